This design comes from an exercise in tuning for small area, a short achievable clock period and few clock cycles per item on the open sky130 flow, not from production work. Function was checked by simulation only, so behaviour that the tests miss may differ from the original. The runs stand in the order in which they began. Some may have run side by side, so a run need not build on the results above it, and the first need not be the original design. Some runs may be left out. An edit can pass the tests and still lose a function that they never use.

==> design.v <==
module lk7_svf (
    input  wire        clk,
    input  wire        rst,
    input  wire        in_valid,
    output wire        in_ready,
    input  wire        in_ch,
    input  wire        in_clr,
    input  wire [1:0]  in_mode,
    input  wire [1:0]  in_nsec,
    input  wire [31:0] in_x,
    input  wire [31:0] in_a1,
    input  wire [31:0] in_a2,
    input  wire [31:0] in_a3,
    input  wire [31:0] in_k,
    output wire        out_valid,
    output wire [31:0] out_y
);
    localparam [2:0] S_IDLE = 3'd0,
                     S_P0   = 3'd1,    
                     S_P1   = 3'd2,    
                     S_P2   = 3'd3,    
                     S_P3   = 3'd4,    
                     S_P4   = 3'd5,    
                     S_DONE = 3'd6;
    function [31:0] sat37;
        input signed [36:0] v;
        begin
            if (v > 37'sd2147483647)
                sat37 = 32'h7FFF_FFFF;
            else if (v < -37'sd2147483648)
                sat37 = 32'h8000_0000;
            else
                sat37 = v[31:0];
        end
    endfunction
    function signed [34:0] rnd30;
        input signed [64:0] p;
        reg signed [64:0] t;
        begin
            t = p + 65'sd536870912;
            rnd30 = t[64:30];
        end
    endfunction
    reg [2:0]   state;
    reg         ch_r;
    reg         sec_r;
    reg [1:0]   mode_r;
    reg         two_r;
    reg [31:0]  x_r, a1_r, a2_r, a3_r, k_r;
    reg [31:0]  v3_r, v1_r, v2_r, y_r;
    reg signed [64:0] acc_r;
    reg [127:0] ic1_q;
    reg [127:0] ic2_q;
    wire [1:0]  idx    = {ch_r, sec_r};
    wire [31:0] cur_ic1 = ic1_q[idx*32 +: 32];
    wire [31:0] cur_ic2 = ic2_q[idx*32 +: 32];
    reg  [31:0] mul_a, mul_b;
    always @(*) begin
        case (state)
            S_P0:    begin mul_a = a1_r; mul_b = cur_ic1; end
            S_P1:    begin mul_a = a2_r; mul_b = v3_r;    end
            S_P2:    begin mul_a = a2_r; mul_b = cur_ic1; end
            S_P3:    begin mul_a = a3_r; mul_b = v3_r;    end
            default: begin mul_a = k_r;  mul_b = v1_r;    end
        endcase
    end
    wire signed [63:0] prod = $signed(mul_a) * $signed(mul_b);
    wire signed [64:0] sum  = acc_r + {prod[63], prod};
    wire signed [36:0] x_ext   = {{5{x_r[31]}}, x_r};
    wire signed [36:0] ic1_ext = {{5{cur_ic1[31]}}, cur_ic1};
    wire signed [36:0] ic2_ext = {{5{cur_ic2[31]}}, cur_ic2};
    wire signed [34:0] rsum    = rnd30(sum);
    wire signed [36:0] rsum_ext = {{2{rsum[34]}}, rsum};
    wire [31:0] v3_n = sat37(x_ext - ic2_ext);
    wire [31:0] v1_n = sat37(rsum_ext);
    wire [31:0] v2_n = sat37(ic2_ext + rsum_ext);
    wire signed [36:0] v1_ext = {{5{v1_r[31]}}, v1_r};
    wire signed [36:0] v2_ext = {{5{v2_n[31]}}, v2_n};
    wire signed [36:0] v2r_ext = {{5{v2_r[31]}}, v2_r};
    wire [31:0] ic1_n = sat37((v1_ext <<< 1) - ic1_ext);
    wire [31:0] ic2_n = sat37((v2_ext <<< 1) - ic2_ext);
    wire signed [34:0] kv = rnd30({prod[63], prod});
    wire signed [36:0] kv_ext = {{2{kv[34]}}, kv};
    wire [31:0] hp_n    = sat37(x_ext - kv_ext - v2r_ext);
    wire [31:0] notch_n = sat37(x_ext - kv_ext);
    reg        sec_end;
    reg [31:0] sec_y;
    always @(*) begin
        sec_end = 1'b0;
        sec_y   = v2_n;
        if (state == S_P3 && !mode_r[1]) begin
            sec_end = 1'b1;
            sec_y   = mode_r[0] ? v1_r : v2_n;
        end else if (state == S_P4) begin
            sec_end = 1'b1;
            sec_y   = mode_r[0] ? notch_n : hp_n;
        end
    end
    assign in_ready  = (state == S_IDLE);
    assign out_valid = (state == S_DONE);
    assign out_y     = y_r;
    always @(posedge clk) begin
        if (rst) begin
            state  <= S_IDLE;
            ic1_q  <= 128'd0;
            ic2_q  <= 128'd0;
            ch_r   <= 1'b0;
            sec_r  <= 1'b0;
            mode_r <= 2'd0;
            two_r  <= 1'b0;
            x_r    <= 32'd0;
            a1_r   <= 32'd0;
            a2_r   <= 32'd0;
            a3_r   <= 32'd0;
            k_r    <= 32'd0;
            v3_r   <= 32'd0;
            v1_r   <= 32'd0;
            v2_r   <= 32'd0;
            y_r    <= 32'd0;
            acc_r  <= 65'sd0;
        end else begin
            case (state)
                S_IDLE: begin
                    if (in_valid) begin
                        ch_r   <= in_ch;
                        sec_r  <= 1'b0;
                        mode_r <= in_mode;
                        two_r  <= in_nsec[1];
                        x_r    <= in_x;
                        a1_r   <= in_a1;
                        a2_r   <= in_a2;
                        a3_r   <= in_a3;
                        k_r    <= in_k;
                        if (in_clr) begin
                            ic1_q[{in_ch, 1'b0}*32 +: 32] <= 32'd0;
                            ic1_q[{in_ch, 1'b1}*32 +: 32] <= 32'd0;
                            ic2_q[{in_ch, 1'b0}*32 +: 32] <= 32'd0;
                            ic2_q[{in_ch, 1'b1}*32 +: 32] <= 32'd0;
                        end
                        if (in_nsec == 2'd0) begin
                            y_r   <= in_x;
                            state <= S_DONE;
                        end else begin
                            state <= S_P0;
                        end
                    end
                end
                S_P0: begin
                    v3_r  <= v3_n;
                    acc_r <= {prod[63], prod};
                    state <= S_P1;
                end
                S_P1: begin
                    v1_r  <= v1_n;
                    state <= S_P2;
                end
                S_P2: begin
                    acc_r <= {prod[63], prod};
                    state <= S_P3;
                end
                S_P3: begin
                    v2_r <= v2_n;
                    ic1_q[idx*32 +: 32] <= ic1_n;
                    ic2_q[idx*32 +: 32] <= ic2_n;
                    if (mode_r[1])
                        state <= S_P4;
                end
                S_P4: ;
                default: state <= S_IDLE;    
            endcase
            if (sec_end) begin
                if (two_r && !sec_r) begin
                    x_r   <= sec_y;
                    sec_r <= 1'b1;
                    state <= S_P0;
                end else begin
                    y_r   <= sec_y;
                    state <= S_DONE;
                end
            end
        end
    end
endmodule
==> run.sh <==
#!/bin/bash
# synth_recipe.tcl (not shown) runs the flow's synth.tcl, then flattens the netlist and writes it again
# the make line also repeats each setting of config.mk as NAME=value (left out here)
make -C /OpenROAD-flow-scripts/flow DESIGN_CONFIG=/design/flow/config.mk WORK_HOME=/design/flow/orfs CLKGATE_MAP_FILE= SYNTH_SCRIPT=/design/flow/synth_recipe.tcl finish
==> config.mk <==
export PLATFORM = sky130hd
export DESIGN_NAME = lk7_svf
export DESIGN_NICKNAME = lk7_svf
export VERILOG_FILES = /design/flow/design.v
export SDC_FILE = /design/flow/constraint.sdc
export NUM_CORES = 4
export LEC_CHECK = 0
export CAP_MARGIN = 20
export CORE_MARGIN = 2
export CORE_UTILIZATION = 40
export PLACE_DENSITY = 0.6
export SLEW_MARGIN = 20
==> constraint.sdc <==
create_clock -name core_clock -period 20.0 [get_ports {clk}]
set_input_delay 4.0000 -clock core_clock [delete_from_list [all_inputs] [get_ports {clk}]]
set_output_delay 4.0000 -clock core_clock [all_outputs]
set_load 0.01 [all_outputs]
==> metrics.md, run 1 <==
| Metric | Value |
|---|---|
| Outcome | `timing/DRC/antenna clean` |
| Largest net degree at the start of global routing | `115` |
| WP data required | `20,610 ps` |
| Syn nets | `11.40k` |
| Critical-path top delay cell | `a2111oi_0` |
| Max incr delay on CP | `660 ps` |
| Hold Crit Class | `reg2reg` |
| Gr usage total | `0.3030` |
| CTS buffer count | `77` |
| Max-cap violations | `0` |
| Most area-hungry cell type in the Yosys netlist | `fa_1` |
| Mapped cell area | `80,070 um2` |
| Drt wl/cell | `25.63 um` |
| Depth of the worst hold-timing path | `2` |
| Hold Path End | `a3_r[23]` |
| Mux cell area share after synthesis | `0.03567` |
| Crit end category | `register` |
| Crit start category | `register` |
| Most instantiated library cell after synthesis | `nand2_1` |
| Sink Count | `616` |
| Post-synth EDFFs | `0` |
| H-tree Lvls | `3` |
| Share of layout cells above drive strength 1 | `0.07365` |
| R2R cell count | `66` |
| Seq/Total Area, Yosys | `0.1540` |
| RSZ-0062 raised after global routing | `no` |
| Most used cell, CP | `fa_1` |
| Congestion Overflow GR | `0` |
| Synth Instances | `9,621` |
| Top-Level Pins | `203` |
| Vias per cell | `5.867` |
| Final net count | `11.37k` |
| Full die area | `203,800 um2` |
| Die X | `451.4 um` |
| Largest family of logic cells by synthesized area | `adder cells` |
| Initial antenna violation count | `18` |
| Synth Register Bits | `616` |
| Setup CP Type | `reg2reg` |
| Core ar. | `199,200 um2` |
| Ys async rst share | `0` |
| Slew Limit Fails | `0` |
| Num rows | `164` |
| Fmax | `0.05250 GHz` |
| Final Wtd Congestion | `1.010` |
| Synth Flop Type | `dfxtp_1` |
| Worst skew pair latency | `740 ps` |
| Area of the multi-input gates | `61,510 um2` |
| Final hold violations | `0` |
| Post-synthesis adder-cell area fraction | `0.3528` |
| Synth cell count leaders | `nand2_1 (1,220), inv_1 (1,189), nor2_1 (1,123)` |
| Reg-to-reg endpoint | `ic2_q[34]` |
| Post-synthesis compound-gate area fraction | `0.1768` |
| Area fraction of the dominant cell type after synthesis | `0.2720` |
| Register area | `12,350 um2` |
| Hold path start | `a3_r[23]` |
| Largest registers | `ic1_q x128, ic2_q x128, acc_r x64` |
| DP HPWL | `253,900 um` |
| Clock transition at the registers of the reported paths | `60 ps` |
| Xor and xnor fraction of the mapped netlist area | `0.03319` |
| Drt pass-1 iters | `6` |
| DRC viols | `0` |
| FILL cells | `19.75k` |
| Number of global-route vias before repair | `71.65k` |
| Reg-to-reg startpoint | `state[0]` |
| CTS tree | `done` |
| Port bufs | `202` |
| Critical path peak fanout | `54` |
| Routed Wire Length | `315,600 um` |
| Post-DRT Antenna Nets | `0` |
| Ys Warns | `1` |
| Internal reg-to-reg setup slack | `950 ps` |
| Worst Tran Pin Value | `1201 ps` |
| Initial Util | `0.4019` |
| Avg Inst Size Synth | `8.322 um2` |
| Endpoints failing setup | `0` |
| Longest Clk Path Bufs | `3` |
| Simple-gate portion of the synthesized area | `0.1642` |
| Clk root buf | `clkbuf_16` |
| Library cells used by synthesis | `111` |
| Setup TNS Final | `0 ps` |
| Via count | `72.26k` |
| Initial DRC Count | `6,840` |
| Period utilization | `0.9524` |
| Slew headroom | `0.1945` |
| Post-layout minimum cycle time | `19,050 ps` |
| Worst EP arrival | `19,660 ps` |
| Top post-synthesis cells by area | `fa_1 (27%), dfxtp_1 (15%), ha_1 (8.1%), nand2_1 (5.7%), inv_1 (5.6%)` |
| Die Span Y | `451.4 um` |
| First-pass GRT wire length | `463,500 um` |
| Area Overhead vs Synth | `10.44%` |
| Hold Buf Count CTS | `0` |
| Worst Skew | `52.90 ps` |
## placed cells by master (no fill, tap or decap), drive strengths merged, types with 51 or more instances in the layout
| master | netlist | layout |
|---|---|---|
| nand3 | 82 | 82 |
| nand2b | 100 | 100 |
| mux4 | 64 | 64 |
| o21ai | 284 | 284 |
| buf | 120 | 239 |
| mux2i | 102 | 102 |
| a31oi | 57 | 57 |
| o21a | 62 | 62 |
| xor2 | 101 | 101 |
| dfxtp | 616 | 616 |
| o21bai | 66 | 66 |
| a21o | 184 | 184 |
| and2 | 51 | 51 |
| a221oi | 180 | 180 |
| a21oi | 777 | 777 |
| nor3 | 121 | 121 |
| nand2 | 1222 | 1222 |
| inv | 1189 | 1195 |
| fa | 1088 | 1088 |
| nor2 | 1128 | 1128 |
| clkbuf | 423 | 102 |
| clkdlybuf4s50 | 0 | 201 |
| xnor2 | 199 | 199 |
| a31o | 55 | 55 |
| ha | 517 | 517 |
| and3 | 56 | 56 |
| nor2b | 73 | 73 |
| a211oi | 155 | 155 |
## worst max-delay path, delay by kind of cell, from the launching register on
family	cells	cell delay, ps
adder cells (fa/ha/maj)	13	5850
AO/OA/AOI/OAI	20	4770
AND/OR/NAND/NOR	17	3830
buffers and inverters	11	1800
XOR/XNOR	3	1010
multiplexers	2	930
flip-flops	1	530
## cell type report
cell class | count | area share
multi-input cells | 7271 | 0.6956
flip-flops and latches | 616 | 0.1396
inverters | 1191 | 0.05056
repair buffers | 440 | 0.04526
well taps | 2656 | 0.03758
clock buffers | 102 | 0.02492
clock inverters | 34 | 0.006254
diodes | 6 | 0.0001698
## metrics by stage
step	utilization	hold slack, ps	worst slack [ps]	instance area, um2	cells
after floorplan	-	420.4	2491	80070	9621
after global placement	0.4290	429.1	722.0	85470	12170
after detailed placement	0.4290	435.8	592.1	85480	12170
after CTS	0.4428	450.5	498.1	88230	12310
after global routing	0.4438	471.0	29.56	88420	12310
final	0.4438	453.3	952.0	88430	12320
## metal layers
| metal | routed length (um) | vias to the layer above | global-route usage |
|---|---|---|---|
| li1 | - | 31970 | - |
| met1 | 130100 | 36570 | 0.4088 |
| met2 | 144000 | 3050 | 0.4785 |
| met3 | 26010 | 652 | 0.05018 |
| met4 | 15450 | 14 | 0.1327 |
| met5 | 101 | - | 0 |
## logic make-up after synthesis
group | after synthesis
AO/OA/AOI/OAI | 2118
AND/OR/NAND/NOR | 3047
adder cells (fa/ha/maj) | 1605
buffers and inverters | 1734
multiplexers | 201
XOR/XNOR | 300
flip-flops | 616
## how the worst max path moves through the flow
stage / from / endpoint / slack, ps
final: state[0] / ic2_q[34] / 950
after floorplan: state[1] / ic2_q[35] / 2490
after CTS: sec_r / ic2_q[26] / 500
after global placement: sec_r / ic2_q[16] / 720
after global routing: state[0] / ic2_q[57] / 30
after detailed placement: sec_r / ic2_q[14] / 590
## timing repair
action	4_1_cts	5_1_grt
resized for setup	0	15
endpoints found under the setup margin	0	124
setup buffers	0	3
endpoints found under the hold margin	0	0
Testbench counts, summed over its fixed seeds: cycles 84,357, items 9,600.
Power of run 1 is left out: the tool's default activity adds up to more than one toggle a clock period on the data nets, which glitch-free logic cannot reach.
==> run 2: too many edits to list; what changed since run 1 <==
design.v: 183 -> 2387 lines; modules unchanged: 0
  lk7_svf: edited, 183 -> 150 lines
  bmul: new, 2237 lines, shown in part
==> module lk7_svf as of run 2 <==
module lk7_svf (
    input  wire        clk,
    input  wire        rst,
    input  wire        in_valid,
    output wire        in_ready,
    input  wire        in_ch,
    input  wire        in_clr,
    input  wire [1:0]  in_mode,
    input  wire [1:0]  in_nsec,
    input  wire [31:0] in_x,
    input  wire [31:0] in_a1,
    input  wire [31:0] in_a2,
    input  wire [31:0] in_a3,
    input  wire [31:0] in_k,
    output wire        out_valid,
    output wire [31:0] out_y
);
    function [31:0] sat37;
        input [36:0] v;
        begin
            if (v[36:31] == 6'b000000 || v[36:31] == 6'b111111)
                sat37 = v[31:0];
            else if (v[36])
                sat37 = 32'h8000_0000;
            else
                sat37 = 32'h7FFF_FFFF;
        end
    endfunction
    reg        vr;
    reg        f_ch, f_clr;
    reg [1:0]  f_mode, f_nsec;
    reg [31:0] f_x, f_a1, f_a2, f_a3, f_k;
    always @(posedge clk) begin
        vr     <= in_valid;
        f_ch   <= in_ch;
        f_clr  <= in_clr;
        f_mode <= in_mode;
        f_nsec <= in_nsec;
        f_x    <= in_x;
        f_a1   <= in_a1;
        f_a2   <= in_a2;
        f_a3   <= in_a3;
        f_k    <= in_k;
    end
    reg        busy;      
    reg [1:0]  stp;       
    reg        sec;       
    reg        acc;       
    reg        ov_r;
    reg [31:0] oy_r;
    wire go      = ~busy & vr & ~acc;            
    wire act     = busy | go;
    wire pass    = (f_nsec == 2'd0);
    wire lastsec = sec | ~f_nsec[1];
    wire hpn     = f_mode[1];
    wire do_p0   = (stp == 2'd0) & (busy | (go & ~pass));
    wire do_p1   = busy & (stp == 2'd1);
    wire do_p2   = busy & (stp == 2'd2);
    wire sec_end = (do_p1 & ~hpn) | do_p2;
    assign in_ready  = act & (pass | (lastsec & (((stp == 2'd0) & ~hpn) | ((stp == 2'd1) & hpn))));
    assign out_valid = ov_r;
    assign out_y     = oy_r;
    reg [31:0] ic1_q [0:3];
    reg [31:0] ic2_q [0:3];
    wire [1:0]  idx  = {f_ch, sec};
    wire [31:0] ic1c = ic1_q[idx];
    wire [31:0] ic2c = ic2_q[idx];
    wire        clr0 = go & f_clr;                
    wire [31:0] ic1g = clr0 ? 32'd0 : ic1c;
    wire [31:0] ic2g = clr0 ? 32'd0 : ic2c;
    reg  [31:0] xs_r;         
    reg  [31:0] v3_r, v1_r, v2_r;
    reg  [63:0] pa_r, pb_r;   
    wire [31:0] xcur = sec ? xs_r : f_x;
    wire [31:0] v3_n = sat37({{5{xcur[31]}}, xcur} - {{5{ic2g[31]}}, ic2g});
    wire [31:0] dop  = (stp == 2'd0) ? ic1g : (stp == 2'd1) ? v3_r : v1_r;
    wire [31:0] m1   = (stp == 2'd0) ? f_a1 : (stp == 2'd1) ? f_a2 : f_k;
    wire [31:0] m2   = (stp == 2'd0) ? f_a2 : f_a3;
    wire [64:0] c1   = (stp == 2'd1) ? {pa_r[63], pa_r} : 65'h0_2000_0000;
    wire [64:0] c2   = (stp == 2'd1) ? {pb_r[63], pb_r}
                                     : {{3{ic2g[31]}}, ic2g, 30'h2000_0000};
    wire [64:0] s1, s2;
    bmul t1 (.a(dop), .b(m1), .c(c1), .s(s1));
    bmul t2 (.a(dop), .b(m2), .c(c2), .s(s2));
    wire [31:0] v1_n = sat37({{2{s1[64]}}, s1[64:30]});
    wire [31:0] v2_n = sat37({{2{s2[64]}}, s2[64:30]});
    wire [31:0] ic1_n = sat37({{4{v1_n[31]}}, v1_n, 1'b0} - {{5{ic1c[31]}}, ic1c});
    wire [31:0] ic2_n = sat37({{4{v2_n[31]}}, v2_n, 1'b0} - {{5{ic2c[31]}}, ic2c});
    wire [36:0] v2m  = f_mode[0] ? 37'd0 : {{5{v2_r[31]}}, v2_r};
    wire [31:0] hp_n = sat37({{5{xcur[31]}}, xcur} - {{2{s1[64]}}, s1[64:30]} - v2m);
    wire [31:0] yv   = do_p2 ? hp_n : (f_mode[0] ? v1_n : v2_n);
    integer i;
    always @(posedge clk) begin
        if (do_p0) begin
            v3_r <= v3_n;
            pa_r <= s1[63:0];
            pb_r <= s2[63:0];
        end
        if (do_p1) begin
            v1_r <= v1_n;
            v2_r <= v2_n;
        end
        if (sec_end & ~lastsec)
            xs_r <= yv;
        if (rst) begin
            for (i = 0; i < 4; i = i + 1) begin
                ic1_q[i] <= 32'd0;
                ic2_q[i] <= 32'd0;
            end
        end else if (clr0) begin
            ic1_q[{f_ch, 1'b0}] <= 32'd0;
            ic1_q[{f_ch, 1'b1}] <= 32'd0;
            ic2_q[{f_ch, 1'b0}] <= 32'd0;
            ic2_q[{f_ch, 1'b1}] <= 32'd0;
        end else if (do_p1) begin
            ic1_q[idx] <= ic1_n;
            ic2_q[idx] <= ic2_n;
        end
    end
    always @(posedge clk) begin
        if (rst) begin
            busy <= 1'b0;
            stp  <= 2'd0;
            sec  <= 1'b0;
            acc  <= 1'b0;
            ov_r <= 1'b0;
        end else begin
            acc  <= in_ready & in_valid;
            ov_r <= (go & pass) | (sec_end & lastsec);
            if (go & pass)
                oy_r <= f_x;
            else if (sec_end & lastsec)
                oy_r <= yv;
            if (do_p0) begin
                busy <= 1'b1;
                stp  <= 2'd1;
            end else if (do_p1 & hpn) begin
                stp  <= 2'd2;
            end else if (sec_end) begin
                stp  <= 2'd0;
                if (lastsec) begin
                    busy <= 1'b0;
                    sec  <= 1'b0;
                end else begin
                    sec  <= 1'b1;
                end
            end
        end
    end
endmodule
==> module bmul as of run 2, first 34 of 2237 lines <==
module bmul (
    input  wire [31:0] a,
    input  wire [31:0] b,
    input  wire [64:0] c,
    output wire [64:0] s
);
    wire one0 = b[0] ^ 1'b0;
    wire two0 = (b[1] & ~b[0] & ~1'b0) | (~b[1] & b[0] & 1'b0);
    wire neg0 = b[1];
    wire [32:0] pp0;
    assign pp0[0] = ((one0 & a[0]) | (two0 & 1'b0)) ^ neg0;
    assign pp0[1] = ((one0 & a[1]) | (two0 & a[0])) ^ neg0;
    assign pp0[2] = ((one0 & a[2]) | (two0 & a[1])) ^ neg0;
    assign pp0[3] = ((one0 & a[3]) | (two0 & a[2])) ^ neg0;
    assign pp0[4] = ((one0 & a[4]) | (two0 & a[3])) ^ neg0;
    assign pp0[5] = ((one0 & a[5]) | (two0 & a[4])) ^ neg0;
    assign pp0[6] = ((one0 & a[6]) | (two0 & a[5])) ^ neg0;
    assign pp0[7] = ((one0 & a[7]) | (two0 & a[6])) ^ neg0;
    assign pp0[8] = ((one0 & a[8]) | (two0 & a[7])) ^ neg0;
    assign pp0[9] = ((one0 & a[9]) | (two0 & a[8])) ^ neg0;
    assign pp0[10] = ((one0 & a[10]) | (two0 & a[9])) ^ neg0;
    assign pp0[11] = ((one0 & a[11]) | (two0 & a[10])) ^ neg0;
    assign pp0[12] = ((one0 & a[12]) | (two0 & a[11])) ^ neg0;
    assign pp0[13] = ((one0 & a[13]) | (two0 & a[12])) ^ neg0;
    assign pp0[14] = ((one0 & a[14]) | (two0 & a[13])) ^ neg0;
    assign pp0[15] = ((one0 & a[15]) | (two0 & a[14])) ^ neg0;
    assign pp0[16] = ((one0 & a[16]) | (two0 & a[15])) ^ neg0;
    assign pp0[17] = ((one0 & a[17]) | (two0 & a[16])) ^ neg0;
    assign pp0[18] = ((one0 & a[18]) | (two0 & a[17])) ^ neg0;
    assign pp0[19] = ((one0 & a[19]) | (two0 & a[18])) ^ neg0;
    assign pp0[20] = ((one0 & a[20]) | (two0 & a[19])) ^ neg0;
    assign pp0[21] = ((one0 & a[21]) | (two0 & a[20])) ^ neg0;
    assign pp0[22] = ((one0 & a[22]) | (two0 & a[21])) ^ neg0;
    assign pp0[23] = ((one0 & a[23]) | (two0 & a[22])) ^ neg0;
--- a/config.mk
+++ b/config.mk
@@ -5,6 +5,7 @@
 export SDC_FILE = /design/flow/constraint.sdc
 export NUM_CORES = 4
 export LEC_CHECK = 0
+export ABC_AREA = 1
 export CAP_MARGIN = 20
 export CORE_MARGIN = 2
 export CORE_UTILIZATION = 40
==> metrics.md, run 2 <==
| Metric | Value |
|---|---|
| Outcome | `timing/DRC/antenna clean` |
| Post-synth EDFFs | `288` |
| Slew headroom | `0.2190` |
| Top-Level Pins | `203` |
| Top Metal Used | `met5` |
| Met1 WL | `169,600 um` |
| Largest registers | `ic1_q x128, ic2_q x128` |
| Post-DP Area | `97,160 um2` |
| Final Wtd Congestion | `0.9985` |
| Clock transition at the registers of the reported paths | `70 ps` |
| Crit start category | `register` |
| Commonest non-fill, non-tap cell in the layout | `nand2_1` |
| Synth cell count leaders | `nand2_1 (2,320), inv_1 (1,778), xor2_1 (1,145)` |
| Worst skew pair latency | `810 ps` |
| Syn nets | `13.57k` |
| Synth Instances | `12.04k` |
| Routed Wire Length | `443,300 um` |
| Via count | `89.38k` |
| Vias per cell | `5.995` |
| Max incr delay on CP | `870 ps` |
| Endpoints failing setup | `0` |
| R2R cell count | `54` |
| Synth Flop Type | `dfxtp_1` |
| CP Launch Point | `stp[1]` |
| Internal reg-to-reg setup slack | `3040 ps` |
| Worst Skew | `86.69 ps` |
| Post-layout minimum cycle time | `16,960 ps` |
| Library cells used by synthesis | `60` |
| Die X | `484.1 um` |
| Fmax | `0.05896 GHz` |
| Sink Count | `717` |
| Met2 Wirelength | `190,600 um` |
| Design Area, Final | `100,200 um2` |
| Hold Crit Class | `reg2reg` |
| Reg-to-reg startpoint | `stp[1]` |
| Crit end category | `register` |
| Die Span Y | `484.1 um` |
| Hold path start | `ic2_q[1][30]` |
| Reg-to-reg endpoint | `oy_r[4]` |
| Area Overhead vs Synth | `8.689%` |
| Gr usage total | `0.3691` |
| Seq/Total Area, Yosys | `0.1870` |
| Met3 routed WL | `49,230 um` |
| Port bufs | `202` |
| Critical path peak fanout | `48` |
| DRC viols | `0` |
| DP HPWL | `327,800 um` |
| Post-synthesis adder-cell area fraction | `0.2631` |
| Longest Clk Path Bufs | `3` |
| Slew Limit Fails | `0` |
| Top post-synthesis cells by area | `fa_1 (21%), xor2_1 (11%), nand2_1 (9.4%), edfxtp_1 (9.4%), dfxtp_1 (9.3%)` |
| Post-synthesis compound-gate area fraction | `0.1512` |
| Synth Register Bits | `717` |
| Most instantiated library cell after synthesis | `nand2_1` |
| WP data required | `20,620 ps` |
| Largest net degree at the start of global routing | `120` |
| CTS buffer count | `89` |
| Full die area | `234,300 um2` |
| Largest family of logic cells by synthesized area | `adder cells` |
| Period utilization | `0.8480` |
| Ys Warns | `1` |
| Depth of the worst hold-timing path | `2` |
| Clk root buf | `clkbuf_16` |
| Xor and xnor fraction of the mapped netlist area | `0.1199` |
| Share of layout cells above drive strength 1 | `0.04723` |
| Final net count | `13.34k` |
| Max-cap violations | `0` |
| Congestion Overflow GR | `0` |
| Hold Buf Count CTS | `0` |
| Initial Util | `0.4018` |
| Avg Inst Size Synth | `7.657 um2` |
| Commonest cells after routing, fill and taps aside | `nand2_1 (2,306), inv_1 (1,765), xor2_1 (1,145)` |
| Num rows | `176` |
| Ys async rst share | `0` |
| Mapped cell area | `92,190 um2` |
| Area fraction of the dominant cell type after synthesis | `0.2072` |
| Critical-path top delay cell | `xor2_1` |
| Setup TNS Final | `0 ps` |
| Mux cell area share after synthesis | `0.0004343` |
| Post-DRT Antenna Nets | `0` |
| Final hold slack | `463.0 ps` |
| CTS tree | `done` |
| RSZ-0062 raised after global routing | `no` |
| Initial antenna violation count | `20` |
| Drt pass-1 iters | `10` |
| Number of global-route vias before repair | `90.24k` |
| Most area-hungry cell type in the Yosys netlist | `fa_1` |
| Worst Tran Pin Value | `1166 ps` |
| H-tree Lvls | `3` |
| Most used cell, CP | `nand2_1` |
| Setup bufs post-CTS | `0` |
| First-pass GRT wire length | `634,800 um` |
| Initial DRC Count | `11.31k` |
| Setup CP Type | `reg2reg` |
| Drt wl/cell | `29.74 um` |
| Worst EP arrival | `17,580 ps` |
| Simple-gate portion of the synthesized area | `0.1681` |
| Final hold violations | `0` |
| Resize count post-CTS | `0` |
| Core ar. | `229,500 um2` |
| Hold Path End | `ic2_q[1][30]` |
[run 2: changes by cell type in the layout (fill, tap and decap cells not counted), sizes merged, moves of 105 or more]
cell | before | now
o22ai | 10 | 1007
a211oi | 155 | 3
inv | 1195 | 1817
a21o | 184 | 26
xor2 | 101 | 1146
a221oi | 180 | 45
nor2 | 1128 | 653
nand2 | 1222 | 2327
ha | 517 | 412
nand3 | 82 | 657
a21oi | 777 | 671
fa | 1088 | 954
edfxtp | 0 | 288
dfxtp | 616 | 429
[run 2: critical path: cells and delay by family (launching register included)]
kind,cells,cell delay [ps]
simple gates,18,3470
buf+inv,11,3030
flops,1,780
fa+ha+maj,9,4390
compound gates,13,3180
xor+xnor,3,1620
[run 2: layout make-up]
type | count | area, um2
fill | 23260 | 129300
multi-input combinational | 8748 | 65490
sequential | 717 | 17240
inverter | 1824 | 6854
tap | 3026 | 3786
timing repair buffer | 421 | 3780
clock buffer | 112 | 2457
clock inverter | 55 | 568.0
antenna | 6 | 15.01
[run 2: how the worst max path moves through the flow]
stage / cells after the start / end / slack [ps]
global route: 60 / oy_r[30] / 2630
CTS: 56 / oy_r[30] / 3620
detailed placement: 56 / oy_r[30] / 3740
global placement: 56 / oy_r[21] / 3540
finish: 54 / oy_r[4] / 3040
floorplan: 7 / busy / 7260
[run 2: stage by stage]
| stage | worst slack (ps) | cells | util |
|---|---|---|---|
| after floorplan | 7256 | 12040 | - |
| after global placement | 3536 | 14730 | 0.4231 |
| after detailed placement | 3738 | 14740 | 0.4234 |
| after CTS | 3616 | 14900 | 0.4366 |
| after global routing | 2633 | 14900 | 0.4366 |
| final | 3040 | 14910 | 0.4367 |
[run 2: cell families after synthesis]
logic type / count (synthesis)
AND/OR/NAND/NOR: 3787
buffers and inverters: 2574
AO/OA/AOI/OAI: 2331
adder cells (fa/ha/maj): 1366
XOR/XNOR: 1260
flip-flops: 717
multiplexers: 4
[run 2: per-layer routing]
metal	GRT usage	vias up
met1	0.4583	43640
met5	0.002858	-
met2	0.5617	5630
met3	0.1080	1527
li1	-	38560
met4	0.2304	22
Testbench counts for the RTL of run 2, summed over its fixed seeds: cycles 35,549, items 9,600.
Power of run 2 is left out for the same reason.
==> run 3: changes to the inputs <==
--- a/config.mk
+++ b/config.mk
@@ -5,7 +5,7 @@
 export SDC_FILE = /design/flow/constraint.sdc
 export NUM_CORES = 4
 export LEC_CHECK = 0
-export ABC_AREA = 1
+export ABC_CLOCK_PERIOD_IN_PS = 6000
 export CAP_MARGIN = 20
 export CORE_MARGIN = 2
 export CORE_UTILIZATION = 40
==> metrics.md, run 3 <==
| Metric | Value |
|---|---|
| Library cells used by synthesis | `121` |
| Slew Limit Fails | `0` |
| Die X | `489.3 um` |
| Synth Instances | `11.43k` |
| Final Wtd Congestion | `1.030` |
| Max incr delay on CP | `920 ps` |
| Largest registers | `ic1_q x128, ic2_q x128` |
| Port bufs | `202` |
| Avg Inst Size Synth | `8.241 um2` |
| Syn nets | `12.97k` |
| Most used cell, CP | `fa_1` |
| Critical-path top delay cell | `a2111oi_0` |
| Initial Util | `0.4014` |
| H-tree Lvls | `3` |
| Commonest cells after routing, fill and taps aside | `inv_1 (1,180), o21ai_0 (1,034), a21oi_1 (1,005)` |
| DP HPWL | `330,800 um` |
| Gr usage total | `0.3758` |
| Top-Level Pins | `203` |
| Drt wl/cell | `32.51 um` |
| Num rows | `178` |
| Grt peak-use layer | `met2` |
| Post-DRT Antenna Nets | `0` |
| Area Overhead vs Synth | `8.575%` |
| Core ar. | `234,700 um2` |
| RSZ-0062 raised after global routing | `no` |
| Longest Clk Path Bufs | `3` |
| Final hold slack | `447.6 ps` |
| Period utilization | `0.9048` |
| Synth Flop Type | `dfxtp_1` |
| Clk root buf | `clkbuf_16` |
| WP data required | `20,660 ps` |
| Seq/Total Area, Yosys | `0.1829` |
| Setup CP Type | `reg2reg` |
| Post-layout minimum cycle time | `18,100 ps` |
| Mapped cell area | `94,220 um2` |
| Via count | `94.16k` |
| Area of the multi-input gates | `69,250 um2` |
| CTS tree | `done` |
| Number of global-route vias before repair | `89.66k` |
| Placed Cells | `14.00k` |
| Endpoints failing setup | `0` |
| Fin cells | `14.18k` |
| Hold Buf Count CTS | `0` |
| Register area | `17,250 um2` |
| Clock transition at the registers of the reported paths | `70 ps` |
| Crit end category | `register` |
| Share of layout cells above drive strength 1 | `0.07782` |
| Initial antenna violation count | `26` |
| Worst Skew | `93.81 ps` |
| Final hold violations | `0` |
| M2 GR Usage | `0.5546` |
| Worst Tran Pin Value | `1293 ps` |
| Ys Warns | `1` |
| Post-synth EDFFs | `288` |
| Worst EP arrival | `18,760 ps` |
| Fmax | `0.05526 GHz` |
| Final net count | `12.48k` |
| Commonest non-fill, non-tap cell in the layout | `inv_1` |
| Die Span Y | `489.3 um` |
| Largest net degree at the start of global routing | `81` |
| Routed Wire Length | `460,900 um` |
| Outcome | `timing/DRC/antenna clean` |
| Most area-hungry cell type in the Yosys netlist | `fa_1` |
| Crit start category | `register` |
| Resize count post-CTS | `0` |
| Drt pass-1 iters | `7` |
| Setup ws final | `1903 ps` |
| Ys async rst share | `0` |
| Post-Place Worst Slack | `2605 ps` |
| Setup bufs post-CTS | `0` |
| Critical path peak fanout | `39` |
| Area fraction of the dominant cell type after synthesis | `0.2027` |
| First-pass GRT wire length | `657,200 um` |
| CTS buffer count | `87` |
| Slew headroom | `0.1378` |
| Worst skew pair latency | `820 ps` |
| Congestion Overflow GR | `0` |
| Met1 Use GR | `0.4721` |
| Sink Count | `717` |
| Synth Register Bits | `717` |
| Routing usage on met3 | `0.1167` |
| Top post-synthesis cells by area | `fa_1 (20%), edfxtp_1 (9.2%), dfxtp_1 (9.1%), xnor2_1 (6.1%), o22ai_1 (5.7%)` |
| Initial DRC Count | `14.57k` |
| DRC viols | `0` |
| Full die area | `239,500 um2` |
| Max-cap violations | `0` |
| Vias per cell | `6.642` |
| Hold Crit Class | `reg2reg` |
| Synth cell count leaders | `inv_1 (1,183), o21ai_0 (1,043), a21oi_1 (1,029)` |
| Most instantiated library cell after synthesis | `inv_1` |
| Setup TNS Final | `0 ps` |
| FILL cells | `23.43k` |
## run 3: cell families (layout without fill, tap and decap cells)
| logic type | Yosys count | after routing | share of synthesized area |
|---|---|---|---|
| AOI/OAI and AO/OA | 4130 | 4130 | 0.2702 |
| xor gates and xnor gates | 787 | 787 | 0.07315 |
| adders and majority gates | 1377 | 1377 | 0.2586 |
| buffers and inverters | 2284 | 1864 | 0.09236 |
| DFF | 717 | 717 | 0.1829 |
| muxes | 213 | 213 | 0.03214 |
| other | 0 | 13 | 0 |
| and+or+nand+nor | 1925 | 1925 | 0.09063 |
## run 3: metrics by stage
step / instance area (um2) / utilization
floorplan: 94220 / -
global placement: 99210 / 0.4226
detailed placement: 99260 / 0.4229
CTS: 102200 / 0.4356
global route: 102300 / 0.4357
finish: 102300 / 0.4358
## run 3: worst paths after layout
check        cells after the start            to          from  slack (ps)
max reg2reg                     51       oy_r[2]        stp[0]        1900
max                             51       oy_r[2]        stp[0]        1900
min reg2reg                      2  ic1_q[3][29]  ic1_q[3][29]         450
min                              2  ic1_q[3][29]  ic1_q[3][29]         450
## run 3: worst max-delay path, delay by kind of cell, from the launching register on
family	cells	cell delay, ps
AO/OA/AOI/OAI	19	6620
XOR/XNOR	4	1350
adder cells (fa/ha/maj)	9	4370
buffers and inverters	6	1710
flip-flops	1	660
multiplexers	2	470
AND/OR/NAND/NOR	11	2540
## run 3: routing by layer
layer	routed length, um	vias up
li1	-	39240
met1	170200	46160
met2	194200	7040
met3	58190	1689
met4	38180	24
met5	155	-
## run 3: layout make-up
| type | count | share of cell area |
|---|---|---|
| timing repair buffer | 506 | 0.04246 |
| clock inverter | 49 | 0.005675 |
| sequential | 717 | 0.1686 |
| clock buffer | 111 | 0.02345 |
| inverter | 1198 | 0.04400 |
| multi-input combinational | 8432 | 0.6769 |
| antenna | 13 | 0.0003180 |
| tap | 3150 | 0.03853 |
Power of run 3 is left out for the same reason.
==> run 4: too many edits to list; what changed since run 3 <==
design.v: 2387 -> 4329 lines; modules unchanged: 0
  lk7_svf: edited, 150 -> 182 lines
  benc: new, 72 lines
  bmt1: new, 1787 lines, shown in part
  bmt2: new, 1656 lines, not shown
  padd30: new, 194 lines
  padd35: new, 227 lines, not shown
  padd33: new, 211 lines
  removed: bmul
==> module lk7_svf as of run 4 <==
module lk7_svf (
    input  wire        clk,
    input  wire        rst,
    input  wire        in_valid,
    output wire        in_ready,
    input  wire        in_ch,
    input  wire        in_clr,
    input  wire [1:0]  in_mode,
    input  wire [1:0]  in_nsec,
    input  wire [31:0] in_x,
    input  wire [31:0] in_a1,
    input  wire [31:0] in_a2,
    input  wire [31:0] in_a3,
    input  wire [31:0] in_k,
    output wire        out_valid,
    output wire [31:0] out_y
);
    function [31:0] sat35;
        input [34:0] v;
        begin
            if (v[34:31] == 4'b0000 || v[34:31] == 4'b1111)
                sat35 = v[31:0];
            else if (v[34])
                sat35 = 32'h8000_0000;
            else
                sat35 = 32'h7FFF_FFFF;
        end
    endfunction
    function [31:0] upd;
        input [34:0] s;
        input [34:0] z;
        input        b;
        begin
            if (!(s[34:31] == 4'b0000 || s[34:31] == 4'b1111))
                upd = s[34] ? 32'h8000_0000 : 32'h7FFF_FFFF;
            else if (z[34:30] == 5'b00000 || z[34:30] == 5'b11111)
                upd = {z[30:0], b};
            else
                upd = z[34] ? 32'h8000_0000 : 32'h7FFF_FFFF;
        end
    endfunction
    reg        vr;
    reg        f_ch, f_clr;
    reg [1:0]  f_mode, f_nsec;
    reg [31:0] f_x, f_a1, f_a2, f_a3, f_k;
    always @(posedge clk) begin
        vr     <= in_valid;
        f_ch   <= in_ch;
        f_clr  <= in_clr;
        f_mode <= in_mode;
        f_nsec <= in_nsec;
        f_x    <= in_x;
        f_a1   <= in_a1;
        f_a2   <= in_a2;
        f_a3   <= in_a3;
        f_k    <= in_k;
    end
    reg        busy;      
    reg        p0, p1, p2;   
    reg        sec;       
    reg        acc;       
    reg        ov_r;
    reg [31:0] oy_r;
    wire go      = ~busy & vr & ~acc;            
    wire act     = busy | go;
    wire pass    = (f_nsec == 2'd0);
    wire lastsec = sec | ~f_nsec[1];
    wire hpn     = f_mode[1];
    wire do_p0   = p0 & (busy | (go & ~pass));
    wire do_p1   = p1;
    wire do_p2   = p2;
    wire sec_end = (p1 & ~hpn) | p2;
    wire done    = (go & pass) | (sec_end & lastsec);
    wire busy_n  = do_p0 | (busy & ~done);
    assign in_ready  = act & (pass | (lastsec & ((p0 & ~hpn) | (p1 & hpn))));
    assign out_valid = ov_r;
    assign out_y     = oy_r;
    reg [31:0] ic1_q [0:3];
    reg [31:0] ic2_q [0:3];
    wire [1:0]  idx  = {f_ch, sec};
    wire [31:0] ic1c = ic1_q[idx];
    wire [31:0] ic2c = ic2_q[idx];
    wire        clr0 = go & f_clr;                
    wire [31:0] ic2g = clr0 ? 32'd0 : ic2c;
    reg  [31:0] dop_r;        
    reg  [31:0] xs_r;         
    reg  [31:0] v2_r;
    reg  [63:0] pa_r, pb_r;   
    wire [31:0] xcur = sec ? xs_r : f_x;
    wire [34:0] v3d;
    wire [32:0] xm;
    wire        g_v3, p_v3, g_xm, p_xm;
    padd35 sub_v3 (.a({{3{xcur[31]}}, xcur}), .b(~{{3{ic2g[31]}}, ic2g}), .cin(1'b1),
                   .s(v3d), .gout(g_v3), .pout(p_v3));
    padd33 sub_xm (.a({xcur[31], xcur}), .b(~(f_mode[0] ? 33'd0 : {v2_r[31], v2_r})), .cin(1'b1),
                   .s(xm), .gout(g_xm), .pout(p_xm));
    wire [31:0] v3_n = sat35(v3d);
    wire [15:0] b_one, b_two, b_neg;
    wire [15:0] b_cor;
    benc enc (.b(dop_r), .one(b_one), .two(b_two), .neg(b_neg), .cor(b_cor));
    wire [31:0] m1 = ({32{p0}} & f_a1) | ({32{p1}} & f_a2) | ({32{p2}} & ~f_k);
    wire [31:0] m2 = ({32{p0}} & f_a2) | ({32{~p0}} & f_a3);
    wire [64:0] c1 = ({65{p0}} & 65'h0_2000_0000)
                   | ({65{p1}} & {pa_r[63], pa_r})
                   | ({65{p2}} & {{33{dop_r[31]}}, dop_r});
    wire [64:0] l1 = {65{p2}} & {{2{xm[32]}}, xm, 30'h1FFF_FFFF};
    wire [64:0] c2 = p0 ? {{3{ic2g[31]}}, ic2g, 30'h2000_0000} : {pb_r[63], pb_r};
    wire [34:0] r1, r2;
    wire        g_r1, p_r1, g_r2, p_r2;
    padd35 neg_r1 (.a(~{{4{ic1c[31]}}, ic1c[31:1]}), .b(35'd0), .cin(~ic1c[0]),
                   .s(r1), .gout(g_r1), .pout(p_r1));
    padd35 neg_r2 (.a(~{{4{ic2c[31]}}, ic2c[31:1]}), .b(35'd0), .cin(~ic2c[0]),
                   .s(r2), .gout(g_r2), .pout(p_r2));
    wire [64:0] s1, s2;
    wire [34:0] z1, z2;
    bmt1 t1 (.a(m1), .one(b_one), .two(b_two), .neg(b_neg), .cor(b_cor), .c(c1), .l(l1), .r(r1), .s(s1), .z(z1));
    bmt2 t2 (.a(m2), .one(b_one), .two(b_two), .neg(b_neg), .cor(b_cor), .c(c2), .r(r2), .s(s2), .z(z2));
    wire [31:0] v1_n  = sat35(s1[64:30]);
    wire [31:0] v2_n  = sat35(s2[64:30]);
    wire [31:0] ic1_n = upd(s1[64:30], z1, ic1c[0]);
    wire [31:0] ic2_n = upd(s2[64:30], z2, ic2c[0]);
    wire [31:0] yv    = p2 ? v1_n : (f_mode[0] ? v1_n : v2_n);
    wire        wr0    = do_p1 & (idx == {in_ch, 1'b0});
    wire [31:0] ic1_nr = in_clr ? 32'd0 : (wr0 ? ic1_n : ic1_q[{in_ch, 1'b0}]);
    integer i;
    always @(posedge clk) begin
        if (do_p0) begin
            pa_r <= s1[63:0];
            pb_r <= s2[63:0];
        end
        if (do_p1)
            v2_r <= v2_n;
        if (sec_end & ~lastsec)
            xs_r <= yv;
        if (do_p0)
            dop_r <= v3_n;
        else if (do_p1 & hpn)
            dop_r <= v1_n;
        else if (sec_end & ~lastsec)
            dop_r <= ic1_q[{f_ch, 1'b1}];
        else
            dop_r <= ic1_nr;
        if (rst) begin
            for (i = 0; i < 4; i = i + 1) begin
                ic1_q[i] <= 32'd0;
                ic2_q[i] <= 32'd0;
            end
        end else if (clr0) begin
            ic1_q[{f_ch, 1'b0}] <= 32'd0;
            ic1_q[{f_ch, 1'b1}] <= 32'd0;
            ic2_q[{f_ch, 1'b0}] <= 32'd0;
            ic2_q[{f_ch, 1'b1}] <= 32'd0;
        end else if (do_p1) begin
            ic1_q[idx] <= ic1_n;
            ic2_q[idx] <= ic2_n;
        end
    end
    always @(posedge clk) begin
        if (rst) begin
            busy <= 1'b0;
            p0   <= 1'b1;
            p1   <= 1'b0;
            p2   <= 1'b0;
            sec  <= 1'b0;
            acc  <= 1'b0;
            ov_r <= 1'b0;
        end else begin
            acc  <= in_ready & in_valid;
            ov_r <= done;
            if (go & pass)
                oy_r <= f_x;
            else if (sec_end & lastsec)
                oy_r <= yv;
            busy <= busy_n;
            p0   <= ~do_p0 & (p0 | sec_end);
            p1   <= do_p0;
            p2   <= do_p1 & hpn;
            if (sec_end)
                sec <= ~lastsec;
        end
    end
endmodule
==> module benc as of run 4 <==
module benc (
    input  wire [31:0] b,
    output wire [15:0] one,
    output wire [15:0] two,
    output wire [15:0] neg,
    output wire [15:0] cor
);
    assign one[0] = b[0] ^ 1'b0;
    assign two[0] = (b[1] & ~b[0] & ~1'b0) | (~b[1] & b[0] & 1'b0);
    assign neg[0] = b[1];
    assign cor[0] = b[1] | ~(one[0] | two[0]);
    assign one[1] = b[2] ^ b[1];
    assign two[1] = (b[3] & ~b[2] & ~b[1]) | (~b[3] & b[2] & b[1]);
    assign neg[1] = b[3];
    assign cor[1] = b[3] | ~(one[1] | two[1]);
    assign one[2] = b[4] ^ b[3];
    assign two[2] = (b[5] & ~b[4] & ~b[3]) | (~b[5] & b[4] & b[3]);
    assign neg[2] = b[5];
    assign cor[2] = b[5] | ~(one[2] | two[2]);
    assign one[3] = b[6] ^ b[5];
    assign two[3] = (b[7] & ~b[6] & ~b[5]) | (~b[7] & b[6] & b[5]);
    assign neg[3] = b[7];
    assign cor[3] = b[7] | ~(one[3] | two[3]);
    assign one[4] = b[8] ^ b[7];
    assign two[4] = (b[9] & ~b[8] & ~b[7]) | (~b[9] & b[8] & b[7]);
    assign neg[4] = b[9];
    assign cor[4] = b[9] | ~(one[4] | two[4]);
    assign one[5] = b[10] ^ b[9];
    assign two[5] = (b[11] & ~b[10] & ~b[9]) | (~b[11] & b[10] & b[9]);
    assign neg[5] = b[11];
    assign cor[5] = b[11] | ~(one[5] | two[5]);
    assign one[6] = b[12] ^ b[11];
    assign two[6] = (b[13] & ~b[12] & ~b[11]) | (~b[13] & b[12] & b[11]);
    assign neg[6] = b[13];
    assign cor[6] = b[13] | ~(one[6] | two[6]);
    assign one[7] = b[14] ^ b[13];
    assign two[7] = (b[15] & ~b[14] & ~b[13]) | (~b[15] & b[14] & b[13]);
    assign neg[7] = b[15];
    assign cor[7] = b[15] | ~(one[7] | two[7]);
    assign one[8] = b[16] ^ b[15];
    assign two[8] = (b[17] & ~b[16] & ~b[15]) | (~b[17] & b[16] & b[15]);
    assign neg[8] = b[17];
    assign cor[8] = b[17] | ~(one[8] | two[8]);
    assign one[9] = b[18] ^ b[17];
    assign two[9] = (b[19] & ~b[18] & ~b[17]) | (~b[19] & b[18] & b[17]);
    assign neg[9] = b[19];
    assign cor[9] = b[19] | ~(one[9] | two[9]);
    assign one[10] = b[20] ^ b[19];
    assign two[10] = (b[21] & ~b[20] & ~b[19]) | (~b[21] & b[20] & b[19]);
    assign neg[10] = b[21];
    assign cor[10] = b[21] | ~(one[10] | two[10]);
    assign one[11] = b[22] ^ b[21];
    assign two[11] = (b[23] & ~b[22] & ~b[21]) | (~b[23] & b[22] & b[21]);
    assign neg[11] = b[23];
    assign cor[11] = b[23] | ~(one[11] | two[11]);
    assign one[12] = b[24] ^ b[23];
    assign two[12] = (b[25] & ~b[24] & ~b[23]) | (~b[25] & b[24] & b[23]);
    assign neg[12] = b[25];
    assign cor[12] = b[25] | ~(one[12] | two[12]);
    assign one[13] = b[26] ^ b[25];
    assign two[13] = (b[27] & ~b[26] & ~b[25]) | (~b[27] & b[26] & b[25]);
    assign neg[13] = b[27];
    assign cor[13] = b[27] | ~(one[13] | two[13]);
    assign one[14] = b[28] ^ b[27];
    assign two[14] = (b[29] & ~b[28] & ~b[27]) | (~b[29] & b[28] & b[27]);
    assign neg[14] = b[29];
    assign cor[14] = b[29] | ~(one[14] | two[14]);
    assign one[15] = b[30] ^ b[29];
    assign two[15] = (b[31] & ~b[30] & ~b[29]) | (~b[31] & b[30] & b[29]);
    assign neg[15] = b[31];
    assign cor[15] = b[31] | ~(one[15] | two[15]);
endmodule
==> module bmt1 as of run 4, first 35 of 1787 lines <==
module bmt1 (
    input  wire [31:0] a,
    input  wire [15:0] one,
    input  wire [15:0] two,
    input  wire [15:0] neg,
    input  wire [15:0] cor,
    input  wire [64:0] c,
    input  wire [64:0] l,
    input  wire [34:0] r,
    output wire [64:0] s,
    output wire [34:0] z
);
    wire [32:0] pp0;
    assign pp0[0] = ((one[0] & a[0]) | (two[0] & 1'b0)) ^ neg[0];
    assign pp0[1] = ((one[0] & a[1]) | (two[0] & a[0])) ^ neg[0];
    assign pp0[2] = ((one[0] & a[2]) | (two[0] & a[1])) ^ neg[0];
    assign pp0[3] = ((one[0] & a[3]) | (two[0] & a[2])) ^ neg[0];
    assign pp0[4] = ((one[0] & a[4]) | (two[0] & a[3])) ^ neg[0];
    assign pp0[5] = ((one[0] & a[5]) | (two[0] & a[4])) ^ neg[0];
    assign pp0[6] = ((one[0] & a[6]) | (two[0] & a[5])) ^ neg[0];
    assign pp0[7] = ((one[0] & a[7]) | (two[0] & a[6])) ^ neg[0];
    assign pp0[8] = ((one[0] & a[8]) | (two[0] & a[7])) ^ neg[0];
    assign pp0[9] = ((one[0] & a[9]) | (two[0] & a[8])) ^ neg[0];
    assign pp0[10] = ((one[0] & a[10]) | (two[0] & a[9])) ^ neg[0];
    assign pp0[11] = ((one[0] & a[11]) | (two[0] & a[10])) ^ neg[0];
    assign pp0[12] = ((one[0] & a[12]) | (two[0] & a[11])) ^ neg[0];
    assign pp0[13] = ((one[0] & a[13]) | (two[0] & a[12])) ^ neg[0];
    assign pp0[14] = ((one[0] & a[14]) | (two[0] & a[13])) ^ neg[0];
    assign pp0[15] = ((one[0] & a[15]) | (two[0] & a[14])) ^ neg[0];
    assign pp0[16] = ((one[0] & a[16]) | (two[0] & a[15])) ^ neg[0];
    assign pp0[17] = ((one[0] & a[17]) | (two[0] & a[16])) ^ neg[0];
    assign pp0[18] = ((one[0] & a[18]) | (two[0] & a[17])) ^ neg[0];
    assign pp0[19] = ((one[0] & a[19]) | (two[0] & a[18])) ^ neg[0];
    assign pp0[20] = ((one[0] & a[20]) | (two[0] & a[19])) ^ neg[0];
    assign pp0[21] = ((one[0] & a[21]) | (two[0] & a[20])) ^ neg[0];
==> module padd30 as of run 4 <==
module padd30 (
    input  wire [29:0] a,
    input  wire [29:0] b,
    input  wire cin,
    output wire [29:0] s,
    output wire gout,
    output wire pout
);
    wire [29:0] p0 = a ^ b;
    wire [29:0] g0 = a & b;
    wire gg1 = g0[1] | (p0[1] & g0[0]);
    wire pp1 = p0[1] & p0[0];
    wire gg2 = g0[3] | (p0[3] & g0[2]);
    wire pp2 = p0[3] & p0[2];
    wire gg3 = g0[5] | (p0[5] & g0[4]);
    wire pp3 = p0[5] & p0[4];
    wire gg4 = g0[7] | (p0[7] & g0[6]);
    wire pp4 = p0[7] & p0[6];
    wire gg5 = g0[9] | (p0[9] & g0[8]);
    wire pp5 = p0[9] & p0[8];
    wire gg6 = g0[11] | (p0[11] & g0[10]);
    wire pp6 = p0[11] & p0[10];
    wire gg7 = g0[13] | (p0[13] & g0[12]);
    wire pp7 = p0[13] & p0[12];
    wire gg8 = g0[15] | (p0[15] & g0[14]);
    wire pp8 = p0[15] & p0[14];
    wire gg9 = g0[17] | (p0[17] & g0[16]);
    wire pp9 = p0[17] & p0[16];
    wire gg10 = g0[19] | (p0[19] & g0[18]);
    wire pp10 = p0[19] & p0[18];
    wire gg11 = g0[21] | (p0[21] & g0[20]);
    wire pp11 = p0[21] & p0[20];
    wire gg12 = g0[23] | (p0[23] & g0[22]);
    wire pp12 = p0[23] & p0[22];
    wire gg13 = g0[25] | (p0[25] & g0[24]);
    wire pp13 = p0[25] & p0[24];
    wire gg14 = g0[27] | (p0[27] & g0[26]);
    wire pp14 = p0[27] & p0[26];
    wire gg15 = g0[29] | (p0[29] & g0[28]);
    wire pp15 = p0[29] & p0[28];
    wire gg16 = gg2 | (pp2 & gg1);
    wire pp16 = pp2 & pp1;
    wire gg17 = gg3 | (pp3 & gg2);
    wire pp17 = pp3 & pp2;
    wire gg18 = gg4 | (pp4 & gg3);
    wire pp18 = pp4 & pp3;
    wire gg19 = gg5 | (pp5 & gg4);
    wire pp19 = pp5 & pp4;
    wire gg20 = gg6 | (pp6 & gg5);
    wire pp20 = pp6 & pp5;
    wire gg21 = gg7 | (pp7 & gg6);
    wire pp21 = pp7 & pp6;
    wire gg22 = gg8 | (pp8 & gg7);
    wire pp22 = pp8 & pp7;
    wire gg23 = gg9 | (pp9 & gg8);
    wire pp23 = pp9 & pp8;
    wire gg24 = gg10 | (pp10 & gg9);
    wire pp24 = pp10 & pp9;
    wire gg25 = gg11 | (pp11 & gg10);
    wire pp25 = pp11 & pp10;
    wire gg26 = gg12 | (pp12 & gg11);
    wire pp26 = pp12 & pp11;
    wire gg27 = gg13 | (pp13 & gg12);
    wire pp27 = pp13 & pp12;
    wire gg28 = gg14 | (pp14 & gg13);
    wire pp28 = pp14 & pp13;
    wire gg29 = gg15 | (pp15 & gg14);
    wire pp29 = pp15 & pp14;
    wire gg30 = gg17 | (pp17 & gg1);
    wire pp30 = pp17 & pp1;
    wire gg31 = gg18 | (pp18 & gg16);
    wire pp31 = pp18 & pp16;
    wire gg32 = gg19 | (pp19 & gg17);
    wire pp32 = pp19 & pp17;
    wire gg33 = gg20 | (pp20 & gg18);
    wire pp33 = pp20 & pp18;
    wire gg34 = gg21 | (pp21 & gg19);
    wire pp34 = pp21 & pp19;
    wire gg35 = gg22 | (pp22 & gg20);
    wire pp35 = pp22 & pp20;
    wire gg36 = gg23 | (pp23 & gg21);
    wire pp36 = pp23 & pp21;
    wire gg37 = gg24 | (pp24 & gg22);
    wire pp37 = pp24 & pp22;
    wire gg38 = gg25 | (pp25 & gg23);
    wire pp38 = pp25 & pp23;
    wire gg39 = gg26 | (pp26 & gg24);
    wire pp39 = pp26 & pp24;
    wire gg40 = gg27 | (pp27 & gg25);
    wire pp40 = pp27 & pp25;
    wire gg41 = gg28 | (pp28 & gg26);
    wire pp41 = pp28 & pp26;
    wire gg42 = gg29 | (pp29 & gg27);
    wire pp42 = pp29 & pp27;
    wire gg43 = gg32 | (pp32 & gg1);
    wire pp43 = pp32 & pp1;
    wire gg44 = gg33 | (pp33 & gg16);
    wire pp44 = pp33 & pp16;
    wire gg45 = gg34 | (pp34 & gg30);
    wire pp45 = pp34 & pp30;
    wire gg46 = gg35 | (pp35 & gg31);
    wire pp46 = pp35 & pp31;
    wire gg47 = gg36 | (pp36 & gg32);
    wire pp47 = pp36 & pp32;
    wire gg48 = gg37 | (pp37 & gg33);
    wire pp48 = pp37 & pp33;
    wire gg49 = gg38 | (pp38 & gg34);
    wire pp49 = pp38 & pp34;
    wire gg50 = gg39 | (pp39 & gg35);
    wire pp50 = pp39 & pp35;
    wire gg51 = gg40 | (pp40 & gg36);
    wire pp51 = pp40 & pp36;
    wire gg52 = gg41 | (pp41 & gg37);
    wire pp52 = pp41 & pp37;
    wire gg53 = gg42 | (pp42 & gg38);
    wire pp53 = pp42 & pp38;
    wire gg54 = gg47 | (pp47 & gg1);
    wire pp54 = pp47 & pp1;
    wire gg55 = gg48 | (pp48 & gg16);
    wire pp55 = pp48 & pp16;
    wire gg56 = gg49 | (pp49 & gg30);
    wire pp56 = pp49 & pp30;
    wire gg57 = gg50 | (pp50 & gg31);
    wire pp57 = pp50 & pp31;
    wire gg58 = gg51 | (pp51 & gg43);
    wire pp58 = pp51 & pp43;
    wire gg59 = gg52 | (pp52 & gg44);
    wire pp59 = pp52 & pp44;
    wire gg60 = gg53 | (pp53 & gg45);
    wire pp60 = pp53 & pp45;
    wire gg61 = g0[2] | (p0[2] & gg1);
    wire pp61 = p0[2] & pp1;
    wire gg62 = g0[4] | (p0[4] & gg16);
    wire pp62 = p0[4] & pp16;
    wire gg63 = g0[6] | (p0[6] & gg30);
    wire pp63 = p0[6] & pp30;
    wire gg64 = g0[8] | (p0[8] & gg31);
    wire pp64 = p0[8] & pp31;
    wire gg65 = g0[10] | (p0[10] & gg43);
    wire pp65 = p0[10] & pp43;
    wire gg66 = g0[12] | (p0[12] & gg44);
    wire pp66 = p0[12] & pp44;
    wire gg67 = g0[14] | (p0[14] & gg45);
    wire pp67 = p0[14] & pp45;
    wire gg68 = g0[16] | (p0[16] & gg46);
    wire pp68 = p0[16] & pp46;
    wire gg69 = g0[18] | (p0[18] & gg54);
    wire pp69 = p0[18] & pp54;
    wire gg70 = g0[20] | (p0[20] & gg55);
    wire pp70 = p0[20] & pp55;
    wire gg71 = g0[22] | (p0[22] & gg56);
    wire pp71 = p0[22] & pp56;
    wire gg72 = g0[24] | (p0[24] & gg57);
    wire pp72 = p0[24] & pp57;
    wire gg73 = g0[26] | (p0[26] & gg58);
    wire pp73 = p0[26] & pp58;
    wire gg74 = g0[28] | (p0[28] & gg59);
    wire pp74 = p0[28] & pp59;
    wire [30:0] c;
    assign c[0] = cin;
    assign c[1] = g0[0] | (p0[0] & cin);
    assign c[2] = gg1 | (pp1 & cin);
    assign c[3] = gg61 | (pp61 & cin);
    assign c[4] = gg16 | (pp16 & cin);
    assign c[5] = gg62 | (pp62 & cin);
    assign c[6] = gg30 | (pp30 & cin);
    assign c[7] = gg63 | (pp63 & cin);
    assign c[8] = gg31 | (pp31 & cin);
    assign c[9] = gg64 | (pp64 & cin);
    assign c[10] = gg43 | (pp43 & cin);
    assign c[11] = gg65 | (pp65 & cin);
    assign c[12] = gg44 | (pp44 & cin);
    assign c[13] = gg66 | (pp66 & cin);
    assign c[14] = gg45 | (pp45 & cin);
    assign c[15] = gg67 | (pp67 & cin);
    assign c[16] = gg46 | (pp46 & cin);
    assign c[17] = gg68 | (pp68 & cin);
    assign c[18] = gg54 | (pp54 & cin);
    assign c[19] = gg69 | (pp69 & cin);
    assign c[20] = gg55 | (pp55 & cin);
    assign c[21] = gg70 | (pp70 & cin);
    assign c[22] = gg56 | (pp56 & cin);
    assign c[23] = gg71 | (pp71 & cin);
    assign c[24] = gg57 | (pp57 & cin);
    assign c[25] = gg72 | (pp72 & cin);
    assign c[26] = gg58 | (pp58 & cin);
    assign c[27] = gg73 | (pp73 & cin);
    assign c[28] = gg59 | (pp59 & cin);
    assign c[29] = gg74 | (pp74 & cin);
    assign c[30] = gg60 | (pp60 & cin);
    assign s = p0 ^ c[29:0];
    assign gout = gg60;
    assign pout = pp60;
endmodule
==> module padd33 as of run 4 <==
module padd33 (
    input  wire [32:0] a,
    input  wire [32:0] b,
    input  wire cin,
    output wire [32:0] s,
    output wire gout,
    output wire pout
);
    wire [32:0] p0 = a ^ b;
    wire [32:0] g0 = a & b;
    wire gg1 = g0[1] | (p0[1] & g0[0]);
    wire pp1 = p0[1] & p0[0];
    wire gg2 = g0[3] | (p0[3] & g0[2]);
    wire pp2 = p0[3] & p0[2];
    wire gg3 = g0[5] | (p0[5] & g0[4]);
    wire pp3 = p0[5] & p0[4];
    wire gg4 = g0[7] | (p0[7] & g0[6]);
    wire pp4 = p0[7] & p0[6];
    wire gg5 = g0[9] | (p0[9] & g0[8]);
    wire pp5 = p0[9] & p0[8];
    wire gg6 = g0[11] | (p0[11] & g0[10]);
    wire pp6 = p0[11] & p0[10];
    wire gg7 = g0[13] | (p0[13] & g0[12]);
    wire pp7 = p0[13] & p0[12];
    wire gg8 = g0[15] | (p0[15] & g0[14]);
    wire pp8 = p0[15] & p0[14];
    wire gg9 = g0[17] | (p0[17] & g0[16]);
    wire pp9 = p0[17] & p0[16];
    wire gg10 = g0[19] | (p0[19] & g0[18]);
    wire pp10 = p0[19] & p0[18];
    wire gg11 = g0[21] | (p0[21] & g0[20]);
    wire pp11 = p0[21] & p0[20];
    wire gg12 = g0[23] | (p0[23] & g0[22]);
    wire pp12 = p0[23] & p0[22];
    wire gg13 = g0[25] | (p0[25] & g0[24]);
    wire pp13 = p0[25] & p0[24];
    wire gg14 = g0[27] | (p0[27] & g0[26]);
    wire pp14 = p0[27] & p0[26];
    wire gg15 = g0[29] | (p0[29] & g0[28]);
    wire pp15 = p0[29] & p0[28];
    wire gg16 = g0[31] | (p0[31] & g0[30]);
    wire pp16 = p0[31] & p0[30];
    wire gg17 = gg2 | (pp2 & gg1);
    wire pp17 = pp2 & pp1;
    wire gg18 = gg3 | (pp3 & gg2);
    wire pp18 = pp3 & pp2;
    wire gg19 = gg4 | (pp4 & gg3);
    wire pp19 = pp4 & pp3;
    wire gg20 = gg5 | (pp5 & gg4);
    wire pp20 = pp5 & pp4;
    wire gg21 = gg6 | (pp6 & gg5);
    wire pp21 = pp6 & pp5;
    wire gg22 = gg7 | (pp7 & gg6);
    wire pp22 = pp7 & pp6;
    wire gg23 = gg8 | (pp8 & gg7);
    wire pp23 = pp8 & pp7;
    wire gg24 = gg9 | (pp9 & gg8);
    wire pp24 = pp9 & pp8;
    wire gg25 = gg10 | (pp10 & gg9);
    wire pp25 = pp10 & pp9;
    wire gg26 = gg11 | (pp11 & gg10);
    wire pp26 = pp11 & pp10;
    wire gg27 = gg12 | (pp12 & gg11);
    wire pp27 = pp12 & pp11;
    wire gg28 = gg13 | (pp13 & gg12);
    wire pp28 = pp13 & pp12;
    wire gg29 = gg14 | (pp14 & gg13);
    wire pp29 = pp14 & pp13;
    wire gg30 = gg15 | (pp15 & gg14);
    wire pp30 = pp15 & pp14;
    wire gg31 = gg16 | (pp16 & gg15);
    wire pp31 = pp16 & pp15;
    wire gg32 = gg18 | (pp18 & gg1);
    wire pp32 = pp18 & pp1;
    wire gg33 = gg19 | (pp19 & gg17);
    wire pp33 = pp19 & pp17;
    wire gg34 = gg20 | (pp20 & gg18);
    wire pp34 = pp20 & pp18;
    wire gg35 = gg21 | (pp21 & gg19);
    wire pp35 = pp21 & pp19;
    wire gg36 = gg22 | (pp22 & gg20);
    wire pp36 = pp22 & pp20;
    wire gg37 = gg23 | (pp23 & gg21);
    wire pp37 = pp23 & pp21;
    wire gg38 = gg24 | (pp24 & gg22);
    wire pp38 = pp24 & pp22;
    wire gg39 = gg25 | (pp25 & gg23);
    wire pp39 = pp25 & pp23;
    wire gg40 = gg26 | (pp26 & gg24);
    wire pp40 = pp26 & pp24;
    wire gg41 = gg27 | (pp27 & gg25);
    wire pp41 = pp27 & pp25;
    wire gg42 = gg28 | (pp28 & gg26);
    wire pp42 = pp28 & pp26;
    wire gg43 = gg29 | (pp29 & gg27);
    wire pp43 = pp29 & pp27;
    wire gg44 = gg30 | (pp30 & gg28);
    wire pp44 = pp30 & pp28;
    wire gg45 = gg31 | (pp31 & gg29);
    wire pp45 = pp31 & pp29;
    wire gg46 = gg34 | (pp34 & gg1);
    wire pp46 = pp34 & pp1;
    wire gg47 = gg35 | (pp35 & gg17);
    wire pp47 = pp35 & pp17;
    wire gg48 = gg36 | (pp36 & gg32);
    wire pp48 = pp36 & pp32;
    wire gg49 = gg37 | (pp37 & gg33);
    wire pp49 = pp37 & pp33;
    wire gg50 = gg38 | (pp38 & gg34);
    wire pp50 = pp38 & pp34;
    wire gg51 = gg39 | (pp39 & gg35);
    wire pp51 = pp39 & pp35;
    wire gg52 = gg40 | (pp40 & gg36);
    wire pp52 = pp40 & pp36;
    wire gg53 = gg41 | (pp41 & gg37);
    wire pp53 = pp41 & pp37;
    wire gg54 = gg42 | (pp42 & gg38);
    wire pp54 = pp42 & pp38;
    wire gg55 = gg43 | (pp43 & gg39);
    wire pp55 = pp43 & pp39;
    wire gg56 = gg44 | (pp44 & gg40);
    wire pp56 = pp44 & pp40;
    wire gg57 = gg45 | (pp45 & gg41);
    wire pp57 = pp45 & pp41;
    wire gg58 = gg50 | (pp50 & gg1);
    wire pp58 = pp50 & pp1;
    wire gg59 = gg51 | (pp51 & gg17);
    wire pp59 = pp51 & pp17;
    wire gg60 = gg52 | (pp52 & gg32);
    wire pp60 = pp52 & pp32;
    wire gg61 = gg53 | (pp53 & gg33);
    wire pp61 = pp53 & pp33;
    wire gg62 = gg54 | (pp54 & gg46);
    wire pp62 = pp54 & pp46;
    wire gg63 = gg55 | (pp55 & gg47);
    wire pp63 = pp55 & pp47;
    wire gg64 = gg56 | (pp56 & gg48);
    wire pp64 = pp56 & pp48;
    wire gg65 = gg57 | (pp57 & gg49);
    wire pp65 = pp57 & pp49;
    wire gg66 = g0[2] | (p0[2] & gg1);
    wire pp66 = p0[2] & pp1;
    wire gg67 = g0[4] | (p0[4] & gg17);
    wire pp67 = p0[4] & pp17;
    wire gg68 = g0[6] | (p0[6] & gg32);
    wire pp68 = p0[6] & pp32;
    wire gg69 = g0[8] | (p0[8] & gg33);
    wire pp69 = p0[8] & pp33;
    wire gg70 = g0[10] | (p0[10] & gg46);
    wire pp70 = p0[10] & pp46;
    wire gg71 = g0[12] | (p0[12] & gg47);
    wire pp71 = p0[12] & pp47;
    wire gg72 = g0[14] | (p0[14] & gg48);
    wire pp72 = p0[14] & pp48;
    wire gg73 = g0[16] | (p0[16] & gg49);
    wire pp73 = p0[16] & pp49;
    wire gg74 = g0[18] | (p0[18] & gg58);
    wire pp74 = p0[18] & pp58;
    wire gg75 = g0[20] | (p0[20] & gg59);
    wire pp75 = p0[20] & pp59;
    wire gg76 = g0[22] | (p0[22] & gg60);
    wire pp76 = p0[22] & pp60;
    wire gg77 = g0[24] | (p0[24] & gg61);
    wire pp77 = p0[24] & pp61;
    wire gg78 = g0[26] | (p0[26] & gg62);
    wire pp78 = p0[26] & pp62;
    wire gg79 = g0[28] | (p0[28] & gg63);
    wire pp79 = p0[28] & pp63;
    wire gg80 = g0[30] | (p0[30] & gg64);
    wire pp80 = p0[30] & pp64;
    wire gg81 = g0[32] | (p0[32] & gg65);
    wire pp81 = p0[32] & pp65;
    wire [33:0] c;
    assign c[0] = cin;
    assign c[1] = g0[0] | (p0[0] & cin);
    assign c[2] = gg1 | (pp1 & cin);
    assign c[3] = gg66 | (pp66 & cin);
    assign c[4] = gg17 | (pp17 & cin);
    assign c[5] = gg67 | (pp67 & cin);
    assign c[6] = gg32 | (pp32 & cin);
    assign c[7] = gg68 | (pp68 & cin);
    assign c[8] = gg33 | (pp33 & cin);
    assign c[9] = gg69 | (pp69 & cin);
    assign c[10] = gg46 | (pp46 & cin);
    assign c[11] = gg70 | (pp70 & cin);
    assign c[12] = gg47 | (pp47 & cin);
    assign c[13] = gg71 | (pp71 & cin);
    assign c[14] = gg48 | (pp48 & cin);
    assign c[15] = gg72 | (pp72 & cin);
    assign c[16] = gg49 | (pp49 & cin);
    assign c[17] = gg73 | (pp73 & cin);
    assign c[18] = gg58 | (pp58 & cin);
    assign c[19] = gg74 | (pp74 & cin);
    assign c[20] = gg59 | (pp59 & cin);
    assign c[21] = gg75 | (pp75 & cin);
    assign c[22] = gg60 | (pp60 & cin);
    assign c[23] = gg76 | (pp76 & cin);
    assign c[24] = gg61 | (pp61 & cin);
    assign c[25] = gg77 | (pp77 & cin);
    assign c[26] = gg62 | (pp62 & cin);
    assign c[27] = gg78 | (pp78 & cin);
    assign c[28] = gg63 | (pp63 & cin);
    assign c[29] = gg79 | (pp79 & cin);
    assign c[30] = gg64 | (pp64 & cin);
    assign c[31] = gg80 | (pp80 & cin);
    assign c[32] = gg65 | (pp65 & cin);
    assign c[33] = gg81 | (pp81 & cin);
    assign s = p0 ^ c[32:0];
    assign gout = gg81;
    assign pout = pp81;
endmodule
--- a/config.mk
+++ b/config.mk
@@ -5,7 +5,7 @@
 export SDC_FILE = /design/flow/constraint.sdc
 export NUM_CORES = 4
 export LEC_CHECK = 0
-export ABC_CLOCK_PERIOD_IN_PS = 6000
+export ABC_AREA = 1
 export CAP_MARGIN = 20
 export CORE_MARGIN = 2
 export CORE_UTILIZATION = 40
==> metrics.md, run 4 <==
| Metric | Value |
|---|---|
| Routed Wire Length | `394,500 um` |
| Post-DRT Antenna Nets | `0` |
| Most instantiated library cell after synthesis | `nand2_1` |
| Drt pass-1 iters | `9` |
| Crit start category | `register` |
| Top post-synthesis cells by area | `fa_1 (25%), xor2_1 (10%), dfxtp_1 (10%), nand2_1 (9.5%), inv_1 (7.8%)` |
| Most area-hungry cell type in the Yosys netlist | `fa_1` |
| Synth Flop Type | `dfxtp_1` |
| Outcome | `timing/DRC/antenna clean` |
| Fmax | `0.08159 GHz` |
| Final hold slack | `461.2 ps` |
| Number of global-route vias before repair | `84.82k` |
| Vias per cell | `5.862` |
| Final net count | `12.96k` |
| Largest registers | `ic1_q x128, ic2_q x128` |
| Mux cell area share after synthesis | `0.004881` |
| Via count | `84.21k` |
| Port bufs | `202` |
| Largest net degree at the start of global routing | `87` |
| Worst Skew | `72.61 ps` |
| H-tree Lvls | `3` |
| DP HPWL | `278,700 um` |
| Drt wl/cell | `27.46 um` |
| DRC viols | `0` |
| Full die area | `229,400 um2` |
| Syn nets | `13.26k` |
| Clock transition at the registers of the reported paths | `60 ps` |
| Fin cells | `14.37k` |
| WP data required | `20,650 ps` |
| Sink Count | `686` |
| Initial Util | `0.4020` |
| Hold Buf Count CTS | `0` |
| Ys async rst share | `0` |
| Avg Inst Size Synth | `7.784 um2` |
| Post-synth EDFFs | `224` |
| Setup bufs post-CTS | `0` |
| Max incr delay on CP | `790 ps` |
| Setup CP Type | `reg2reg` |
| CTS tree | `done` |
| Mapped cell area | `90,230 um2` |
| Post-layout minimum cycle time | `12,260 ps` |
| First-pass GRT wire length | `576,400 um` |
| Gr usage total | `0.3384` |
| Post-synthesis compound-gate area fraction | `0.1362` |
| Post-layout util | `0.4381` |
| Post-synthesis adder-cell area fraction | `0.3000` |
| Xor and xnor fraction of the mapped netlist area | `0.1129` |
| Hold path start | `ic2_q[0][21]` |
| Slew headroom | `0.1891` |
| Hold Path End | `ic2_q[0][21]` |
| Synth cell count leaders | `nand2_1 (2,294), inv_1 (1,877), fa_1 (1,115)` |
| Initial antenna violation count | `16` |
| Endpoints failing setup | `0` |
| Internal reg-to-reg setup slack | `7740 ps` |
| Reg-to-reg endpoint | `oy_r[1]` |
| Final Wtd Congestion | `0.9888` |
| Core ar. | `224,500 um2` |
| Congestion Overflow GR | `0` |
| Commonest non-fill, non-tap cell in the layout | `nand2_1` |
| Initial DRC Count | `10.42k` |
| RSZ-0062 raised after global routing | `no` |
| Worst EP arrival | `12,910 ps` |
| Library cells used by synthesis | `59` |
| Depth of the worst hold-timing path | `2` |
| Resize count post-CTS | `0` |
| Area Overhead vs Synth | `8.999%` |
| Placed Cells | `14.20k` |
| Setup TNS Final | `0 ps` |
| Synth Register Bits | `686` |
| Clk root buf | `clkbuf_16` |
| R2R cell count | `35` |
| CTS buffer count | `86` |
| Num rows | `174` |
| Hold Crit Class | `reg2reg` |
| Final hold violations | `0` |
| Simple-gate portion of the synthesized area | `0.1539` |
| Reg-to-reg startpoint | `dop_r[9]` |
| Slew Limit Fails | `0` |
| Ys Warns | `1` |
| Longest Clk Path Bufs | `3` |
| Period utilization | `0.6128` |
| Die X | `478.9 um` |
| Area fraction of the dominant cell type after synthesis | `0.2474` |
| Seq/Total Area, Yosys | `0.1771` |
| Critical-path top delay cell | `buf_4` |
| Worst skew pair latency | `810 ps` |
| Top-Level Pins | `203` |
| Synth Instances | `11.59k` |
| Commonest cells after routing, fill and taps aside | `nand2_1 (2,290), inv_1 (1,866), fa_1 (1,115)` |
| Die Span Y | `478.9 um` |
| Largest family of logic cells by synthesized area | `adder cells` |
| Worst Tran Pin Value | `1216 ps` |
| Share of layout cells above drive strength 1 | `0.05410` |
| Crit end category | `register` |
| Critical path peak fanout | `67` |
| Max-cap violations | `0` |
[run 4: cell types whose count changed in the layout (fill, tap and decap cells not counted), moves of 79 or more]
| cell | before | now |
|---|---|---|
| a21o_1 | 156 | 18 |
| a22oi_1 | 87 | 8 |
| fa_1 | 954 | 1115 |
| o221ai_1 | 313 | 23 |
| nand3_1 | 134 | 399 |
| o22ai_1 | 853 | 938 |
| buf_4 | 302 | 200 |
| inv_1 | 1180 | 1866 |
| o21ai_0 | 1034 | 351 |
| xor2_1 | 134 | 1064 |
| a21oi_1 | 1005 | 537 |
| xnor2_1 | 637 | 99 |
| nand2_1 | 820 | 2290 |
[run 4: routing by layer]
layer / GRT usage / routed length [um] / vias to the layer above
met4: 0.1875 / 27140 / 16
met3: 0.1049 / 49410 / 1407
li1: - / - / 36180
met5: 0 / 102 / -
met1: 0.4383 / 152700 / 40990
met2: 0.5009 / 165200 / 5627
[run 4: cell type report]
class	count	area, um2
fill	22370	126100
multi-input combinational	8202	64700
sequential	686	16010
inverter	1914	7194
tap	2992	3744
timing repair buffer	405	3586
clock buffer	115	2516
clock inverter	46	576.8
antenna	7	17.52
[run 4: how the worst max path moves through the flow]
stage / start / endpoint / slack, ps / cells past startpoint
floorplan: p2 / dop_r[24] / 10900 / 46
global placement: dop_r[7] / oy_r[3] / 8230 / 33
detailed placement: dop_r[9] / oy_r[3] / 8200 / 35
CTS: dop_r[9] / oy_r[2] / 8160 / 35
global route: dop_r[9] / oy_r[2] / 7500 / 35
finish: dop_r[9] / oy_r[1] / 7740 / 35
[run 4: stage by stage]
step / setup WS (ps) / instance area, um2
2_1_floorplan: 10900 / 90230
3_3_place_gp: 8226 / 95180
3_5_place_dp: 8201 / 95220
4_1_cts: 8159 / 98320
5_1_grt: 7505 / 98330
6_report: 7743 / 98350
[run 4: logic make-up (layout without fill, tap and decap cells)]
logic type | after synthesis | in the layout
AOI/OAI and AO/OA | 2078 | 2078
xor gates and xnor gates | 1163 | 1163
adders and majority gates | 1494 | 1494
buffers and inverters | 2704 | 2480
DFF | 686 | 686
muxes | 44 | 44
other | 0 | 7
and+or+nand+nor | 3423 | 3423
[run 4: worst max-delay path, delay by kind of cell, from the launching register on]
family | cells | cell delay (ps)
buf+inv | 9 | 3450
flops | 1 | 330
xor+xnor | 1 | 200
simple gates | 13 | 2440
compound gates | 5 | 1950
fa+ha+maj | 7 | 3510
Testbench counts for the RTL of run 4, summed over its fixed seeds: cycles 35,549, items 9,600.
Power of run 4 is left out for the same reason.
==> run 5: changes to the inputs <==
==> flow/run.sh (new file) <==
#!/bin/bash
# Own flow: the standard layout (standard.sh) unchanged, except that
# OpenROAD's repair_timing is asked to keep SETUP_SLACK_MARGIN ns of setup
# slack at the design's clock, so that it sizes the critical paths for a
# shorter achieved period.  Clock, constraints and steps are the standard ones.
set -euo pipefail
export SETUP_SLACK_MARGIN=11
bash standard.sh > standard.log 2>&1
==> standard.sh (new file) <==
#!/bin/bash
# synth_recipe.tcl (not shown) runs the flow's synth.tcl, then flattens the netlist and writes it again
# the make line also repeats each setting of config.mk as NAME=value (left out here)
make -C /OpenROAD-flow-scripts/flow DESIGN_CONFIG=/design/flow/config.mk WORK_HOME=/design/flow/orfs CLKGATE_MAP_FILE= SYNTH_SCRIPT=/design/flow/synth_recipe.tcl "${@:-finish}"
removed: run.sh
==> metrics.md, run 5 <==
| Metric | Value |
|---|---|
| Outcome | `timing/DRC/antenna clean` |
| Routed Wire Length | `429,700 um` |
| Most used cell, CP | `nand2_1` |
| Crit start category | `register` |
| Ys async rst share | `0` |
| Commonest cells after routing, fill and taps aside | `nand2_1 (2,239), inv_1 (1,860), fa_1 (1,099)` |
| Critical-path top delay cell | `o21ai_2` |
| Post-Place Worst Slack | `7723 ps` |
| Slew headroom | `0.2050` |
| Ys Warns | `1` |
| Synth cell count leaders | `nand2_1 (2,294), inv_1 (1,877), fa_1 (1,115)` |
| Avg Inst Size Synth | `7.784 um2` |
| Share of layout cells above drive strength 1 | `0.09519` |
| Max incr delay on CP | `830 ps` |
| Hold Path End | `ic2_q[0][0]` |
| Post-layout minimum cycle time | `9002 ps` |
| Internal reg-to-reg setup slack | `11,000 ps` |
| Library cells used by synthesis | `59` |
| Top-Level Pins | `203` |
| Endpoints failing setup | `0` |
| Most area-hungry cell type in the Yosys netlist | `fa_1` |
| Reg-to-reg endpoint | `oy_r[2]` |
| Clk root buf | `clkbuf_16` |
| Core ar. | `224,500 um2` |
| Number of global-route vias before repair | `86.22k` |
| Initial Util | `0.4020` |
| Worst EP arrival | `9560 ps` |
| Worst skew pair latency | `820 ps` |
| H-tree Lvls | `3` |
| Drt pass-1 iters | `15` |
| Slew Limit Fails | `0` |
| RSZ-0062 raised after global routing | `yes` |
| Top post-synthesis cells by area | `fa_1 (25%), xor2_1 (10%), dfxtp_1 (10%), nand2_1 (9.5%), inv_1 (7.8%)` |
| Critical path peak fanout | `27` |
| Post-DRT Antenna Nets | `0` |
| Worst Skew | `74.05 ps` |
| Worst Tran Pin Value | `1192 ps` |
| R2R cell count | `40` |
| Initial antenna violation count | `23` |
| Max-cap violations | `0` |
| Area fraction of the dominant cell type after synthesis | `0.2474` |
| Hold path start | `ic2_q[0][0]` |
| Final Wtd Congestion | `1.019` |
| Depth of the worst hold-timing path | `2` |
| First-pass GRT wire length | `601,800 um` |
| Congestion Overflow GR | `0` |
| Final net count | `13.19k` |
| Fmax | `0.1111 GHz` |
| Largest net degree at the start of global routing | `114` |
| Synth Register Bits | `686` |
| Vias per cell | `6.021` |
| Via count | `87.92k` |
| WP data required | `20,560 ps` |
| DRC viols | `0` |
| Hold Crit Class | `reg2reg` |
| Setup TNS Final | `0 ps` |
| CTS buffer count | `87` |
| Commonest non-fill, non-tap cell in the layout | `nand2_1` |
| Synth Instances | `11.59k` |
| Full die area | `229,400 um2` |
| Gr usage total | `0.3562` |
| Die Span Y | `478.9 um` |
| Syn nets | `13.26k` |
| CTS tree | `done` |
| Setup ws final | `11,000 ps` |
| Area Overhead vs Synth | `16.05%` |
| Largest registers | `ic1_q x128, ic2_q x128` |
| Port bufs | `202` |
| Reg-to-reg startpoint | `dop_r[22]` |
| DP HPWL | `283,600 um` |
| Sink Count | `686` |
| Post-synth EDFFs | `224` |
| Period utilization | `0.4501` |
| Most instantiated library cell after synthesis | `nand2_1` |
| Seq/Total Area, Yosys | `0.1771` |
| Num rows | `174` |
| Longest Clk Path Bufs | `3` |
| Final hold violations | `0` |
| Setup CP Type | `reg2reg` |
| Die X | `478.9 um` |
| Drt wl/cell | `29.43 um` |
| Clock transition at the registers of the reported paths | `60 ps` |
| Initial DRC Count | `12.92k` |
| Crit end category | `register` |
| Synth Flop Type | `dfxtp_1` |
| Mapped cell area | `90,230 um2` |
[run 5: cell types whose count changed in the layout (fill, tap and decap cells not counted), sizes merged, moves of 7 or more]
cell    change
buf       +148
clkbuf     +30
clkinv     +23
bufbuf     +21
inv        -12
bufinv      +8
nand2       +7
[run 5: timing repair]
action                     CTS  global route
pin swaps                   19            60
setup buffers               56            76
gates cloned                39            40
resized for setup          453           373
hold buffers                 0             0
setup endpoints to repair  452           381
[run 5: how the worst max path moves through the flow]
stage | startpoint | end | slack, ps
6_report | dop_r[22] | oy_r[2] | 11000
5_1_grt | dop_r[0] | ic2_q[0][1] | 10850
4_1_cts | sec | dop_r[3] | 11000
3_5_place_dp | dop_r[17] | oy_r[8] | 7720
3_3_place_gp | dop_r[17] | oy_r[8] | 7660
2_1_floorplan | p2 | dop_r[24] | 11160
[run 5: metal layers]
layer	track usage	vias up	part of all wire
met5	0.003728	-	0.0012
li1	-	36700	-
met3	0.1300	1865	0.14
met2	0.5166	6620	0.41
met4	0.2159	32	0.082
met1	0.4502	42710	0.37
[run 5: final cells by class]
type	count	area, um2
clock buffer	108	2431
timing repair buffer	611	7906
antenna	13	32.53
clock inverter	54	747.0
multi-input combinational	8212	66140
tap	2992	3744
fill	21740	119700
timing repair inverter	13	96.34
sequential	686	16080
inverter	1914	7528
[run 5: kinds of logic after synthesis]
logic type,synth area share
muxes,0.004881
adders and majority gates,0.3000
and+or+nand+nor,0.1539
buffers and inverters,0.1152
AOI/OAI and AO/OA,0.1362
DFF,0.1771
xor gates and xnor gates,0.1129
[run 5: metrics by stage]
stage / hold slack, ps / std cells / util / area (um2)
after global placement: 448.0 / 14210 / 0.4245 / 95290
after CTS: 462.3 / 14470 / 0.4530 / 101700
after detailed placement: 452.9 / 14220 / 0.4251 / 95420
after floorplan: 440.1 / 11590 / - / 90230
after global routing: 480.0 / 14590 / 0.4664 / 104700
final: 458.8 / 14600 / 0.4665 / 104700
[run 5: worst max-delay path, delay by kind of cell (launching register included)]
kind                       cells  cell delay, ps
and+or+nand+nor               19            2130
buffers and inverters         10             950
AOI/OAI and AO/OA              3            1460
xor gates and xnor gates       1             200
DFF                            1             550
adders and majority gates      7            3410
Power of run 5 is left out for the same reason.
==> run 6: changes to the inputs <==
--- a/design.v
+++ b/design.v
@@ -60,7 +60,6 @@
     reg        sec;       
     reg        acc;       
     reg        ov_r;
-    reg [31:0] oy_r;
     wire go      = ~busy & vr & ~acc;            
     wire act     = busy | go;
     wire pass    = (f_nsec == 2'd0);
@@ -74,7 +73,7 @@
     wire busy_n  = do_p0 | (busy & ~done);
     assign in_ready  = act & (pass | (lastsec & ((p0 & ~hpn) | (p1 & hpn))));
     assign out_valid = ov_r;
-    assign out_y     = oy_r;
+    assign out_y     = xo_r;
     reg [31:0] ic1_q [0:3];
     reg [31:0] ic2_q [0:3];
     wire [1:0]  idx  = {f_ch, sec};
@@ -83,38 +82,37 @@
     wire        clr0 = go & f_clr;                
     wire [31:0] ic2g = clr0 ? 32'd0 : ic2c;
     reg  [31:0] dop_r;        
-    reg  [31:0] xs_r;         
-    reg  [31:0] v2_r;
-    reg  [63:0] pa_r, pb_r;   
-    wire [31:0] xcur = sec ? xs_r : f_x;
+    reg  [31:0] xo_r;         
+    reg  [63:0] pa_r;         
+    reg  [63:0] pb_r;         
+    wire [31:0] v2_r = pb_r[31:0];
+    wire [31:0] xcur = sec ? xo_r : f_x;    
     wire [34:0] v3d;
     wire [32:0] xm;
     wire        g_v3, p_v3, g_xm, p_xm;
     padd35 sub_v3 (.a({{3{xcur[31]}}, xcur}), .b(~{{3{ic2g[31]}}, ic2g}), .cin(1'b1),
                    .s(v3d), .gout(g_v3), .pout(p_v3));
-    padd33 sub_xm (.a({xcur[31], xcur}), .b(~(f_mode[0] ? 33'd0 : {v2_r[31], v2_r})), .cin(1'b1),
+    padd33 sub_xm (.a({xo_r[31], xo_r}), .b(~(f_mode[0] ? 33'd0 : {v2_r[31], v2_r})), .cin(1'b1),
                    .s(xm), .gout(g_xm), .pout(p_xm));
     wire [31:0] v3_n = sat35(v3d);
     wire [15:0] b_one, b_two, b_neg;
     wire [15:0] b_cor;
     benc enc (.b(dop_r), .one(b_one), .two(b_two), .neg(b_neg), .cor(b_cor));
-    wire [31:0] m1 = ({32{p0}} & f_a1) | ({32{p1}} & f_a2) | ({32{p2}} & ~f_k);
-    wire [31:0] m2 = ({32{p0}} & f_a2) | ({32{~p0}} & f_a3);
-    wire [64:0] c1 = ({65{p0}} & 65'h0_2000_0000)
+    wire [31:0] m1 = p2 ? ~f_k : f_a2;
+    wire [31:0] m2 = p0 ? f_a1 : f_a3;
+    wire [64:0] c1 = ({65{p0}} & {{3{ic2g[31]}}, ic2g, 30'h2000_0000})
                    | ({65{p1}} & {pa_r[63], pa_r})
                    | ({65{p2}} & {{33{dop_r[31]}}, dop_r});
     wire [64:0] l1 = {65{p2}} & {{2{xm[32]}}, xm, 30'h1FFF_FFFF};
-    wire [64:0] c2 = p0 ? {{3{ic2g[31]}}, ic2g, 30'h2000_0000} : {pb_r[63], pb_r};
-    wire [34:0] r1, r2;
-    wire        g_r1, p_r1, g_r2, p_r2;
-    padd35 neg_r1 (.a(~{{4{ic1c[31]}}, ic1c[31:1]}), .b(35'd0), .cin(~ic1c[0]),
-                   .s(r1), .gout(g_r1), .pout(p_r1));
-    padd35 neg_r2 (.a(~{{4{ic2c[31]}}, ic2c[31:1]}), .b(35'd0), .cin(~ic2c[0]),
-                   .s(r2), .gout(g_r2), .pout(p_r2));
+    wire [64:0] c2 = p0 ? 65'h0_2000_0000 : {pb_r[63], pb_r};
+    wire [34:0] r1 = ~{{4{ic1c[31]}}, ic1c[31:1]};
+    wire [34:0] r2 = ~{{4{ic2c[31]}}, ic2c[31:1]};
     wire [64:0] s1, s2;
     wire [34:0] z1, z2;
-    bmt1 t1 (.a(m1), .one(b_one), .two(b_two), .neg(b_neg), .cor(b_cor), .c(c1), .l(l1), .r(r1), .s(s1), .z(z1));
-    bmt2 t2 (.a(m2), .one(b_one), .two(b_two), .neg(b_neg), .cor(b_cor), .c(c2), .r(r2), .s(s2), .z(z2));
+    bmt1 t1 (.a(m1), .one(b_one), .two(b_two), .neg(b_neg), .c(c1), .l(l1),
+             .r(r1), .e(~ic1c[0]), .s(s1), .z(z1));
+    bmt2 t2 (.a(m2), .one(b_one), .two(b_two), .neg(b_neg), .c(c2),
+             .r(r2), .e(~ic2c[0]), .s(s2), .z(z2));
     wire [31:0] v1_n  = sat35(s1[64:30]);
     wire [31:0] v2_n  = sat35(s2[64:30]);
     wire [31:0] ic1_n = upd(s1[64:30], z1, ic1c[0]);
@@ -125,13 +123,15 @@
     integer i;
     always @(posedge clk) begin
         if (do_p0) begin
-            pa_r <= s1[63:0];
-            pb_r <= s2[63:0];
+            pa_r <= s2[63:0];
+            pb_r <= s1[63:0];
+        end else if (do_p1) begin
+            pb_r[31:0] <= v2_n;
         end
-        if (do_p1)
-            v2_r <= v2_n;
-        if (sec_end & ~lastsec)
-            xs_r <= yv;
+        if ((go & pass) | (do_p0 & ~sec))
+            xo_r <= f_x;
+        else if (sec_end)
+            xo_r <= yv;
         if (do_p0)
             dop_r <= v3_n;
         else if (do_p1 & hpn)
@@ -167,10 +167,6 @@
         end else begin
             acc  <= in_ready & in_valid;
             ov_r <= done;
-            if (go & pass)
-                oy_r <= f_x;
-            else if (sec_end & lastsec)
-                oy_r <= yv;
             busy <= busy_n;
             p0   <= ~do_p0 & (p0 | sec_end);
             p1   <= do_p0;
@@ -261,6 +257,7 @@
     input  wire [64:0] c,
     input  wire [64:0] l,
     input  wire [34:0] r,
+    input  wire e,
     output wire [64:0] s,
     output wire [34:0] z
 );
@@ -2037,7 +2034,7 @@
     wire [34:0] us = r0[64:30] ^ r1[64:30] ^ r;
     wire [34:0] uc = (r0[64:30] & r1[64:30]) | (r0[64:30] & r) | (r1[64:30] & r);
     wire gz, pz;
-    padd35 az (.a(us), .b({uc[33:0], 1'b0}), .cin(c30), .s(z), .gout(gz), .pout(pz));
+    padd35 az (.a(us), .b({uc[33:0], e}), .cin(c30), .s(z), .gout(gz), .pout(pz));
 endmodule
 module bmt2 (
     input  wire [31:0] a,
@@ -2047,6 +2044,7 @@
     input  wire [15:0] cor,
     input  wire [64:0] c,
     input  wire [34:0] r,
+    input  wire e,
     output wire [64:0] s,
     output wire [34:0] z
 );
@@ -3693,7 +3691,7 @@
     wire [34:0] us = r0[64:30] ^ r1[64:30] ^ r;
     wire [34:0] uc = (r0[64:30] & r1[64:30]) | (r0[64:30] & r) | (r1[64:30] & r);
     wire gz, pz;
-    padd35 az (.a(us), .b({uc[33:0], 1'b0}), .cin(c30), .s(z), .gout(gz), .pout(pz));
+    padd35 az (.a(us), .b({uc[33:0], e}), .cin(c30), .s(z), .gout(gz), .pout(pz));
 endmodule
 module padd30 (
     input  wire [29:0] a,
--- a/flow/run.sh
+++ b/flow/run.sh
@@ -4,5 +4,5 @@
 # slack at the design's clock, so that it sizes the critical paths for a
 # shorter achieved period.  Clock, constraints and steps are the standard ones.
 set -euo pipefail
-export SETUP_SLACK_MARGIN=11
+export SETUP_SLACK_MARGIN=12
 bash standard.sh > standard.log 2>&1
==> metrics.md, run 6 <==
| Metric | Value |
|---|---|
| Outcome | `timing/DRC/antenna clean` |
| Avg Inst Size Synth | `7.793 um2` |
| Via count | `92.41k` |
| Endpoints failing setup | `0` |
| Top post-synthesis cells by area | `fa_1 (26%), dfxtp_1 (11%), xor2_1 (11%), nand2_1 (8.6%), inv_1 (8.0%)` |
| Initial DRC Count | `14.85k` |
| Register area | `14,150 um2` |
| Synth Flop Type | `dfxtp_1` |
| Top-Level Pins | `203` |
| Drt wl/cell | `33.56 um` |
| Number of global-route vias before repair | `89.20k` |
| Final net count | `13.29k` |
| First-pass GRT wire length | `669,900 um` |
| Slew Limit Fails | `0` |
| Crit end category | `register` |
| Setup TNS Final | `0 ps` |
| Critical-path top delay cell | `o211ai_1` |
| Share of layout cells above drive strength 1 | `0.2379` |
| Post-DP Area | `91,440 um2` |
| Synth cell count leaders | `nand2_1 (1,993), inv_1 (1,844), fa_1 (1,117)` |
| Full die area | `221,200 um2` |
| CTS tree | `done` |
| Fmax | `0.1148 GHz` |
| Die X | `470.3 um` |
| Syn nets | `12.82k` |
| Core ar. | `216,500 um2` |
| Final hold slack | `464.0 ps` |
| Max incr delay on CP | `990 ps` |
| Post-Place Worst Slack | `8683 ps` |
| Post-layout minimum cycle time | `8708 ps` |
| Initial antenna violation count | `43` |
| Area of the multi-input gates | `71,180 um2` |
| Num rows | `171` |
| Most instantiated library cell after synthesis | `nand2_1` |
| Most area-hungry cell type in the Yosys netlist | `fa_1` |
| Worst Skew | `131.5 ps` |
| Worst EP arrival | `9370 ps` |
| Critical path peak fanout | `8` |
| Synth Instances | `11.16k` |
| Period utilization | `0.4354` |
| Worst Tran Pin Value | `1320 ps` |
| Hold Buf Count CTS | `0` |
| Ys Warns | `1` |
| Max-cap violations | `0` |
| H-tree Lvls | `3` |
| Crit start category | `register` |
| Largest registers | `ic1_q x128, ic2_q x128` |
| Initial Util | `0.4016` |
| Final hold violations | `0` |
| Slew headroom | `0.1105` |
| Seq/Total Area, Yosys | `0.1616` |
| WP data required | `20,660 ps` |
| Final Wtd Congestion | `1.041` |
| FILL cells | `19.54k` |
| RSZ-0062 raised after global routing | `yes` |
| Setup ws final | `11,290 ps` |
| Commonest cells after routing, fill and taps aside | `inv_1 (1,685), nand2_1 (1,613), fa_1 (1,048)` |
| Clk root buf | `clkbuf_16` |
| Drt pass-1 iters | `13` |
| CTS buffer count | `76` |
| Largest net degree at the start of global routing | `71` |
| Die Span Y | `470.3 um` |
| Commonest non-fill, non-tap cell in the layout | `inv_1` |
| Hold Crit Class | `reg2reg` |
| Port bufs | `202` |
| Design Area, Final | `114,800 um2` |
| Area fraction of the dominant cell type after synthesis | `0.2571` |
| Area Overhead vs Synth | `32.01%` |
| Post-synth EDFFs | `160` |
| Library cells used by synthesis | `65` |
| Congestion Overflow GR | `0` |
| Mapped cell area | `86,960 um2` |
| Routed Wire Length | `489,200 um` |
| Sink Count | `622` |
| Longest Clk Path Bufs | `3` |
| Worst skew pair latency | `800 ps` |
| Gr usage total | `0.4224` |
| Post-DRT Antenna Nets | `0` |
| DP HPWL | `300,900 um` |
| Synth Register Bits | `622` |
| Clock transition at the registers of the reported paths | `60 ps` |
| Setup CP Type | `reg2reg` |
| Vias per cell | `6.341` |
| Ys async rst share | `0` |
| DRC viols | `0` |
==> run 6: cell types whose count changed in the layout (fill, tap and decap cells not counted), sizes merged, moves of 25 or more <==
cell / previous run / this run
a31oi: 11 / 44
bufbuf: 21 / 81
o211ai: 23 / 48
and2: 34 / 1
nor2: 550 / 501
nand2: 2346 / 2050
nand3: 416 / 308
a221oi: 40 / 11
a21oi: 539 / 600
o21ai: 389 / 432
inv: 1908 / 1875
edfxtp: 224 / 160
buf: 352 / 852
==> run 6: metrics by stage <==
step | util | std cells
2_1_floorplan | - | 11160
6_report | 0.5302 | 14570
5_1_grt | 0.5299 | 14550
4_1_cts | 0.5054 | 14340
3_3_place_gp | 0.4222 | 13640
3_5_place_dp | 0.4223 | 13640
==> run 6: per-layer routing <==
metal,up-vias,share of wire,track usage
met1,45010,0.34,0.4967
met5,-,0.0024,0.03266
met4,40,0.11,0.3359
li1,36580,-,-
met2,8123,0.39,0.5736
met3,2652,0.16,0.2114
==> run 6: final timing paths <==
check | start | end | slack (ps) | depth (start not counted)
worst max-delay path | sec | ic1_q[2][12] | 11290 | 38
worst min-delay path | ic1_q[1][29] | ic1_q[1][29] | 460 | 2
worst max register to register | sec | ic1_q[2][12] | 11290 | 38
worst min register to register | ic1_q[1][29] | ic1_q[1][29] | 460 | 2
==> run 6: cell type report <==
cell class / instances / area share
Multi-Input combinational cell: 7859 / 0.6200
Sequential cell: 622 / 0.1233
Timing Repair Buffer: 1156 / 0.1335
Tap cell: 2854 / 0.03111
Clock buffer: 106 / 0.01888
Timing Repair inverter: 26 / 0.002714
Antenna cell: 34 / 0.0007411
Inverter: 1888 / 0.06648
Clock inverter: 29 / 0.003237
==> run 6: critical path, delay by kind of cell (launching register included) <==
family | cells | cell delay, ps
AO/OA/AOI/OAI | 4 | 1560
AND/OR/NAND/NOR | 17 | 1750
flip-flops | 1 | 480
buffers and inverters | 9 | 850
adder cells (fa/ha/maj) | 8 | 3940
==> run 6: repair_timing <==
item,CTS,global route
setup buffers,421,170
pin swaps,442,460
cloned,141,27
resized for setup,1904,765
setup endpoints to repair,429,360
==> run 6: kinds of logic (layout without fill, tap and decap cells) <==
kind of cell / count (synthesis) / count (layout) / synth area share
buffers and inverters: 2687 / 3205 / 0.1187
multiplexers: 23 / 23 / 0.002662
other: 0 / 34 / 0
AND/OR/NAND/NOR: 2938 / 2946 / 0.1367
adder cells (fa/ha/maj): 1494 / 1494 / 0.3114
XOR/XNOR: 1140 / 1140 / 0.1149
flip-flops: 622 / 622 / 0.1616
AO/OA/AOI/OAI: 2255 / 2256 / 0.1541
Testbench counts for the RTL of run 6, summed over its fixed seeds: cycles 35,549, items 9,600.
Power of run 6 is left out for the same reason.
==> run 7: changes to the inputs <==
--- a/design.v
+++ b/design.v
@@ -60,6 +60,7 @@
     reg        sec;       
     reg        acc;       
     reg        ov_r;
+    reg        rdy_r;     
     wire go      = ~busy & vr & ~acc;            
     wire act     = busy | go;
     wire pass    = (f_nsec == 2'd0);
@@ -71,7 +72,14 @@
     wire sec_end = (p1 & ~hpn) | p2;
     wire done    = (go & pass) | (sec_end & lastsec);
     wire busy_n  = do_p0 | (busy & ~done);
-    assign in_ready  = act & (pass | (lastsec & ((p0 & ~hpn) | (p1 & hpn))));
+    wire p0_n    = ~do_p0 & (p0 | sec_end);
+    wire p1_n    = do_p0;
+    wire sec_n   = sec_end ? ~lastsec : sec;
+    wire go_n    = ~busy_n & in_valid & ~(rdy_r & in_valid);
+    wire rdy_n   = (busy_n | go_n)
+                 & ((in_nsec == 2'd0)
+                    | ((sec_n | ~in_nsec[1]) & ((p0_n & ~in_mode[1]) | (p1_n & in_mode[1]))));
+    assign in_ready  = rdy_r;
     assign out_valid = ov_r;
     assign out_y     = xo_r;
     reg [31:0] ic1_q [0:3];
@@ -164,15 +172,16 @@
             sec  <= 1'b0;
             acc  <= 1'b0;
             ov_r <= 1'b0;
+            rdy_r <= 1'b0;
         end else begin
+            rdy_r <= rdy_n;
             acc  <= in_ready & in_valid;
             ov_r <= done;
             busy <= busy_n;
-            p0   <= ~do_p0 & (p0 | sec_end);
-            p1   <= do_p0;
+            p0   <= p0_n;
+            p1   <= p1_n;
             p2   <= do_p1 & hpn;
-            if (sec_end)
-                sec <= ~lastsec;
+            sec  <= sec_n;
         end
     end
 endmodule
--- a/flow/run.sh
+++ b/flow/run.sh
@@ -4,5 +4,5 @@
 # slack at the design's clock, so that it sizes the critical paths for a
 # shorter achieved period.  Clock, constraints and steps are the standard ones.
 set -euo pipefail
-export SETUP_SLACK_MARGIN=12
+export SETUP_SLACK_MARGIN=11
 bash standard.sh > standard.log 2>&1
==> metrics.md, run 7 <==
| Metric | Value |
|---|---|
| Most used cell, CP | `fa_1` |
| Longest Clk Path Bufs | `3` |
| Crit start category | `register` |
| Mapped cell area | `86,590 um2` |
| DP HPWL | `301,300 um` |
| DRC viols | `0` |
| FILL cells | `20.93k` |
| Setup TNS Final | `0 ps` |
| H-tree Lvls | `3` |
| Max incr delay on CP | `960 ps` |
| R2R cell count | `30` |
| Largest net degree at the start of global routing | `121` |
| Post-Place Worst Slack | `8269 ps` |
| Via count | `86.19k` |
| Sink Count | `623` |
| Post-layout minimum cycle time | `9124 ps` |
| Most instantiated library cell after synthesis | `nand2_1` |
| Slew Limit Fails | `0` |
| CP top delay family | `adder cells` |
| Max-cap violations | `0` |
| Worst setup path endpoint | `xo_r[2]` |
| Critical path peak fanout | `25` |
| RSZ-0062 raised after global routing | `yes` |
| Placed Cells | `13.57k` |
| Synth cell count leaders | `nand2_1 (1,965), inv_1 (1,808), fa_1 (1,117)` |
| Top-Level Pins | `203` |
| Port bufs | `202` |
| Cell depth of the worst setup path | `30` |
| Crit end category | `register` |
| Die Span Y | `469.3 um` |
| Drt wl/cell | `32.04 um` |
| Gr usage total | `0.3828` |
| CTS buffer count | `82` |
| Worst skew pair latency | `790 ps` |
| Slew headroom | `0.1129` |
| Number of global-route vias before repair | `81.94k` |
| CP Launch Point | `dop_r[3]` |
| Full die area | `220,200 um2` |
| Setup CP Type | `reg2reg` |
| Initial antenna violation count | `16` |
| Period utilization | `0.4562` |
| Area Overhead vs Synth | `16.85%` |
| Endpoints failing setup | `0` |
| Commonest non-fill, non-tap cell in the layout | `nand2_1` |
| CP Buf/Inv Count | `7` |
| Fmax | `0.1096 GHz` |
| Setup ws final | `10,880 ps` |
| WP data required | `20,630 ps` |
| Congestion Overflow GR | `0` |
| Worst Tran Pin Value | `1321 ps` |
| Die X | `469.3 um` |
| Clk root buf | `clkbuf_16` |
| Fin cells | `13.99k` |
| Ys async rst share | `0` |
| Synth Flop Type | `dfxtp_1` |
| Synth Instances | `11.11k` |
| Worst Skew | `71.77 ps` |
| CTS tree | `done` |
| Post-synth EDFFs | `160` |
| Post-DRT Antenna Nets | `0` |
| Routed Wire Length | `448,200 um` |
| Critical-path top delay cell | `xor2_1` |
| Clock transition at the registers of the reported paths | `70 ps` |
| Commonest cells after routing, fill and taps aside | `nand2_1 (1,889), inv_1 (1,756), fa_1 (1,084)` |
| Area fraction of the dominant cell type after synthesis | `0.2582` |
| Largest registers | `ic1_q x128, ic2_q x128` |
| Final Wtd Congestion | `1.042` |
| Hold Crit Class | `reg2reg` |
| Ys Warns | `1` |
| Post-layout util | `0.4710` |
| Share of layout cells above drive strength 1 | `0.1089` |
| Syn nets | `12.77k` |
| Initial Util | `0.4031` |
| Reg-to-reg startpoint | `dop_r[3]` |
| Core ar. | `214,800 um2` |
| Avg Inst Size Synth | `7.795 um2` |
| Initial DRC Count | `12.68k` |
| Seq/Total Area, Yosys | `0.1625` |
| Outcome | `timing/DRC/antenna clean` |
| Top post-synthesis cells by area | `fa_1 (26%), dfxtp_1 (11%), xor2_1 (10%), nand2_1 (8.5%), inv_1 (7.8%)` |
| Final hold violations | `0` |
| Reg-to-reg endpoint | `xo_r[2]` |
| Library cells used by synthesis | `59` |
| Internal reg-to-reg setup slack | `10,880 ps` |
| Most area-hungry cell type in the Yosys netlist | `fa_1` |
| Vias per cell | `6.161` |
| Num rows | `170` |
| Drt pass-1 iters | `7` |
| Synth Register Bits | `623` |
| Worst EP arrival | `9750 ps` |
| Final net count | `12.73k` |
| First-pass GRT wire length | `610,000 um` |
==> run 7: cell types whose count changed in the layout (fill, tap and decap cells not counted), moves of 136 or more <==
cell and change:
a21oi_1 +192, a21oi_2 -162, buf_4 -312, nand2_1 +276
nand2_2 -141, nand3_1 +152, nand3_2 -136
==> run 7: timing repair <==
item                       4_1_cts  5_1_grt
hold buffers                     0        0
setup endpoints to repair      416      350
gates cloned                    28       48
resized for setup              480      551
pin swaps                       33      124
setup buffers                   50      123
hold endpoints to repair         0        0
==> run 7: worst min-delay path, stage by stage (launching register included) <==
cell	delay, ps
dfxtp_1	300
nand2_1	60
a21oi_1	50
==> run 7: worst min-delay path by stage <==
stage	to	start	depth (start not counted)	slack, ps
after floorplan	ic2_q[1][10]	ic2_q[1][10]	2	440
after global placement	ic2_q[1][23]	ic2_q[1][23]	2	450
after detailed placement	ic2_q[2][28]	ic2_q[2][28]	2	450
after CTS	ic2_q[2][7]	ic2_q[2][7]	2	460
after global routing	ic2_q[2][7]	ic2_q[2][7]	2	470
final	ic2_q[1][16]	ic2_q[1][16]	2	460
==> run 7: logic make-up after synthesis <==
| group | count (synthesis) | synth area share |
|---|---|---|
| muxes | 27 | 0.003121 |
| and+or+nand+nor | 2925 | 0.1375 |
| adders and majority gates | 1494 | 0.3127 |
| xor gates and xnor gates | 1138 | 0.1153 |
| AOI/OAI and AO/OA | 2255 | 0.1520 |
| buffers and inverters | 2647 | 0.1169 |
| DFF | 623 | 0.1625 |
==> run 7: metal layers <==
metal | routed length, um | track usage | up-vias | share of wire
met5 | 120 | 0 | - | 0.00027
met4 | 38890 | 0.2406 | 16 | 0.087
met3 | 63920 | 0.1342 | 1856 | 0.14
met2 | 181700 | 0.5488 | 6845 | 0.41
met1 | 163600 | 0.4899 | 42090 | 0.37
li1 | - | - | 35380 | -
==> run 7: layout make-up <==
| cell class | instances | area (um2) | area share |
|---|---|---|---|
| antenna | 19 | 47.55 | 0.0004699 |
| inverter | 1849 | 7331 | 0.07245 |
| timing repair inverter | 6 | 52.55 | 0.0005193 |
| tap | 2838 | 3551 | 0.03509 |
| sequential | 623 | 14170 | 0.1400 |
| clock buffer | 115 | 2278 | 0.02252 |
| clock inverter | 34 | 425.4 | 0.004204 |
| multi-input combinational | 7854 | 64940 | 0.6418 |
| timing repair buffer | 652 | 8384 | 0.08286 |
==> run 7: metrics by stage <==
stage          area (um2)  hold slack [ps]
3_5_place_dp        91090            452.9
4_1_cts             96780            461.7
2_1_floorplan       86590            442.2
3_3_place_gp        91060            449.0
5_1_grt            101100            473.5
6_report           101200            461.2
Testbench counts for the RTL of run 7, summed over its fixed seeds: cycles 35,549, items 9,600.
Power of run 7 is left out for the same reason.
==> run 8: changes to the inputs <==
--- a/design.v
+++ b/design.v
@@ -91,9 +91,9 @@
     wire [31:0] ic2g = clr0 ? 32'd0 : ic2c;
     reg  [31:0] dop_r;        
     reg  [31:0] xo_r;         
-    reg  [63:0] pa_r;         
-    reg  [63:0] pb_r;         
-    wire [31:0] v2_r = pb_r[31:0];
+    reg  [64:0] c1_r;         
+    reg  [64:0] c2_r;         
+    wire [31:0] v2_r = c2_r[31:0];
     wire [31:0] xcur = sec ? xo_r : f_x;    
     wire [34:0] v3d;
     wire [32:0] xm;
@@ -106,20 +106,15 @@
     wire [15:0] b_one, b_two, b_neg;
     wire [15:0] b_cor;
     benc enc (.b(dop_r), .one(b_one), .two(b_two), .neg(b_neg), .cor(b_cor));
-    wire [31:0] m1 = p2 ? ~f_k : f_a2;
-    wire [31:0] m2 = p0 ? f_a1 : f_a3;
-    wire [64:0] c1 = ({65{p0}} & {{3{ic2g[31]}}, ic2g, 30'h2000_0000})
-                   | ({65{p1}} & {pa_r[63], pa_r})
-                   | ({65{p2}} & {{33{dop_r[31]}}, dop_r});
+    reg  [31:0] m1, m2;       
     wire [64:0] l1 = {65{p2}} & {{2{xm[32]}}, xm, 30'h1FFF_FFFF};
-    wire [64:0] c2 = p0 ? 65'h0_2000_0000 : {pb_r[63], pb_r};
     wire [34:0] r1 = ~{{4{ic1c[31]}}, ic1c[31:1]};
     wire [34:0] r2 = ~{{4{ic2c[31]}}, ic2c[31:1]};
     wire [64:0] s1, s2;
     wire [34:0] z1, z2;
-    bmt1 t1 (.a(m1), .one(b_one), .two(b_two), .neg(b_neg), .c(c1), .l(l1),
+    bmt1 t1 (.a(m1), .one(b_one), .two(b_two), .neg(b_neg), .c(c1_r), .l(l1),
              .r(r1), .e(~ic1c[0]), .s(s1), .z(z1));
-    bmt2 t2 (.a(m2), .one(b_one), .two(b_two), .neg(b_neg), .c(c2),
+    bmt2 t2 (.a(m2), .one(b_one), .two(b_two), .neg(b_neg), .c(c2_r),
              .r(r2), .e(~ic2c[0]), .s(s2), .z(z2));
     wire [31:0] v1_n  = sat35(s1[64:30]);
     wire [31:0] v2_n  = sat35(s2[64:30]);
@@ -128,13 +123,33 @@
     wire [31:0] yv    = p2 ? v1_n : (f_mode[0] ? v1_n : v2_n);
     wire        wr0    = do_p1 & (idx == {in_ch, 1'b0});
     wire [31:0] ic1_nr = in_clr ? 32'd0 : (wr0 ? ic1_n : ic1_q[{in_ch, 1'b0}]);
+    wire [31:0] ic2_nr = in_clr ? 32'd0 : (wr0 ? ic2_n : ic2_q[{in_ch, 1'b0}]);
+    wire [31:0] ic2_s1 = ic2_q[{f_ch, 1'b1}];
     integer i;
     always @(posedge clk) begin
         if (do_p0) begin
-            pa_r <= s2[63:0];
-            pb_r <= s1[63:0];
-        end else if (do_p1) begin
-            pb_r[31:0] <= v2_n;
+            m1 <= f_a2;
+            m2 <= f_a3;
+        end else if (do_p1 & hpn) begin
+            m1 <= ~f_k;
+            m2 <= f_a3;
+        end else if (sec_end & ~lastsec) begin
+            m1 <= f_a2;
+            m2 <= f_a1;
+        end else begin
+            m1 <= in_a2;
+            m2 <= in_a1;
+        end
+        if (do_p0) begin
+            c1_r <= {s2[63], s2[63:0]};
+            c2_r <= {s1[63], s1[63:0]};
+        end else if (do_p1 & hpn) begin
+            c1_r <= {{33{v1_n[31]}}, v1_n};
+            c2_r <= {33'd0, v2_n};
+        end else begin
+            c1_r <= (sec_end & ~lastsec) ? {{3{ic2_s1[31]}}, ic2_s1, 30'h2000_0000}
+                                         : {{3{ic2_nr[31]}}, ic2_nr, 30'h2000_0000};
+            c2_r <= 65'h0_2000_0000;
         end
         if ((go & pass) | (do_p0 & ~sec))
             xo_r <= f_x;
==> metrics.md, run 8 <==
| Metric | Value |
|---|---|
| Die Span Y | `473.9 um` |
| Hold Path End | `m1[4]` |
| CTS tree | `done` |
| Synth cell count leaders | `nand2_1 (2,329), inv_1 (1,824), fa_1 (1,117)` |
| Final net count | `13.14k` |
| Initial antenna violation count | `38` |
| Initial DRC Count | `12.99k` |
| Largest registers | `ic1_q x128, ic2_q x128` |
| CTS buffer count | `86` |
| Die X | `473.9 um` |
| Largest net degree at the start of global routing | `117` |
| Setup TNS Final | `0 ps` |
| Port bufs | `202` |
| Hold path start | `f_k[4]` |
| Met3 routed WL | `69,880 um` |
| H-tree Lvls | `3` |
| Syn nets | `13.18k` |
| Max-cap violations | `0` |
| Vias per cell | `6.109` |
| Setup CP Type | `reg2reg` |
| Internal reg-to-reg setup slack | `10,880 ps` |
| Top post-synthesis cells by area | `fa_1 (25%), dfxtp_1 (15%), xor2_1 (11%), nand2_1 (9.9%), inv_1 (7.8%)` |
| Worst EP arrival | `9710 ps` |
| Critical-path top delay cell | `fa_2` |
| Sink Count | `687` |
| Final Wtd Congestion | `1.048` |
| Avg Inst Size Synth | `7.670 um2` |
| Fmax | `0.1097 GHz` |
| Commonest non-fill, non-tap cell in the layout | `nand2_1` |
| Met2 Wirelength | `183,100 um` |
| Synth Register Bits | `687` |
| Post-layout minimum cycle time | `9119 ps` |
| Core ar. | `219,500 um2` |
| RSZ-0062 raised after global routing | `yes` |
| Seq/Total Area, Yosys | `0.1593` |
| Ys async rst share | `0` |
| Max incr delay on CP | `670 ps` |
| Initial Util | `0.4024` |
| Reg-to-reg endpoint | `dop_r[17]` |
| Full die area | `224,600 um2` |
| Clk root buf | `clkbuf_16` |
| Outcome | `timing/DRC/antenna clean` |
| Area fraction of the dominant cell type after synthesis | `0.2532` |
| Critical path peak fanout | `17` |
| FILL cells | `21.64k` |
| First-pass GRT wire length | `641,500 um` |
| Number of global-route vias before repair | `85.66k` |
| Via count | `88.22k` |
| Slew headroom | `0.1050` |
| Mapped cell area | `88,330 um2` |
| Synth Flop Type | `dfxtp_1` |
| Clock transition at the registers of the reported paths | `70 ps` |
| Gr usage total | `0.4000` |
| Slew Limit Fails | `0` |
| Drt pass-1 iters | `12` |
| Met1 WL | `167,600 um` |
| R2R cell count | `39` |
| Top-Level Pins | `203` |
| Period utilization | `0.4559` |
| Congestion Overflow GR | `0` |
| Area Overhead vs Synth | `15.61%` |
| Routed Wire Length | `465,300 um` |
| Most area-hungry cell type in the Yosys netlist | `fa_1` |
| Share of layout cells above drive strength 1 | `0.1007` |
| Hold Crit Class | `reg2reg` |
| Post-synth EDFFs | `32` |
| Crit start category | `register` |
| Post-DRT Antenna Nets | `0` |
| Library cells used by synthesis | `62` |
| Crit end category | `register` |
| Num rows | `172` |
| Endpoints failing setup | `0` |
| DRC viols | `0` |
| DP HPWL | `319,700 um` |
| Drt wl/cell | `32.22 um` |
| Most instantiated library cell after synthesis | `nand2_1` |
| Worst Tran Pin Value | `1338 ps` |
| Longest Clk Path Bufs | `3` |
| Top Metal Used | `met5` |
| Worst skew pair latency | `830 ps` |
| Final hold violations | `0` |
| WP data required | `20,590 ps` |
| Most used cell, CP | `nand2_1` |
| Worst Skew | `87.54 ps` |
| Reg-to-reg startpoint | `dop_r[23]` |
| Commonest cells after routing, fill and taps aside | `nand2_1 (2,251), inv_1 (1,777), xor2_1 (1,092)` |
| Depth of the worst hold-timing path | `1` |
| Ys Warns | `1` |
| Synth Instances | `11.52k` |
run 8: changes by cell type after synthesis, sizes merged, moves of 42 or more:
| cell | before | now |
|---|---|---|
| nand2 | 2006 | 2410 |
| dfxtp | 463 | 655 |
| o21ai | 465 | 302 |
| edfxtp | 160 | 32 |
| nand3 | 288 | 211 |
| a21oi | 592 | 661 |
| xor2 | 1033 | 1100 |
| nor2 | 552 | 490 |
| o22ai | 975 | 1027 |
| buf | 135 | 183 |
| clkbuf | 663 | 621 |
run 8: worst max-delay path: cells and delay by family (launching register included):
kind | cells | cell delay [ps]
flops | 1 | 400
xor+xnor | 1 | 210
compound gates | 5 | 1110
fa+ha+maj | 7 | 3700
buf+inv | 9 | 1210
simple gates | 17 | 2200
run 8: cell type report:
class	instances	area, um2	area share
repair buffers	656	7995	0.07829
flip-flops and latches	687	14160	0.1386
inverters	1857	7203	0.07054
multi-input cells	8181	66000	0.6463
diodes	25	62.56	0.0006126
clock inverters	42	600.6	0.005881
repair inverters	3	20.02	0.0001960
clock buffers	118	2484	0.02432
well taps	2871	3592	0.03518
run 8: metal layers:
layer,GRT usage,up-vias
met4,0.2773,30
li1,-,36390
met3,0.1621,2076
met5,0.003677,-
met2,0.5593,7069
met1,0.4982,42660
run 8: per-stage QoR:
step | hold WS, ps | util | instance area (um2) | instances | setup slack (ps)
finish | 450.1 | 0.4652 | 102100 | 14440 | 10880
global route | 471.6 | 0.4650 | 102100 | 14420 | 10720
CTS | 456.3 | 0.4534 | 99530 | 14280 | 11000
detailed placement | 440.2 | 0.4229 | 92820 | 14010 | 7940
global placement | 438.8 | 0.4225 | 92740 | 14010 | 7945
floorplan | 423.2 | - | 88330 | 11520 | 12010
run 8: what timing repair did:
action                                  4_1_cts  5_1_grt
pin swaps                                    33       69
setup buffers                                69      108
resized for setup                           424      287
gates cloned                                 49       24
hold buffers                                  0        0
endpoints found under the setup margin      447      411
run 8: how the worst max path moves through the flow:
stage                    from   endpoint  slack, ps  cells past startpoint
floorplan           dop_r[17]   c1_r[30]      12010                     44
global placement    dop_r[29]  dop_r[17]       7940                     40
detailed placement  dop_r[29]  dop_r[17]       7940                     40
CTS                 dop_r[19]   c1_r[45]      11000                     48
global route        dop_r[23]   dop_r[9]      10720                     42
finish              dop_r[23]  dop_r[17]      10880                     39
run 8: cells by family after synthesis:
logic type,Yosys count,share of synthesized area
AO/OA/AOI/OAI,2211,0.1465
XOR/XNOR,1198,0.1188
adder cells (fa/ha/maj),1494,0.3066
buffers and inverters,2661,0.1156
flip-flops,687,0.1593
multiplexers,53,0.006006
AND/OR/NAND/NOR,3213,0.1472
Testbench counts for the RTL of run 8, summed over its fixed seeds: cycles 35,549, items 9,600.
Power of run 8 is left out for the same reason.
==> run 9: changes to the inputs <==
==> design.v: back to that of run 7 <==
--- a/flow/run.sh
+++ b/flow/run.sh
@@ -4,5 +4,5 @@
 # slack at the design's clock, so that it sizes the critical paths for a
 # shorter achieved period.  Clock, constraints and steps are the standard ones.
 set -euo pipefail
-export SETUP_SLACK_MARGIN=11
+export SETUP_SLACK_MARGIN=11.4
 bash standard.sh > standard.log 2>&1
==> metrics.md, run 9 <==
| Metric | Value |
|---|---|
| Fmax | `0.1141 GHz` |
| Critical-path top delay cell | `xor2_1` |
| CTS tree | `done` |
| Initial Util | `0.4031` |
| Depth of the worst hold-timing path | `2` |
| Clk root buf | `clkbuf_16` |
| Synth Register Bits | `623` |
| Commonest cells after routing, fill and taps aside | `nand2_1 (1,762), inv_1 (1,694), fa_1 (1,055)` |
| Initial antenna violation count | `36` |
| Via count | `89.41k` |
| Syn nets | `12.77k` |
| Clock transition at the registers of the reported paths | `60 ps` |
| RSZ-0062 raised after global routing | `yes` |
| Post-synth EDFFs | `160` |
| Crit start category | `register` |
| First-pass GRT wire length | `637,300 um` |
| Critical path peak fanout | `10` |
| DP HPWL | `306,200 um` |
| Seq/Total Area, Yosys | `0.1625` |
| Hold Path End | `acc` |
| Routed Wire Length | `475,900 um` |
| Library cells used by synthesis | `59` |
| H-tree Lvls | `3` |
| Final Wtd Congestion | `1.067` |
| Die Span Y | `469.3 um` |
| Post-synthesis adder-cell area fraction | `0.3127` |
| Share of layout cells above drive strength 1 | `0.1684` |
| Full die area | `220,200 um2` |
| Post-synthesis compound-gate area fraction | `0.1520` |
| Top-Level Pins | `203` |
| Internal reg-to-reg setup slack | `11,230 ps` |
| Hold Crit Class | `reg2reg` |
| Synth Instances | `11.11k` |
| Port bufs | `202` |
| Largest family of logic cells by synthesized area | `adder cells` |
| Post-layout minimum cycle time | `8767 ps` |
| Max-cap violations | `0` |
| Worst EP arrival | `9390 ps` |
| Die X | `469.3 um` |
| DRC viols | `0` |
| Drt pass-1 iters | `13` |
| Worst Skew | `90.91 ps` |
| Area fraction of the dominant cell type after synthesis | `0.2582` |
| Final net count | `12.99k` |
| Outcome | `timing/DRC/antenna clean` |
| Worst skew pair latency | `810 ps` |
| Register area | `14,190 um2` |
| Area of the multi-input gates | `67,070 um2` |
| Ys async rst share | `0` |
| Final hold slack | `429.7 ps` |
| Worst Tran Pin Value | `1200 ps` |
| Most used cell, CP | `fa_1` |
| Drt wl/cell | `33.40 um` |
| Number of global-route vias before repair | `84.02k` |
| Setup CP Type | `reg2reg` |
| Top post-synthesis cells by area | `fa_1 (26%), dfxtp_1 (11%), xor2_1 (10%), nand2_1 (8.5%), inv_1 (7.8%)` |
| Initial DRC Count | `13.91k` |
| Mux cell area share after synthesis | `0.003121` |
| Most area-hungry cell type in the Yosys netlist | `fa_1` |
| Slew Limit Fails | `0` |
| Xor and xnor fraction of the mapped netlist area | `0.1153` |
| Most instantiated library cell after synthesis | `nand2_1` |
| Longest Clk Path Bufs | `3` |
| Setup ws final | `11,230 ps` |
| Synth Flop Type | `dfxtp_1` |
| WP data required | `20,620 ps` |
| Gr usage total | `0.4039` |
| Avg Inst Size Synth | `7.795 um2` |
| FILL cells | `20.28k` |
| Simple-gate portion of the synthesized area | `0.1375` |
| Final hold violations | `0` |
| Reg-to-reg startpoint | `dop_r[3]` |
| Vias per cell | `6.276` |
| Hold path start | `rdy_r` |
| Mapped cell area | `86,590 um2` |
| Congestion Overflow GR | `0` |
| CTS buffer count | `80` |
| Crit end category | `register` |
| Largest registers | `ic1_q x128, ic2_q x128` |
| Post-DRT Antenna Nets | `0` |
| Max incr delay on CP | `770 ps` |
| Reg-to-reg endpoint | `xo_r[4]` |
| Ys Warns | `1` |
| R2R cell count | `33` |
| Num rows | `170` |
| Endpoints failing setup | `0` |
| Core ar. | `214,800 um2` |
| Period utilization | `0.4384` |
| Sink Count | `623` |
| Largest net degree at the start of global routing | `70` |
| Commonest non-fill, non-tap cell in the layout | `nand2_1` |
| Synth cell count leaders | `nand2_1 (1,965), inv_1 (1,808), fa_1 (1,117)` |
| Slew headroom | `0.1941` |
| Area Overhead vs Synth | `23.79%` |
| Post-Place Worst Slack | `8710 ps` |
| Setup TNS Final | `0 ps` |
## run 9: changes by cell type after synthesis, sizes merged, moves of 26 or more
cell and delta:
mux2i -26, nor2 +62, a21oi -69, xor2 -67
buf -48, o221ai +39, nand3 +77, nand2 -404
clkbuf +42, o22ai -52, o21ai +163, dfxtp -192
o211ai -40, edfxtp +128
## run 9: final cells by class
| cell class | instances | area share |
|---|---|---|
| multi-input cells | 7851 | 0.6257 |
| flip-flops and latches | 623 | 0.1324 |
| repair buffers | 904 | 0.1115 |
| inverters | 1849 | 0.06950 |
| well taps | 2838 | 0.03313 |
| clock buffers | 111 | 0.02128 |
| clock inverters | 33 | 0.004482 |
| repair inverters | 17 | 0.001587 |
| diodes | 21 | 0.0004902 |
## run 9: metal layers
metal / vias to the layer above / part of all wire / track usage
met3: 2339 / 0.15 / 0.1688
met5: - / 0.0014 / 0.01428
li1: 35910 / - / -
met4: 32 / 0.098 / 0.2832
met1: 43390 / 0.35 / 0.4936
met2: 7736 / 0.40 / 0.5709
## run 9: what timing repair did
item | in CTS | in global routing
setup buffers | 145 | 224
endpoints found under the setup margin | 420 | 352
pin swaps | 96 | 261
hold buffers | 0 | 0
resized for setup | 860 | 850
gates cloned | 81 | 55
## run 9: critical path, delay by kind of cell (launching register included)
| family | cells | cell delay (ps) |
|---|---|---|
| compound gates | 6 | 1000 |
| fa+ha+maj | 7 | 3550 |
| buf+inv | 11 | 1650 |
| simple gates | 7 | 1050 |
| flops | 1 | 350 |
| xor+xnor | 2 | 940 |
## run 9: how the worst max path moves through the flow
stage                   start   endpoint
floorplan                  p2   dop_r[5]
global placement           p2   dop_r[5]
detailed placement         p2   dop_r[5]
CTS                        p2   dop_r[5]
global route        dop_r[13]  dop_r[10]
finish               dop_r[3]    xo_r[4]
## run 9: metrics by stage
stage | instance area (um2) | std cells | utilization
6_report | 107200 | 14250 | 0.4990
5_1_grt | 107200 | 14230 | 0.4988
4_1_cts | 100600 | 13950 | 0.4683
3_5_place_dp | 91070 | 13580 | 0.4239
3_3_place_gp | 91060 | 13580 | 0.4239
2_1_floorplan | 86590 | 11110 | -
## run 9: kinds of logic after synthesis
group | count (synthesis)
multiplexers | 27
adder cells (fa/ha/maj) | 1494
flip-flops | 623
XOR/XNOR | 1138
AO/OA/AOI/OAI | 2255
AND/OR/NAND/NOR | 2925
buffers and inverters | 2647
Testbench counts for the RTL of run 9, summed over its fixed seeds: cycles 35,549, items 9,600.
Power of run 9 is left out for the same reason.
==> run 10: changes to the inputs <==
--- a/flow/run.sh
+++ b/flow/run.sh
@@ -4,5 +4,5 @@
 # slack at the design's clock, so that it sizes the critical paths for a
 # shorter achieved period.  Clock, constraints and steps are the standard ones.
 set -euo pipefail
-export SETUP_SLACK_MARGIN=11.4
+export SETUP_SLACK_MARGIN=11
 bash standard.sh > standard.log 2>&1
--- a/config.mk
+++ b/config.mk
@@ -8,6 +8,6 @@
 export ABC_AREA = 1
 export CAP_MARGIN = 20
 export CORE_MARGIN = 2
-export CORE_UTILIZATION = 40
-export PLACE_DENSITY = 0.6
+export CORE_UTILIZATION = 50
+export PLACE_DENSITY = 0.65
 export SLEW_MARGIN = 20
==> metrics.md, run 10 <==
| Metric | Value |
|---|---|
| Worst EP arrival | `9850 ps` |
| Area Overhead vs Synth | `15.57%` |
| Hold Crit Class | `reg2reg` |
| Drt wl/cell | `31.72 um` |
| DRC viols | `0` |
| Library cells used by synthesis | `59` |
| First-pass GRT wire length | `583,600 um` |
| Synth Register Bits | `623` |
| Critical-path top delay cell | `xor2_1` |
| Num rows | `152` |
| Syn nets | `12.77k` |
| Clock transition at the registers of the reported paths | `60 ps` |
| Full die area | `176,500 um2` |
| Worst Skew | `74.44 ps` |
| Critical path peak fanout | `44` |
| Initial DRC Count | `13.71k` |
| Post-synth EDFFs | `160` |
| Post-layout util | `0.5821` |
| Post-layout minimum cycle time | `9233 ps` |
| Synth cell count leaders | `nand2_1 (1,965), inv_1 (1,808), fa_1 (1,117)` |
| Synth Instances | `11.11k` |
| Max incr delay on CP | `770 ps` |
| Post-Place Worst Slack | `8659 ps` |
| Max-cap violations | `0` |
| Crit start category | `register` |
| Seq/Total Area, Yosys | `0.1625` |
| WP data required | `20,620 ps` |
| Mapped cell area | `86,590 um2` |
| Ys async rst share | `0` |
| H-tree Lvls | `3` |
| FILL cells | `15.80k` |
| Most instantiated library cell after synthesis | `nand2_1` |
| Fmax | `0.1083 GHz` |
| Gr usage total | `0.4598` |
| Avg Inst Size Synth | `7.795 um2` |
| CP top delay family | `adder cells` |
| Congestion Overflow GR | `0` |
| Setup ws final | `10,770 ps` |
| Post-DRT Antenna Nets | `0` |
| Ys Warns | `1` |
| CTS tree | `done` |
| Largest net degree at the start of global routing | `92` |
| Sink Count | `623` |
| Final net count | `12.72k` |
| Slew headroom | `0.1191` |
| Drt pass-1 iters | `10` |
| Setup TNS Final | `0 ps` |
| Final hold violations | `0` |
| Port bufs | `202` |
| Crit end category | `register` |
| Largest registers | `ic1_q x128, ic2_q x128` |
| Worst Tran Pin Value | `1312 ps` |
| Worst skew pair latency | `790 ps` |
| Core ar. | `171,900 um2` |
| Longest Clk Path Bufs | `3` |
| Endpoints failing setup | `0` |
| Most used cell, CP | `fa_1` |
| Die Span Y | `420.2 um` |
| Outcome | `timing/DRC/antenna clean` |
| Top-Level Pins | `203` |
| Setup CP Type | `reg2reg` |
| Most area-hungry cell type in the Yosys netlist | `fa_1` |
| Commonest non-fill, non-tap cell in the layout | `nand2_1` |
| Commonest cells after routing, fill and taps aside | `nand2_1 (1,868), inv_1 (1,756), fa_1 (1,091)` |
| Clk root buf | `clkbuf_16` |
| Top post-synthesis cells by area | `fa_1 (26%), dfxtp_1 (11%), xor2_1 (10%), nand2_1 (8.5%), inv_1 (7.8%)` |
| Initial antenna violation count | `25` |
| Post-DP Area | `90,400 um2` |
| CP Buf/Inv Count | `6` |
| Final Wtd Congestion | `1.049` |
| DP HPWL | `289,000 um` |
| Vias per cell | `6.414` |
| Design Area, Final | `100,100 um2` |
| Hold Buf Count CTS | `0` |
| Via count | `86.19k` |
| Period utilization | `0.4617` |
| Synth Flop Type | `dfxtp_1` |
| Slew Limit Fails | `0` |
| Number of global-route vias before repair | `81.84k` |
| Routed Wire Length | `426,300 um` |
| RSZ-0062 raised after global routing | `yes` |
| Initial Util | `0.5037` |
| Area fraction of the dominant cell type after synthesis | `0.2582` |
| Share of layout cells above drive strength 1 | `0.1055` |
| Die X | `420.2 um` |
| CTS buffer count | `77` |
## run 10: cell counts after synthesis
No cell type changed its count.
## run 10: layout make-up
cell class | count | area (um2) | share of cell area
Multi-Input combinational cell | 7846 | 64520 | 0.6447
Timing Repair inverter | 6 | 38.79 | 0.0003876
Timing Repair Buffer | 649 | 8398 | 0.08392
Clock inverter | 39 | 480.5 | 0.004801
Antenna cell | 14 | 35.03 | 0.0003501
Inverter | 1849 | 7401 | 0.07395
Sequential cell | 623 | 14160 | 0.1415
Clock buffer | 102 | 2153 | 0.02152
Tap cell | 2310 | 2890 | 0.02888
## run 10: repair_timing
action,in CTS,in global routing
cloned,18,54
resized for setup,461,545
setup buffers,48,120
pin swaps,20,113
endpoints found under the setup margin,417,355
## run 10: path summary, 6_finish.rpt
| check | start | endpoint | slack (ps) | cells past startpoint |
|---|---|---|---|---|
| setup reg to reg | dop_r[3] | xo_r[12] | 10770 | 30 |
| hold / removal | ic2_q[1][26] | ic2_q[1][26] | 460 | 2 |
| hold reg to reg | ic2_q[1][26] | ic2_q[1][26] | 460 | 2 |
| setup / recovery | dop_r[3] | xo_r[12] | 10770 | 30 |
## run 10: worst min-delay path: cells and delay by family (launching register included)
family          cells  cell delay [ps]
compound gates      1               50
flops               1              300
simple gates        1               60
## run 10: per-stage QoR
step / instances / hold WS (ps)
floorplan: 11110 / 442.2
global placement: 13040 / 448.8
detailed placement: 13040 / 453.8
CTS: 13250 / 463.2
global route: 13430 / 477.2
finish: 13440 / 461.9
## run 10: cells by family (layout without fill, tap and decap cells)
logic type / Yosys count / count (layout) / share of synthesized area
simple gates: 2925 / 2931 / 0.1375
buf+inv: 2647 / 2645 / 0.1169
compound gates: 2255 / 2256 / 0.1520
fa+ha+maj: 1494 / 1494 / 0.3127
xor+xnor: 1138 / 1138 / 0.1153
flops: 623 / 623 / 0.1625
mux: 27 / 27 / 0.003121
other cells: 0 / 14 / 0
## run 10: routing by layer
| layer | global-route usage | vias to the layer above | share of wire |
|---|---|---|---|
| met1 | 0.5695 | 41210 | 0.34 |
| met3 | 0.1613 | 2274 | 0.15 |
| li1 | - | 35330 | - |
| met5 | 0.005001 | - | 0.0011 |
| met2 | 0.6589 | 7343 | 0.40 |
| met4 | 0.3393 | 28 | 0.10 |
Power of run 10 is left out for the same reason.
## Run 11: large edit since run 10, in outline
design.v: 4336 -> 2530 lines; modules unchanged: 3
  lk7_svf: edited, 187 -> 185 lines
  benc: edited, 72 -> 56 lines
  bmt: new, 1657 lines, shown in part
  removed: bmt1, bmt2
==> module lk7_svf, changes in run 11 <==
@@ -104,22 +104,20 @@
                    .s(xm), .gout(g_xm), .pout(p_xm));
     wire [31:0] v3_n = sat35(v3d);
     wire [15:0] b_one, b_two, b_neg;
-    wire [15:0] b_cor;
-    benc enc (.b(dop_r), .one(b_one), .two(b_two), .neg(b_neg), .cor(b_cor));
-    wire [31:0] m1 = p2 ? ~f_k : f_a2;
+    benc enc (.b(dop_r), .flip(p2), .one(b_one), .two(b_two), .neg(b_neg));
+    wire [31:0] m1 = p2 ? f_k : f_a2;
     wire [31:0] m2 = p0 ? f_a1 : f_a3;
     wire [64:0] c1 = ({65{p0}} & {{3{ic2g[31]}}, ic2g, 30'h2000_0000})
                    | ({65{p1}} & {pa_r[63], pa_r})
-                   | ({65{p2}} & {{33{dop_r[31]}}, dop_r});
-    wire [64:0] l1 = {65{p2}} & {{2{xm[32]}}, xm, 30'h1FFF_FFFF};
+                   | ({65{p2}} & {{2{xm[32]}}, xm, 30'h1FFF_FFFF});
     wire [64:0] c2 = p0 ? 65'h0_2000_0000 : {pb_r[63], pb_r};
     wire [34:0] r1 = ~{{4{ic1c[31]}}, ic1c[31:1]};
     wire [34:0] r2 = ~{{4{ic2c[31]}}, ic2c[31:1]};
     wire [64:0] s1, s2;
     wire [34:0] z1, z2;
-    bmt1 t1 (.a(m1), .one(b_one), .two(b_two), .neg(b_neg), .c(c1), .l(l1),
+    bmt  t1 (.a(m1), .one(b_one), .two(b_two), .neg(b_neg), .c(c1),
              .r(r1), .e(~ic1c[0]), .s(s1), .z(z1));
-    bmt2 t2 (.a(m2), .one(b_one), .two(b_two), .neg(b_neg), .c(c2),
+    bmt  t2 (.a(m2), .one(b_one), .two(b_two), .neg(b_neg), .c(c2),
              .r(r2), .e(~ic2c[0]), .s(s2), .z(z2));
     wire [31:0] v1_n  = sat35(s1[64:30]);
     wire [31:0] v2_n  = sat35(s2[64:30]);
==> module benc as of run 11 <==
module benc (
    input  wire [31:0] b,
    input  wire flip,
    output wire [15:0] one,
    output wire [15:0] two,
    output wire [15:0] neg
);
    assign one[0] = b[0] ^ 1'b0;
    assign two[0] = (b[1] & ~b[0] & ~1'b0) | (~b[1] & b[0] & 1'b0);
    assign neg[0] = b[1] ^ flip;
    assign one[1] = b[2] ^ b[1];
    assign two[1] = (b[3] & ~b[2] & ~b[1]) | (~b[3] & b[2] & b[1]);
    assign neg[1] = b[3] ^ flip;
    assign one[2] = b[4] ^ b[3];
    assign two[2] = (b[5] & ~b[4] & ~b[3]) | (~b[5] & b[4] & b[3]);
    assign neg[2] = b[5] ^ flip;
    assign one[3] = b[6] ^ b[5];
    assign two[3] = (b[7] & ~b[6] & ~b[5]) | (~b[7] & b[6] & b[5]);
    assign neg[3] = b[7] ^ flip;
    assign one[4] = b[8] ^ b[7];
    assign two[4] = (b[9] & ~b[8] & ~b[7]) | (~b[9] & b[8] & b[7]);
    assign neg[4] = b[9] ^ flip;
    assign one[5] = b[10] ^ b[9];
    assign two[5] = (b[11] & ~b[10] & ~b[9]) | (~b[11] & b[10] & b[9]);
    assign neg[5] = b[11] ^ flip;
    assign one[6] = b[12] ^ b[11];
    assign two[6] = (b[13] & ~b[12] & ~b[11]) | (~b[13] & b[12] & b[11]);
    assign neg[6] = b[13] ^ flip;
    assign one[7] = b[14] ^ b[13];
    assign two[7] = (b[15] & ~b[14] & ~b[13]) | (~b[15] & b[14] & b[13]);
    assign neg[7] = b[15] ^ flip;
    assign one[8] = b[16] ^ b[15];
    assign two[8] = (b[17] & ~b[16] & ~b[15]) | (~b[17] & b[16] & b[15]);
    assign neg[8] = b[17] ^ flip;
    assign one[9] = b[18] ^ b[17];
    assign two[9] = (b[19] & ~b[18] & ~b[17]) | (~b[19] & b[18] & b[17]);
    assign neg[9] = b[19] ^ flip;
    assign one[10] = b[20] ^ b[19];
    assign two[10] = (b[21] & ~b[20] & ~b[19]) | (~b[21] & b[20] & b[19]);
    assign neg[10] = b[21] ^ flip;
    assign one[11] = b[22] ^ b[21];
    assign two[11] = (b[23] & ~b[22] & ~b[21]) | (~b[23] & b[22] & b[21]);
    assign neg[11] = b[23] ^ flip;
    assign one[12] = b[24] ^ b[23];
    assign two[12] = (b[25] & ~b[24] & ~b[23]) | (~b[25] & b[24] & b[23]);
    assign neg[12] = b[25] ^ flip;
    assign one[13] = b[26] ^ b[25];
    assign two[13] = (b[27] & ~b[26] & ~b[25]) | (~b[27] & b[26] & b[25]);
    assign neg[13] = b[27] ^ flip;
    assign one[14] = b[28] ^ b[27];
    assign two[14] = (b[29] & ~b[28] & ~b[27]) | (~b[29] & b[28] & b[27]);
    assign neg[14] = b[29] ^ flip;
    assign one[15] = b[30] ^ b[29];
    assign two[15] = (b[31] & ~b[30] & ~b[29]) | (~b[31] & b[30] & b[29]);
    assign neg[15] = b[31] ^ flip;
endmodule
==> module bmt as of run 11, first 35 of 1657 lines <==
module bmt (
    input  wire [31:0] a,
    input  wire [15:0] one,
    input  wire [15:0] two,
    input  wire [15:0] neg,
    input  wire [15:0] cor,
    input  wire [64:0] c,
    input  wire [34:0] r,
    input  wire e,
    output wire [64:0] s,
    output wire [34:0] z
);
    wire [32:0] pp0;
    assign pp0[0] = ((one[0] & a[0]) | (two[0] & 1'b0)) ^ neg[0];
    assign pp0[1] = ((one[0] & a[1]) | (two[0] & a[0])) ^ neg[0];
    assign pp0[2] = ((one[0] & a[2]) | (two[0] & a[1])) ^ neg[0];
    assign pp0[3] = ((one[0] & a[3]) | (two[0] & a[2])) ^ neg[0];
    assign pp0[4] = ((one[0] & a[4]) | (two[0] & a[3])) ^ neg[0];
    assign pp0[5] = ((one[0] & a[5]) | (two[0] & a[4])) ^ neg[0];
    assign pp0[6] = ((one[0] & a[6]) | (two[0] & a[5])) ^ neg[0];
    assign pp0[7] = ((one[0] & a[7]) | (two[0] & a[6])) ^ neg[0];
    assign pp0[8] = ((one[0] & a[8]) | (two[0] & a[7])) ^ neg[0];
    assign pp0[9] = ((one[0] & a[9]) | (two[0] & a[8])) ^ neg[0];
    assign pp0[10] = ((one[0] & a[10]) | (two[0] & a[9])) ^ neg[0];
    assign pp0[11] = ((one[0] & a[11]) | (two[0] & a[10])) ^ neg[0];
    assign pp0[12] = ((one[0] & a[12]) | (two[0] & a[11])) ^ neg[0];
    assign pp0[13] = ((one[0] & a[13]) | (two[0] & a[12])) ^ neg[0];
    assign pp0[14] = ((one[0] & a[14]) | (two[0] & a[13])) ^ neg[0];
    assign pp0[15] = ((one[0] & a[15]) | (two[0] & a[14])) ^ neg[0];
    assign pp0[16] = ((one[0] & a[16]) | (two[0] & a[15])) ^ neg[0];
    assign pp0[17] = ((one[0] & a[17]) | (two[0] & a[16])) ^ neg[0];
    assign pp0[18] = ((one[0] & a[18]) | (two[0] & a[17])) ^ neg[0];
    assign pp0[19] = ((one[0] & a[19]) | (two[0] & a[18])) ^ neg[0];
    assign pp0[20] = ((one[0] & a[20]) | (two[0] & a[19])) ^ neg[0];
    assign pp0[21] = ((one[0] & a[21]) | (two[0] & a[20])) ^ neg[0];
--- a/config.mk
+++ b/config.mk
@@ -8,6 +8,6 @@
 export ABC_AREA = 1
 export CAP_MARGIN = 20
 export CORE_MARGIN = 2
-export CORE_UTILIZATION = 50
-export PLACE_DENSITY = 0.65
+export CORE_UTILIZATION = 40
+export PLACE_DENSITY = 0.6
 export SLEW_MARGIN = 20
==> metrics.md, run 11 <==
| Metric | Value |
|---|---|
| Initial antenna violation count | `16` |
| Most used cell, CP | `fa_1` |
| Worst skew pair latency | `780 ps` |
| Top-Level Pins | `203` |
| Largest net degree at the start of global routing | `95` |
| Syn nets | `12.41k` |
| Largest registers | `ic1_q x128, ic2_q x128` |
| Hold Crit Class | `reg2reg` |
| Worst Tran Pin Value | `1204 ps` |
| Register area | `14,150 um2` |
| Outcome | `timing/DRC/antenna clean` |
| Die X | `464.3 um` |
| Critical-path top delay cell | `fa_1` |
| CTS tree | `done` |
| Endpoints failing setup | `0` |
| Via count | `82.46k` |
| Share of layout cells above drive strength 1 | `0.09647` |
| Avg Inst Size Synth | `7.839 um2` |
| Synth Register Bits | `623` |
| Die Span Y | `464.3 um` |
| Num rows | `168` |
| Clock transition at the registers of the reported paths | `60 ps` |
| Met1 Use GR | `0.4672` |
| Final Wtd Congestion | `1.015` |
| Gr usage total | `0.3620` |
| Initial DRC Count | `11.86k` |
| Fmax | `0.1130 GHz` |
| FILL cells | `20.48k` |
| Routed Wire Length | `416,300 um` |
| CTS buffer count | `79` |
| First-pass GRT wire length | `569,500 um` |
| Library cells used by synthesis | `57` |
| H-tree Lvls | `3` |
| Max-cap violations | `0` |
| Seq/Total Area, Yosys | `0.1660` |
| Ys async rst share | `0` |
| Area fraction of the dominant cell type after synthesis | `0.2480` |
| DP HPWL | `278,000 um` |
| Worst Skew | `79.88 ps` |
| WP data required | `20,600 ps` |
| Critical path peak fanout | `29` |
| Clk root buf | `clkbuf_16` |
| Max incr delay on CP | `590 ps` |
| Final net count | `12.33k` |
| Port bufs | `202` |
| Setup CP Type | `reg2reg` |
| M2 GR Usage | `0.5267` |
| Core ar. | `210,200 um2` |
| Final hold violations | `0` |
| Slew Limit Fails | `0` |
| Crit start category | `register` |
| Sink Count | `623` |
| Slew headroom | `0.1946` |
| Area of the multi-input gates | `63,990 um2` |
| Grt peak-use layer | `met2` |
| Drt wl/cell | `30.59 um` |
| Synth cell count leaders | `nand2_1 (2,061), inv_1 (1,601), xor2_1 (1,143)` |
| Crit end category | `register` |
| Drt pass-1 iters | `9` |
| Mapped cell area | `84,760 um2` |
| Synth Flop Type | `dfxtp_1` |
| Ys Warns | `1` |
| Routing usage on met3 | `0.1120` |
| RSZ-0062 raised after global routing | `no` |
| Most instantiated library cell after synthesis | `nand2_1` |
| Full die area | `215,600 um2` |
| Longest Clk Path Bufs | `3` |
| Post-DRT Antenna Nets | `0` |
| Initial Util | `0.4032` |
| Hold Buf Count CTS | `0` |
| Area Overhead vs Synth | `16.83%` |
| Commonest cells after routing, fill and taps aside | `nand2_1 (2,018), inv_1 (1,566), xor2_1 (1,137)` |
| Worst EP arrival | `9450 ps` |
| Most area-hungry cell type in the Yosys netlist | `fa_1` |
| Period utilization | `0.4425` |
| Vias per cell | `6.058` |
| Post-layout util | `0.4711` |
| Setup TNS Final | `0 ps` |
| Synth Instances | `10.81k` |
| DRC viols | `0` |
| Commonest non-fill, non-tap cell in the layout | `nand2_1` |
| Post-synth EDFFs | `160` |
| Top post-synthesis cells by area | `fa_1 (25%), xor2_1 (12%), dfxtp_1 (11%), nand2_1 (9.1%), o22ai_1 (7.3%)` |
| Congestion Overflow GR | `0` |
| Post-layout minimum cycle time | `8850 ps` |
| Number of global-route vias before repair | `79.71k` |
==> run 11: worst paths after layout <==
kind,slack (ps),to,cells after the start,start
worst max-delay path,11150,dop_r[6],35,p2
worst min-delay path,460,ic2_q[2][2],2,ic2_q[2][2]
worst max register to register,11150,dop_r[6],35,p2
worst min register to register,460,ic2_q[2][2],2,ic2_q[2][2]
==> run 11: worst max-delay path, delay by kind of cell (launching register included) <==
| kind | cells | cell delay [ps] |
|---|---|---|
| buffers and inverters | 12 | 2240 |
| flip-flops | 1 | 440 |
| XOR/XNOR | 1 | 220 |
| AND/OR/NAND/NOR | 14 | 2000 |
| adder cells (fa/ha/maj) | 7 | 3400 |
| AO/OA/AOI/OAI | 1 | 250 |
==> run 11: metal layers <==
| metal | part of all wire | up-vias |
|---|---|---|
| met5 | 0.00047 | - |
| met4 | 0.083 | 18 |
| met3 | 0.14 | 1673 |
| met2 | 0.41 | 6172 |
| met1 | 0.37 | 40140 |
| li1 | - | 34450 |
==> run 11: logic make-up (layout without fill, tap and decap cells) <==
kind of cell | after synthesis | count (layout) | share of synthesized area
adder cells (fa/ha/maj) | 1426 | 1426 | 0.3035
XOR/XNOR | 1239 | 1239 | 0.1280
AO/OA/AOI/OAI | 2023 | 2023 | 0.1400
AND/OR/NAND/NOR | 3002 | 3005 | 0.1429
other | 0 | 4 | 0
buffers and inverters | 2414 | 2400 | 0.1095
flip-flops | 623 | 623 | 0.1660
multiplexers | 85 | 85 | 0.01004
==> run 11: what timing repair did <==
action,in CTS,in global routing
pin swaps,12,47
resized for setup,390,479
setup buffers,27,99
cloned,14,58
endpoints found under the setup margin,415,346
==> run 11: cell type report <==
type,instances,area share
Sequential cell,623,0.1429
Clock inverter,38,0.004978
Timing Repair Buffer,624,0.08406
Tap cell,2805,0.03544
Antenna cell,4,0.0001011
Multi-Input combinational cell,7778,0.6462
Timing Repair inverter,4,0.0004675
Inverter,1628,0.06320
Clock buffer,106,0.02273
==> run 11: per-stage QoR <==
| step | worst slack [ps] | std cells | area, um2 | hold WS, ps |
|---|---|---|---|---|
| floorplan | 11700 | 10810 | 84760 | 442.2 |
| global placement | 8464 | 13260 | 90020 | 449.2 |
| detailed placement | 8322 | 13260 | 90040 | 455.4 |
| CTS | 10970 | 13450 | 95030 | 464.2 |
| global route | 10950 | 13610 | 99020 | 476.3 |
| finish | 11150 | 13610 | 99030 | 463.7 |
Testbench counts for the RTL of run 11, summed over its fixed seeds: cycles 35,549, items 9,600.
Power of run 11 is left out for the same reason.
==> run 12: changes to the inputs <==
--- a/design.v
+++ b/design.v
@@ -90,6 +90,7 @@
     wire        clr0 = go & f_clr;                
     wire [31:0] ic2g = clr0 ? 32'd0 : ic2c;
     reg  [31:0] dop_r;        
+    reg  [31:0] dop2_r;       
     reg  [31:0] xo_r;         
     reg  [63:0] pa_r;         
     reg  [63:0] pb_r;         
@@ -103,8 +104,9 @@
     padd33 sub_xm (.a({xo_r[31], xo_r}), .b(~(f_mode[0] ? 33'd0 : {v2_r[31], v2_r})), .cin(1'b1),
                    .s(xm), .gout(g_xm), .pout(p_xm));
     wire [31:0] v3_n = sat35(v3d);
-    wire [15:0] b_one, b_two, b_neg;
-    benc enc (.b(dop_r), .flip(p2), .one(b_one), .two(b_two), .neg(b_neg));
+    wire [15:0] b_one, b_two, b_neg, b2_one, b2_two, b2_neg;
+    benc enc  (.b(dop_r), .flip(p2), .one(b_one), .two(b_two), .neg(b_neg));
+    benc enc2 (.b(dop2_r), .flip(1'b0), .one(b2_one), .two(b2_two), .neg(b2_neg));
     wire [31:0] m1 = p2 ? f_k : f_a2;
     wire [31:0] m2 = p0 ? f_a1 : f_a3;
     wire [64:0] c1 = ({65{p0}} & {{3{ic2g[31]}}, ic2g, 30'h2000_0000})
@@ -117,7 +119,7 @@
     wire [34:0] z1, z2;
     bmt  t1 (.a(m1), .one(b_one), .two(b_two), .neg(b_neg), .c(c1),
              .r(r1), .e(~ic1c[0]), .s(s1), .z(z1));
-    bmt  t2 (.a(m2), .one(b_one), .two(b_two), .neg(b_neg), .c(c2),
+    bmt  t2 (.a(m2), .one(b2_one), .two(b2_two), .neg(b2_neg), .c(c2),
              .r(r2), .e(~ic2c[0]), .s(s2), .z(z2));
     wire [31:0] v1_n  = sat35(s1[64:30]);
     wire [31:0] v2_n  = sat35(s2[64:30]);
@@ -146,6 +148,12 @@
             dop_r <= ic1_q[{f_ch, 1'b1}];
         else
             dop_r <= ic1_nr;
+        if (do_p0)
+            dop2_r <= v3_n;
+        else if (sec_end & ~lastsec)
+            dop2_r <= ic1_q[{f_ch, 1'b1}];
+        else if (~(do_p1 & hpn))
+            dop2_r <= ic1_nr;
         if (rst) begin
             for (i = 0; i < 4; i = i + 1) begin
                 ic1_q[i] <= 32'd0;
==> flow/run.sh (replaced) <==
#!/bin/bash
# Own flow: the standard layout (standard.sh) unchanged, except that
# - OpenROAD's repair_timing is asked to keep SETUP_SLACK_MARGIN ns of setup
#   slack at the design's clock, so that it sizes the critical paths for a
#   shorter achieved period;
# - every port is still buffered, with a small buffer (buf_2).
# Clock, constraints and steps are the standard ones.
set -euo pipefail
export SETUP_SLACK_MARGIN=11
export BUFFER_PORTS_ARGS="-buffer_cell sky130_fd_sc_hd__buf_2"
bash standard.sh > standard.log 2>&1
==> metrics.md, run 12 <==
| Metric | Value |
|---|---|
| Outcome | `timing/DRC/antenna clean` |
| Largest net degree at the start of global routing | `72` |
| Die Span Y | `468.2 um` |
| Ys async rst share | `0` |
| Port bufs | `202` |
| Crit end category | `register` |
| Worst setup path endpoint | `xo_r[7]` |
| Gr usage total | `0.3668` |
| Most used cell, CP | `fa_1` |
| Critical path peak fanout | `32` |
| Worst Tran Pin Value | `1251 ps` |
| Largest registers | `ic1_q x128, ic2_q x128` |
| Seq/Total Area, Yosys | `0.1744` |
| Max incr delay on CP | `680 ps` |
| Initial antenna violation count | `18` |
| Hold Crit Class | `reg2reg` |
| Die X | `468.2 um` |
| Setup TNS Final | `0 ps` |
| Vias per cell | `6.035` |
| Top-Level Pins | `203` |
| Synth Flop Type | `dfxtp_1` |
| Synth Register Bits | `655` |
| Post-synth EDFFs | `192` |
| Mapped cell area | `86,210 um2` |
| CP Launch Point | `dop2_r[7]` |
| Clock transition at the registers of the reported paths | `60 ps` |
| Library cells used by synthesis | `57` |
| Synth Instances | `10.89k` |
| Critical-path top delay cell | `xnor2_1` |
| CTS buffer count | `83` |
| H-tree Lvls | `3` |
| Internal reg-to-reg setup slack | `11,080 ps` |
| Drt wl/cell | `30.22 um` |
| Post-layout minimum cycle time | `8917 ps` |
| Worst Skew | `114.7 ps` |
| Reg-to-reg startpoint | `dop2_r[7]` |
| Fmax | `0.1122 GHz` |
| Endpoints failing setup | `0` |
| WP data required | `20,540 ps` |
| DP HPWL | `284,900 um` |
| DRC viols | `0` |
| Initial DRC Count | `11.69k` |
| Slew headroom | `0.1597` |
| Num rows | `170` |
| Area fraction of the dominant cell type after synthesis | `0.2438` |
| Hold path start | `rdy_r` |
| Final hold violations | `0` |
| Clk root buf | `clkbuf_16` |
| Via count | `83.64k` |
| Period utilization | `0.4458` |
| Most area-hungry cell type in the Yosys netlist | `fa_1` |
| Congestion Overflow GR | `0` |
| Number of global-route vias before repair | `80.52k` |
| Area Overhead vs Synth | `17.02%` |
| Worst EP arrival | `9450 ps` |
| Commonest non-fill, non-tap cell in the layout | `nand2_1` |
| Share of layout cells above drive strength 1 | `0.1407` |
| Final Wtd Congestion | `1.036` |
| Initial Util | `0.4021` |
| Full die area | `219,300 um2` |
| Syn nets | `12.49k` |
| Top post-synthesis cells by area | `fa_1 (24%), xor2_1 (12%), dfxtp_1 (11%), nand2_1 (8.0%), o22ai_1 (7.2%)` |
| R2R cell count | `32` |
| Core ar. | `214,400 um2` |
| Synth cell count leaders | `nand2_1 (1,848), inv_1 (1,606), xor2_1 (1,132)` |
| Reg-to-reg endpoint | `xo_r[7]` |
| Placed Cells | `13.41k` |
| Drt pass-1 iters | `9` |
| Max-cap violations | `0` |
| CTS tree | `done` |
| Sink Count | `655` |
| Setup CP Type | `reg2reg` |
| Ys Warns | `1` |
| RSZ-0062 raised after global routing | `yes` |
| Routed Wire Length | `418,800 um` |
| Crit start category | `register` |
| Avg Inst Size Synth | `7.914 um2` |
| Worst skew pair latency | `770 ps` |
| Most instantiated library cell after synthesis | `nand2_1` |
| First-pass GRT wire length | `581,500 um` |
| Commonest cells after routing, fill and taps aside | `nand2_1 (1,736), inv_1 (1,565), xor2_1 (1,128)` |
| Final net count | `12.54k` |
| Longest Clk Path Bufs | `3` |
| Slew Limit Fails | `0` |
| Fin cells | `13.86k` |
| Post-DRT Antenna Nets | `0` |
-- run 12: area by class of cell --
| class | instances | area, um2 |
|---|---|---|
| antenna | 5 | 12.51 |
| clock buffer | 108 | 2352 |
| clock inverter | 46 | 588.1 |
| fill | 20910 | 113500 |
| inverter | 1639 | 6329 |
| multi-input combinational | 7836 | 65130 |
| sequential | 655 | 15060 |
| tap | 2838 | 3551 |
| timing repair buffer | 732 | 7863 |
-- run 12: cells by family after synthesis --
| logic type | share of synthesized area |
|---|---|
| xor+xnor | 0.1256 |
| flops | 0.1744 |
| mux | 0.008940 |
| buf+inv | 0.1072 |
| compound gates | 0.1466 |
| simple gates | 0.1385 |
| fa+ha+maj | 0.2987 |
-- run 12: metrics by stage --
step | utilization | hold slack, ps | instance area [um2] | setup slack, ps
finish | 0.4705 | 451.5 | 100900 | 11080
global route | 0.4705 | 476.4 | 100900 | 10940
global placement | 0.4229 | 446.1 | 90660 | 7860
CTS | 0.4518 | 457.3 | 96860 | 11000
detailed placement | 0.4231 | 448.8 | 90720 | 7792
floorplan | - | 440.5 | 86210 | 11530
-- run 12: timing repair --
action | CTS | global route
endpoints found under the setup margin | 450 | 382
gates cloned | 33 | 36
hold buffers | 0 | 0
setup buffers | 71 | 148
gates resized for setup | 407 | 486
pin swaps | 27 | 114
-- run 12: how the worst min path moves through the flow --
stage	end	slack, ps	cells after the start
final	acc	450	2
after global routing	ic1_q[1][24]	480	2
after CTS	acc	460	2
after detailed placement	acc	450	2
after global placement	acc	450	2
after floorplan	ic2_q[0][31]	440	2
-- run 12: metal layers --
metal	part of all wire	wire (um)	track usage
met1	0.38	158100	0.4830
met2	0.41	171500	0.5272
met3	0.13	55480	0.1099
met4	0.080	33560	0.2198
met5	0.00050	211	0.003953
-- run 12: worst max-delay path: cells and delay by family (launching register included) --
kind | cells | cell delay (ps)
adders and majority gates | 7 | 3530
and+or+nand+nor | 11 | 1730
buffers and inverters | 8 | 1420
xor gates and xnor gates | 2 | 860
AOI/OAI and AO/OA | 4 | 770
DFF | 1 | 330
Testbench counts for the RTL of run 12, summed over its fixed seeds: cycles 35,549, items 9,600.
Power of run 12 is left out for the same reason.
==> run 13: changes to the inputs <==
--- a/design.v
+++ b/design.v
@@ -90,7 +90,6 @@
     wire        clr0 = go & f_clr;                
     wire [31:0] ic2g = clr0 ? 32'd0 : ic2c;
     reg  [31:0] dop_r;        
-    reg  [31:0] dop2_r;       
     reg  [31:0] xo_r;         
     reg  [63:0] pa_r;         
     reg  [63:0] pb_r;         
@@ -104,9 +103,8 @@
     padd33 sub_xm (.a({xo_r[31], xo_r}), .b(~(f_mode[0] ? 33'd0 : {v2_r[31], v2_r})), .cin(1'b1),
                    .s(xm), .gout(g_xm), .pout(p_xm));
     wire [31:0] v3_n = sat35(v3d);
-    wire [15:0] b_one, b_two, b_neg, b2_one, b2_two, b2_neg;
-    benc enc  (.b(dop_r), .flip(p2), .one(b_one), .two(b_two), .neg(b_neg));
-    benc enc2 (.b(dop2_r), .flip(1'b0), .one(b2_one), .two(b2_two), .neg(b2_neg));
+    wire [15:0] b_one, b_two, b_neg;
+    benc enc (.b(dop_r), .flip(p2), .one(b_one), .two(b_two), .neg(b_neg));
     wire [31:0] m1 = p2 ? f_k : f_a2;
     wire [31:0] m2 = p0 ? f_a1 : f_a3;
     wire [64:0] c1 = ({65{p0}} & {{3{ic2g[31]}}, ic2g, 30'h2000_0000})
@@ -119,7 +117,7 @@
     wire [34:0] z1, z2;
     bmt  t1 (.a(m1), .one(b_one), .two(b_two), .neg(b_neg), .c(c1),
              .r(r1), .e(~ic1c[0]), .s(s1), .z(z1));
-    bmt  t2 (.a(m2), .one(b2_one), .two(b2_two), .neg(b2_neg), .c(c2),
+    bmt  t2 (.a(m2), .one(b_one), .two(b_two), .neg(b_neg), .c(c2),
              .r(r2), .e(~ic2c[0]), .s(s2), .z(z2));
     wire [31:0] v1_n  = sat35(s1[64:30]);
     wire [31:0] v2_n  = sat35(s2[64:30]);
@@ -148,12 +146,6 @@
             dop_r <= ic1_q[{f_ch, 1'b1}];
         else
             dop_r <= ic1_nr;
-        if (do_p0)
-            dop2_r <= v3_n;
-        else if (sec_end & ~lastsec)
-            dop2_r <= ic1_q[{f_ch, 1'b1}];
-        else if (~(do_p1 & hpn))
-            dop2_r <= ic1_nr;
         if (rst) begin
             for (i = 0; i < 4; i = i + 1) begin
                 ic1_q[i] <= 32'd0;
==> metrics.md, run 13 <==
| Metric | Value |
|---|---|
| Outcome | `timing/DRC/antenna clean` |
| Ys async rst share | `0` |
| Via count | `83.00k` |
| Most area-hungry cell type in the Yosys netlist | `fa_1` |
| Ys Warns | `1` |
| Commonest non-fill, non-tap cell in the layout | `nand2_1` |
| Synth Instances | `10.81k` |
| Core ar. | `210,200 um2` |
| Setup CP Type | `reg2reg` |
| Most used cell, CP | `nand2_1` |
| Worst Tran Pin Value | `1302 ps` |
| Initial antenna violation count | `16` |
| CP Buf/Inv Count | `10` |
| Avg Inst Size Synth | `7.839 um2` |
| Longest Clk Path Bufs | `3` |
| DP HPWL | `274,400 um` |
| Hold path start | `ic2_q[2][11]` |
| Placed Cells | `13.26k` |
| Max incr delay on CP | `710 ps` |
| Gr usage total | `0.3594` |
| Setup TNS Final | `0 ps` |
| Post-DRT Antenna Nets | `0` |
| Clk root buf | `clkbuf_16` |
| Hold Crit Class | `reg2reg` |
| FILL cells | `20.61k` |
| Commonest cells after routing, fill and taps aside | `nand2_1 (2,009), inv_1 (1,568), xor2_1 (1,140)` |
| Worst EP arrival | `9510 ps` |
| Final net count | `12.33k` |
| Critical-path top delay cell | `xnor2_1` |
| Mapped cell area | `84,760 um2` |
| Post-synth EDFFs | `160` |
| H-tree Lvls | `3` |
| Synth Register Bits | `623` |
| Crit start category | `register` |
| Post-layout minimum cycle time | `8909 ps` |
| Port bufs | `202` |
| Routing usage on met3 | `0.1184` |
| First-pass GRT wire length | `569,100 um` |
| Worst Skew | `53.16 ps` |
| Vias per cell | `6.096` |
| Sink Count | `623` |
| Seq/Total Area, Yosys | `0.1660` |
| Most instantiated library cell after synthesis | `nand2_1` |
| Synth cell count leaders | `nand2_1 (2,061), inv_1 (1,601), xor2_1 (1,143)` |
| Register area | `14,150 um2` |
| Period utilization | `0.4455` |
| Library cells used by synthesis | `57` |
| Share of layout cells above drive strength 1 | `0.1152` |
| Top post-synthesis cells by area | `fa_1 (25%), xor2_1 (12%), dfxtp_1 (11%), nand2_1 (9.1%), o22ai_1 (7.3%)` |
| Grt peak-use layer | `met2` |
| Met1 Use GR | `0.4603` |
| Die Span Y | `464.3 um` |
| Slew headroom | `0.1292` |
| Syn nets | `12.41k` |
| Full die area | `215,600 um2` |
| DRC viols | `0` |
| Fin cells | `13.62k` |
| Largest net degree at the start of global routing | `73` |
| CTS buffer count | `80` |
| Drt pass-1 iters | `10` |
| WP data required | `20,600 ps` |
| Initial Util | `0.4032` |
| Clock transition at the registers of the reported paths | `60 ps` |
| Routed Wire Length | `410,600 um` |
| Worst skew pair latency | `750 ps` |
| Area fraction of the dominant cell type after synthesis | `0.2480` |
| Initial DRC Count | `11.92k` |
| Area Overhead vs Synth | `15.11%` |
| Reg-to-reg startpoint | `p2` |
| M2 GR Usage | `0.5254` |
| Area of the multi-input gates | `64,080 um2` |
| Top-Level Pins | `203` |
| Endpoints failing setup | `0` |
| Slew Limit Fails | `0` |
| Crit end category | `register` |
| Critical path peak fanout | `29` |
| Congestion Overflow GR | `0` |
| Fmax | `0.1122 GHz` |
| CP Launch Point | `p2` |
| Num rows | `168` |
| Max-cap violations | `0` |
| Final hold violations | `0` |
| Die X | `464.3 um` |
| Largest registers | `ic1_q x128, ic2_q x128` |
| CTS tree | `done` |
| Final Wtd Congestion | `1.029` |
| Drt wl/cell | `30.16 um` |
| RSZ-0062 raised after global routing | `yes` |
| Number of global-route vias before repair | `80.22k` |
| Synth Flop Type | `dfxtp_1` |
| CP top delay family | `adder cells` |
run 13: per-layer routing:
layer,routed length [um],vias to the layer above
li1,-,34480
met1,149200,40180
met2,168900,6559
met3,58500,1743
met4,33720,28
met5,306,-
run 13: final cells by class:
type                       instances  area share
multi-input combinational       7782      0.6568
sequential                       623      0.1450
timing repair buffer             620     0.06997
inverter                        1628     0.06447
tap                             2805     0.03597
clock buffer                     105     0.02251
clock inverter                    39    0.004732
timing repair inverter             4   0.0003462
antenna                            9   0.0002308
run 13: worst paths after layout:
check / end / slack [ps] / depth (start not counted)
hold reg to reg: ic2_q[2][11] / 460 / 2
setup reg to reg: xo_r[9] / 11090 / 37
hold / removal: ic2_q[2][11] / 460 / 2
setup / recovery: xo_r[9] / 11090 / 37
run 13: repair_timing:
| item | in CTS | in global routing |
|---|---|---|
| setup endpoints to repair | 408 | 347 |
| resized for setup | 371 | 467 |
| setup buffers | 16 | 122 |
| gates cloned | 14 | 47 |
| pin swaps | 14 | 63 |
| hold buffers | 0 | 0 |
run 13: cell families (layout without fill, tap and decap cells):
kind of cell | count (synthesis) | in the layout | synth area share
DFF | 623 | 623 | 0.1660
muxes | 85 | 85 | 0.01004
and+or+nand+nor | 3002 | 3009 | 0.1429
adders and majority gates | 1426 | 1426 | 0.3035
buffers and inverters | 2414 | 2396 | 0.1095
other | 0 | 9 | 0
AOI/OAI and AO/OA | 2023 | 2023 | 0.1400
xor gates and xnor gates | 1239 | 1239 | 0.1280
run 13: per-stage QoR:
| stage | utilization | setup slack (ps) | area, um2 | hold WS (ps) |
|---|---|---|---|---|
| 2_1_floorplan | - | 11700 | 84760 | 442.2 |
| 3_3_place_gp | 0.4235 | 8493 | 89010 | 448.4 |
| 3_5_place_dp | 0.4237 | 8431 | 89060 | 454.9 |
| 4_1_cts | 0.4453 | 11000 | 93610 | 463.6 |
| 5_1_grt | 0.4641 | 10900 | 97550 | 478.9 |
| 6_report | 0.4642 | 11090 | 97570 | 463.2 |
run 13: worst reg2reg max path: cells and delay by family (launching register included):
family	cells	cell delay [ps]
AOI/OAI and AO/OA	4	630
xor gates and xnor gates	2	960
adders and majority gates	7	3340
buffers and inverters	10	1900
DFF	1	440
and+or+nand+nor	14	1510
Testbench counts for the RTL of run 13, summed over its fixed seeds: cycles 35,549, items 9,600.
Power of run 13 is left out for the same reason.
==> run 14: changes to the inputs <==
--- a/config.mk
+++ b/config.mk
@@ -6,8 +6,8 @@
 export NUM_CORES = 4
 export LEC_CHECK = 0
 export ABC_AREA = 1
-export CAP_MARGIN = 20
+export CAP_MARGIN = 10
 export CORE_MARGIN = 2
 export CORE_UTILIZATION = 40
 export PLACE_DENSITY = 0.6
-export SLEW_MARGIN = 20
+export SLEW_MARGIN = 10
==> metrics.md, run 14 <==
| Metric | Value |
|---|---|
| Simple-gate portion of the synthesized area | `0.1429` |
| H-tree Lvls | `3` |
| Commonest cells after routing, fill and taps aside | `nand2_1 (2,010), inv_1 (1,567), xor2_1 (1,140)` |
| Ys Warns | `1` |
| Vias per cell | `6.081` |
| Largest registers | `ic1_q x128, ic2_q x128` |
| DP HPWL | `274,200 um` |
| Port bufs | `202` |
| Sink Count | `623` |
| Synth Instances | `10.81k` |
| Die Span Y | `464.3 um` |
| Top-Level Pins | `203` |
| Via count | `83.05k` |
| Worst skew pair latency | `760 ps` |
| Endpoints failing setup | `0` |
| Clock transition at the registers of the reported paths | `60 ps` |
| Drt pass-1 iters | `12` |
| Setup CP Type | `reg2reg` |
| Final hold violations | `0` |
| Largest net degree at the start of global routing | `73` |
| Setup TNS Final | `0 ps` |
| Top post-synthesis cells by area | `fa_1 (25%), xor2_1 (12%), dfxtp_1 (11%), nand2_1 (9.1%), o22ai_1 (7.3%)` |
| Mapped cell area | `84,760 um2` |
| Share of layout cells above drive strength 1 | `0.1176` |
| Commonest non-fill, non-tap cell in the layout | `nand2_1` |
| Routed Wire Length | `412,000 um` |
| Placed Cells | `13.26k` |
| Seq/Total Area, Yosys | `0.1660` |
| Most instantiated library cell after synthesis | `nand2_1` |
| Initial DRC Count | `12.35k` |
| Slew Limit Fails | `0` |
| Final Wtd Congestion | `1.029` |
| Outcome | `timing/DRC/antenna clean` |
| Max incr delay on CP | `1030 ps` |
| Area fraction of the dominant cell type after synthesis | `0.2480` |
| Met3 routed WL | `56,990 um` |
| Syn nets | `12.41k` |
| Crit start category | `register` |
| Slew headroom | `0.01552` |
| Largest family of logic cells by synthesized area | `adder cells` |
| Fin cells | `13.66k` |
| CTS tree | `done` |
| DRC viols | `0` |
| Most used cell, CP | `fa_1` |
| Met1 WL | `150,600 um` |
| Hold Buf Count CTS | `0` |
| Mux cell area share after synthesis | `0.01004` |
| FILL cells | `20.59k` |
| Post-layout util | `0.4679` |
| Initial antenna violation count | `19` |
| Final net count | `12.37k` |
| Library cells used by synthesis | `57` |
| Worst Tran Pin Value | `1466 ps` |
| Initial Util | `0.4032` |
| Period utilization | `0.4533` |
| Ys async rst share | `0` |
| Met2 Wirelength | `168,600 um` |
| Xor and xnor fraction of the mapped netlist area | `0.1280` |
| Critical path peak fanout | `29` |
| Worst EP arrival | `9750 ps` |
| Critical-path top delay cell | `xnor2_1` |
| Number of global-route vias before repair | `79.93k` |
| WP data required | `20,690 ps` |
| Post-layout minimum cycle time | `9066 ps` |
| Num rows | `168` |
| Fmax | `0.1103 GHz` |
| Synth Register Bits | `623` |
| Clk root buf | `clkbuf_16` |
| Crit end category | `register` |
| Longest Clk Path Bufs | `3` |
| Core ar. | `210,200 um2` |
| CTS buffer count | `78` |
| Max-cap violations | `0` |
| Die X | `464.3 um` |
| Final hold slack | `462.7 ps` |
| Synth cell count leaders | `nand2_1 (2,061), inv_1 (1,601), xor2_1 (1,143)` |
| Worst Skew | `37.79 ps` |
| Hold Crit Class | `reg2reg` |
| Post-synth EDFFs | `160` |
| Post-DRT Antenna Nets | `0` |
| RSZ-0062 raised after global routing | `no` |
| Post-synthesis adder-cell area fraction | `0.3035` |
| Gr usage total | `0.3588` |
| Avg Inst Size Synth | `7.839 um2` |
| Synth Flop Type | `dfxtp_1` |
| Post-synthesis compound-gate area fraction | `0.1400` |
| Full die area | `215,600 um2` |
| Top Metal Used | `met5` |
| Drt wl/cell | `30.17 um` |
| Congestion Overflow GR | `0` |
| Area Overhead vs Synth | `16.04%` |
| Most area-hungry cell type in the Yosys netlist | `fa_1` |
| First-pass GRT wire length | `567,400 um` |
## run 14: routing by layer
metal | global-route usage | up-vias
li1 | - | 34560
met1 | 0.4588 | 40270
met2 | 0.5201 | 6424
met3 | 0.1191 | 1772
met4 | 0.2237 | 18
met5 | 0 | -
## run 14: path summary, 6_finish.rpt
path                                   start      endpoint  slack [ps]  depth (start not counted)
worst max-delay path                      p2     dop_r[15]       10930                         33
worst min-delay path            ic1_q[1][16]  ic1_q[1][16]         460                          2
worst max register to register            p2     dop_r[15]       10930                         33
worst min register to register  ic1_q[1][16]  ic1_q[1][16]         460                          2
## run 14: logic make-up after synthesis
kind of cell	count (synthesis)
flip-flops	623
buffers and inverters	2414
multiplexers	85
AND/OR/NAND/NOR	3002
XOR/XNOR	1239
AO/OA/AOI/OAI	2023
adder cells (fa/ha/maj)	1426
## run 14: critical path, delay by kind of cell, from the launching register on
kind | cells | cell delay [ps]
fa+ha+maj | 7 | 3510
xor+xnor | 2 | 1200
buf+inv | 10 | 1470
mux | 1 | 250
compound gates | 4 | 630
flops | 1 | 510
simple gates | 9 | 1330
## run 14: per-stage QoR
| step | cell area (um2) | setup WS [ps] |
|---|---|---|
| 2_1_floorplan | 84760 | 11700 |
| 3_3_place_gp | 89010 | 8493 |
| 3_5_place_dp | 89020 | 8431 |
| 4_1_cts | 93820 | 11000 |
| 5_1_grt | 98330 | 10950 |
| 6_report | 98360 | 10930 |
## run 14: layout make-up
cell class                 instances  area, um2  area share
multi-input combinational       7783      64150      0.6522
sequential                       623      14150      0.1439
timing repair buffer             659       7478     0.07603
inverter                        1628       6319     0.06424
tap                             2805       3510     0.03568
clock buffer                     100       2212     0.02249
clock inverter                    44      467.9    0.004758
timing repair inverter             3      41.29   0.0004198
antenna                           11      27.53   0.0002799
## run 14: what timing repair did
item	4_1_cts	5_1_grt
setup buffers	20	147
pin swaps	13	80
gates resized for setup	397	463
gates cloned	16	56
endpoints found under the setup margin	409	346
Power of run 14 is left out for the same reason.
==> run 15: changes to the inputs <==
--- a/flow/run.sh
+++ b/flow/run.sh
@@ -6,6 +6,6 @@
 # - every port is still buffered, with a small buffer (buf_2).
 # Clock, constraints and steps are the standard ones.
 set -euo pipefail
-export SETUP_SLACK_MARGIN=11
+export SETUP_SLACK_MARGIN=11.2
 export BUFFER_PORTS_ARGS="-buffer_cell sky130_fd_sc_hd__buf_2"
 bash standard.sh > standard.log 2>&1
--- a/config.mk
+++ b/config.mk
@@ -6,8 +6,8 @@
 export NUM_CORES = 4
 export LEC_CHECK = 0
 export ABC_AREA = 1
-export CAP_MARGIN = 10
+export CAP_MARGIN = 20
 export CORE_MARGIN = 2
 export CORE_UTILIZATION = 40
 export PLACE_DENSITY = 0.6
-export SLEW_MARGIN = 10
+export SLEW_MARGIN = 20
==> metrics.md, run 15 <==
| Metric | Value |
|---|---|
| Outcome | `timing/DRC/antenna clean` |
| Critical path peak fanout | `65` |
| Hold Path End | `ic2_q[2][3]` |
| Fin cells | `13.76k` |
| Vias per cell | `6.113` |
| Design Area, Final | `100,400 um2` |
| Cell depth of the worst setup path | `30` |
| Num rows | `168` |
| CP top delay family | `adder cells` |
| Hold Crit Class | `reg2reg` |
| Post-DRT Antenna Nets | `0` |
| Top post-synthesis cells by area | `fa_1 (25%), xor2_1 (12%), dfxtp_1 (11%), nand2_1 (9.1%), o22ai_1 (7.3%)` |
| Top-Level Pins | `203` |
| First-pass GRT wire length | `571,900 um` |
| Most instantiated library cell after synthesis | `nand2_1` |
| Share of layout cells above drive strength 1 | `0.1359` |
| Area fraction of the dominant cell type after synthesis | `0.2480` |
| Avg Inst Size Synth | `7.839 um2` |
| Synth Register Bits | `623` |
| Worst EP arrival | `9330 ps` |
| Congestion Overflow GR | `0` |
| Port bufs | `202` |
| Drt pass-1 iters | `9` |
| DP HPWL | `274,400 um` |
| Most used cell, CP | `fa_1` |
| Register area | `14,160 um2` |
| FILL cells | `20.26k` |
| Mapped cell area | `84,760 um2` |
| Longest Clk Path Bufs | `3` |
| Routed Wire Length | `423,200 um` |
| Core ar. | `210,200 um2` |
| Slew headroom | `0.1149` |
| Commonest cells after routing, fill and taps aside | `nand2_1 (1,976), inv_1 (1,549), xor2_1 (1,137)` |
| Top Metal Used | `met5` |
| Die Span Y | `464.3 um` |
| Die X | `464.3 um` |
| Hold path start | `ic2_q[2][3]` |
| Final Wtd Congestion | `1.029` |
| Critical-path top delay cell | `xnor2_1` |
| Reg-to-reg endpoint | `xo_r[1]` |
| Synth cell count leaders | `nand2_1 (2,061), inv_1 (1,601), xor2_1 (1,143)` |
| Reg-to-reg startpoint | `dop_r[0]` |
| R2R cell count | `30` |
| Worst Skew | `39.97 ps` |
| CTS buffer count | `80` |
| Full die area | `215,600 um2` |
| Initial Util | `0.4032` |
| DRC viols | `0` |
| Endpoints failing setup | `0` |
| Met3 routed WL | `62,090 um` |
| Post-DP Area | `89,060 um2` |
| Setup TNS Final | `0 ps` |
| Number of global-route vias before repair | `80.55k` |
| Placed Cells | `13.26k` |
| Clock transition at the registers of the reported paths | `60 ps` |
| Largest net degree at the start of global routing | `73` |
| Crit start category | `register` |
| Synth Instances | `10.81k` |
| Syn nets | `12.41k` |
| Commonest non-fill, non-tap cell in the layout | `nand2_1` |
| Internal reg-to-reg setup slack | `11,260 ps` |
| Most area-hungry cell type in the Yosys netlist | `fa_1` |
| Ys Warns | `1` |
| Seq/Total Area, Yosys | `0.1660` |
| Post-synth EDFFs | `160` |
| Slew Limit Fails | `0` |
| Initial antenna violation count | `18` |
| Met1 WL | `151,400 um` |
| Ys async rst share | `0` |
| Period utilization | `0.4368` |
| Setup CP Type | `reg2reg` |
| Final hold violations | `0` |
| Fmax | `0.1145 GHz` |
| Synth Flop Type | `dfxtp_1` |
| Largest registers | `ic1_q x128, ic2_q x128` |
| CP Buf/Inv Count | `8` |
| Max incr delay on CP | `730 ps` |
| Via count | `84.10k` |
| CTS tree | `done` |
| RSZ-0062 raised after global routing | `yes` |
| Gr usage total | `0.3613` |
| Area of the multi-input gates | `64,650 um2` |
| WP data required | `20,600 ps` |
| Worst skew pair latency | `740 ps` |
| Post-layout minimum cycle time | `8735 ps` |
| Clk root buf | `clkbuf_16` |
| Max-cap violations | `0` |
| Crit end category | `register` |
| H-tree Lvls | `3` |
| Depth of the worst hold-timing path | `2` |
| Final hold slack | `462.7 ps` |
| Hold Buf Count CTS | `0` |
| Met2 Wirelength | `170,700 um` |
| Sink Count | `623` |
| Final net count | `12.47k` |
| Drt wl/cell | `30.76 um` |
| Area Overhead vs Synth | `18.45%` |
| Library cells used by synthesis | `57` |
| Initial DRC Count | `12.68k` |
| Worst Tran Pin Value | `1323 ps` |
-- run 15: cell counts after synthesis --
No cell type changed its count.
-- run 15: cell families (layout without fill, tap and decap cells) --
kind of cell / Yosys count / after routing / share of synthesized area
adder cells (fa/ha/maj): 1426 / 1426 / 0.3035
buffers and inverters: 2414 / 2534 / 0.1095
multiplexers: 85 / 85 / 0.01004
other: 0 / 13 / 0
AO/OA/AOI/OAI: 2023 / 2023 / 0.1400
XOR/XNOR: 1239 / 1239 / 0.1280
AND/OR/NAND/NOR: 3002 / 3010 / 0.1429
flip-flops: 623 / 623 / 0.1660
-- run 15: worst max-delay path by stage --
stage,start,to
5_1_grt,p2,ic1_q[2][24]
3_5_place_dp,p0,ic2_q[1][4]
4_1_cts,p0,xo_r[24]
3_3_place_gp,p0,ic2_q[1][6]
6_report,dop_r[0],xo_r[1]
2_1_floorplan,p2,dop_r[23]
-- run 15: worst register-to-register path, delay by kind of cell (launching register included) --
kind | cells | cell delay (ps)
fa+ha+maj | 8 | 3960
simple gates | 10 | 1520
buf+inv | 8 | 1320
xor+xnor | 2 | 870
compound gates | 2 | 500
flops | 1 | 420
-- run 15: final cells by class --
| class | count | area share |
|---|---|---|
| repair buffers | 757 | 0.08964 |
| flip-flops and latches | 623 | 0.1410 |
| clock buffers | 105 | 0.02187 |
| multi-input cells | 7783 | 0.6439 |
| repair inverters | 5 | 0.0005608 |
| inverters | 1628 | 0.06310 |
| well taps | 2805 | 0.03496 |
| diodes | 13 | 0.0003240 |
| clock inverters | 39 | 0.004599 |
-- run 15: timing repair --
action | in CTS | in global routing
setup endpoints to repair | 412 | 346
setup buffers | 42 | 199
pin swaps | 25 | 126
resized for setup | 532 | 486
cloned | 23 | 74
-- run 15: metal layers --
metal | GRT usage | vias to the layer above
met4 | 0.2281 | 22
met2 | 0.5229 | 6727
met3 | 0.1246 | 1984
li1 | - | 34780
met1 | 0.4586 | 40590
met5 | 0.001783 | -
-- run 15: through the flow --
step | worst slack [ps] | utilization
4_1_cts | 11180 | 0.4511
3_5_place_dp | 8431 | 0.4237
5_1_grt | 11090 | 0.4775
6_report | 11260 | 0.4776
2_1_floorplan | 11700 | -
3_3_place_gp | 8493 | 0.4235
Power of run 15 is left out for the same reason.
==> run 16: changes to the inputs <==
--- a/flow/run.sh
+++ b/flow/run.sh
@@ -6,6 +6,6 @@
 # - every port is still buffered, with a small buffer (buf_2).
 # Clock, constraints and steps are the standard ones.
 set -euo pipefail
-export SETUP_SLACK_MARGIN=11.2
+export SETUP_SLACK_MARGIN=11
 export BUFFER_PORTS_ARGS="-buffer_cell sky130_fd_sc_hd__buf_2"
 bash standard.sh > standard.log 2>&1
--- a/config.mk
+++ b/config.mk
@@ -9,5 +9,6 @@
 export CAP_MARGIN = 20
 export CORE_MARGIN = 2
 export CORE_UTILIZATION = 40
-export PLACE_DENSITY = 0.6
+export GPL_ROUTABILITY_DRIVEN = 0
+export PLACE_DENSITY = 0.7
 export SLEW_MARGIN = 20
==> metrics.md, run 16 <==
| Metric | Value |
|---|---|
| Initial antenna violation count | `15` |
| Slew Limit Fails | `0` |
| Hold Buf Count CTS | `0` |
| First-pass GRT wire length | `521,100 um` |
| Slew headroom | `0.09406` |
| Area Overhead vs Synth | `13.40%` |
| Final hold slack | `454.3 ps` |
| CP Buf/Inv Count | `8` |
| Top post-synthesis cells by area | `fa_1 (25%), xor2_1 (12%), dfxtp_1 (11%), nand2_1 (9.1%), o22ai_1 (7.3%)` |
| Seq/Total Area, Yosys | `0.1660` |
| CP top delay family | `adder cells` |
| Mapped cell area | `84,760 um2` |
| RSZ-0062 raised after global routing | `yes` |
| Setup CP Type | `reg2reg` |
| Endpoints failing setup | `0` |
| Largest registers | `ic1_q x128, ic2_q x128` |
| Commonest cells after routing, fill and taps aside | `nand2_1 (2,042), inv_1 (1,573), xor2_1 (1,140)` |
| Worst skew pair latency | `770 ps` |
| Vias per cell | `6.107` |
| Outcome | `timing/DRC/antenna clean` |
| DRC viols | `0` |
| Die Span Y | `464.3 um` |
| Clock transition at the registers of the reported paths | `60 ps` |
| Top-Level Pins | `203` |
| Worst Tran Pin Value | `1349 ps` |
| Post-synth EDFFs | `160` |
| Max incr delay on CP | `990 ps` |
| Number of global-route vias before repair | `77.36k` |
| Most used cell, CP | `nand2_1` |
| Congestion Overflow GR | `0` |
| Final net count | `12.26k` |
| Core ar. | `210,200 um2` |
| Critical path peak fanout | `29` |
| Fmax | `0.1114 GHz` |
| Commonest non-fill, non-tap cell in the layout | `nand2_1` |
| Crit end category | `register` |
| CTS tree | `done` |
| Most area-hungry cell type in the Yosys netlist | `fa_1` |
| Drt pass-1 iters | `12` |
| Initial DRC Count | `13.95k` |
| Num rows | `168` |
| DP HPWL | `239,500 um` |
| CTS buffer count | `77` |
| Full die area | `215,600 um2` |
| Sink Count | `623` |
| Post-layout minimum cycle time | `8977 ps` |
| Port bufs | `202` |
| Initial Util | `0.4032` |
| Longest Clk Path Bufs | `3` |
| Final hold violations | `0` |
| Gr usage total | `0.3243` |
| Worst Skew | `63.51 ps` |
| Ys Warns | `1` |
| Avg Inst Size Synth | `7.839 um2` |
| Setup TNS Final | `0 ps` |
| Synth Instances | `10.81k` |
| Largest net degree at the start of global routing | `85` |
| Most instantiated library cell after synthesis | `nand2_1` |
| Ys async rst share | `0` |
| Area fraction of the dominant cell type after synthesis | `0.2480` |
| WP data required | `20,690 ps` |
| Post-DRT Antenna Nets | `0` |
| Worst EP arrival | `9670 ps` |
| H-tree Lvls | `3` |
| Max-cap violations | `0` |
| Routed Wire Length | `373,500 um` |
| Via count | `82.74k` |
| Library cells used by synthesis | `57` |
| Period utilization | `0.4489` |
| Synth Flop Type | `dfxtp_1` |
| FILL cells | `20.20k` |
| Share of layout cells above drive strength 1 | `0.1019` |
| Synth cell count leaders | `nand2_1 (2,061), inv_1 (1,601), xor2_1 (1,143)` |
| Die X | `464.3 um` |
| Synth Register Bits | `623` |
| Hold Crit Class | `reg2reg` |
| Critical-path top delay cell | `xor2_1` |
| Syn nets | `12.41k` |
| Drt wl/cell | `27.57 um` |
| Clk root buf | `clkbuf_16` |
| Crit start category | `register` |
-- run 16: timing repair --
item,CTS,global route
endpoints found under the setup margin,418,346
cloned,11,44
setup buffers,22,67
gates resized for setup,270,395
hold endpoints to repair,0,0
pin swaps,5,35
-- run 16: cell families (layout without fill, tap and decap cells) --
logic type | after synthesis | after routing | synth area share
AOI/OAI and AO/OA | 2023 | 2024 | 0.1400
buffers and inverters | 2414 | 2328 | 0.1095
muxes | 85 | 85 | 0.01004
adders and majority gates | 1426 | 1426 | 0.3035
other | 0 | 13 | 0
and+or+nand+nor | 3002 | 3005 | 0.1429
xor gates and xnor gates | 1239 | 1239 | 0.1280
DFF | 623 | 623 | 0.1660
-- run 16: worst paths after layout --
kind	startpoint	endpoint	slack, ps	cells after the start
setup / recovery	p2	dop_r[8]	11020	34
hold / removal	rdy_r	acc	450	2
setup reg to reg	p2	dop_r[8]	11020	34
hold reg to reg	rdy_r	acc	450	2
-- run 16: cell type report --
class / instances / area, um2 / area share
Sequential cell: 623 / 14130 / 0.1470
Multi-Input combinational cell: 7779 / 63340 / 0.6590
Antenna cell: 13 / 32.53 / 0.0003384
Tap cell: 2805 / 3510 / 0.03651
Clock inverter: 36 / 434.2 / 0.004517
Inverter: 1628 / 6291 / 0.06545
Timing Repair Buffer: 556 / 6153 / 0.06402
Timing Repair inverter: 4 / 41.29 / 0.0004296
Clock buffer: 104 / 2185 / 0.02273
-- run 16: routing by layer --
metal,vias up,wire [um],track usage
met5,-,386,0.008467
met2,7614,144300,0.4491
met3,2244,67580,0.1529
met4,30,37570,0.2247
met1,38510,123700,0.3941
li1,34340,-,-
-- run 16: worst min-delay path, cell delays in order, from the launching register on --
cell     delay, ps
dfxtp_1        300
nand2_1         70
nor2_1          40
-- run 16: stage by stage --
stage                       util  area (um2)  instances  worst slack (ps)
final                     0.4573       96120      13550             11020
after global routing      0.4571       96090      13540             10910
after CTS                 0.4428       93070      13420             11000
after detailed placement  0.4231       88940      13250              8566
after global placement    0.4231       88930      13250              8654
after floorplan                -       84760      10810             11700
Power of run 16 is left out for the same reason.
==> run 17: changes to the inputs <==
--- a/flow/run.sh
+++ b/flow/run.sh
@@ -6,6 +6,6 @@
 # - every port is still buffered, with a small buffer (buf_2).
 # Clock, constraints and steps are the standard ones.
 set -euo pipefail
-export SETUP_SLACK_MARGIN=11
+export SETUP_SLACK_MARGIN=11.2
 export BUFFER_PORTS_ARGS="-buffer_cell sky130_fd_sc_hd__buf_2"
 bash standard.sh > standard.log 2>&1
==> metrics.md, run 17 <==
| Metric | Value |
|---|---|
| Core ar. | `210,200 um2` |
| Endpoints failing setup | `0` |
| Sink Count | `623` |
| Vias per cell | `6.111` |
| Congestion Overflow GR | `0` |
| Die Span Y | `464.3 um` |
| Reg-to-reg startpoint | `p2` |
| Initial DRC Count | `13.79k` |
| Max-cap violations | `0` |
| Worst skew pair latency | `780 ps` |
| Synth Instances | `10.81k` |
| DP HPWL | `239,500 um` |
| Post-DRT Antenna Nets | `0` |
| Internal reg-to-reg setup slack | `11,220 ps` |
| CP Buf/Inv Count | `11` |
| Library cells used by synthesis | `57` |
| CTS tree | `done` |
| Most instantiated library cell after synthesis | `nand2_1` |
| CTS buffer count | `77` |
| Via count | `83.12k` |
| Hold path start | `rdy_r` |
| Post-synth EDFFs | `160` |
| Longest Clk Path Bufs | `3` |
| Seq/Total Area, Yosys | `0.1660` |
| Depth of the worst hold-timing path | `2` |
| Routed Wire Length | `378,900 um` |
| Setup ws final | `11,220 ps` |
| Initial antenna violation count | `23` |
| CP top delay family | `adder cells` |
| Crit end category | `register` |
| Outcome | `timing/DRC/antenna clean` |
| Commonest non-fill, non-tap cell in the layout | `nand2_1` |
| Fmax | `0.1140 GHz` |
| Syn nets | `12.41k` |
| Hold Path End | `acc` |
| Gr usage total | `0.3276` |
| Ys async rst share | `0` |
| Ys Warns | `1` |
| Top-Level Pins | `203` |
| Period utilization | `0.4388` |
| Synth Register Bits | `623` |
| Slew headroom | `0.09979` |
| Hold Crit Class | `reg2reg` |
| Max incr delay on CP | `960 ps` |
| Post-layout minimum cycle time | `8776 ps` |
| Largest registers | `ic1_q x128, ic2_q x128` |
| Post-Place Worst Slack | `8566 ps` |
| H-tree Lvls | `3` |
| Synth cell count leaders | `nand2_1 (2,061), inv_1 (1,601), xor2_1 (1,143)` |
| R2R cell count | `33` |
| Setup CP Type | `reg2reg` |
| Worst Skew | `59.57 ps` |
| First-pass GRT wire length | `525,300 um` |
| Drt pass-1 iters | `14` |
| Slew Limit Fails | `0` |
| RSZ-0062 raised after global routing | `yes` |
| Critical-path top delay cell | `xor2_1` |
| Area fraction of the dominant cell type after synthesis | `0.2480` |
| Commonest cells after routing, fill and taps aside | `nand2_1 (2,019), inv_1 (1,566), xor2_1 (1,139)` |
| Clock transition at the registers of the reported paths | `60 ps` |
| Largest net degree at the start of global routing | `85` |
| Mapped cell area | `84,760 um2` |
| Reg-to-reg endpoint | `dop_r[6]` |
| Most area-hungry cell type in the Yosys netlist | `fa_1` |
| WP data required | `20,690 ps` |
| Worst Tran Pin Value | `1341 ps` |
| Num rows | `168` |
| Avg Inst Size Synth | `7.839 um2` |
| Share of layout cells above drive strength 1 | `0.1124` |
| Synth Flop Type | `dfxtp_1` |
| Top post-synthesis cells by area | `fa_1 (25%), xor2_1 (12%), dfxtp_1 (11%), nand2_1 (9.1%), o22ai_1 (7.3%)` |
| Final net count | `12.32k` |
| Setup TNS Final | `0 ps` |
| Area Overhead vs Synth | `15.02%` |
| Number of global-route vias before repair | `77.92k` |
| Most used cell, CP | `fa_1` |
| Die X | `464.3 um` |
| Crit start category | `register` |
| Critical path peak fanout | `29` |
| Worst EP arrival | `9470 ps` |
| Drt wl/cell | `27.85 um` |
| Full die area | `215,600 um2` |
| Final hold violations | `0` |
| DRC viols | `0` |
| Initial Util | `0.4032` |
| Port bufs | `202` |
| Clk root buf | `clkbuf_16` |
==> run 17: cell counts after synthesis <==
No cell type changed its count.
==> run 17: routing by layer <==
metal,wire (um),track usage,vias up,part of all wire
li1,-,-,34420,-
met1,124600,0.3942,38590,0.33
met2,146800,0.4512,7774,0.39
met3,68550,0.1605,2295,0.18
met4,38270,0.2341,46,0.10
met5,651,0.001337,-,0.0017
==> run 17: worst reg2reg max path: cells and delay by family (launching register included) <==
kind,cells,cell delay [ps]
fa+ha+maj,7,3520
xor+xnor,2,1180
mux,1,210
buf+inv,11,1680
simple gates,9,1130
flops,1,400
compound gates,3,600
==> run 17: kinds of logic (layout without fill, tap and decap cells) <==
kind of cell             Yosys count  in the layout  share of synthesized area
multiplexers                      85             85                    0.01004
other                              0             12                          0
AO/OA/AOI/OAI                   2023           2024                     0.1400
AND/OR/NAND/NOR                 3002           3007                     0.1429
buffers and inverters           2414           2381                     0.1095
adder cells (fa/ha/maj)         1426           1426                     0.3035
XOR/XNOR                        1239           1239                     0.1280
flip-flops                       623            623                     0.1660
==> run 17: layout make-up <==
class	instances	area, um2
Fill cell	20060	112700
Multi-Input combinational cell	7781	63730
Sequential cell	623	14140
Timing Repair Buffer	609	7077
Inverter	1628	6334
Tap cell	2805	3510
Clock buffer	104	2185
Clock inverter	36	434.2
Timing Repair inverter	4	48.80
Antenna cell	12	30.03
==> run 17: worst max-delay path by stage <==
stage / slack, ps / startpoint / end / cells past startpoint
5_1_grt: 11030 / p2 / dop_r[5] / 43
4_1_cts: 11130 / dop_r[1] / xo_r[6] / 36
3_5_place_dp: 8570 / p2 / ic1_q[2][14] / 39
2_1_floorplan: 11700 / p2 / dop_r[23] / 42
3_3_place_gp: 8650 / p2 / ic1_q[2][14] / 39
6_report: 11220 / p2 / dop_r[6] / 33
==> run 17: metrics by stage <==
step / cell area, um2 / hold WS (ps) / instances / util
floorplan: 84760 / 442.2 / 10810 / -
global placement: 88930 / 449.1 / 13250 / 0.4231
detailed placement: 88940 / 445.5 / 13250 / 0.4231
CTS: 93730 / 454.7 / 13440 / 0.4459
global route: 97460 / 472.5 / 13590 / 0.4637
finish: 97490 / 454.3 / 13600 / 0.4638
==> run 17: repair_timing <==
item | in CTS | in global routing
endpoints found under the setup margin | 419 | 346
gates cloned | 21 | 43
setup buffers | 30 | 105
gates resized for setup | 343 | 451
hold endpoints to repair | 0 | 0
pin swaps | 6 | 74
hold buffers | 0 | 0
Power of run 17 is left out for the same reason.

-- separate check: timing with driven ports --
No port has a modelled driver above. Below, the same layouts with a new extraction and two added sets of constraints.
Step 1, drivers: a clkbuf_16 drives clk and a buf_2 each remaining input, both assumed.
Step 2, shift: input delay + t, output delay - t, t = (earliest + latest rising clock arrival at the registers) / 2. This alone moves slack from input paths to output paths.
a / b / c = ideal / step 1 / step 2; a / b = the first two.
run | t (ns) | setup slack, ns | worst setup path at the end | pins driven straight from the clock port
run 1 | 0.798 | 0.952 / 0.952 / 0.952 | register to register | 1
run 2 | 0.857 | 3.040 / 3.040 / 3.040 | register to register | 1
run 3 | 0.867 | 1.903 / 1.903 / 1.903 | register to register | 1
run 4 | 0.869 | 7.743 / 7.743 / 7.743 | register to register | 1
run 5 | 0.885 | 10.998 / 10.998 / 10.998 | register to register | 1
run 6 | 0.839 | 11.292 / 11.292 / 11.292 | register to register | 1
run 7 | 0.854 | 10.876 / 10.876 / 10.876 | register to register | 1
run 8 | 0.886 | 10.881 / 10.881 / 10.881 | register to register | 1
run 9 | 0.859 | 11.233 / 11.233 / 11.233 | register to register | 1
run 10 | 0.846 | 10.767 / 10.767 / 10.767 | register to register | 1
run 11 | 0.835 | 11.150 / 11.150 / 11.150 | register to register | 1
run 12 | 0.801 | 11.083 / 11.083 / 11.083 | register to register | 1
run 13 | 0.824 | 11.091 / 11.091 / 11.091 | register to register | 1
run 14 | 0.836 | 10.934 / 10.934 / 10.934 | register to register | 1
run 15 | 0.816 | 11.265 / 11.265 / 11.265 | register to register | 1
run 16 | 0.828 | 11.023 / 11.023 / 11.023 | register to register | 1
run 17 | 0.840 | 11.224 / 11.224 / 11.224 | register to register | 1
After both steps every run listed still meets setup and hold.
